Source: an optimization exercise on an open RTL-to-GDS flow (aim: small area, a short achievable clock period and few clock cycles per item). Production flows keep margins and buffers that such runs may drop.
At most, simulation tests tie the RTL to the original design; equivalence was not proved.
Order is by start time. A run may have started before the one above it ended, and the first run may already hold edits.
Not every run is shown, and edits may drop behaviour that the tests do not exercise.
No functional check of the RTL was part of run 1.

### design/flow/run.sh
#!/bin/bash
# synth_recipe.tcl (not shown) runs the flow's synth.tcl, then flattens the netlist and writes it again
# the make line also repeats each setting of config.mk as NAME=value (left out here)
make -C /OpenROAD-flow-scripts/flow DESIGN_CONFIG=/design/flow/config.mk WORK_HOME=/design/flow/orfs CLKGATE_MAP_FILE= SYNTH_SCRIPT=/design/flow/synth_recipe.tcl finish
### design/flow/design.v
module limiter (
    input  wire        clk,
    input  wire        rst,
    input  wire [5:0]  la,         
    input  wire        in_valid,
    output wire        in_ready,
    input  wire [31:0] x,          
    input  wire [30:0] thr,        
    input  wire [30:0] k,          
    output wire        out_valid,
    input  wire        out_ready,
    output wire [31:0] y,          
    output wire [28:0] gr          
);
    localparam [28:0] ONE = 29'h1000_0000;       
    localparam [2:0] S_IDLE = 3'd0,
                     S_GN   = 3'd1,
                     S_CHK  = 3'd2,
                     S_SDIV = 3'd3,
                     S_UPD  = 3'd4,
                     S_MUL  = 3'd5,
                     S_DONE = 3'd6;
    reg [2:0]  state;
    reg [28:0] g, s, t;
    reg [5:0]  h;
    reg [31:0] line [0:31];
    reg [31:0] r_x;
    reg [30:0] r_k;
    reg [28:0] gn;
    reg signed [31:0] r_y;
    reg [32:0] dv_r;        
    reg [31:0] dv_d;        
    reg [28:0] dv_q;        
    reg [4:0]  dv_cnt;
    wire [33:0] dv_sub = {dv_r, 1'b0} - {2'b00, dv_d};
    wire        dv_fit = ~dv_sub[33];
    wire [31:0] ax    = x[31] ? -x : x;
    wire [6:0]  la1   = {1'b0, la} + 7'd1;
    wire [28:0] one_m_g = ONE - g;
    wire [59:0] rel_p   = one_m_g * r_k;
    wire [28:0] g_rel   = g + rel_p[59:31];
    wire [5:0]  la_m1   = la - 6'd1;
    wire [31:0] x_leave = (la == 6'd0) ? r_x : line[la_m1[4:0]];
    wire signed [61:0] y_p = $signed(x_leave) * $signed({1'b0, g});
    integer i;
    always @(posedge clk) begin
        if (rst) begin
            state <= S_IDLE;
            g     <= ONE;
            s     <= 29'd0;
            t     <= ONE;
            h     <= 6'd0;
            for (i = 0; i < 32; i = i + 1)
                line[i] <= 32'd0;
        end else begin
            case (state)
            S_IDLE:
                if (in_valid) begin
                    r_x  <= x;
                    r_k  <= k;
                    if (ax <= {1'b0, thr}) begin
                        gn    <= ONE;
                        state <= S_CHK;
                    end else begin
                        dv_r   <= {2'b00, thr};
                        dv_d   <= ax;
                        dv_q   <= 29'd0;
                        dv_cnt <= 5'd28;
                        state  <= S_GN;
                    end
                end
            S_GN:
                if (dv_cnt != 5'd0) begin
                    dv_r   <= dv_fit ? dv_sub[32:0] : {dv_r[31:0], 1'b0};
                    dv_q   <= {dv_q[27:0], dv_fit};
                    dv_cnt <= dv_cnt - 5'd1;
                end else begin
                    gn    <= dv_q;
                    state <= S_CHK;
                end
            S_CHK: begin
                if (gn < ONE)
                    h <= la1[5:0];
                if (gn < g) begin
                    dv_r   <= 33'd0;
                    dv_d   <= {25'd0, la1};
                    dv_q   <= (g - gn) + {23'd0, la};
                    dv_cnt <= 5'd29;
                    state  <= S_SDIV;
                end else begin
                    state  <= S_UPD;
                end
            end
            S_SDIV:
                if (dv_cnt != 5'd0) begin
                    dv_r   <= (({dv_r[31:0], dv_q[28]}) >= {1'b0, dv_d})
                              ? ({dv_r[31:0], dv_q[28]} - {1'b0, dv_d})
                              : {dv_r[31:0], dv_q[28]};
                    dv_q   <= {dv_q[27:0],
                               (({dv_r[31:0], dv_q[28]}) >= {1'b0, dv_d})};
                    dv_cnt <= dv_cnt - 5'd1;
                end else begin
                    if (dv_q > s) s <= dv_q;
                    if (gn < t)   t <= gn;
                    state <= S_UPD;
                end
            S_UPD: begin
                if (s != 29'd0) begin
                    if (g - s <= t || s > g) begin
                        g <= t;
                        s <= 29'd0;
                        t <= ONE;
                    end else begin
                        g <= g - s;
                    end
                end else if (h != 6'd0) begin
                    h <= h - 6'd1;
                end else begin
                    g <= g_rel;
                end
                state <= S_MUL;
            end
            S_MUL: begin
                r_y <= y_p[59:28];
                line[0] <= r_x;
                for (i = 1; i < 32; i = i + 1)
                    line[i] <= line[i - 1];
                state <= S_DONE;
            end
            S_DONE:
                if (out_ready)
                    state <= S_IDLE;
            default:
                state <= S_IDLE;
            endcase
        end
    end
    assign in_ready  = (state == S_IDLE);
    assign out_valid = (state == S_DONE);
    assign y         = r_y;
    assign gr        = g;
endmodule
### design/flow/config.mk
export PLATFORM = sky130hd
export DESIGN_NAME = limiter
export DESIGN_NICKNAME = limiter
export VERILOG_FILES = /design/flow/design.v
export SDC_FILE = /design/flow/constraint.sdc
export NUM_CORES = 4
export LEC_CHECK = 0
export CAP_MARGIN = 20
export CORE_MARGIN = 2
export CORE_UTILIZATION = 40
export SLEW_MARGIN = 20
### design/flow/constraint.sdc
create_clock -name core_clock -period 13.0 [get_ports {clk}]
set_input_delay 2.6000 -clock core_clock [delete_from_list [all_inputs] [get_ports {clk}]]
set_output_delay 2.6000 -clock core_clock [all_outputs]
set_load 0.01 [all_outputs]
==> metrics.yaml, run 1 <==
drive_above_1_share: 0.08905
clock_path_buffers: 4
numCtsBuffers: 161
synthCells: 14820
slew_headroom: 0.2084
antenna_found_initial: 13
drc: 0
clock_skew_ns: 0.09391
areaGrowthSynthToFinish_pct: 13.94
synth_seq_area_share: 0.2312
dp_hpwl_mm: 311.4
crit_arrival_ns: 13.39
slowest_delay_ns: 0.62
grt_start_max_net_pins: 225
setup_viol: 0
fill_cells: 30530
maxCapViolations: 0
clk_latency_ns: 0.89
syn_nets: 17400
place_congestion: 0.9487
root_buffer: "clkbuf_16"
path_max_fanout: 15
final_nets: 17620
via_per_inst: 5.387
fin_setup_tns_ns: 0
period_share: 0.9839
pin_count: 167
slowest_stage: "fa_1"
port_buffers: 166
drv_slew: 0
syn_area_per_cell_um2: 8.496
numClockSinks: 1343
hp-class: "flip-flop to flip-flop"
status: "no timing/DRC/antenna violations"
cpMostUsedCell: "fa_1"
yosysWarnings: 2
start_util: 0.4008
track_usage: 0.2594
ys_seq_elements: 1343
cts_tree: "built"
synth-edff-count: 223
crit_path_end_kind: "flip-flop"
drt-initial-drc-count: 9941
critPathRequiredTime_ns: 13.60
hold_viol: 0
coreArea_um2: 314200
grt_pass1_wl_mm: 639.9
ant_nets: 0
path_class: "primary input to flip-flop"
finalWorstPathRequiredPeriod_ns: 12.79
clk_pin_slew_worst_paths_ns: 0.06
async_flop_share: 0
htree_levels: 4
die-area_um2: 319300
die_w_um: 565.1
grt_pass1_vias: 105600
vias: 104200
synth_flop_cell: "dfxtp_1"
wl_per_cell_um: 21.36
die_h_um: 565.1
cts_hold_buf: 0
synth.distinct_cells: 101
drtPass1Iterations: 9
start_kind: "primary input"
row_count: 206
synth_area_um2: 125900
drt_wl_total_mm: 413.1
fmax_ghz: 0.07818
tightestPinTransition_ns: 1.187
gr-total-overflow: 0
[cell usage after synthesis (all sizes together), types with 25 or more instances]
cell       n  area (µm²)
a21o     151        1134
o21bai    36       274.0
a21oi   1410        7072
nor4      25       171.4
and3      34       212.7
nand3     94       470.5
ha       720        9009
mux2      25       281.5
dfxtp   1120       22420
fa      1749       35010
a222oi    45       450.4
o22ai     41       256.5
a22o     139        1217
nand2   3417       12840
a221oi   149        1311
and2     811        5074
inv     2067        7759
xor2      62       543.0
o21ai    220        1101
o211ai    25       187.7
nor3      74       370.4
a211oi    28       210.2
nor2b     38       237.7
a22oi    207        1554
nor2     271        1017
xnor2    174        1531
or3       36       225.2
edfxtp   223        6696
clkbuf   870        3266
buf       98       460.4
o21a      48       361.6
nand4    139       869.6
nand2b    50       312.8
[metal layers]
layer / routed length, µm / track usage / vias up / share of wire
li1: - / - / 47670 / -
met1: 171100 / 0.3421 / 51950 / 0.41
met2: 192800 / 0.4270 / 3699 / 0.47
met3: 29730 / 0.03779 / 876 / 0.072
met4: 19500 / 0.1049 / 4 / 0.047
met5: 27 / 0 / - / 0.000065
[through the flow]
stage	cells	hold slack, ns	worst slack (ns)	instance area, µm²	utilization
after floorplan	14820	0.4319	0.1253	125900	-
after global placement	19040	0.4424	-1.154	137700	0.4382
after detailed placement	19040	0.4439	-0.8535	137700	0.4382
after CTS	19330	0.4054	0.0005631	143200	0.4557
after global routing	19340	0.4298	-0.02185	143500	0.4566
final	19340	0.3900	0.2089	143500	0.4567
[placed cells by master (no fill, tap or decap), types with 223 or more instances in the layout]
cell,instances
a21oi_1,1373
and2_1,807
buf_4,754
dfxtp_1,1091
edfxtp_1,223
fa_1,1747
ha_1,719
inv_1,2062
nand2_1,3413
nor2_1,236
[cell families after synthesis]
kind of cell | synth area share
AND/OR/NAND/NOR | 0.1769
buffers and inverters | 0.09126
AO/OA/AOI/OAI | 0.1311
adder cells (fa/ha/maj) | 0.3496
flip-flops | 0.2312
XOR/XNOR | 0.01647
multiplexers | 0.003348
[flip-flops by register name, indices dropped and copies added (netlist names), 31 cells and up]
| name | flops |
|---|---|
| dv_r | 33 |
| line | 1024 |
| r_x | 32 |
| dv_d | 32 |
| r_y | 32 |
| r_k | 31 |
[worst paths after layout]
| path | from | endpoint | slack, ns | cells after the start |
|---|---|---|---|---|
| setup reg to reg | g[2] | g[27] | 0.77 | 45 |
| hold / removal | line[15][27] | line[16][27] | 0.39 | 2 |
| setup / recovery | la[1] | r_y[31] | 0.21 | 41 |
| hold reg to reg | line[15][27] | line[16][27] | 0.39 | 2 |
[area by class of cell]
| cell class | instances | area [µm²] | share of cell area |
|---|---|---|---|
| Multi-Input combinational cell | 10440 | 86410 | 0.6022 |
| Clock buffer | 232 | 4730 | 0.03296 |
| Inverter | 2069 | 7770 | 0.05415 |
| Tap cell | 4160 | 5205 | 0.03628 |
| Timing Repair Buffer | 1029 | 9490 | 0.06614 |
| Antenna cell | 12 | 30.03 | 0.0002093 |
| Sequential cell | 1343 | 29160 | 0.2032 |
| Clock inverter | 55 | 694.4 | 0.004840 |
[what timing repair did]
action,CTS,global route
hold endpoints to repair,0,0
setup buffers,4,4
setup endpoints to repair,1,28
resized for setup,1,45
cloned,0,1
pin swaps,1,13
[critical path: cells and delay by family]
family	cells	cell delay [ns]
AND/OR/NAND/NOR	8	1.40
XOR/XNOR	2	0.23
buffers and inverters	9	2.06
adder cells (fa/ha/maj)	10	4.58
AO/OA/AOI/OAI	12	2.47
Power of run 1 is left out: the tool's default activity adds up to more than one toggle a clock period on the data nets, which glitch-free logic cannot reach.
==> inputs of run 2 (changes only) <==
==> design/flow/design.v (replaced) <==
module limiter (
    input  wire        clk,
    input  wire        rst,
    input  wire [5:0]  la,         
    input  wire        in_valid,
    output wire        in_ready,
    input  wire [31:0] x,          
    input  wire [30:0] thr,        
    input  wire [30:0] k,          
    output wire        out_valid,
    input  wire        out_ready,
    output wire [31:0] y,          
    output wire [28:0] gr          
);
    localparam [28:0] ONE = 29'h1000_0000;       
    localparam [27:0] CUTS = (28'd1 << 7) | (28'd1 << 14) | (28'd1 << 21);
    reg  [5:0]  la_r;
    reg  [29:0] mrec_r;          
    reg  [2:0]  lsh_r;           
    reg  [29:0] mrec;
    reg  [2:0]  lsh;
    always @(*) begin
        case (la)
        6'd0:  begin mrec = 30'd536870912;  lsh = 3'd0; end
        6'd1:  begin mrec = 30'd536870912;  lsh = 3'd1; end
        6'd2:  begin mrec = 30'd715827883;  lsh = 3'd2; end
        6'd3:  begin mrec = 30'd536870912;  lsh = 3'd2; end
        6'd4:  begin mrec = 30'd858993460;  lsh = 3'd3; end
        6'd5:  begin mrec = 30'd715827883;  lsh = 3'd3; end
        6'd6:  begin mrec = 30'd613566757;  lsh = 3'd3; end
        6'd7:  begin mrec = 30'd536870912;  lsh = 3'd3; end
        6'd8:  begin mrec = 30'd954437177;  lsh = 3'd4; end
        6'd9:  begin mrec = 30'd858993460;  lsh = 3'd4; end
        6'd10: begin mrec = 30'd780903145;  lsh = 3'd4; end
        6'd11: begin mrec = 30'd715827883;  lsh = 3'd4; end
        6'd12: begin mrec = 30'd660764200;  lsh = 3'd4; end
        6'd13: begin mrec = 30'd613566757;  lsh = 3'd4; end
        6'd14: begin mrec = 30'd572662307;  lsh = 3'd4; end
        6'd15: begin mrec = 30'd536870912;  lsh = 3'd4; end
        6'd16: begin mrec = 30'd1010580541; lsh = 3'd5; end
        6'd17: begin mrec = 30'd954437177;  lsh = 3'd5; end
        6'd18: begin mrec = 30'd904203642;  lsh = 3'd5; end
        6'd19: begin mrec = 30'd858993460;  lsh = 3'd5; end
        6'd20: begin mrec = 30'd818089009;  lsh = 3'd5; end
        6'd21: begin mrec = 30'd780903145;  lsh = 3'd5; end
        6'd22: begin mrec = 30'd746950835;  lsh = 3'd5; end
        6'd23: begin mrec = 30'd715827883;  lsh = 3'd5; end
        6'd24: begin mrec = 30'd687194768;  lsh = 3'd5; end
        6'd25: begin mrec = 30'd660764200;  lsh = 3'd5; end
        6'd26: begin mrec = 30'd636291452;  lsh = 3'd5; end
        6'd27: begin mrec = 30'd613566757;  lsh = 3'd5; end
        6'd28: begin mrec = 30'd592409283;  lsh = 3'd5; end
        6'd29: begin mrec = 30'd572662307;  lsh = 3'd5; end
        6'd30: begin mrec = 30'd554189329;  lsh = 3'd5; end
        6'd31: begin mrec = 30'd536870912;  lsh = 3'd5; end
        default: begin mrec = 30'd1041204193; lsh = 3'd6; end
        endcase
    end
    always @(posedge clk) begin
        la_r   <= la;
        mrec_r <= mrec;
        lsh_r  <= lsh;
    end
    wire pipe_adv;               
    wire loop_adv;               
    reg         i_v, i_sg;
    reg  [31:0] i_dn;
    reg  [30:0] i_thr, i_k;
    always @(posedge clk) begin
        if (rst)
            i_v <= 1'b0;
        else if (pipe_adv)
            i_v <= in_valid;
        if (pipe_adv) begin
            i_sg  <= x[31];
            i_dn  <= x[31] ? x : ~x;
            i_thr <= thr;
            i_k   <= k;
        end
    end
    wire        rv  [0:28];
    wire        rsg [0:28];
    wire [31:0] rdn [0:28];
    wire [30:0] rk  [0:28];
    wire        rbg [0:28];
    wire [30:0] rr  [0:28];
    wire [27:0] rq  [0:28];
    wire [31:0] big_d = {1'b0, i_thr} + i_dn + {31'd0, ~i_sg};
    genvar gi;
    generate
        for (gi = 0; gi < 28; gi = gi + 1) begin : row
            wire        v_i, sg_i, bg_i;
            wire [31:0] dn_i;
            wire [30:0] k_i, r_i;
            wire [27:0] q_i;
            if (gi == 0) begin : first
                assign v_i = i_v; assign sg_i = i_sg; assign dn_i = i_dn;
                assign k_i = i_k; assign bg_i = big_d[31]; assign r_i = i_thr;
                assign q_i = 28'd0;
            end else if (CUTS[gi]) begin : cut
                reg        v_q, sg_q, bg_q;
                reg [31:0] dn_q;
                reg [30:0] k_q, r_q;
                reg [27:0] q_q;
                always @(posedge clk) begin
                    if (rst)
                        v_q <= 1'b0;
                    else if (pipe_adv)
                        v_q <= rv[gi];
                    if (pipe_adv) begin
                        sg_q <= rsg[gi]; dn_q <= rdn[gi]; k_q <= rk[gi];
                        bg_q <= rbg[gi]; r_q <= rr[gi]; q_q <= rq[gi];
                    end
                end
                assign v_i = v_q; assign sg_i = sg_q; assign dn_i = dn_q;
                assign k_i = k_q; assign bg_i = bg_q; assign r_i = r_q;
                assign q_i = q_q;
            end else begin : pass
                assign v_i = rv[gi]; assign sg_i = rsg[gi]; assign dn_i = rdn[gi];
                assign k_i = rk[gi]; assign bg_i = rbg[gi]; assign r_i = rr[gi];
                assign q_i = rq[gi];
            end
            wire [31:0] t  = {r_i, 1'b0} + dn_i + {31'd0, ~sg_i};
            wire        qb = ~t[31];
            assign rv[gi+1]  = v_i;
            assign rsg[gi+1] = sg_i;
            assign rdn[gi+1] = dn_i;
            assign rk[gi+1]  = k_i;
            assign rbg[gi+1] = bg_i;
            assign rr[gi+1]  = qb ? t[30:0] : {r_i[29:0], 1'b0};
            assign rq[gi+1]  = q_i | ({27'd0, qb} << (27 - gi));
        end
    endgenerate
    reg         p_v, p_sg, p_bg;
    reg  [31:0] p_dn;
    reg  [30:0] p_k;
    reg  [31:0] p_kp;            
    reg  [28:0] p_gn;
    always @(posedge clk) begin
        if (rst)
            p_v <= 1'b0;
        else if (pipe_adv)
            p_v <= rv[28];
        if (pipe_adv) begin
            p_sg <= rsg[28];
            p_dn <= rdn[28];
            p_k  <= rk[28];
            p_kp <= 32'h8000_0000 - {1'b0, rk[28]};
            p_bg <= rbg[28];
            p_gn <= rbg[28] ? {1'b0, rq[28]} : ONE;
        end
    end
    reg  [28:0] g, s, t;
    reg  [5:0]  h;
    reg         qdone;
    reg  [29:0] qp;              
    reg         y_v;             
    reg  [31:0] leave_r;
    reg         o_v;
    reg  [31:0] o_y;
    reg  [28:0] o_g;
    wire        out_free = ~o_v | out_ready;
    wire        lt       = p_gn < g;
    wire        need_q   = lt & ~qdone;
    assign loop_adv = p_v & ~need_q & (~y_v | out_free);
    assign pipe_adv = ~p_v | loop_adv;
    assign in_ready = pipe_adv & ~rst;
    wire [28:0] dnum  = g - p_gn + {23'd0, la_r};
    wire [58:0] qprod = dnum * mrec_r;
    wire [29:0] qsh   = qp >> lsh_r;
    wire [28:0] qv    = qsh[28:0];
    wire [60:0] rel   = g * p_kp + {2'b00, p_k, 28'd0};
    wire [28:0] g_rel = rel[59:31];
    wire [28:0] s1 = (lt && qv > s) ? qv : s;
    wire [28:0] t1 = (lt && p_gn < t) ? p_gn : t;
    wire [29:0] gs = {1'b0, g} - {1'b0, s1};
    wire        hit = gs[29] || (gs[28:0] <= t1);
    wire [5:0]  h1 = p_bg ? la_r + 6'd1 : h;
    wire [31:0] x_cur = p_sg ? p_dn : ~p_dn;
    wire [4:0]  segsel = (la_r[5]) ? 5'b11111 : la_r[4:0];
    wire        seg_e  = la_r[5];
    reg  [31:0] l0 [0:0];
    reg  [31:0] l1 [0:1];
    reg  [31:0] l2 [0:3];
    reg  [31:0] l3 [0:7];
    reg  [31:0] l4 [0:15];
    reg  [31:0] l5 [0:0];
    wire [31:0] c0 = x_cur;
    wire [31:0] c1 = segsel[0] ? l0[0]  : c0;
    wire [31:0] c2 = segsel[1] ? l1[1]  : c1;
    wire [31:0] c3 = segsel[2] ? l2[3]  : c2;
    wire [31:0] c4 = segsel[3] ? l3[7]  : c3;
    wire [31:0] c5 = segsel[4] ? l4[15] : c4;
    wire [31:0] c6 = seg_e     ? l5[0]  : c5;
    reg  [5:0]  fill;            
    wire [31:0] leave = (fill >= la_r) ? c6 : 32'd0;
    integer i;
    always @(posedge clk) begin
        if (loop_adv) begin
            l0[0] <= c0;
            l1[0] <= c1;
            for (i = 1; i < 2; i = i + 1) l1[i] <= l1[i-1];
            l2[0] <= c2;
            for (i = 1; i < 4; i = i + 1) l2[i] <= l2[i-1];
            l3[0] <= c3;
            for (i = 1; i < 8; i = i + 1) l3[i] <= l3[i-1];
            l4[0] <= c4;
            for (i = 1; i < 16; i = i + 1) l4[i] <= l4[i-1];
            l5[0] <= c5;
            leave_r <= leave;
        end
        if (rst)
            fill <= 6'd0;
        else if (loop_adv && fill != 6'd32)
            fill <= fill + 6'd1;
    end
    always @(posedge clk) begin
        if (rst) begin
            g     <= ONE;
            s     <= 29'd0;
            t     <= ONE;
            h     <= 6'd0;
            qdone <= 1'b0;
            y_v   <= 1'b0;
        end else begin
            if (p_v && need_q) begin
                qp    <= qprod[58:29];
                qdone <= 1'b1;
            end
            if (loop_adv) begin
                qdone <= 1'b0;
                if (s1 != 29'd0) begin
                    h <= h1;
                    if (hit) begin
                        g <= t1;
                        s <= 29'd0;
                        t <= ONE;
                    end else begin
                        g <= gs[28:0];
                        s <= s1;
                        t <= t1;
                    end
                end else if (h1 != 6'd0) begin
                    h <= h1 - 6'd1;
                end else begin
                    h <= h1;
                    g <= g_rel;
                end
            end
            if (loop_adv)
                y_v <= 1'b1;
            else if (out_free)
                y_v <= 1'b0;
        end
    end
    wire signed [61:0] yprod = $signed(leave_r) * $signed({1'b0, g});
    always @(posedge clk) begin
        if (rst)
            o_v <= 1'b0;
        else if (y_v && out_free)
            o_v <= 1'b1;
        else if (out_ready)
            o_v <= 1'b0;
        if (y_v && out_free) begin
            o_y <= yprod[59:28];
            o_g <= g;
        end
    end
    assign out_valid = o_v;
    assign y         = o_y;
    assign gr        = o_g;
endmodule
==> run 2 against run 1 <==
Against the previous run:
- synthesized cell count is 40% higher
- now fails the layout checks on setup timing
- final cell count up 59%
- via count up 54%
==> metrics.yaml, run 2 <==
grt_pass1_vias: 168000
synthCells: 20710
grt_pass1_wl_mm: 970.2
grt_start_max_net_pins: 172
dp_hpwl_mm: 496.7
fin_hold_ws_ns: 0.2964
vias: 160800
hold_viol: 0
track_usage: 0.2420
synth_top_cell_by_area: "fa_1"
final_nets: 28320
fmax_ghz: 0.03993
clk_pin_slew_worst_paths_ns: 0.06
period_share: 1.926
ys_top_cells_by_area: "fa_1, edfxtp_1, ha_1, inv_1, nand2_1"
drive_above_1_share: 0.2136
registers.top_by_ff_count: "l4"
cts_tree: "built"
synth_seq_area_share: 0.2636
root_buffer: "clkbuf_16"
final_cell_mix: "buf_4, inv_1, nand2_1"
setup_viol: 111
synth-edff-count: 1697
via_per_inst: 5.224
so.violations: "setup timing"
path_max_fanout: 14
multi_input_area_um2: 140900
gr-total-overflow: 0
r2r_start: "row[7].genblk1.cut.r_q[3]"
coreArea_um2: 509100
path_class: "flip-flop to flip-flop"
drc: 0
areaGrowthSynthToFinish_pct: 23.39
place_congestion: 0.9552
slew_headroom: 0.1606
antenna_found_initial: 47
clk_latency_ns: 0.97
rsz0062_at_grt: "yes"
synth_top_area_share: 0.2529
maxCapViolations: 0
syn_area_per_cell_um2: 9.868
yosysWarnings: 7
final_common_cell: "buf_4"
syn_nets: 25160
drtPass1Iterations: 6
start_kind: "flip-flop"
final_cell_count_no_fill: 30790
start_util: 0.4014
pin_count: 167
slowest_stage: "or4b_4"
die_h_um: 718.7
critPathRequiredTime_ns: 13.65
wl_per_cell_um: 20.61
drt-initial-drc-count: 10500
slowest_delay_ns: 0.57
status: "complete, but fails checks"
worst_slack_ns: -12.04
port_buffers: 166
rrSetupSlack_ns: -12.04
async_flop_share: 0
largest_register_ffs: 512
timing.rr.end: "row[14].genblk1.cut.r_q[2]"
reg_top3: "l4: 512 flops, l3: 256 flops, l2: 128 flops"
clock_skew_ns: 0.1379
timing.critical_path.from: "row[7].genblk1.cut.r_q[3]"
synthTopCellsByCount: "inv_1, nand2_1, fa_1"
fill_cells: 46500
finalWorstPathRequiredPeriod_ns: 25.04
drt_wl_total_mm: 634.5
regArea_um2: 53920
cp-endpoint: "row[14].genblk1.cut.r_q[2]"
yosysMostFrequentCell: "inv_1"
cpMostUsedCell: "a21o_1"
numCtsBuffers: 203
crit_arrival_ns: 25.69
synth_area_um2: 204300
dp.cells: 30160
reg2reg_depth: 120
synth_flop_cell: "edfxtp_1"
ys_seq_elements: 1842
clock_path_buffers: 4
synth.distinct_cells: 101
htree_levels: 4
drv_slew: 0
row_count: 262
die-area_um2: 516600
numClockSinks: 1842
die_w_um: 718.7
ant_nets: 0
tightestPinTransition_ns: 1.259
crit_path_end_kind: "flip-flop"
hp-class: "flip-flop to flip-flop"
-- run 2: cell types whose count changed after synthesis, sizes merged, moves of 161 or more --
cell and delta:
xnor2 +490, a21o +234, ha +1052, inv +1033
a22oi -161, nand2 -449, mux2 +305, fa +832
a21oi -493, nor2 +556, dfxtp -975, edfxtp +1474
xor2 +265, o21ai +523
-- run 2: how the worst min path moves through the flow --
stage              start  slack [ns]         to  depth (start not counted)
3_5_place_dp   l1[0][19]        0.40  l1[1][19]                          0
2_1_floorplan   l1[0][0]        0.40   l1[1][0]                          0
3_3_place_gp   l3[6][13]        0.40  l3[7][13]                          0
6_report       l4[6][14]        0.30  l4[7][14]                          0
4_1_cts        l4[6][14]        0.27  l4[7][14]                          0
5_1_grt        l4[3][14]        0.30  l4[4][14]                          0
-- run 2: cell type report --
class                      instances  area share
clock inverter                   116    0.005603
clock buffer                     257     0.02131
inverter                        3101     0.04635
multi-input combinational      14900      0.5588
tap                             6732     0.03341
timing repair buffer            3815      0.1203
antenna                           32   0.0003176
sequential                      1842      0.2138
-- run 2: logic make-up after synthesis --
logic type	count (synthesis)	share of synthesized area
simple gates	5807	0.1293
fa+ha+maj	4353	0.3614
buf+inv	3968	0.07323
compound gates	3232	0.1013
flops	1842	0.2636
xor+xnor	991	0.04263
mux	512	0.02850
other cells	1	0.00001835
-- run 2: metrics by stage --
step / utilization / instance area [µm²] / TNS [ns] / setup slack [ns]
after floorplan: - / 205700 / -3207.25 / -10.49
after global placement: 0.4690 / 238800 / -1366.80 / -14.31
after detailed placement: 0.4690 / 238800 / -1384.50 / -14.39
after CTS: 0.4865 / 247700 / -1197.20 / -12.08
after global routing: 0.4952 / 252100 / -1245.48 / -12.97
final: 0.4952 / 252100 / -1143.81 / -12.04
-- run 2: critical path, delay by kind of cell, from the launching register on --
family,cells,cell delay (ns)
simple gates,23,4.19
mux,3,0.92
xor+xnor,8,1.28
flops,1,0.42
buf+inv,20,2.93
fa+ha+maj,7,1.94
compound gates,59,12.97
-- run 2: layer usage --
layer  up-vias  track usage  routed length, µm
li1      74510            -                  -
met2      4785       0.4213             308700
met4         6       0.1198              38420
met1     80130       0.2928             249000
met3      1427      0.03533              38250
met5         -            0                 41
-- run 2: what timing repair did --
action,CTS,global route
endpoints found under the hold margin,0,0
gates resized for setup,290,657
hold buffers,0,0
pin swaps,180,456
gates cloned,3,14
endpoints found under the setup margin,123,125
setup buffers,90,129
Testbench counts for the RTL of run 2, summed over its fixed seeds: cycles 12,438, items 12,000.
Power of run 2 is left out for the same reason.
==> inputs of run 3 (changes only) <==
--- a/design/flow/design.v
+++ b/design/flow/design.v
@@ -13,7 +13,7 @@
     output wire [28:0] gr          
 );
     localparam [28:0] ONE = 29'h1000_0000;       
-    localparam [27:0] CUTS = (28'd1 << 7) | (28'd1 << 14) | (28'd1 << 21);
+    localparam [27:0] CUTS = 28'b1001_0010_0100_1001_0010_0100_1000;
     reg  [5:0]  la_r;
     reg  [29:0] mrec_r;          
     reg  [2:0]  lsh_r;           
@@ -136,6 +136,7 @@
     reg  [30:0] p_k;
     reg  [31:0] p_kp;            
     reg  [28:0] p_gn;
+    reg  [28:0] p_lmg;           
     always @(posedge clk) begin
         if (rst)
             p_v <= 1'b0;
@@ -148,6 +149,7 @@
             p_kp <= 32'h8000_0000 - {1'b0, rk[28]};
             p_bg <= rbg[28];
             p_gn <= rbg[28] ? {1'b0, rq[28]} : ONE;
+            p_lmg <= {23'd0, la_r} - (rbg[28] ? {1'b0, rq[28]} : ONE);
         end
     end
     reg  [28:0] g, s, t;
@@ -165,7 +167,7 @@
     assign loop_adv = p_v & ~need_q & (~y_v | out_free);
     assign pipe_adv = ~p_v | loop_adv;
     assign in_ready = pipe_adv & ~rst;
-    wire [28:0] dnum  = g - p_gn + {23'd0, la_r};
+    wire [28:0] dnum  = g + p_lmg;
     wire [58:0] qprod = dnum * mrec_r;
     wire [29:0] qsh   = qp >> lsh_r;
     wire [28:0] qv    = qsh[28:0];
==> run 3 against run 2 <==
Against the previous run:
- global-route usage shrank 3.8 points
- now clean on timing, DRC and antenna
- count of clock-buffer cells in the layout grew 93
- clock skew shrank 0.032 ns
- sequential share of layout area grew 8.8 points
- non-clock buffer count shrank 3326
- hold slack gained 0.072 ns
- wire length shrank 7.3%
- setup slack gained 13 ns
==> metrics.yaml, run 3 <==
final_common_cell: "inv_1"
synth.distinct_cells: 101
synth_seq_area_share: 0.3296
via_per_inst: 5.291
reg_top3: "l4: 512 flops, row.genblk1.cut.dn_q: 288 flops"
grt_start_max_net_pins: 219
htree_levels: 5
fmax_ghz: 0.08237
yosysWarnings: 7
finalWorstPathRequiredPeriod_ns: 12.14
synth_top_area_share: 0.3163
maxCapViolations: 0
start_util: 0.4020
synth_area_um2: 227400
numCtsBuffers: 292
crit_arrival_ns: 12.84
dp.cells: 28960
path_class: "flip-flop to flip-flop"
registers.top_by_ff_count: "l4"
status: "no timing/DRC/antenna violations"
largest_register_ffs: 512
areaGrowthSynthToFinish_pct: 9.175
pin_count: 167
place_congestion: 0.9207
cts_tree: "built"
slowest_stage: "a2111oi_1"
slew_headroom: 0.2180
ys_seq_elements: 2546
clock_skew_ns: 0.1061
drt-initial-drc-count: 11100
syn_area_per_cell_um2: 10.41
synthCells: 21840
slowest_delay_ns: 0.62
drive_above_1_share: 0.05425
dp_hpwl_mm: 443.9
hold_viol: 0
drv_slew: 0
final_nets: 26170
path_max_fanout: 32
ant_nets: 0
numClockSinks: 2546
antenna_found_initial: 20
crit_path_end_kind: "flip-flop"
tightestPinTransition_ns: 1.167
drt_wl_total_mm: 588.0
row_count: 276
port_buffers: 166
ys_top_cells_by_area: "edfxtp_1, fa_1, ha_1, inv_1, nand2_1"
syn_nets: 26260
root_buffer: "clkbuf_16"
final_cell_mix: "inv_1, nand2_1, fa_1"
async_flop_share: 0
start_kind: "flip-flop"
hp-class: "flip-flop to flip-flop"
setup_viol: 0
clk_latency_ns: 0.99
grt_pass1_vias: 161400
final_cell_count_no_fill: 29510
grt_pass1_wl_mm: 927.6
track_usage: 0.2044
coreArea_um2: 565700
die-area_um2: 574500
clk_pin_slew_worst_paths_ns: 0.06
drtPass1Iterations: 6
vias: 156100
cts_setup_buffers: 0
critPathRequiredTime_ns: 13.70
synth_flop_cell: "edfxtp_1"
yosysMostFrequentCell: "inv_1"
cpMostUsedCell: "a21oi_1"
synth_top_cell_by_area: "edfxtp_1"
synthTopCellsByCount: "inv_1, nand2_1, fa_1"
clock_path_buffers: 4
synth-edff-count: 2395
gr-total-overflow: 0
die_h_um: 757.9
die_w_um: 757.9
period_share: 0.9338
drc: 0
wl_per_cell_um: 19.92
==> run 3: cell count changes after synthesis, sizes merged, moves of 61 or more <==
| cell | before | now |
|---|---|---|
| a21o | 385 | 510 |
| a21oi | 917 | 1083 |
| edfxtp | 1697 | 2395 |
| inv | 3100 | 3304 |
| mux2 | 330 | 266 |
| mux2i | 166 | 235 |
| nand2 | 2968 | 2760 |
| nor3 | 227 | 166 |
| o21ai | 743 | 821 |
==> run 3: path summary, 6_finish.rpt <==
path                                                  start                          to  slack (ns)  depth (start not counted)
worst max-delay path            row[24].genblk1.cut.dn_q[1]  row[27].genblk1.cut.r_q[3]        0.86                         44
worst min-delay path                              l2[1][31]                   l2[2][31]        0.37                          0
worst max register to register  row[24].genblk1.cut.dn_q[1]  row[27].genblk1.cut.r_q[3]        0.86                         44
worst min register to register                    l2[1][31]                   l2[2][31]        0.37                          0
==> run 3: area by class of cell <==
class	instances	area, µm²
fillers	53290	317400
diodes	17	42.54
clock inverters	181	2156
repair buffers	489	4325
multi-input cells	15120	137200
clock buffers	350	7640
inverters	3306	12430
flip-flops and latches	2546	75000
well taps	7506	9392
==> run 3: per-stage QoR <==
stage                     setup slack, ns  TNS [ns]    util  cell area [µm²]  hold WS [ns]
final                              0.8603         0  0.4388           248200        0.3682
after global routing             -0.04088   -0.4142  0.4388           248200        0.3783
after CTS                          0.4016         0  0.4386           248100        0.3601
after detailed placement           0.4527         0  0.4213           238300        0.4045
after global placement             0.4238         0  0.4212           238300        0.4003
after floorplan                    -4.993  -5027.73       -           227400        0.4003
==> run 3: kinds of logic after synthesis <==
group	count (synthesis)	synth area share
adders and majority gates	4316	0.3226
xor gates and xnor gates	1016	0.03935
buffers and inverters	4177	0.06911
other	1	0.00001649
DFF	2546	0.3296
and+or+nand+nor	5644	0.1141
AOI/OAI and AO/OA	3639	0.1016
muxes	501	0.02359
==> run 3: worst max-delay path, delay by kind of cell (launching register included) <==
kind / cells / cell delay, ns
mux: 1 / 0.36
simple gates: 4 / 0.60
flops: 1 / 0.54
buf+inv: 4 / 0.63
compound gates: 27 / 6.72
fa+ha+maj: 3 / 1.00
xor+xnor: 5 / 1.94
==> run 3: metal layers <==
metal	global-route usage	share of wire
met2	0.3430	0.47
met3	0.02718	0.060
met4	0.06134	0.032
met1	0.2761	0.43
met5	0	0.000065
==> run 3: what timing repair did <==
item	4_1_cts	5_1_grt
endpoints found under the hold margin	0	0
hold buffers	0	0
gates resized for setup	0	5
endpoints found under the setup margin	0	63
Testbench counts for the RTL of run 3, summed over its fixed seeds: cycles 12,486, items 12,000.
Power of run 3 is left out for the same reason.
==> inputs of run 4 (changes only) <==
--- a/design/flow/design.v
+++ b/design/flow/design.v
@@ -168,13 +168,15 @@
     assign pipe_adv = ~p_v | loop_adv;
     assign in_ready = pipe_adv & ~rst;
     wire [28:0] dnum  = g + p_lmg;
-    wire [58:0] qprod = dnum * mrec_r;
+    wire [59:0] qprod;
+    lim_mul_att u_att (.a(dnum), .b(mrec_r), .p(qprod));
     wire [29:0] qsh   = qp >> lsh_r;
     wire [28:0] qv    = qsh[28:0];
-    wire [60:0] rel   = g * p_kp + {2'b00, p_k, 28'd0};
+    wire [60:0] rel;
+    lim_mul_rel u_rel (.a(g), .b(p_kp), .c({p_k, 28'd0}), .p(rel));
     wire [28:0] g_rel = rel[59:31];
-    wire [28:0] s1 = (lt && qv > s) ? qv : s;
-    wire [28:0] t1 = (lt && p_gn < t) ? p_gn : t;
+    wire [28:0] s1 = (qdone && qv > s) ? qv : s;
+    wire [28:0] t1 = (qdone && p_gn < t) ? p_gn : t;
     wire [29:0] gs = {1'b0, g} - {1'b0, s1};
     wire        hit = gs[29] || (gs[28:0] <= t1);
     wire [5:0]  h1 = p_bg ? la_r + 6'd1 : h;
@@ -255,7 +257,8 @@
                 y_v <= 1'b0;
         end
     end
-    wire signed [61:0] yprod = $signed(leave_r) * $signed({1'b0, g});
+    wire [61:0] yprod;
+    lim_mul_y u_y (.a(leave_r), .b(g), .p(yprod));
     always @(posedge clk) begin
         if (rst)
             o_v <= 1'b0;
@@ -272,3 +275,312 @@
     assign y         = o_y;
     assign gr        = o_g;
 endmodule
+module lim_mul_att (input wire [28:0] a, input wire [29:0] b, output wire [59:0] p);
+    wire [32:0] bx = {2'd0, b, 1'b0};
+    wire [30:0] a1 = {1'b0, 1'b0, a};
+    wire [30:0] a2 = {1'b0, a, 1'b0};
+    wire [2:0] d0 = bx[2:0];
+    wire one0 = d0[0] ^ d0[1];
+    wire two0 = (d0 == 3'b011) | (d0 == 3'b100);
+    wire neg0 = d0[2] & ~(d0 == 3'b111);
+    wire [30:0] r0 = ({31{one0}} & a1 | {31{two0}} & a2) ^ {31{neg0}};
+    wire [59:0] t0 = {29'd0, ~r0[30], r0[29:0]} << 0;
+    wire [2:0] d1 = bx[4:2];
+    wire one1 = d1[0] ^ d1[1];
+    wire two1 = (d1 == 3'b011) | (d1 == 3'b100);
+    wire neg1 = d1[2] & ~(d1 == 3'b111);
+    wire [30:0] r1 = ({31{one1}} & a1 | {31{two1}} & a2) ^ {31{neg1}};
+    wire [59:0] t1 = {29'd0, ~r1[30], r1[29:0]} << 2;
+    wire [2:0] d2 = bx[6:4];
+    wire one2 = d2[0] ^ d2[1];
+    wire two2 = (d2 == 3'b011) | (d2 == 3'b100);
+    wire neg2 = d2[2] & ~(d2 == 3'b111);
+    wire [30:0] r2 = ({31{one2}} & a1 | {31{two2}} & a2) ^ {31{neg2}};
+    wire [59:0] t2 = {29'd0, ~r2[30], r2[29:0]} << 4;
+    wire [2:0] d3 = bx[8:6];
+    wire one3 = d3[0] ^ d3[1];
+    wire two3 = (d3 == 3'b011) | (d3 == 3'b100);
+    wire neg3 = d3[2] & ~(d3 == 3'b111);
+    wire [30:0] r3 = ({31{one3}} & a1 | {31{two3}} & a2) ^ {31{neg3}};
+    wire [59:0] t3 = {29'd0, ~r3[30], r3[29:0]} << 6;
+    wire [2:0] d4 = bx[10:8];
+    wire one4 = d4[0] ^ d4[1];
+    wire two4 = (d4 == 3'b011) | (d4 == 3'b100);
+    wire neg4 = d4[2] & ~(d4 == 3'b111);
+    wire [30:0] r4 = ({31{one4}} & a1 | {31{two4}} & a2) ^ {31{neg4}};
+    wire [59:0] t4 = {29'd0, ~r4[30], r4[29:0]} << 8;
+    wire [2:0] d5 = bx[12:10];
+    wire one5 = d5[0] ^ d5[1];
+    wire two5 = (d5 == 3'b011) | (d5 == 3'b100);
+    wire neg5 = d5[2] & ~(d5 == 3'b111);
+    wire [30:0] r5 = ({31{one5}} & a1 | {31{two5}} & a2) ^ {31{neg5}};
+    wire [59:0] t5 = {29'd0, ~r5[30], r5[29:0]} << 10;
+    wire [2:0] d6 = bx[14:12];
+    wire one6 = d6[0] ^ d6[1];
+    wire two6 = (d6 == 3'b011) | (d6 == 3'b100);
+    wire neg6 = d6[2] & ~(d6 == 3'b111);
+    wire [30:0] r6 = ({31{one6}} & a1 | {31{two6}} & a2) ^ {31{neg6}};
+    wire [59:0] t6 = {29'd0, ~r6[30], r6[29:0]} << 12;
+    wire [2:0] d7 = bx[16:14];
+    wire one7 = d7[0] ^ d7[1];
+    wire two7 = (d7 == 3'b011) | (d7 == 3'b100);
+    wire neg7 = d7[2] & ~(d7 == 3'b111);
+    wire [30:0] r7 = ({31{one7}} & a1 | {31{two7}} & a2) ^ {31{neg7}};
+    wire [59:0] t7 = {29'd0, ~r7[30], r7[29:0]} << 14;
+    wire [2:0] d8 = bx[18:16];
+    wire one8 = d8[0] ^ d8[1];
+    wire two8 = (d8 == 3'b011) | (d8 == 3'b100);
+    wire neg8 = d8[2] & ~(d8 == 3'b111);
+    wire [30:0] r8 = ({31{one8}} & a1 | {31{two8}} & a2) ^ {31{neg8}};
+    wire [59:0] t8 = {29'd0, ~r8[30], r8[29:0]} << 16;
+    wire [2:0] d9 = bx[20:18];
+    wire one9 = d9[0] ^ d9[1];
+    wire two9 = (d9 == 3'b011) | (d9 == 3'b100);
+    wire neg9 = d9[2] & ~(d9 == 3'b111);
+    wire [30:0] r9 = ({31{one9}} & a1 | {31{two9}} & a2) ^ {31{neg9}};
+    wire [59:0] t9 = {29'd0, ~r9[30], r9[29:0]} << 18;
+    wire [2:0] d10 = bx[22:20];
+    wire one10 = d10[0] ^ d10[1];
+    wire two10 = (d10 == 3'b011) | (d10 == 3'b100);
+    wire neg10 = d10[2] & ~(d10 == 3'b111);
+    wire [30:0] r10 = ({31{one10}} & a1 | {31{two10}} & a2) ^ {31{neg10}};
+    wire [59:0] t10 = {29'd0, ~r10[30], r10[29:0]} << 20;
+    wire [2:0] d11 = bx[24:22];
+    wire one11 = d11[0] ^ d11[1];
+    wire two11 = (d11 == 3'b011) | (d11 == 3'b100);
+    wire neg11 = d11[2] & ~(d11 == 3'b111);
+    wire [30:0] r11 = ({31{one11}} & a1 | {31{two11}} & a2) ^ {31{neg11}};
+    wire [59:0] t11 = {29'd0, ~r11[30], r11[29:0]} << 22;
+    wire [2:0] d12 = bx[26:24];
+    wire one12 = d12[0] ^ d12[1];
+    wire two12 = (d12 == 3'b011) | (d12 == 3'b100);
+    wire neg12 = d12[2] & ~(d12 == 3'b111);
+    wire [30:0] r12 = ({31{one12}} & a1 | {31{two12}} & a2) ^ {31{neg12}};
+    wire [59:0] t12 = {29'd0, ~r12[30], r12[29:0]} << 24;
+    wire [2:0] d13 = bx[28:26];
+    wire one13 = d13[0] ^ d13[1];
+    wire two13 = (d13 == 3'b011) | (d13 == 3'b100);
+    wire neg13 = d13[2] & ~(d13 == 3'b111);
+    wire [30:0] r13 = ({31{one13}} & a1 | {31{two13}} & a2) ^ {31{neg13}};
+    wire [59:0] t13 = {29'd0, ~r13[30], r13[29:0]} << 26;
+    wire [2:0] d14 = bx[30:28];
+    wire one14 = d14[0] ^ d14[1];
+    wire two14 = (d14 == 3'b011) | (d14 == 3'b100);
+    wire neg14 = d14[2] & ~(d14 == 3'b111);
+    wire [30:0] r14 = ({31{one14}} & a1 | {31{two14}} & a2) ^ {31{neg14}};
+    wire [59:0] t14 = {29'd0, ~r14[30], r14[29:0]} << 28;
+    wire [2:0] d15 = bx[32:30];
+    wire one15 = d15[0] ^ d15[1];
+    wire two15 = (d15 == 3'b011) | (d15 == 3'b100);
+    wire neg15 = d15[2] & ~(d15 == 3'b111);
+    wire [30:0] r15 = ({31{one15}} & a1 | {31{two15}} & a2) ^ {31{neg15}};
+    wire [59:0] t15 = {29'd0, r15} << 30;
+    wire [59:0] nv = ({59'd0, neg0} << 0) | ({59'd0, neg1} << 2) | ({59'd0, neg2} << 4) | ({59'd0, neg3} << 6) | ({59'd0, neg4} << 8) | ({59'd0, neg5} << 10) | ({59'd0, neg6} << 12) | ({59'd0, neg7} << 14) | ({59'd0, neg8} << 16) | ({59'd0, neg9} << 18) | ({59'd0, neg10} << 20) | ({59'd0, neg11} << 22) | ({59'd0, neg12} << 24) | ({59'd0, neg13} << 26) | ({59'd0, neg14} << 28) | ({59'd0, neg15} << 30);
+    assign p = t0 + t1 + t2 + t3 + t4 + t5 + t6 + t7 + t8 + t9 + t10 + t11 + t12 + t13 + t14 + t15 + nv + 60'd768614336762478592;
+endmodule
+module lim_mul_rel (input wire [28:0] a, input wire [31:0] b, input wire [58:0] c, output wire [60:0] p);
+    wire [34:0] bx = {2'd0, b, 1'b0};
+    wire [30:0] a1 = {1'b0, 1'b0, a};
+    wire [30:0] a2 = {1'b0, a, 1'b0};
+    wire [2:0] d0 = bx[2:0];
+    wire one0 = d0[0] ^ d0[1];
+    wire two0 = (d0 == 3'b011) | (d0 == 3'b100);
+    wire neg0 = d0[2] & ~(d0 == 3'b111);
+    wire [30:0] r0 = ({31{one0}} & a1 | {31{two0}} & a2) ^ {31{neg0}};
+    wire [60:0] t0 = {30'd0, ~r0[30], r0[29:0]} << 0;
+    wire [2:0] d1 = bx[4:2];
+    wire one1 = d1[0] ^ d1[1];
+    wire two1 = (d1 == 3'b011) | (d1 == 3'b100);
+    wire neg1 = d1[2] & ~(d1 == 3'b111);
+    wire [30:0] r1 = ({31{one1}} & a1 | {31{two1}} & a2) ^ {31{neg1}};
+    wire [60:0] t1 = {30'd0, ~r1[30], r1[29:0]} << 2;
+    wire [2:0] d2 = bx[6:4];
+    wire one2 = d2[0] ^ d2[1];
+    wire two2 = (d2 == 3'b011) | (d2 == 3'b100);
+    wire neg2 = d2[2] & ~(d2 == 3'b111);
+    wire [30:0] r2 = ({31{one2}} & a1 | {31{two2}} & a2) ^ {31{neg2}};
+    wire [60:0] t2 = {30'd0, ~r2[30], r2[29:0]} << 4;
+    wire [2:0] d3 = bx[8:6];
+    wire one3 = d3[0] ^ d3[1];
+    wire two3 = (d3 == 3'b011) | (d3 == 3'b100);
+    wire neg3 = d3[2] & ~(d3 == 3'b111);
+    wire [30:0] r3 = ({31{one3}} & a1 | {31{two3}} & a2) ^ {31{neg3}};
+    wire [60:0] t3 = {30'd0, ~r3[30], r3[29:0]} << 6;
+    wire [2:0] d4 = bx[10:8];
+    wire one4 = d4[0] ^ d4[1];
+    wire two4 = (d4 == 3'b011) | (d4 == 3'b100);
+    wire neg4 = d4[2] & ~(d4 == 3'b111);
+    wire [30:0] r4 = ({31{one4}} & a1 | {31{two4}} & a2) ^ {31{neg4}};
+    wire [60:0] t4 = {30'd0, ~r4[30], r4[29:0]} << 8;
+    wire [2:0] d5 = bx[12:10];
+    wire one5 = d5[0] ^ d5[1];
+    wire two5 = (d5 == 3'b011) | (d5 == 3'b100);
+    wire neg5 = d5[2] & ~(d5 == 3'b111);
+    wire [30:0] r5 = ({31{one5}} & a1 | {31{two5}} & a2) ^ {31{neg5}};
+    wire [60:0] t5 = {30'd0, ~r5[30], r5[29:0]} << 10;
+    wire [2:0] d6 = bx[14:12];
+    wire one6 = d6[0] ^ d6[1];
+    wire two6 = (d6 == 3'b011) | (d6 == 3'b100);
+    wire neg6 = d6[2] & ~(d6 == 3'b111);
+    wire [30:0] r6 = ({31{one6}} & a1 | {31{two6}} & a2) ^ {31{neg6}};
+    wire [60:0] t6 = {30'd0, ~r6[30], r6[29:0]} << 12;
+    wire [2:0] d7 = bx[16:14];
+    wire one7 = d7[0] ^ d7[1];
+    wire two7 = (d7 == 3'b011) | (d7 == 3'b100);
+    wire neg7 = d7[2] & ~(d7 == 3'b111);
+    wire [30:0] r7 = ({31{one7}} & a1 | {31{two7}} & a2) ^ {31{neg7}};
+    wire [60:0] t7 = {30'd0, ~r7[30], r7[29:0]} << 14;
+    wire [2:0] d8 = bx[18:16];
+    wire one8 = d8[0] ^ d8[1];
+    wire two8 = (d8 == 3'b011) | (d8 == 3'b100);
+    wire neg8 = d8[2] & ~(d8 == 3'b111);
+    wire [30:0] r8 = ({31{one8}} & a1 | {31{two8}} & a2) ^ {31{neg8}};
+    wire [60:0] t8 = {30'd0, ~r8[30], r8[29:0]} << 16;
+    wire [2:0] d9 = bx[20:18];
+    wire one9 = d9[0] ^ d9[1];
+    wire two9 = (d9 == 3'b011) | (d9 == 3'b100);
+    wire neg9 = d9[2] & ~(d9 == 3'b111);
+    wire [30:0] r9 = ({31{one9}} & a1 | {31{two9}} & a2) ^ {31{neg9}};
+    wire [60:0] t9 = {30'd0, ~r9[30], r9[29:0]} << 18;
+    wire [2:0] d10 = bx[22:20];
+    wire one10 = d10[0] ^ d10[1];
+    wire two10 = (d10 == 3'b011) | (d10 == 3'b100);
+    wire neg10 = d10[2] & ~(d10 == 3'b111);
+    wire [30:0] r10 = ({31{one10}} & a1 | {31{two10}} & a2) ^ {31{neg10}};
+    wire [60:0] t10 = {30'd0, ~r10[30], r10[29:0]} << 20;
+    wire [2:0] d11 = bx[24:22];
+    wire one11 = d11[0] ^ d11[1];
+    wire two11 = (d11 == 3'b011) | (d11 == 3'b100);
+    wire neg11 = d11[2] & ~(d11 == 3'b111);
+    wire [30:0] r11 = ({31{one11}} & a1 | {31{two11}} & a2) ^ {31{neg11}};
+    wire [60:0] t11 = {30'd0, ~r11[30], r11[29:0]} << 22;
+    wire [2:0] d12 = bx[26:24];
+    wire one12 = d12[0] ^ d12[1];
+    wire two12 = (d12 == 3'b011) | (d12 == 3'b100);
+    wire neg12 = d12[2] & ~(d12 == 3'b111);
+    wire [30:0] r12 = ({31{one12}} & a1 | {31{two12}} & a2) ^ {31{neg12}};
+    wire [60:0] t12 = {30'd0, ~r12[30], r12[29:0]} << 24;
+    wire [2:0] d13 = bx[28:26];
+    wire one13 = d13[0] ^ d13[1];
+    wire two13 = (d13 == 3'b011) | (d13 == 3'b100);
+    wire neg13 = d13[2] & ~(d13 == 3'b111);
+    wire [30:0] r13 = ({31{one13}} & a1 | {31{two13}} & a2) ^ {31{neg13}};
+    wire [60:0] t13 = {30'd0, ~r13[30], r13[29:0]} << 26;
+    wire [2:0] d14 = bx[30:28];
+    wire one14 = d14[0] ^ d14[1];
+    wire two14 = (d14 == 3'b011) | (d14 == 3'b100);
+    wire neg14 = d14[2] & ~(d14 == 3'b111);
+    wire [30:0] r14 = ({31{one14}} & a1 | {31{two14}} & a2) ^ {31{neg14}};
+    wire [60:0] t14 = {30'd0, ~r14[30], r14[29:0]} << 28;
+    wire [2:0] d15 = bx[32:30];
+    wire one15 = d15[0] ^ d15[1];
+    wire two15 = (d15 == 3'b011) | (d15 == 3'b100);
+    wire neg15 = d15[2] & ~(d15 == 3'b111);
+    wire [30:0] r15 = ({31{one15}} & a1 | {31{two15}} & a2) ^ {31{neg15}};
+    wire [60:0] t15 = {30'd0, ~r15[30], r15[29:0]} << 30;
+    wire [2:0] d16 = bx[34:32];
+    wire one16 = d16[0] ^ d16[1];
+    wire two16 = (d16 == 3'b011) | (d16 == 3'b100);
+    wire neg16 = d16[2] & ~(d16 == 3'b111);
+    wire [30:0] r16 = ({31{one16}} & a1 | {31{two16}} & a2) ^ {31{neg16}};
+    wire [60:0] t16 = {30'd0, r16} << 32;
+    wire [60:0] nv = ({60'd0, neg0} << 0) | ({60'd0, neg1} << 2) | ({60'd0, neg2} << 4) | ({60'd0, neg3} << 6) | ({60'd0, neg4} << 8) | ({60'd0, neg5} << 10) | ({60'd0, neg6} << 12) | ({60'd0, neg7} << 14) | ({60'd0, neg8} << 16) | ({60'd0, neg9} << 18) | ({60'd0, neg10} << 20) | ({60'd0, neg11} << 22) | ({60'd0, neg12} << 24) | ({60'd0, neg13} << 26) | ({60'd0, neg14} << 28) | ({60'd0, neg15} << 30) | ({60'd0, neg16} << 32);
+    assign p = t0 + t1 + t2 + t3 + t4 + t5 + t6 + t7 + t8 + t9 + t10 + t11 + t12 + t13 + t14 + t15 + t16 + nv + 61'd768614336762478592 + {2'd0, c};
+endmodule
+module lim_mul_y (input wire [31:0] a, input wire [28:0] b, output wire [61:0] p);
+    wire [30:0] bx = {1'd0, b, 1'b0};
+    wire [33:0] a1 = {a[31], a[31], a};
+    wire [33:0] a2 = {a[31], a, 1'b0};
+    wire [2:0] d0 = bx[2:0];
+    wire one0 = d0[0] ^ d0[1];
+    wire two0 = (d0 == 3'b011) | (d0 == 3'b100);
+    wire neg0 = d0[2] & ~(d0 == 3'b111);
+    wire [33:0] r0 = ({34{one0}} & a1 | {34{two0}} & a2) ^ {34{neg0}};
+    wire [61:0] t0 = {28'd0, ~r0[33], r0[32:0]} << 0;
+    wire [2:0] d1 = bx[4:2];
+    wire one1 = d1[0] ^ d1[1];
+    wire two1 = (d1 == 3'b011) | (d1 == 3'b100);
+    wire neg1 = d1[2] & ~(d1 == 3'b111);
+    wire [33:0] r1 = ({34{one1}} & a1 | {34{two1}} & a2) ^ {34{neg1}};
+    wire [61:0] t1 = {28'd0, ~r1[33], r1[32:0]} << 2;
+    wire [2:0] d2 = bx[6:4];
+    wire one2 = d2[0] ^ d2[1];
+    wire two2 = (d2 == 3'b011) | (d2 == 3'b100);
+    wire neg2 = d2[2] & ~(d2 == 3'b111);
+    wire [33:0] r2 = ({34{one2}} & a1 | {34{two2}} & a2) ^ {34{neg2}};
+    wire [61:0] t2 = {28'd0, ~r2[33], r2[32:0]} << 4;
+    wire [2:0] d3 = bx[8:6];
+    wire one3 = d3[0] ^ d3[1];
+    wire two3 = (d3 == 3'b011) | (d3 == 3'b100);
+    wire neg3 = d3[2] & ~(d3 == 3'b111);
+    wire [33:0] r3 = ({34{one3}} & a1 | {34{two3}} & a2) ^ {34{neg3}};
+    wire [61:0] t3 = {28'd0, ~r3[33], r3[32:0]} << 6;
+    wire [2:0] d4 = bx[10:8];
+    wire one4 = d4[0] ^ d4[1];
+    wire two4 = (d4 == 3'b011) | (d4 == 3'b100);
+    wire neg4 = d4[2] & ~(d4 == 3'b111);
+    wire [33:0] r4 = ({34{one4}} & a1 | {34{two4}} & a2) ^ {34{neg4}};
+    wire [61:0] t4 = {28'd0, ~r4[33], r4[32:0]} << 8;
+    wire [2:0] d5 = bx[12:10];
+    wire one5 = d5[0] ^ d5[1];
+    wire two5 = (d5 == 3'b011) | (d5 == 3'b100);
+    wire neg5 = d5[2] & ~(d5 == 3'b111);
+    wire [33:0] r5 = ({34{one5}} & a1 | {34{two5}} & a2) ^ {34{neg5}};
+    wire [61:0] t5 = {28'd0, ~r5[33], r5[32:0]} << 10;
+    wire [2:0] d6 = bx[14:12];
+    wire one6 = d6[0] ^ d6[1];
+    wire two6 = (d6 == 3'b011) | (d6 == 3'b100);
+    wire neg6 = d6[2] & ~(d6 == 3'b111);
+    wire [33:0] r6 = ({34{one6}} & a1 | {34{two6}} & a2) ^ {34{neg6}};
+    wire [61:0] t6 = {28'd0, ~r6[33], r6[32:0]} << 12;
+    wire [2:0] d7 = bx[16:14];
+    wire one7 = d7[0] ^ d7[1];
+    wire two7 = (d7 == 3'b011) | (d7 == 3'b100);
+    wire neg7 = d7[2] & ~(d7 == 3'b111);
+    wire [33:0] r7 = ({34{one7}} & a1 | {34{two7}} & a2) ^ {34{neg7}};
+    wire [61:0] t7 = {28'd0, ~r7[33], r7[32:0]} << 14;
+    wire [2:0] d8 = bx[18:16];
+    wire one8 = d8[0] ^ d8[1];
+    wire two8 = (d8 == 3'b011) | (d8 == 3'b100);
+    wire neg8 = d8[2] & ~(d8 == 3'b111);
+    wire [33:0] r8 = ({34{one8}} & a1 | {34{two8}} & a2) ^ {34{neg8}};
+    wire [61:0] t8 = {28'd0, ~r8[33], r8[32:0]} << 16;
+    wire [2:0] d9 = bx[20:18];
+    wire one9 = d9[0] ^ d9[1];
+    wire two9 = (d9 == 3'b011) | (d9 == 3'b100);
+    wire neg9 = d9[2] & ~(d9 == 3'b111);
+    wire [33:0] r9 = ({34{one9}} & a1 | {34{two9}} & a2) ^ {34{neg9}};
+    wire [61:0] t9 = {28'd0, ~r9[33], r9[32:0]} << 18;
+    wire [2:0] d10 = bx[22:20];
+    wire one10 = d10[0] ^ d10[1];
+    wire two10 = (d10 == 3'b011) | (d10 == 3'b100);
+    wire neg10 = d10[2] & ~(d10 == 3'b111);
+    wire [33:0] r10 = ({34{one10}} & a1 | {34{two10}} & a2) ^ {34{neg10}};
+    wire [61:0] t10 = {28'd0, ~r10[33], r10[32:0]} << 20;
+    wire [2:0] d11 = bx[24:22];
+    wire one11 = d11[0] ^ d11[1];
+    wire two11 = (d11 == 3'b011) | (d11 == 3'b100);
+    wire neg11 = d11[2] & ~(d11 == 3'b111);
+    wire [33:0] r11 = ({34{one11}} & a1 | {34{two11}} & a2) ^ {34{neg11}};
+    wire [61:0] t11 = {28'd0, ~r11[33], r11[32:0]} << 22;
+    wire [2:0] d12 = bx[26:24];
+    wire one12 = d12[0] ^ d12[1];
+    wire two12 = (d12 == 3'b011) | (d12 == 3'b100);
+    wire neg12 = d12[2] & ~(d12 == 3'b111);
+    wire [33:0] r12 = ({34{one12}} & a1 | {34{two12}} & a2) ^ {34{neg12}};
+    wire [61:0] t12 = {28'd0, ~r12[33], r12[32:0]} << 24;
+    wire [2:0] d13 = bx[28:26];
+    wire one13 = d13[0] ^ d13[1];
+    wire two13 = (d13 == 3'b011) | (d13 == 3'b100);
+    wire neg13 = d13[2] & ~(d13 == 3'b111);
+    wire [33:0] r13 = ({34{one13}} & a1 | {34{two13}} & a2) ^ {34{neg13}};
+    wire [61:0] t13 = {28'd0, ~r13[33], r13[32:0]} << 26;
+    wire [2:0] d14 = bx[30:28];
+    wire one14 = d14[0] ^ d14[1];
+    wire two14 = (d14 == 3'b011) | (d14 == 3'b100);
+    wire neg14 = d14[2] & ~(d14 == 3'b111);
+    wire [33:0] r14 = ({34{one14}} & a1 | {34{two14}} & a2) ^ {34{neg14}};
+    wire [61:0] t14 = {28'd0, ~r14[33], r14[32:0]} << 28;
+    wire [61:0] nv = ({61'd0, neg0} << 0) | ({61'd0, neg1} << 2) | ({61'd0, neg2} << 4) | ({61'd0, neg3} << 6) | ({61'd0, neg4} << 8) | ({61'd0, neg5} << 10) | ({61'd0, neg6} << 12) | ({61'd0, neg7} << 14) | ({61'd0, neg8} << 16) | ({61'd0, neg9} << 18) | ({61'd0, neg10} << 20) | ({61'd0, neg11} << 22) | ({61'd0, neg12} << 24) | ({61'd0, neg13} << 26) | ({61'd0, neg14} << 28);
+    assign p = t0 + t1 + t2 + t3 + t4 + t5 + t6 + t7 + t8 + t9 + t10 + t11 + t12 + t13 + t14 + nv + 62'd1537228675672440832;
+endmodule
==> run 4 against run 3 <==
Against the previous run:
- die area decreased by 9.2%
- critical path type unchanged
- setup slack got worse by 0.16 ns
- highest routed layer unchanged
- hold slack got worse by 0.035 ns
- cell area decreased by 8.9%
- via count decreased by 5.7%
==> metrics.yaml, run 4 <==
row_count: 263
clock_skew_ns: 0.1033
period_share: 0.9463
synth-edff-count: 2395
yosysWarnings: 7
numCtsBuffers: 292
async_flop_share: 0
regArea_um2: 74990
gr-total-overflow: 0
crit_path_end_kind: "flip-flop"
via_per_inst: 5.639
start_util: 0.4020
start_kind: "flip-flop"
synth.distinct_cells: 97
syn_area_per_cell_um2: 10.67
htree_levels: 5
slowest_stage: "or4_2"
grt_pass1_wl_mm: 868.8
cts_tree: "built"
grt_pass1_vias: 146400
ant_nets: 0
rsz0062_at_grt: "no"
final_common_cell: "edfxtp_1"
hp-class: "flip-flop to flip-flop"
clock_path_buffers: 4
vias: 147300
ys_top_cells_by_area: "edfxtp_1, fa_1, ha_1, xnor2_1, a22oi_1"
maxCapViolations: 0
slew_headroom: 0.1421
largest_register_ffs: 512
syn_nets: 22430
path_class: "flip-flop to flip-flop"
synth_seq_area_share: 0.3632
synth_area_um2: 206400
drtPass1Iterations: 9
setup_viol: 0
die-area_um2: 521700
crit_arrival_ns: 13.03
root_buffer: "clkbuf_16"
cts_hold_buf: 0
synthTopCellsByCount: "edfxtp_1, ha_1, inv_1"
fill_cells: 47990
cpMostUsedCell: "a21o_1"
clk_pin_slew_worst_paths_ns: 0.06
critPathRequiredTime_ns: 13.73
tightestPinTransition_ns: 1.273
pin_count: 167
ys_seq_elements: 2546
multi_input_area_um2: 121700
drive_above_1_share: 0.06912
antenna_found_initial: 14
final_cell_area_um2: 226000
timing.critical_path.from: "row[21].genblk1.cut.dn_q[1]"
synth_top_area_share: 0.3485
registers.top_by_ff_count: "l4"
clk_latency_ns: 0.98
numClockSinks: 2546
wl_per_cell_um: 21.62
synthCells: 19340
areaGrowthSynthToFinish_pct: 9.540
coreArea_um2: 513300
slowest_delay_ns: 0.95
drc: 0
grt_start_max_net_pins: 192
placed_area_um2: 216200
track_usage: 0.2109
synth_top_cell_by_area: "edfxtp_1"
path_max_fanout: 22
timing.rr.end: "row[24].genblk1.cut.r_q[3]"
die_w_um: 722.3
die_h_um: 722.3
synth_flop_cell: "edfxtp_1"
r2r_start: "row[21].genblk1.cut.dn_q[1]"
drt_wl_total_mm: 564.7
hold_viol: 0
place_congestion: 0.9026
cp-endpoint: "row[24].genblk1.cut.r_q[3]"
rrSetupSlack_ns: 0.70
drt-initial-drc-count: 12530
port_buffers: 166
final_cell_mix: "edfxtp_1, ha_1, inv_1"
final_nets: 22220
yosysMostFrequentCell: "edfxtp_1"
fmax_ghz: 0.08129
drv_slew: 0
finalWorstPathRequiredPeriod_ns: 12.30
status: "no timing/DRC/antenna violations"
dp_hpwl_mm: 403.4
reg_top3: "l4: 512 flops, row.genblk1.cut.dn_q: 288 flops"
reg2reg_depth: 44
run 4: cell families after synthesis:
group / Yosys count / share of synthesized area
and+or+nand+nor: 3229 / 0.07235
other: 1 / 0.00001817
DFF: 2546 / 0.3632
AOI/OAI and AO/OA: 4859 / 0.1560
buffers and inverters: 2761 / 0.05038
muxes: 592 / 0.03134
xor gates and xnor gates: 2363 / 0.1008
adders and majority gates: 2986 / 0.2259
run 4: timing repair:
action	in CTS	in global routing
endpoints found under the setup margin	0	201
resized for setup	0	11
setup buffers	0	12
run 4: per-stage QoR:
stage	setup TNS (ns)	setup slack [ns]	cells	util	hold WS, ns
3_3_place_gp	0	0.7472	25580	0.4211	0.4000
5_1_grt	0	0.01112	26120	0.4403	0.3261
2_1_floorplan	-4419.71	-4.851	19340	-	0.4003
3_5_place_dp	0	0.6568	25580	0.4211	0.4045
4_1_cts	0	0.5454	26100	0.4400	0.3370
6_report	0	0.6983	26120	0.4403	0.3336
run 4: area by class of cell:
| class | count | area share |
|---|---|---|
| Antenna cell | 5 | 0.00005535 |
| Clock inverter | 175 | 0.009039 |
| Inverter | 1724 | 0.02867 |
| Sequential cell | 2546 | 0.3317 |
| Multi-Input combinational cell | 14030 | 0.5385 |
| Tap cell | 6757 | 0.03740 |
| Timing Repair Buffer | 538 | 0.02085 |
| Clock buffer | 346 | 0.03378 |
run 4: layer usage:
layer / share of wire / vias to the layer above / global-route usage
met5: 0.000055 / - / 0
met1: 0.44 / 72290 / 0.2903
met4: 0.036 / 4 / 0.07147
met3: 0.070 / 1187 / 0.03093
li1: - / 68560 / -
met2: 0.46 / 5254 / 0.3402
run 4: worst min path at each step:
stage / start / cells after the start / end / slack, ns
4_1_cts: row[9].genblk1.cut.k_q[29] / 0 / row[12].genblk1.cut.k_q[29] / 0.34
3_5_place_dp: l1[0][10] / 0 / l1[1][10] / 0.40
2_1_floorplan: l1[0][0] / 0 / l1[1][0] / 0.40
6_report: row[9].genblk1.cut.k_q[29] / 0 / row[12].genblk1.cut.k_q[29] / 0.33
5_1_grt: row[9].genblk1.cut.k_q[29] / 0 / row[12].genblk1.cut.k_q[29] / 0.33
3_3_place_gp: l3[6][6] / 0 / l3[7][6] / 0.40
run 4: worst max-delay path: cells and delay by family (launching register included):
kind,cells,cell delay (ns)
xor+xnor,3,0.84
mux,1,0.41
buf+inv,4,0.59
flops,1,0.53
fa+ha+maj,3,0.96
compound gates,25,6.37
simple gates,8,2.38
Testbench counts for the RTL of run 4, summed over its fixed seeds: cycles 12,486, items 12,000.
Power of run 4 is left out for the same reason.
==> inputs of run 5 (changes only) <==
--- a/design/flow/config.mk
+++ b/design/flow/config.mk
@@ -7,5 +7,5 @@
 export LEC_CHECK = 0
 export CAP_MARGIN = 20
 export CORE_MARGIN = 2
-export CORE_UTILIZATION = 40
+export CORE_UTILIZATION = 60
 export SLEW_MARGIN = 20
==> run 5 against run 4 <==
Against the previous run:
- still clean
- final cell count is 8.4% lower
- non-clock buffer count grew 25
- clock skew shrank 0.043 ns
- global-route usage rose by 10 points
- die area decreased by 33%
==> metrics.yaml, run 5 <==
slowest_stage: "o41a_1"
critPathRequiredTime_ns: 13.62
registers.top_by_ff_count: "l4"
maxCapViolations: 0
numClockSinks: 2546
via_per_inst: 6.190
synth_top_area_share: 0.3485
hold_viol: 0
synth-xor-area-share: 0.1008
ant_nets: 0
areaGrowthSynthToFinish_pct: 8.029
final_util: 0.6505
tightestPinTransition_ns: 1.342
track_usage: 0.3139
syn_nets: 22430
synth_simple_gate_area_frac: 0.07235
synthTopCellsByCount: "edfxtp_1, ha_1, inv_1"
synth-edff-count: 2395
largest_register_ffs: 512
die-area_um2: 348600
dp_hpwl_mm: 389.1
grt_pass1_vias: 145600
drtPass1Iterations: 6
die_w_um: 590.5
drv_slew: 0
synth_seq_area_share: 0.3632
wl_per_cell_um: 23.09
drt_wl_total_mm: 552.5
ys_seq_elements: 2546
drc: 0
hp-class: "flip-flop to flip-flop"
reg_top3: "l4: 512 flops, row.genblk1.cut.dn_q: 288 flops"
setup_viol: 0
slowest_delay_ns: 0.52
cp.buffers_inverters: 4
clk_latency_ns: 0.94
die_h_um: 590.5
yosys.area_share.adder: 0.2259
synth_comb_area_leader: "adder cells"
clock_path_buffers: 4
fill_cells: 27530
path_class: "flip-flop to flip-flop"
port_buffers: 166
vias: 148100
antenna_found_initial: 23
crit_arrival_ns: 12.90
final_cell_mix: "edfxtp_1, ha_1, inv_1"
root_buffer: "clkbuf_16"
status: "no timing/DRC/antenna violations"
place_congestion: 0.9279
syn_area_per_cell_um2: 10.67
synth.distinct_cells: 97
cts_hold_buf: 0
htree_levels: 5
synth_flop_cell: "edfxtp_1"
finalWorstPathRequiredPeriod_ns: 12.29
final_common_cell: "edfxtp_1"
gr-total-overflow: 0
start_util: 0.6021
clock_skew_ns: 0.06000
row_count: 215
path_max_fanout: 29
period_share: 0.9450
final_nets: 22230
start_kind: "flip-flop"
synthMuxAreaShare: 0.03134
fmax_ghz: 0.08140
cts_tree: "built"
synth_compound_area_frac: 0.1560
synth_top_cell_by_area: "edfxtp_1"
synthCells: 19340
async_flop_share: 0
slew_headroom: 0.09582
pin_count: 167
numCtsBuffers: 279
grt_pass1_wl_mm: 854.8
rsz0062_at_grt: "no"
clk_pin_slew_worst_paths_ns: 0.06
drt-initial-drc-count: 14390
crit_family: "compound AO/OA/AOI/OAI gates"
crit_path_end_kind: "flip-flop"
yosysMostFrequentCell: "edfxtp_1"
synth_area_um2: 206400
coreArea_um2: 342700
grt_start_max_net_pins: 209
yosysWarnings: 7
drive_above_1_share: 0.06870
ys_top_cells_by_area: "edfxtp_1, fa_1, ha_1, xnor2_1, a22oi_1"
-- run 5: changes by cell type in the layout (fill, tap and decap cells not counted), sizes merged --
cell | before | now
inv | 1732 | 1736
clkinvlp | 18 | 9
clkbuf | 346 | 343
buf | 375 | 400
bufinv | 28 | 21
clkinv | 121 | 111
diode | 5 | 7
-- run 5: kinds of logic (layout without fill, tap and decap cells) --
group                    Yosys count  count (layout)
multiplexers                     592             592
AO/OA/AOI/OAI                   4859            4859
buffers and inverters           2761            2783
XOR/XNOR                        2363            2363
AND/OR/NAND/NOR                 3229            3229
flip-flops                      2546            2546
adder cells (fa/ha/maj)         2986            2986
other                              1               8
-- run 5: area by class of cell --
cell class | count | area, µm² | share of cell area
sequential | 2546 | 74980 | 0.3364
clock inverter | 153 | 1728 | 0.007751
timing repair buffer | 563 | 4911 | 0.02203
antenna | 7 | 17.52 | 0.00007858
tap | 4557 | 5702 | 0.02558
multi-input combinational | 14030 | 121800 | 0.5462
clock buffer | 343 | 7347 | 0.03296
inverter | 1724 | 6481 | 0.02907
-- run 5: path summary, 6_finish.rpt --
kind                                    start                         end  slack, ns  cells after the start
hold / removal                       l4[4][5]                    l4[5][5]       0.37                      0
setup / recovery  row[18].genblk1.cut.dn_q[4]  row[21].genblk1.cut.r_q[5]       0.71                     42
hold reg to reg                      l4[4][5]                    l4[5][5]       0.37                      0
setup reg to reg  row[18].genblk1.cut.dn_q[4]  row[21].genblk1.cut.r_q[5]       0.71                     42
-- run 5: metal layers --
metal  wire, µm  track usage  vias up
met3      44450      0.04830     1358
met1     241800       0.4499    72130
met4      20310       0.1042        4
met2     245900       0.4892     5994
met5         28            0        -
li1           -            -    68600
-- run 5: repair_timing --
| action | CTS | global route |
|---|---|---|
| endpoints found under the setup margin | 0 | 150 |
| gates resized for setup | 0 | 16 |
| setup buffers | 0 | 9 |
-- run 5: per-stage QoR --
stage	instance area [µm²]	TNS [ns]	hold WS (ns)	cells	worst slack (ns)
3_3_place_gp	213600	0	0.4002	23410	0.4882
5_1_grt	222900	0	0.3747	23920	0.02755
4_1_cts	222700	0	0.3781	23910	0.4465
3_5_place_dp	213600	0	0.4045	23410	0.4764
2_1_floorplan	206400	-4419.71	0.4003	19340	-4.851
6_report	222900	0	0.3749	23920	0.7146
-- run 5: worst reg2reg max path: cells and delay by family (launching register included) --
kind | cells | cell delay, ns
muxes | 3 | 1.09
buffers and inverters | 4 | 0.76
adders and majority gates | 3 | 1.11
DFF | 1 | 0.48
and+or+nand+nor | 5 | 0.91
AOI/OAI and AO/OA | 23 | 6.52
xor gates and xnor gates | 4 | 1.17
Power of run 5 is left out for the same reason.
==> inputs of run 6 (changes only) <==
--- a/design/flow/design.v
+++ b/design/flow/design.v
@@ -13,7 +13,16 @@
     output wire [28:0] gr          
 );
     localparam [28:0] ONE = 29'h1000_0000;       
-    localparam [27:0] CUTS = 28'b1001_0010_0100_1001_0010_0100_1000;
+    localparam [27:0] CUTS = (28'd1 << 5) | (28'd1 << 10) | (28'd1 << 15) | (28'd1 << 20) | (28'd1 << 25);
+    function integer stage_start;
+        input integer r;
+        integer j;
+        begin
+            stage_start = 0;
+            for (j = 1; j < r; j = j + 1)
+                if (CUTS[j]) stage_start = j;
+        end
+    endfunction
     reg  [5:0]  la_r;
     reg  [29:0] mrec_r;          
     reg  [2:0]  lsh_r;           
@@ -63,98 +72,164 @@
     end
     wire pipe_adv;               
     wire loop_adv;               
-    reg         i_v, i_sg;
-    reg  [31:0] i_dn;
-    reg  [30:0] i_thr, i_k;
+    wire [31:0] ax_in = x[31] ? 32'd0 - x : x;
+    reg  [4:0]  nz;
+    integer zi;
+    always @(*) begin
+        nz = 5'd0;
+        for (zi = 0; zi < 32; zi = zi + 1)
+            if (ax_in[zi]) nz = 5'd31 - zi[4:0];
+    end
+    reg         i_v, i_big;
+    reg  [31:0] i_x, i_an, i_bn;
+    reg  [30:0] i_k;
     always @(posedge clk) begin
         if (rst)
             i_v <= 1'b0;
         else if (pipe_adv)
             i_v <= in_valid;
         if (pipe_adv) begin
-            i_sg  <= x[31];
-            i_dn  <= x[31] ? x : ~x;
-            i_thr <= thr;
+            i_x   <= x;
             i_k   <= k;
+            i_big <= ax_in > {1'b0, thr};
+            i_bn  <= ax_in << nz;
+            i_an  <= {1'b0, thr} << nz;
         end
     end
     wire        rv  [0:28];
-    wire        rsg [0:28];
-    wire [31:0] rdn [0:28];
+    wire [31:0] rx  [0:28];
     wire [30:0] rk  [0:28];
     wire        rbg [0:28];
-    wire [30:0] rr  [0:28];
-    wire [27:0] rq  [0:28];
-    wire [31:0] big_d = {1'b0, i_thr} + i_dn + {31'd0, ~i_sg};
+    wire [31:0] rbn [0:28];
+    wire [34:0] rs  [0:28];
+    wire [34:0] rc  [0:28];
+    wire [27:0] rqp [0:28];
+    wire [27:0] rqn [0:28];
+    wire [28:0] rQ  [0:28];
+    wire [28:0] rQM [0:28];
     genvar gi;
     generate
         for (gi = 0; gi < 28; gi = gi + 1) begin : row
-            wire        v_i, sg_i, bg_i;
-            wire [31:0] dn_i;
-            wire [30:0] k_i, r_i;
-            wire [27:0] q_i;
+            wire        v_i, bg_i;
+            wire [31:0] x_i, bn_i;
+            wire [30:0] k_i;
+            wire [34:0] s_i, c_i;
+            wire [27:0] qp_i, qn_i;
+            wire [28:0] Q_i, QM_i;
             if (gi == 0) begin : first
-                assign v_i = i_v; assign sg_i = i_sg; assign dn_i = i_dn;
-                assign k_i = i_k; assign bg_i = big_d[31]; assign r_i = i_thr;
-                assign q_i = 28'd0;
+                assign v_i = i_v; assign x_i = i_x; assign k_i = i_k; assign bg_i = i_big;
+                assign bn_i = i_bn; assign s_i = {3'b000, i_an}; assign c_i = 35'd0;
+                assign qp_i = 28'd0; assign qn_i = 28'd0;
+                assign Q_i = 29'd0; assign QM_i = 29'h1000_0000;
             end else if (CUTS[gi]) begin : cut
-                reg        v_q, sg_q, bg_q;
-                reg [31:0] dn_q;
-                reg [30:0] k_q, r_q;
-                reg [27:0] q_q;
+                localparam integer A = stage_start(gi);
+                localparam [28:0] UO = 29'd1 << (28 - A);
+                localparam [28:0] UN = 29'd1 << (28 - gi);
+                wire [28:0] dd   = {1'b0, rqp[gi]} - {1'b0, rqn[gi]};
+                wire [28:0] dlo  = dd & (UO - 29'd1);
+                wire [28:0] base = dd[28] ? rQM[gi] : rQ[gi];
+                wire [28:0] cq   = base | dlo;
+                wire [28:0] cqm  = (dd == 29'd0) ? (rQM[gi] | (UO - UN)) : (base | (dlo - UN));
+                reg  [28:0] Q_q, QM_q;
+                reg        v_q, bg_q;
+                reg [31:0] x_q, bn_q;
+                reg [30:0] k_q;
+                reg [34:0] s_q, c_q;
                 always @(posedge clk) begin
                     if (rst)
                         v_q <= 1'b0;
                     else if (pipe_adv)
                         v_q <= rv[gi];
                     if (pipe_adv) begin
-                        sg_q <= rsg[gi]; dn_q <= rdn[gi]; k_q <= rk[gi];
-                        bg_q <= rbg[gi]; r_q <= rr[gi]; q_q <= rq[gi];
+                        x_q <= rx[gi]; k_q <= rk[gi]; bg_q <= rbg[gi]; bn_q <= rbn[gi];
+                        s_q <= rs[gi]; c_q <= rc[gi]; Q_q <= cq; QM_q <= cqm;
                     end
                 end
-                assign v_i = v_q; assign sg_i = sg_q; assign dn_i = dn_q;
-                assign k_i = k_q; assign bg_i = bg_q; assign r_i = r_q;
-                assign q_i = q_q;
+                assign v_i = v_q; assign x_i = x_q; assign k_i = k_q; assign bg_i = bg_q;
+                assign bn_i = bn_q; assign s_i = s_q; assign c_i = c_q;
+                assign qp_i = 28'd0; assign qn_i = 28'd0;
+                assign Q_i = Q_q; assign QM_i = QM_q;
             end else begin : pass
-                assign v_i = rv[gi]; assign sg_i = rsg[gi]; assign dn_i = rdn[gi];
-                assign k_i = rk[gi]; assign bg_i = rbg[gi]; assign r_i = rr[gi];
-                assign q_i = rq[gi];
+                assign v_i = rv[gi]; assign x_i = rx[gi]; assign k_i = rk[gi]; assign bg_i = rbg[gi];
+                assign bn_i = rbn[gi]; assign s_i = rs[gi]; assign c_i = rc[gi];
+                assign qp_i = rqp[gi]; assign qn_i = rqn[gi];
+                assign Q_i = rQ[gi]; assign QM_i = rQM[gi];
             end
-            wire [31:0] t  = {r_i, 1'b0} + dn_i + {31'd0, ~sg_i};
-            wire        qb = ~t[31];
+            wire [34:0] s2  = {s_i[33:0], 1'b0};
+            wire [34:0] c2  = {c_i[33:0], 1'b0};
+            wire        qpos, qneg;
+            if (gi == 0 || CUTS[gi]) begin : direct
+                wire [3:0] est = s2[34:31] + c2[34:31];
+                assign qpos = ~est[3];
+                assign qneg = est[3] & ~(&est[2:0]);
+            end else begin : spec
+                assign qpos = row[gi-1].pp_p ? row[gi-1].np_p : row[gi-1].pn_p ? row[gi-1].nn_p : row[gi-1].nz_p;
+                assign qneg = row[gi-1].pp_p ? row[gi-1].np_n : row[gi-1].pn_p ? row[gi-1].nn_n : row[gi-1].nz_n;
+            end
+            wire        pp_p = qpos;
+            wire        pn_p = qneg;
+            wire [34:0] op  = qpos ? ~{3'b000, bn_i} : (qneg ? {3'b000, bn_i} : 35'd0);
+            wire [34:0] cy  = (s2 & c2) | (s2 & op) | (c2 & op);
+            wire [34:0] opp = ~{3'b000, bn_i};
+            wire [34:0] opn = {3'b000, bn_i};
+            wire [34:0] sp_ = s2 ^ c2 ^ opp;
+            wire [34:0] cp_ = (s2 & c2) | (s2 & opp) | (c2 & opp);
+            wire [34:0] sn_ = s2 ^ c2 ^ opn;
+            wire [34:0] cn_ = (s2 & c2) | (s2 & opn) | (c2 & opn);
+            wire [34:0] sz_ = s2 ^ c2;
+            wire [34:0] cz_ = s2 & c2;
+            wire [3:0]  ep  = sp_[33:30] + cp_[32:29];
+            wire [3:0]  en  = sn_[33:30] + cn_[32:29];
+            wire [3:0]  ez  = sz_[33:30] + cz_[32:29];
+            wire        np_p = ~ep[3], np_n = ep[3] & ~(&ep[2:0]);
+            wire        nn_p = ~en[3], nn_n = en[3] & ~(&en[2:0]);
+            wire        nz_p = ~ez[3], nz_n = ez[3] & ~(&ez[2:0]);
             assign rv[gi+1]  = v_i;
-            assign rsg[gi+1] = sg_i;
-            assign rdn[gi+1] = dn_i;
+            assign rx[gi+1]  = x_i;
             assign rk[gi+1]  = k_i;
             assign rbg[gi+1] = bg_i;
-            assign rr[gi+1]  = qb ? t[30:0] : {r_i[29:0], 1'b0};
-            assign rq[gi+1]  = q_i | ({27'd0, qb} << (27 - gi));
+            assign rbn[gi+1] = bn_i;
+            assign rs[gi+1]  = s2 ^ c2 ^ op;
+            assign rc[gi+1]  = {cy[33:0], qpos};
+            assign rqp[gi+1] = qp_i | ({27'd0, qpos} << (27 - gi));
+            assign rqn[gi+1] = qn_i | ({27'd0, qneg} << (27 - gi));
+            assign rQ[gi+1]  = Q_i;
+            assign rQM[gi+1] = QM_i;
         end
     endgenerate
-    reg         p_v, p_sg, p_bg;
-    reg  [31:0] p_dn;
+    localparam integer AE = stage_start(28);
+    localparam [28:0] UOE = 29'd1 << (28 - AE);
+    wire [34:0] wfin = rs[28] + rc[28];
+    wire        wneg = wfin[34];
+    wire [28:0] fd   = {1'b0, rqp[28]} - {1'b0, rqn[28]};
+    wire [28:0] flo  = fd & (UOE - 29'd1);
+    wire [28:0] fbas = fd[28] ? rQM[28] : rQ[28];
+    wire [28:0] fq   = fbas | flo;
+    wire [28:0] fqm  = (fd == 29'd0) ? (rQM[28] | (UOE - 29'd1)) : (fbas | (flo - 29'd1));
+    wire [28:0] gn_d = rbg[28] ? {1'b0, (wneg ? fqm[27:0] : fq[27:0])} : ONE;
+    reg         p_v, p_bg;
+    reg  [31:0] p_x;
     reg  [30:0] p_k;
     reg  [31:0] p_kp;            
     reg  [28:0] p_gn;
-    reg  [28:0] p_lmg;           
     always @(posedge clk) begin
         if (rst)
             p_v <= 1'b0;
         else if (pipe_adv)
             p_v <= rv[28];
         if (pipe_adv) begin
-            p_sg <= rsg[28];
-            p_dn <= rdn[28];
-            p_k  <= rk[28];
-            p_kp <= 32'h8000_0000 - {1'b0, rk[28]};
-            p_bg <= rbg[28];
-            p_gn <= rbg[28] ? {1'b0, rq[28]} : ONE;
-            p_lmg <= {23'd0, la_r} - (rbg[28] ? {1'b0, rq[28]} : ONE);
+            p_x   <= rx[28];
+            p_k   <= rk[28];
+            p_kp  <= 32'h8000_0000 - {1'b0, rk[28]};
+            p_bg  <= rbg[28];
+            p_gn  <= gn_d;
         end
     end
     reg  [28:0] g, s, t;
     reg  [5:0]  h;
     reg         qdone;
+    reg         qa;              
+    reg  [28:0] dnum_r;
     reg  [29:0] qp;              
     reg         y_v;             
     reg  [31:0] leave_r;
@@ -167,20 +242,19 @@
     assign loop_adv = p_v & ~need_q & (~y_v | out_free);
     assign pipe_adv = ~p_v | loop_adv;
     assign in_ready = pipe_adv & ~rst;
-    wire [28:0] dnum  = g + p_lmg;
-    wire [59:0] qprod;
-    lim_mul_att u_att (.a(dnum), .b(mrec_r), .p(qprod));
+    wire [28:0] dnum  = g - p_gn + {23'd0, la_r};
     wire [29:0] qsh   = qp >> lsh_r;
     wire [28:0] qv    = qsh[28:0];
     wire [60:0] rel;
-    lim_mul_rel u_rel (.a(g), .b(p_kp), .c({p_k, 28'd0}), .p(rel));
+    lim_mul_rel u_rel (.a(qa ? dnum_r : g), .b(qa ? {2'b00, mrec_r} : p_kp),
+                       .c(qa ? 59'd0 : {p_k, 28'd0}), .p(rel));
     wire [28:0] g_rel = rel[59:31];
     wire [28:0] s1 = (qdone && qv > s) ? qv : s;
     wire [28:0] t1 = (qdone && p_gn < t) ? p_gn : t;
     wire [29:0] gs = {1'b0, g} - {1'b0, s1};
     wire        hit = gs[29] || (gs[28:0] <= t1);
     wire [5:0]  h1 = p_bg ? la_r + 6'd1 : h;
-    wire [31:0] x_cur = p_sg ? p_dn : ~p_dn;
+    wire [31:0] x_cur = p_x;
     wire [4:0]  segsel = (la_r[5]) ? 5'b11111 : la_r[4:0];
     wire        seg_e  = la_r[5];
     reg  [31:0] l0 [0:0];
@@ -225,10 +299,16 @@
             t     <= ONE;
             h     <= 6'd0;
             qdone <= 1'b0;
+            qa    <= 1'b0;
             y_v   <= 1'b0;
         end else begin
-            if (p_v && need_q) begin
-                qp    <= qprod[58:29];
+            if (p_v && need_q && !qa) begin
+                qa     <= 1'b1;
+                dnum_r <= dnum;
+            end
+            if (qa) begin
+                qa    <= 1'b0;
+                qp    <= rel[58:29];
                 qdone <= 1'b1;
             end
             if (loop_adv) begin
@@ -275,109 +355,6 @@
     assign y         = o_y;
     assign gr        = o_g;
 endmodule
-module lim_mul_att (input wire [28:0] a, input wire [29:0] b, output wire [59:0] p);
-    wire [32:0] bx = {2'd0, b, 1'b0};
-    wire [30:0] a1 = {1'b0, 1'b0, a};
-    wire [30:0] a2 = {1'b0, a, 1'b0};
-    wire [2:0] d0 = bx[2:0];
-    wire one0 = d0[0] ^ d0[1];
-    wire two0 = (d0 == 3'b011) | (d0 == 3'b100);
-    wire neg0 = d0[2] & ~(d0 == 3'b111);
-    wire [30:0] r0 = ({31{one0}} & a1 | {31{two0}} & a2) ^ {31{neg0}};
-    wire [59:0] t0 = {29'd0, ~r0[30], r0[29:0]} << 0;
-    wire [2:0] d1 = bx[4:2];
-    wire one1 = d1[0] ^ d1[1];
-    wire two1 = (d1 == 3'b011) | (d1 == 3'b100);
-    wire neg1 = d1[2] & ~(d1 == 3'b111);
-    wire [30:0] r1 = ({31{one1}} & a1 | {31{two1}} & a2) ^ {31{neg1}};
-    wire [59:0] t1 = {29'd0, ~r1[30], r1[29:0]} << 2;
-    wire [2:0] d2 = bx[6:4];
-    wire one2 = d2[0] ^ d2[1];
-    wire two2 = (d2 == 3'b011) | (d2 == 3'b100);
-    wire neg2 = d2[2] & ~(d2 == 3'b111);
-    wire [30:0] r2 = ({31{one2}} & a1 | {31{two2}} & a2) ^ {31{neg2}};
-    wire [59:0] t2 = {29'd0, ~r2[30], r2[29:0]} << 4;
-    wire [2:0] d3 = bx[8:6];
-    wire one3 = d3[0] ^ d3[1];
-    wire two3 = (d3 == 3'b011) | (d3 == 3'b100);
-    wire neg3 = d3[2] & ~(d3 == 3'b111);
-    wire [30:0] r3 = ({31{one3}} & a1 | {31{two3}} & a2) ^ {31{neg3}};
-    wire [59:0] t3 = {29'd0, ~r3[30], r3[29:0]} << 6;
-    wire [2:0] d4 = bx[10:8];
-    wire one4 = d4[0] ^ d4[1];
-    wire two4 = (d4 == 3'b011) | (d4 == 3'b100);
-    wire neg4 = d4[2] & ~(d4 == 3'b111);
-    wire [30:0] r4 = ({31{one4}} & a1 | {31{two4}} & a2) ^ {31{neg4}};
-    wire [59:0] t4 = {29'd0, ~r4[30], r4[29:0]} << 8;
-    wire [2:0] d5 = bx[12:10];
-    wire one5 = d5[0] ^ d5[1];
-    wire two5 = (d5 == 3'b011) | (d5 == 3'b100);
-    wire neg5 = d5[2] & ~(d5 == 3'b111);
-    wire [30:0] r5 = ({31{one5}} & a1 | {31{two5}} & a2) ^ {31{neg5}};
-    wire [59:0] t5 = {29'd0, ~r5[30], r5[29:0]} << 10;
-    wire [2:0] d6 = bx[14:12];
-    wire one6 = d6[0] ^ d6[1];
-    wire two6 = (d6 == 3'b011) | (d6 == 3'b100);
-    wire neg6 = d6[2] & ~(d6 == 3'b111);
-    wire [30:0] r6 = ({31{one6}} & a1 | {31{two6}} & a2) ^ {31{neg6}};
-    wire [59:0] t6 = {29'd0, ~r6[30], r6[29:0]} << 12;
-    wire [2:0] d7 = bx[16:14];
-    wire one7 = d7[0] ^ d7[1];
-    wire two7 = (d7 == 3'b011) | (d7 == 3'b100);
-    wire neg7 = d7[2] & ~(d7 == 3'b111);
-    wire [30:0] r7 = ({31{one7}} & a1 | {31{two7}} & a2) ^ {31{neg7}};
-    wire [59:0] t7 = {29'd0, ~r7[30], r7[29:0]} << 14;
-    wire [2:0] d8 = bx[18:16];
-    wire one8 = d8[0] ^ d8[1];
-    wire two8 = (d8 == 3'b011) | (d8 == 3'b100);
-    wire neg8 = d8[2] & ~(d8 == 3'b111);
-    wire [30:0] r8 = ({31{one8}} & a1 | {31{two8}} & a2) ^ {31{neg8}};
-    wire [59:0] t8 = {29'd0, ~r8[30], r8[29:0]} << 16;
-    wire [2:0] d9 = bx[20:18];
-    wire one9 = d9[0] ^ d9[1];
-    wire two9 = (d9 == 3'b011) | (d9 == 3'b100);
-    wire neg9 = d9[2] & ~(d9 == 3'b111);
-    wire [30:0] r9 = ({31{one9}} & a1 | {31{two9}} & a2) ^ {31{neg9}};
-    wire [59:0] t9 = {29'd0, ~r9[30], r9[29:0]} << 18;
-    wire [2:0] d10 = bx[22:20];
-    wire one10 = d10[0] ^ d10[1];
-    wire two10 = (d10 == 3'b011) | (d10 == 3'b100);
-    wire neg10 = d10[2] & ~(d10 == 3'b111);
-    wire [30:0] r10 = ({31{one10}} & a1 | {31{two10}} & a2) ^ {31{neg10}};
-    wire [59:0] t10 = {29'd0, ~r10[30], r10[29:0]} << 20;
-    wire [2:0] d11 = bx[24:22];
-    wire one11 = d11[0] ^ d11[1];
-    wire two11 = (d11 == 3'b011) | (d11 == 3'b100);
-    wire neg11 = d11[2] & ~(d11 == 3'b111);
-    wire [30:0] r11 = ({31{one11}} & a1 | {31{two11}} & a2) ^ {31{neg11}};
-    wire [59:0] t11 = {29'd0, ~r11[30], r11[29:0]} << 22;
-    wire [2:0] d12 = bx[26:24];
-    wire one12 = d12[0] ^ d12[1];
-    wire two12 = (d12 == 3'b011) | (d12 == 3'b100);
-    wire neg12 = d12[2] & ~(d12 == 3'b111);
-    wire [30:0] r12 = ({31{one12}} & a1 | {31{two12}} & a2) ^ {31{neg12}};
-    wire [59:0] t12 = {29'd0, ~r12[30], r12[29:0]} << 24;
-    wire [2:0] d13 = bx[28:26];
-    wire one13 = d13[0] ^ d13[1];
-    wire two13 = (d13 == 3'b011) | (d13 == 3'b100);
-    wire neg13 = d13[2] & ~(d13 == 3'b111);
-    wire [30:0] r13 = ({31{one13}} & a1 | {31{two13}} & a2) ^ {31{neg13}};
-    wire [59:0] t13 = {29'd0, ~r13[30], r13[29:0]} << 26;
-    wire [2:0] d14 = bx[30:28];
-    wire one14 = d14[0] ^ d14[1];
-    wire two14 = (d14 == 3'b011) | (d14 == 3'b100);
-    wire neg14 = d14[2] & ~(d14 == 3'b111);
-    wire [30:0] r14 = ({31{one14}} & a1 | {31{two14}} & a2) ^ {31{neg14}};
-    wire [59:0] t14 = {29'd0, ~r14[30], r14[29:0]} << 28;
-    wire [2:0] d15 = bx[32:30];
-    wire one15 = d15[0] ^ d15[1];
-    wire two15 = (d15 == 3'b011) | (d15 == 3'b100);
-    wire neg15 = d15[2] & ~(d15 == 3'b111);
-    wire [30:0] r15 = ({31{one15}} & a1 | {31{two15}} & a2) ^ {31{neg15}};
-    wire [59:0] t15 = {29'd0, r15} << 30;
-    wire [59:0] nv = ({59'd0, neg0} << 0) | ({59'd0, neg1} << 2) | ({59'd0, neg2} << 4) | ({59'd0, neg3} << 6) | ({59'd0, neg4} << 8) | ({59'd0, neg5} << 10) | ({59'd0, neg6} << 12) | ({59'd0, neg7} << 14) | ({59'd0, neg8} << 16) | ({59'd0, neg9} << 18) | ({59'd0, neg10} << 20) | ({59'd0, neg11} << 22) | ({59'd0, neg12} << 24) | ({59'd0, neg13} << 26) | ({59'd0, neg14} << 28) | ({59'd0, neg15} << 30);
-    assign p = t0 + t1 + t2 + t3 + t4 + t5 + t6 + t7 + t8 + t9 + t10 + t11 + t12 + t13 + t14 + t15 + nv + 60'd768614336762478592;
-endmodule
 module lim_mul_rel (input wire [28:0] a, input wire [31:0] b, input wire [58:0] c, output wire [60:0] p);
     wire [34:0] bx = {2'd0, b, 1'b0};
     wire [30:0] a1 = {1'b0, 1'b0, a};
--- a/design/flow/config.mk
+++ b/design/flow/config.mk
@@ -7,5 +7,5 @@
 export LEC_CHECK = 0
 export CAP_MARGIN = 20
 export CORE_MARGIN = 2
-export CORE_UTILIZATION = 60
+export CORE_UTILIZATION = 40
 export SLEW_MARGIN = 20
==> run 6 against run 5 <==
Against the previous run:
- synthesized cell count fell by 15%
- area after synthesis fell by 8.7%
- hold slack got worse by 0.015 ns
- register-to-register slack improved by 0.55 ns
- highest routed layer unchanged
==> metrics.yaml, run 6 <==
status: "no timing/DRC/antenna violations"
track_usage: 0.2076
drtPass1Iterations: 6
die-area_um2: 476400
path_class: "flip-flop to flip-flop"
largest_register_ffs: 512
cts_hold_buf: 0
yosysWarnings: 7
drv_slew: 0
synth_comb_area_leader: "adder cells"
yosysMostFrequentCell: "edfxtp_1"
yosys.area_share.adder: 0.2655
gr-total-overflow: 0
numCtsBuffers: 283
dp_hpwl_mm: 362.3
r2r_start: "row[10].genblk1.cut.s_q[31]"
clk_latency_ns: 0.93
clock_skew_ns: 0.08758
cts_resized: 0
regArea_um2: 74830
numClockSinks: 2541
final_cell_area_um2: 205700
rsz0062_at_grt: "no"
antenna_found_initial: 15
start_util: 0.4007
drc: 0
synth_area_um2: 188400
slowest_delay_ns: 0.64
grt_start_max_net_pins: 198
clock_path_buffers: 4
setup_viol: 0
areaGrowthSynthToFinish_pct: 9.226
syn_area_per_cell_um2: 11.40
htree_levels: 5
slew_headroom: 0.2296
drive_above_1_share: 0.07445
vias: 122700
ys_seq_elements: 2541
rrSetupSlack_ns: 1.27
synth.distinct_cells: 122
cts_tree: "built"
port_buffers: 166
cts_setup_buffers: 0
fmax_ghz: 0.08524
drt_wl_total_mm: 501.0
timing.rr.end: "rQM[16][21]"
ant_nets: 0
synthMuxAreaShare: 0.03526
tightestPinTransition_ns: 1.156
coreArea_um2: 470100
pin_count: 167
final_nets: 19250
die_w_um: 690.2
period_share: 0.9025
hold_viol: 0
grt_pass1_vias: 124900
synth_compound_area_frac: 0.1126
registers.top_by_ff_count: "l4"
clk_pin_slew_worst_paths_ns: 0.06
maxCapViolations: 0
multi_input_area_um2: 101900
ys_top_cells_by_area: "edfxtp_1, fa_1, ha_1, inv_1, xnor2_1"
cp-endpoint: "rQM[16][21]"
synth-xor-area-share: 0.06163
synth_seq_area_share: 0.3972
synth_top_area_share: 0.3815
hp-class: "flip-flop to flip-flop"
synth_top_cell_by_area: "edfxtp_1"
slowest_stage: "or2_2"
cpMostUsedCell: "a21oi_1"
row_count: 252
synth-edff-count: 2393
grt_pass1_wl_mm: 772.7
finalWorstPathRequiredPeriod_ns: 11.73
final_cell_mix: "edfxtp_1, inv_1, fa_1"
start_kind: "flip-flop"
synth_flop_cell: "edfxtp_1"
placed_area_um2: 196600
die_h_um: 690.2
synthTopCellsByCount: "edfxtp_1, inv_1, fa_1"
final_common_cell: "edfxtp_1"
syn_nets: 19550
async_flop_share: 0
crit_path_end_kind: "flip-flop"
via_per_inst: 5.413
reg2reg_depth: 41
timing.critical_path.from: "row[10].genblk1.cut.s_q[31]"
drt-initial-drc-count: 10970
synthCells: 16530
wl_per_cell_um: 22.10
crit_arrival_ns: 12.45
fill_cells: 43520
reg_top3: "l4: 512 flops, l3: 256 flops, row.genblk1.cut.s_q: 170 flops"
fin_setup_tns_ns: 0
path_max_fanout: 40
place_congestion: 0.9148
root_buffer: "clkbuf_16"
synth_simple_gate_area_frac: 0.06258
critPathRequiredTime_ns: 13.71
==> run 6: changes by cell type after synthesis, moves of 134 or more <==
cell	delta
nand2b_1	-134
nand2_1	-188
fa_1	+562
inv_1	+455
ha_1	-629
a21oi_1	-261
nand3_1	-147
xnor2_1	-752
a22oi_1	-382
xor2_1	-297
a21o_1	-372
==> run 6: cells by family after synthesis <==
logic type | Yosys count
XOR/XNOR | 1312
buffers and inverters | 3230
other | 1
flip-flops | 2541
AND/OR/NAND/NOR | 2617
adder cells (fa/ha/maj) | 2919
multiplexers | 598
AO/OA/AOI/OAI | 3307
==> run 6: worst min path at each step <==
stage                                from                    endpoint  slack, ns  cells past startpoint
2_1_floorplan                    l1[0][0]                    l1[1][0]       0.40                      0
5_1_grt        row[15].genblk1.cut.k_q[0]  row[20].genblk1.cut.k_q[0]       0.38                      0
4_1_cts        row[15].genblk1.cut.k_q[0]  row[20].genblk1.cut.k_q[0]       0.36                      0
6_report       row[15].genblk1.cut.k_q[0]  row[20].genblk1.cut.k_q[0]       0.36                      0
3_3_place_gp                    l3[6][19]                   l3[7][19]       0.40                      0
3_5_place_dp                     l1[0][6]                    l1[1][6]       0.40                      0
==> run 6: cell type report <==
cell class / count / share of cell area
Tap cell: 6223 / 0.03785
Antenna cell: 7 / 0.00008514
Sequential cell: 2541 / 0.3637
Multi-Input combinational cell: 10750 / 0.4952
Inverter: 2189 / 0.03998
Timing Repair Buffer: 453 / 0.01893
Clock buffer: 341 / 0.03625
Clock inverter: 163 / 0.007967
==> run 6: critical path: cells and delay by family, from the launching register on <==
kind,cells,cell delay (ns)
AOI/OAI and AO/OA,13,2.27
buffers and inverters,6,1.20
and+or+nand+nor,8,2.48
DFF,1,0.35
adders and majority gates,10,4.37
muxes,2,0.44
xor gates and xnor gates,2,0.40
==> run 6: stage by stage <==
step,utilization,hold WS [ns],std cells,setup slack [ns]
6_report,0.4376,0.3594,22670,1.268
3_5_place_dp,0.4182,0.4045,22160,1.249
2_1_floorplan,-,0.4003,16530,1.038
5_1_grt,0.4376,0.3780,22670,0.4854
3_3_place_gp,0.4181,0.4002,22160,1.291
4_1_cts,0.4375,0.3628,22660,1.196
==> run 6: routing by layer <==
metal  part of all wire  global-route usage
met1               0.44              0.2953
met2               0.45              0.3236
met3              0.075             0.03637
met4              0.033             0.06379
met5           0.000068                   0
Testbench counts for the RTL of run 6, summed over its fixed seeds: cycles 12,836, items 12,000.
Power of run 6 is left out for the same reason.
==> inputs of run 7 (changes only) <==
--- a/design/flow/config.mk
+++ b/design/flow/config.mk
@@ -8,4 +8,5 @@
 export CAP_MARGIN = 20
 export CORE_MARGIN = 2
 export CORE_UTILIZATION = 40
+export SETUP_SLACK_MARGIN = 1.5
 export SLEW_MARGIN = 20
==> run 7 against run 6 <==
Against the previous run:
- cell area up 0.13%
- die area unchanged
- sequential share of layout area about the same
- critical endpoint is now rQM[16][19]
- wire length up 0.15%
- setup slack better by 0.88 ns
==> metrics.yaml, run 7 <==
status: "no timing/DRC/antenna violations"
htree_levels: 5
finalWorstPathRequiredPeriod_ns: 10.85
slowest_delay_ns: 0.61
multi_input_area_um2: 102000
ant_nets: 0
cpMostUsedCell: "a21oi_1"
fin_setup_tns_ns: 0
areaGrowthSynthToFinish_pct: 9.368
yosysWarnings: 7
die-area_um2: 476400
hold_viol: 0
crit_family: "adder cells"
slew_headroom: 0.2307
crit_path_end_kind: "flip-flop"
clk_latency_ns: 0.96
cts_tree: "built"
port_buffers: 166
final_cell_mix: "edfxtp_1, inv_1, fa_1"
final_common_cell: "edfxtp_1"
synthTopCellsByCount: "edfxtp_1, inv_1, fa_1"
fill_cells: 43390
synth-edff-count: 2393
synth_area_um2: 188400
gr-total-overflow: 0
path_max_fanout: 37
yosysMostFrequentCell: "edfxtp_1"
die_h_um: 690.2
drt_wl_total_mm: 501.8
synth.distinct_cells: 122
ys_top_cells_by_area: "edfxtp_1, fa_1, ha_1, inv_1, xnor2_1"
final_cell_area_um2: 206000
row_count: 252
tightestPinTransition_ns: 1.151
setup_viol: 0
synth_flop_cell: "edfxtp_1"
path_class: "flip-flop to flip-flop"
final_nets: 19260
placed_area_um2: 196600
start_kind: "flip-flop"
post-place-ws_ns: 1.201
worst_slack_ns: 2.145
drive_above_1_share: 0.07644
async_flop_share: 0
regArea_um2: 74830
maxCapViolations: 0
wl_per_cell_um: 22.12
via_per_inst: 5.405
numClockSinks: 2541
grt_pass1_wl_mm: 770.8
drc: 0
synth_seq_area_share: 0.3972
fmax_ghz: 0.09213
crit_arrival_ns: 11.58
antenna_found_initial: 16
synth_top_area_share: 0.3815
grt_start_max_net_pins: 180
rsz0062_at_grt: "yes"
period_share: 0.8350
clock_skew_ns: 0.1175
synth_top_cell_by_area: "edfxtp_1"
syn_nets: 19550
registers.top_by_ff_count: "l4"
drv_slew: 0
syn_area_per_cell_um2: 11.40
clock_path_buffers: 4
cp.buffers_inverters: 5
final_util: 0.4382
largest_register_ffs: 512
die_w_um: 690.2
pin_count: 167
slowest_stage: "fa_1"
drt-initial-drc-count: 11820
synthCells: 16530
critPathRequiredTime_ns: 13.73
drtPass1Iterations: 9
start_util: 0.4007
root_buffer: "clkbuf_16"
dp_hpwl_mm: 362.6
place_congestion: 0.9086
coreArea_um2: 470100
reg_top3: "l4: 512 flops, l3: 256 flops, row.genblk1.cut.s_q: 170 flops"
grt_pass1_vias: 124200
ys_seq_elements: 2541
vias: 122600
track_usage: 0.2070
numCtsBuffers: 282
hp-class: "flip-flop to flip-flop"
clk_pin_slew_worst_paths_ns: 0.06
-- run 7: area by class of cell --
type                       instances  area share
multi-input combinational      10760      0.4952
sequential                      2541      0.3633
inverter                        2189     0.03998
tap                             6223     0.03780
clock buffer                     344     0.03593
timing repair buffer             466     0.01981
clock inverter                   161    0.007902
antenna                            9   0.0001093
timing repair inverter             1  0.00002430
-- run 7: final timing paths --
check	startpoint	cells after the start	slack, ns	end
hold / removal	row[15].genblk1.cut.k_q[0]	0	0.35	row[20].genblk1.cut.k_q[0]
setup reg to reg	row[10].genblk1.cut.s_q[32]	40	2.15	rQM[16][19]
setup / recovery	row[10].genblk1.cut.s_q[32]	40	2.15	rQM[16][19]
hold reg to reg	row[15].genblk1.cut.k_q[0]	0	0.35	row[20].genblk1.cut.k_q[0]
-- run 7: kinds of logic after synthesis --
logic type,Yosys count,share of synthesized area
multiplexers,598,0.03526
adder cells (fa/ha/maj),2919,0.2655
buffers and inverters,3230,0.06514
flip-flops,2541,0.3972
XOR/XNOR,1312,0.06163
AO/OA/AOI/OAI,3307,0.1126
AND/OR/NAND/NOR,2617,0.06258
other,1,0.00001991
-- run 7: per-layer routing --
layer	routed length (µm)	GRT usage	vias to the layer above
li1	-	-	56060
met1	223900	0.2943	61340
met2	224900	0.3235	4344
met3	36290	0.03652	899
met4	16610	0.06189	6
met5	117	0.001600	-
-- run 7: repair_timing --
item | in CTS | in global routing
hold buffers | 0 | 0
endpoints found under the setup margin | 33 | 79
setup buffers | 3 | 9
pin swaps | 1 | 2
gates cloned | 1 | 1
resized for setup | 6 | 39
hold endpoints to repair | 0 | 0
-- run 7: metrics by stage --
stage	instances	hold WS (ns)
6_report	22690	0.3549
5_1_grt	22690	0.3749
2_1_floorplan	16530	0.4003
4_1_cts	22670	0.3604
3_5_place_dp	22160	0.4045
3_3_place_gp	22160	0.4000
Power of run 7 is left out for the same reason.
==> inputs of run 8 (changes only) <==
--- a/design/flow/design.v
+++ b/design/flow/design.v
@@ -107,6 +107,8 @@
     wire [27:0] rqn [0:28];
     wire [28:0] rQ  [0:28];
     wire [28:0] rQM [0:28];
+    wire [27:0] rDP [0:28];
+    wire [27:0] rDN [0:28];
     genvar gi;
     generate
         for (gi = 0; gi < 28; gi = gi + 1) begin : row
@@ -116,21 +118,25 @@
             wire [34:0] s_i, c_i;
             wire [27:0] qp_i, qn_i;
             wire [28:0] Q_i, QM_i;
+            wire [27:0] dp_i, dn_i;
             if (gi == 0) begin : first
                 assign v_i = i_v; assign x_i = i_x; assign k_i = i_k; assign bg_i = i_big;
                 assign bn_i = i_bn; assign s_i = {3'b000, i_an}; assign c_i = 35'd0;
                 assign qp_i = 28'd0; assign qn_i = 28'd0;
                 assign Q_i = 29'd0; assign QM_i = 29'h1000_0000;
+                assign dp_i = 28'd0; assign dn_i = 28'd0;
             end else if (CUTS[gi]) begin : cut
-                localparam integer A = stage_start(gi);
-                localparam [28:0] UO = 29'd1 << (28 - A);
-                localparam [28:0] UN = 29'd1 << (28 - gi);
-                wire [28:0] dd   = {1'b0, rqp[gi]} - {1'b0, rqn[gi]};
+                localparam integer A  = stage_start(gi);
+                localparam integer A2 = stage_start(A);
+                localparam [28:0] UO = 29'd1 << (28 - A2);
+                localparam [28:0] UN = 29'd1 << (28 - A);
+                wire [28:0] dd   = {1'b0, rDP[gi]} - {1'b0, rDN[gi]};
                 wire [28:0] dlo  = dd & (UO - 29'd1);
                 wire [28:0] base = dd[28] ? rQM[gi] : rQ[gi];
                 wire [28:0] cq   = base | dlo;
                 wire [28:0] cqm  = (dd == 29'd0) ? (rQM[gi] | (UO - UN)) : (base | (dlo - UN));
                 reg  [28:0] Q_q, QM_q;
+                reg  [27:0] dp_q, dn_q;
                 reg        v_q, bg_q;
                 reg [31:0] x_q, bn_q;
                 reg [30:0] k_q;
@@ -143,17 +149,20 @@
                     if (pipe_adv) begin
                         x_q <= rx[gi]; k_q <= rk[gi]; bg_q <= rbg[gi]; bn_q <= rbn[gi];
                         s_q <= rs[gi]; c_q <= rc[gi]; Q_q <= cq; QM_q <= cqm;
+                        dp_q <= rqp[gi]; dn_q <= rqn[gi];
                     end
                 end
                 assign v_i = v_q; assign x_i = x_q; assign k_i = k_q; assign bg_i = bg_q;
                 assign bn_i = bn_q; assign s_i = s_q; assign c_i = c_q;
                 assign qp_i = 28'd0; assign qn_i = 28'd0;
                 assign Q_i = Q_q; assign QM_i = QM_q;
+                assign dp_i = dp_q; assign dn_i = dn_q;
             end else begin : pass
                 assign v_i = rv[gi]; assign x_i = rx[gi]; assign k_i = rk[gi]; assign bg_i = rbg[gi];
                 assign bn_i = rbn[gi]; assign s_i = rs[gi]; assign c_i = rc[gi];
                 assign qp_i = rqp[gi]; assign qn_i = rqn[gi];
                 assign Q_i = rQ[gi]; assign QM_i = rQM[gi];
+                assign dp_i = rDP[gi]; assign dn_i = rDN[gi];
             end
             wire [34:0] s2  = {s_i[33:0], 1'b0};
             wire [34:0] c2  = {c_i[33:0], 1'b0};
@@ -195,17 +204,26 @@
             assign rqn[gi+1] = qn_i | ({27'd0, qneg} << (27 - gi));
             assign rQ[gi+1]  = Q_i;
             assign rQM[gi+1] = QM_i;
+            assign rDP[gi+1] = dp_i;
+            assign rDN[gi+1] = dn_i;
         end
     endgenerate
-    localparam integer AE = stage_start(28);
-    localparam [28:0] UOE = 29'd1 << (28 - AE);
+    localparam integer AE  = stage_start(28);
+    localparam integer AE2 = stage_start(AE);
+    localparam [28:0] UOE2 = 29'd1 << (28 - AE2);
+    localparam [28:0] UOE  = 29'd1 << (28 - AE);
+    wire [28:0] ed   = {1'b0, rDP[28]} - {1'b0, rDN[28]};
+    wire [28:0] elo  = ed & (UOE2 - 29'd1);
+    wire [28:0] ebas = ed[28] ? rQM[28] : rQ[28];
+    wire [28:0] eq   = ebas | elo;
+    wire [28:0] eqm  = (ed == 29'd0) ? (rQM[28] | (UOE2 - UOE)) : (ebas | (elo - UOE));
     wire [34:0] wfin = rs[28] + rc[28];
     wire        wneg = wfin[34];
     wire [28:0] fd   = {1'b0, rqp[28]} - {1'b0, rqn[28]};
     wire [28:0] flo  = fd & (UOE - 29'd1);
-    wire [28:0] fbas = fd[28] ? rQM[28] : rQ[28];
+    wire [28:0] fbas = fd[28] ? eqm : eq;
     wire [28:0] fq   = fbas | flo;
-    wire [28:0] fqm  = (fd == 29'd0) ? (rQM[28] | (UOE - 29'd1)) : (fbas | (flo - 29'd1));
+    wire [28:0] fqm  = (fd == 29'd0) ? (eqm | (UOE - 29'd1)) : (fbas | (flo - 29'd1));
     wire [28:0] gn_d = rbg[28] ? {1'b0, (wneg ? fqm[27:0] : fq[27:0])} : ONE;
     reg         p_v, p_bg;
     reg  [31:0] p_x;
@@ -249,10 +267,16 @@
     lim_mul_rel u_rel (.a(qa ? dnum_r : g), .b(qa ? {2'b00, mrec_r} : p_kp),
                        .c(qa ? 59'd0 : {p_k, 28'd0}), .p(rel));
     wire [28:0] g_rel = rel[59:31];
-    wire [28:0] s1 = (qdone && qv > s) ? qv : s;
-    wire [28:0] t1 = (qdone && p_gn < t) ? p_gn : t;
-    wire [29:0] gs = {1'b0, g} - {1'b0, s1};
-    wire        hit = gs[29] || (gs[28:0] <= t1);
+    wire        use_q = qdone && (qv > s);
+    wire [28:0] s1  = use_q ? qv : s;
+    wire [28:0] t1  = (qdone && p_gn < t) ? p_gn : t;
+    wire [29:0] gms = {1'b0, g} - {1'b0, s};
+    wire [29:0] gmq = {1'b0, g} - {1'b0, qv};
+    wire        hs  = gms[29] || ((gms[28:0] <= t) && (!qdone || gms[28:0] <= p_gn));
+    wire        hq  = gmq[29] || ((gmq[28:0] <= t) && (gmq[28:0] <= p_gn));
+    wire        hit = hs || (qdone && hq);
+    wire [29:0] gs  = use_q ? gmq : gms;
+    wire        s1nz = qdone || (s != 29'd0);      
     wire [5:0]  h1 = p_bg ? la_r + 6'd1 : h;
     wire [31:0] x_cur = p_x;
     wire [4:0]  segsel = (la_r[5]) ? 5'b11111 : la_r[4:0];
@@ -313,7 +337,7 @@
             end
             if (loop_adv) begin
                 qdone <= 1'b0;
-                if (s1 != 29'd0) begin
+                if (s1nz) begin
                     h <= h1;
                     if (hit) begin
                         g <= t1;
--- a/design/flow/config.mk
+++ b/design/flow/config.mk
@@ -8,5 +8,5 @@
 export CAP_MARGIN = 20
 export CORE_MARGIN = 2
 export CORE_UTILIZATION = 40
-export SETUP_SLACK_MARGIN = 1.5
+export SETUP_SLACK_MARGIN = 2.5
 export SLEW_MARGIN = 20
==> run 8 against run 7 <==
Against the previous run:
- cell area is 1.1% higher
- count of clock-buffer cells in the layout increased by 12
- wire length up 1.3%
- global-route usage increased by 0.17 points
- non-clock buffer count rose by 12
- setup slack improved by 0.67 ns
- die area up 0.88%
- highest routed layer unchanged
- synthesized cell count increased by 0.82%
- final cell count is 0.94% higher
==> metrics.yaml, run 8 <==
fin_setup_tns_ns: 0
timing.critical_path.from: "lsh_r[1]"
gr-total-overflow: 0
timing.rr.end: "g[0]"
finalWorstPathRequiredPeriod_ns: 10.18
via_per_inst: 5.396
reg_top3: "l4: 512 flops, l3: 256 flops, row.genblk1.cut.s_q: 170 flops"
hold_depth: 0
numClockSinks: 2534
synth_seq_area_share: 0.3926
place_congestion: 0.9438
synth-xor-area-share: 0.06334
final_common_cell: "edfxtp_1"
cts_hold_buf: 0
fmax_ghz: 0.09820
synth_simple_gate_area_frac: 0.05772
pin_count: 167
clock_path_buffers: 4
track_usage: 0.2087
cpMostUsedCell: "a21oi_1"
syn_nets: 19810
synth_compound_area_frac: 0.1141
dp_hpwl_mm: 374.1
fill_cells: 43750
syn_area_per_cell_um2: 11.41
synthMuxAreaShare: 0.03544
htree_levels: 5
drt_wl_total_mm: 508.2
min_from: "l3[4][7]"
rsz0062_at_grt: "yes"
clk_pin_slew_worst_paths_ns: 0.06
hold_viol: 0
slowest_stage: "o31ai_1"
yosysMostFrequentCell: "edfxtp_1"
drtPass1Iterations: 6
drc: 0
synth_top_cell_by_area: "edfxtp_1"
drive_above_1_share: 0.07216
ant_nets: 0
path_max_fanout: 53
routed.top_layer: "met5"
final_util: 0.4395
synth_top_area_share: 0.3770
path_class: "flip-flop to flip-flop"
yosys.area_share.adder: 0.2716
reg2reg_depth: 35
r2r_start: "lsh_r[1]"
drv_slew: 0
slew_headroom: 0.2464
numCtsBuffers: 287
vias: 123600
grt_pass1_vias: 126900
row_count: 253
wl_met2_mm: 235.5
synthTopCellsByCount: "edfxtp_1, inv_1, fa_1"
grt_start_max_net_pins: 194
drt-initial-drc-count: 11190
areaGrowthSynthToFinish_pct: 9.588
async_flop_share: 0
die_h_um: 693.3
start_util: 0.4010
synth.distinct_cells: 98
slowest_delay_ns: 0.66
final_nets: 19560
rrSetupSlack_ns: 2.82
coreArea_um2: 473900
synth_comb_area_leader: "adder cells"
final_cell_mix: "edfxtp_1, inv_1, fa_1"
maxCapViolations: 0
port_buffers: 166
drt-met1-wl_mm: 219.7
antenna_found_initial: 21
ys_top_cells_by_area: "edfxtp_1, fa_1, ha_1, inv_1, xnor2_1"
setup_viol: 0
status: "no timing/DRC/antenna violations"
start_kind: "flip-flop"
synth_area_um2: 190000
hp-class: "flip-flop to flip-flop"
yosysWarnings: 7
die_w_um: 693.3
critPathRequiredTime_ns: 13.84
wl_per_cell_um: 22.19
root_buffer: "clkbuf_16"
synthCells: 16660
period_share: 0.7834
ys_seq_elements: 2534
largest_register_ffs: 512
crit_arrival_ns: 11.02
die-area_um2: 480600
clk_latency_ns: 0.97
clock_skew_ns: 0.1168
synth_flop_cell: "edfxtp_1"
worst_slack_ns: 2.816
wl_met3_mm: 32.94
grt_pass1_wl_mm: 780.7
synth-edff-count: 2386
crit_path_end_kind: "flip-flop"
cp-endpoint: "g[0]"
post-place-ws_ns: 1.571
tightestPinTransition_ns: 1.127
cts_tree: "built"
registers.top_by_ff_count: "l4"
[run 8: what timing repair did]
| action | 4_1_cts | 5_1_grt |
|---|---|---|
| setup endpoints to repair | 125 | 213 |
| setup buffers | 6 | 7 |
| gates resized for setup | 13 | 50 |
| cloned | 2 | 3 |
| pin swaps | 3 | 7 |
[run 8: worst min path at each step]
stage / to / slack [ns]
3_3_place_gp: l3[7][17] / 0.40
2_1_floorplan: l1[1][0] / 0.40
3_5_place_dp: l1[1][22] / 0.40
4_1_cts: l3[5][7] / 0.39
6_report: l3[5][7] / 0.38
5_1_grt: l4[14][0] / 0.40
[run 8: metrics by stage]
stage / area [µm²] / hold slack, ns / cells
6_report: 208200 / 0.3787 / 22900
5_1_grt: 208200 / 0.3988 / 22890
4_1_cts: 207900 / 0.3859 / 22880
3_5_place_dp: 198600 / 0.4045 / 22360
2_1_floorplan: 190100 / 0.4003 / 16660
3_3_place_gp: 198600 / 0.4002 / 22360
[run 8: kinds of logic after synthesis]
kind of cell / Yosys count
DFF: 2534
buffers and inverters: 3274
muxes: 613
xor gates and xnor gates: 1360
and+or+nand+nor: 2470
AOI/OAI and AO/OA: 3365
adders and majority gates: 3044
other: 1
[run 8: final cells by class]
type	count	area, µm²	share of cell area
multi-input cells	10860	103800	0.4986
flip-flops and latches	2534	74620	0.3583
inverters	2258	8483	0.04074
well taps	6247	7816	0.03753
clock buffers	356	7472	0.03588
repair buffers	478	4275	0.02053
clock inverters	161	1712	0.008219
diodes	12	30.03	0.0001442
repair inverters	1	5.005	0.00002403
[run 8: per-layer routing]
layer / GRT usage / up-vias
met5: 0 / -
met4: 0.07572 / 2
met3: 0.03328 / 979
met2: 0.3369 / 3991
met1: 0.2843 / 61940
li1: - / 56670
[run 8: worst max-delay path: cells and delay by family, from the launching register on]
kind	cells	cell delay (ns)
adders and majority gates	3	0.71
and+or+nand+nor	5	1.77
xor gates and xnor gates	1	0.58
DFF	1	0.30
buffers and inverters	4	1.32
muxes	2	0.81
AOI/OAI and AO/OA	20	4.51
Testbench counts for the RTL of run 8, summed over its fixed seeds: cycles 12,836, items 12,000.
Power of run 8 is left out for the same reason.
==> inputs of run 9 (changes only) <==
--- a/design/flow/config.mk
+++ b/design/flow/config.mk
@@ -8,5 +8,5 @@
 export CAP_MARGIN = 20
 export CORE_MARGIN = 2
 export CORE_UTILIZATION = 40
-export SETUP_SLACK_MARGIN = 2.5
+export SETUP_SLACK_MARGIN = 4.0
 export SLEW_MARGIN = 20
==> run 9 against run 8 <==
Against the previous run:
- wire length rose by 5.2%
- setup slack improved by 1.4 ns
- clock skew decreased by 0.0040 ns
- highest routed layer unchanged
- synthesized cell count unchanged
- first-iteration DRC count is 5.4% higher
- still clean on timing, DRC and antenna
- hold slack got worse by 0.0024 ns
- final cell count rose by 1.7%
- fmax is 15% higher
- utilization increased by 1.5 points
==> metrics.yaml, run 9 <==
place_congestion: 0.9438
synth_compound_area_frac: 0.1141
synth_top_area_share: 0.3770
synth_flop_cell: "edfxtp_1"
async_flop_share: 0
numCtsBuffers: 287
final_nets: 19950
clock_skew_ns: 0.1128
maxCapViolations: 0
setup_viol: 0
yosysWarnings: 7
tightestPinTransition_ns: 1.124
clk_latency_ns: 0.97
ys_top_cells_by_area: "edfxtp_1, fa_1, ha_1, inv_1, xnor2_1"
synth_comb_area_leader: "adder cells"
htree_levels: 5
slew_headroom: 0.2490
die_h_um: 693.3
registers.top_by_ff_count: "l4"
synth-xor-area-share: 0.06334
clock_path_buffers: 4
synth_simple_gate_area_frac: 0.05772
slowest_delay_ns: 0.62
syn_area_per_cell_um2: 11.41
areaGrowthSynthToFinish_pct: 13.30
synth_area_um2: 190000
synthCells: 16660
synth_top_cell_by_area: "edfxtp_1"
drtPass1Iterations: 7
vias: 126900
start_util: 0.4010
synth-edff-count: 2386
fmax_ghz: 0.1133
synthTopCellsByCount: "edfxtp_1, inv_1, fa_1"
track_usage: 0.2124
numClockSinks: 2534
start_kind: "flip-flop"
reg_top3: "l4: 512 flops, l3: 256 flops, row.genblk1.cut.s_q: 170 flops"
coreArea_um2: 473900
hp-class: "flip-flop to flip-flop"
clk_pin_slew_worst_paths_ns: 0.06
crit_path_end_kind: "flip-flop"
rsz0062_at_grt: "yes"
yosys.area_share.adder: 0.2716
largest_register_ffs: 512
finalWorstPathRequiredPeriod_ns: 8.823
synth.distinct_cells: 98
dp.cells: 22360
status: "no timing/DRC/antenna violations"
die-area_um2: 480600
die_w_um: 693.3
ant_nets: 0
final_cell_count_no_fill: 23290
via_per_inst: 5.449
wl_per_cell_um: 22.95
slowest_stage: "fa_2"
final_cell_mix: "edfxtp_1, inv_1, fa_1"
path_max_fanout: 8
critPathRequiredTime_ns: 13.66
dp_hpwl_mm: 374.1
crit_arrival_ns: 9.48
pin_count: 167
grt_pass1_wl_mm: 792.0
grt_pass1_vias: 128100
synth_seq_area_share: 0.3926
grt_start_max_net_pins: 194
drt-initial-drc-count: 11800
final_common_cell: "edfxtp_1"
row_count: 253
hold_viol: 0
drv_slew: 0
period_share: 0.6787
drt_wl_total_mm: 534.5
synthMuxAreaShare: 0.03544
antenna_found_initial: 21
drive_above_1_share: 0.1143
cpMostUsedCell: "buf_12"
cts_tree: "built"
drc: 0
ys_seq_elements: 2534
path_class: "flip-flop to flip-flop"
syn_nets: 19810
yosysMostFrequentCell: "edfxtp_1"
gr-total-overflow: 0
root_buffer: "clkbuf_16"
port_buffers: 166
-- run 9: final timing paths --
path | from | endpoint | slack [ns] | cells past startpoint
hold / removal | l3[4][7] | l3[5][7] | 0.38 | 0
setup reg to reg | row[20].genblk1.cut.s_q[30] | row[25].genblk1.cut.s_q[17] | 4.18 | 41
hold reg to reg | l3[4][7] | l3[5][7] | 0.38 | 0
setup / recovery | row[20].genblk1.cut.s_q[30] | row[25].genblk1.cut.s_q[17] | 4.18 | 41
-- run 9: critical path: cells and delay by family, from the launching register on --
family	cells	cell delay, ns
AOI/OAI and AO/OA	11	1.54
xor gates and xnor gates	1	0.16
adders and majority gates	10	3.75
buffers and inverters	10	1.09
DFF	1	0.40
muxes	1	0.16
and+or+nand+nor	8	1.51
-- run 9: kinds of logic (layout without fill, tap and decap cells) --
kind of cell,Yosys count,count (layout)
compound gates,3365,3368
xor+xnor,1360,1360
fa+ha+maj,3044,3044
buf+inv,3274,3611
flops,2534,2534
mux,613,636
other cells,1,10
simple gates,2470,2477
-- run 9: final cells by class --
cell class / instances / area [µm²]
Fill cell: 43130 / 258600
Sequential cell: 2534 / 74640
Timing Repair inverter: 1 / 7.507
Multi-Input combinational cell: 10890 / 106700
Clock buffer: 356 / 7472
Clock inverter: 161 / 1712
Inverter: 2258 / 8588
Timing Repair Buffer: 835 / 8344
Tap cell: 6247 / 7816
Antenna cell: 9 / 22.52
-- run 9: routing by layer --
layer | GRT usage | routed length (µm) | vias to the layer above
met5 | 0 | 211 | -
met1 | 0.2891 | 226800 | 63730
met2 | 0.3428 | 247100 | 4602
met4 | 0.07823 | 21270 | 8
li1 | - | - | 57480
met3 | 0.03395 | 39130 | 1064
-- run 9: timing repair --
action | 4_1_cts | 5_1_grt
resized for setup | 282 | 484
endpoints found under the setup margin | 482 | 410
pin swaps | 47 | 139
setup buffers | 95 | 241
hold buffers | 0 | 0
gates cloned | 20 | 49
-- run 9: metrics by stage --
stage                     setup TNS (ns)  setup slack (ns)  hold slack (ns)  cell area [µm²]    util
after floorplan                 -3135.88            -2.584           0.4003           190100       -
after global placement                 0             1.764           0.4002           198600  0.4190
after detailed placement               0             1.571           0.4045           198600  0.4191
after CTS                              0             3.994           0.3859           210200  0.4436
after global routing                   0             3.870           0.3988           215300  0.4543
final                                  0             4.177           0.3763           215300  0.4543
Power of run 9 is left out for the same reason.
==> inputs of run 10 (changes only) <==
--- a/design/flow/config.mk
+++ b/design/flow/config.mk
@@ -8,5 +8,5 @@
 export CAP_MARGIN = 20
 export CORE_MARGIN = 2
 export CORE_UTILIZATION = 40
-export SETUP_SLACK_MARGIN = 4.0
+export SETUP_SLACK_MARGIN = 5.0
 export SLEW_MARGIN = 20
==> run 10 against run 9 <==
Against the previous run:
- die area is the same
- first-iteration DRC count grew 3.7%
- cell area up 4.2%
- clock skew is 0.0048 ns lower
- register-to-register slack barely moved
- hold slack improved by 0.0030 ns
- utilization rose by 1.9 points
- via count up 2.1%
- final cell count is 1.6% higher
- count of clock-buffer cells in the layout is the same
- non-clock buffer count rose by 347
- critical endpoint is now row[15].genblk1.cut.s_q[28]
- highest routed layer unchanged
==> metrics.yaml, run 10 <==
status: "no timing/DRC/antenna violations"
die_h_um: 693.3
numCtsBuffers: 287
registers.top_by_ff_count: "l4"
largest_register_ffs: 512
cts_hold_buf: 0
yosysWarnings: 7
synth-edff-count: 2386
period_share: 0.6786
synth_compound_area_frac: 0.1141
final_cell_mix: "edfxtp_1, inv_1, fa_1"
row_count: 253
fmax_ghz: 0.1134
start_kind: "flip-flop"
clock_skew_ns: 0.1079
numClockSinks: 2534
crit_arrival_ns: 9.51
final_cell_count_no_fill: 23650
final_cell_area_um2: 224300
synth_flop_cell: "edfxtp_1"
dp.cells: 22360
clk_latency_ns: 0.97
track_usage: 0.2253
gr-total-overflow: 0
pin_count: 167
slowest_delay_ns: 0.55
ys_top_cells_by_area: "edfxtp_1, fa_1, ha_1, inv_1, xnor2_1"
clk_pin_slew_worst_paths_ns: 0.06
synth.distinct_cells: 98
slowest_stage: "fa_1"
syn_nets: 19810
place_congestion: 0.9438
synthMuxAreaShare: 0.03544
grt_pass1_vias: 133000
synth_simple_gate_area_frac: 0.05772
drive_above_1_share: 0.1714
final_common_cell: "edfxtp_1"
placed_area_um2: 198600
drt_wl_total_mm: 554.4
tightestPinTransition_ns: 1.114
die-area_um2: 480600
clock_path_buffers: 4
yosys.area_share.adder: 0.2716
cpMostUsedCell: "fa_2"
drt-initial-drc-count: 12230
root_buffer: "clkbuf_16"
slew_headroom: 0.2552
synth_area_um2: 190000
ant_nets: 0
critPathRequiredTime_ns: 13.69
finalWorstPathRequiredPeriod_ns: 8.821
drv_slew: 0
antenna_found_initial: 21
ys_seq_elements: 2534
htree_levels: 5
final_nets: 20300
rsz0062_at_grt: "yes"
yosysMostFrequentCell: "edfxtp_1"
final_util: 0.4734
hp-class: "flip-flop to flip-flop"
coreArea_um2: 473900
drc: 0
syn_area_per_cell_um2: 11.41
reg_top3: "l4: 512 flops, l3: 256 flops, row.genblk1.cut.s_q: 170 flops"
areaGrowthSynthToFinish_pct: 18.05
drtPass1Iterations: 7
synth_top_cell_by_area: "edfxtp_1"
grt_start_max_net_pins: 194
wl_per_cell_um: 23.44
synthCells: 16660
synth_seq_area_share: 0.3926
via_per_inst: 5.480
synth_top_area_share: 0.3770
hold_viol: 0
setup_viol: 0
maxCapViolations: 0
async_flop_share: 0
fin_setup_tns_ns: 0
die_w_um: 693.3
path_class: "flip-flop to flip-flop"
cts_tree: "built"
start_util: 0.4010
grt_pass1_wl_mm: 833.3
synth-xor-area-share: 0.06334
vias: 129600
fill_cells: 42030
synthTopCellsByCount: "edfxtp_1, inv_1, fa_1"
synth_comb_area_leader: "adder cells"
path_max_fanout: 7
port_buffers: 166
dp_hpwl_mm: 374.1
crit_path_end_kind: "flip-flop"
-- run 10: what timing repair did --
action | 4_1_cts | 5_1_grt
setup buffers | 502 | 150
setup endpoints to repair | 518 | 505
cloned | 94 | 12
pin swaps | 515 | 383
gates resized for setup | 1461 | 548
-- run 10: path summary, 6_finish.rpt --
path | start | end | slack, ns | depth (start not counted)
max | row[10].genblk1.cut.s_q[31] | row[15].genblk1.cut.s_q[28] | 4.18 | 38
max reg2reg | row[10].genblk1.cut.s_q[31] | row[15].genblk1.cut.s_q[28] | 4.18 | 38
min | l3[4][7] | l3[5][7] | 0.38 | 0
min reg2reg | l3[4][7] | l3[5][7] | 0.38 | 0
-- run 10: layout make-up --
cell class,count,area [µm²],area share
repair inverters,2,15.01,0.00006693
inverters,2258,8648,0.03855
diodes,17,42.54,0.0001896
clock inverters,161,1712,0.007630
well taps,6247,7816,0.03484
repair buffers,1182,13220,0.05893
clock buffers,356,7472,0.03331
multi-input cells,10890,110700,0.4936
flip-flops and latches,2534,74680,0.3329
-- run 10: worst max-delay path: cells and delay by family (launching register included) --
family          cells  cell delay, ns
fa+ha+maj          11            4.33
compound gates      6            0.87
flops               1            0.39
simple gates        8            1.44
buf+inv            11            1.17
xor+xnor            2            0.34
-- run 10: metrics by stage --
stage	hold WS, ns	worst slack [ns]
after floorplan	0.4003	-2.584
after global placement	0.4002	1.764
after detailed placement	0.4045	1.571
after CTS	0.3859	4.164
after global routing	0.3988	3.891
final	0.3793	4.179
-- run 10: logic make-up after synthesis --
logic type                 Yosys count
other                                1
muxes                              613
AOI/OAI and AO/OA                 3365
and+or+nand+nor                   2470
adders and majority gates         3044
DFF                               2534
buffers and inverters             3274
xor gates and xnor gates          1360
-- run 10: metal layers --
metal,up-vias,track usage,wire length (µm)
li1,58280,-,-
met1,65060,0.3011,230900
met2,4988,0.3626,256700
met3,1258,0.03988,41310
met4,4,0.09241,25340
met5,-,0.001700,124
Power of run 10 is left out for the same reason.
==> inputs of run 11 (changes only) <==
--- a/design/flow/design.v
+++ b/design/flow/design.v
@@ -73,13 +73,23 @@
     wire pipe_adv;               
     wire loop_adv;               
     wire [31:0] ax_in = x[31] ? 32'd0 - x : x;
-    reg  [4:0]  nz;
-    integer zi;
-    always @(*) begin
-        nz = 5'd0;
-        for (zi = 0; zi < 32; zi = zi + 1)
-            if (ax_in[zi]) nz = 5'd31 - zi[4:0];
-    end
+    wire [31:0] na0 = ax_in;
+    wire [31:0] nt0 = {1'b0, thr};
+    wire        z16 = ~|na0[31:16];
+    wire [31:0] na1 = z16 ? {na0[15:0], 16'd0} : na0;
+    wire [31:0] nt1 = z16 ? {nt0[15:0], 16'd0} : nt0;
+    wire        z8  = ~|na1[31:24];
+    wire [31:0] na2 = z8  ? {na1[23:0], 8'd0} : na1;
+    wire [31:0] nt2 = z8  ? {nt1[23:0], 8'd0} : nt1;
+    wire        z4  = ~|na2[31:28];
+    wire [31:0] na3 = z4  ? {na2[27:0], 4'd0} : na2;
+    wire [31:0] nt3 = z4  ? {nt2[27:0], 4'd0} : nt2;
+    wire        z2  = ~|na3[31:30];
+    wire [31:0] na4 = z2  ? {na3[29:0], 2'd0} : na3;
+    wire [31:0] nt4 = z2  ? {nt3[29:0], 2'd0} : nt3;
+    wire        z1  = ~na4[31];
+    wire [31:0] na5 = z1  ? {na4[30:0], 1'd0} : na4;
+    wire [31:0] nt5 = z1  ? {nt4[30:0], 1'd0} : nt4;
     reg         i_v, i_big;
     reg  [31:0] i_x, i_an, i_bn;
     reg  [30:0] i_k;
@@ -92,8 +102,8 @@
             i_x   <= x;
             i_k   <= k;
             i_big <= ax_in > {1'b0, thr};
-            i_bn  <= ax_in << nz;
-            i_an  <= {1'b0, thr} << nz;
+            i_bn  <= na5;
+            i_an  <= nt5;
         end
     end
     wire        rv  [0:28];
--- a/design/flow/config.mk
+++ b/design/flow/config.mk
@@ -8,5 +8,5 @@
 export CAP_MARGIN = 20
 export CORE_MARGIN = 2
 export CORE_UTILIZATION = 40
-export SETUP_SLACK_MARGIN = 5.0
+export SETUP_SLACK_MARGIN = 4.5
 export SLEW_MARGIN = 20
==> run 11 against run 10 <==
Against the previous run:
- global-route usage down 0.64 points
- sequential share of layout area rose by 0.88 points
- critical path type unchanged
- still clean on timing, DRC and antenna
- critical endpoint is now row[25].genblk1.cut.s_q[3]
- non-clock buffer count is 244 lower
- synthesized cell count shrank 0.46%
- hold slack improved by 0.014 ns
- area after synthesis increased by 0.11%
- clock skew up 0.0057 ns
==> metrics.yaml, run 11 <==
status: "no timing/DRC/antenna violations"
regArea_um2: 74680
hold_viol: 0
drt_wl_total_mm: 547.1
registers.top_by_ff_count: "l4"
maxCapViolations: 0
pin_count: 167
drv_slew: 0
clock_skew_ns: 0.1136
synth_area_um2: 190200
port_buffers: 166
cpMostUsedCell: "fa_2"
dp.cells: 22300
syn_nets: 19730
track_usage: 0.2190
ant_nets: 0
drc: 0
final_cell_count_no_fill: 23330
fill_cells: 42920
dp_hpwl_mm: 380.3
yosysWarnings: 7
multi_input_area_um2: 108700
tightestPinTransition_ns: 1.323
crit_path_end_kind: "flip-flop"
path_max_fanout: 8
clk_latency_ns: 0.95
critPathRequiredTime_ns: 13.61
rrSetupSlack_ns: 4.21
die_w_um: 693.6
start_util: 0.4012
largest_register_ffs: 512
grt_start_max_net_pins: 214
synth.distinct_cells: 109
synth_flop_cell: "edfxtp_1"
reg_top3: "l4: 512 flops, l3: 256 flops, row.genblk1.cut.s_q: 170 flops"
synth-edff-count: 2386
fin_setup_tns_ns: 0
row_count: 253
clk_pin_slew_worst_paths_ns: 0.06
vias: 128200
grt_pass1_vias: 128700
final_util: 0.4609
coreArea_um2: 474200
ys_seq_elements: 2534
hp-class: "flip-flop to flip-flop"
areaGrowthSynthToFinish_pct: 14.89
rsz0062_at_grt: "yes"
slowest_delay_ns: 0.61
drt-initial-drc-count: 12410
antenna_found_initial: 29
final_cell_mix: "edfxtp_1, inv_1, fa_1"
cts_tree: "built"
final_nets: 20000
clock_path_buffers: 4
die_h_um: 693.6
path_class: "flip-flop to flip-flop"
slew_headroom: 0.1173
drtPass1Iterations: 6
finalWorstPathRequiredPeriod_ns: 8.794
root_buffer: "clkbuf_16"
place_congestion: 0.9571
numClockSinks: 2534
gr-total-overflow: 0
via_per_inst: 5.497
yosysMostFrequentCell: "edfxtp_1"
crit_arrival_ns: 9.40
die-area_um2: 481100
synthCells: 16580
syn_area_per_cell_um2: 11.47
setup_viol: 0
synthTopCellsByCount: "edfxtp_1, inv_1, fa_1"
fmax_ghz: 0.1137
synth_top_area_share: 0.3766
slowest_stage: "fa_2"
ys_top_cells_by_area: "edfxtp_1, fa_1, ha_1, xnor2_1, inv_1"
htree_levels: 5
period_share: 0.6764
cts_hold_buf: 0
wl_per_cell_um: 23.45
synth_seq_area_share: 0.3922
start_kind: "flip-flop"
numCtsBuffers: 283
grt_pass1_wl_mm: 811.9
final_common_cell: "edfxtp_1"
drive_above_1_share: 0.1421
synth_top_cell_by_area: "edfxtp_1"
async_flop_share: 0
-- run 11: cell count changes in the layout (fill, tap and decap cells not counted), sizes merged, moves of 16 or more --
cell,change
buf,-243
nor2,-149
a21oi,-143
nand2,+109
xor2,-81
xnor2,+60
mux2i,+51
o21ai,+47
or3,+40
nand3,+28
nor2b,-18
and2,+16
-- run 11: worst max-delay path, delay by kind of cell, from the launching register on --
kind / cells / cell delay, ns
AO/OA/AOI/OAI: 13 / 2.28
XOR/XNOR: 1 / 0.07
adder cells (fa/ha/maj): 9 / 3.56
buffers and inverters: 10 / 1.20
flip-flops: 1 / 0.42
multiplexers: 1 / 0.15
AND/OR/NAND/NOR: 4 / 0.89
-- run 11: final cells by class --
type                            instances  share of cell area
Antenna cell                            9           0.0001030
Multi-Input combinational cell      10840              0.4972
Timing Repair Buffer                  938             0.04477
Clock buffer                          350             0.03447
Tap cell                             6247             0.03576
Timing Repair inverter                  2          0.00008014
Inverter                             2253             0.03955
Sequential cell                      2534              0.3417
Clock inverter                        160            0.006366
-- run 11: metal layers --
layer | GRT usage | vias up | wire length, µm | part of all wire
met4 | 0.07661 | 8 | 21520 | 0.039
met5 | 0 | - | 46 | 0.000084
met2 | 0.3494 | 5056 | 249100 | 0.46
li1 | - | 57650 | - | -
met1 | 0.3045 | 64480 | 235100 | 0.43
met3 | 0.03272 | 1057 | 41400 | 0.076
-- run 11: metrics by stage --
step / hold slack (ns) / cell area [µm²] / worst slack, ns
after floorplan: 0.4003 / 190300 / -9.075
after global placement: 0.4000 / 198900 / 2.166
after detailed placement: 0.4045 / 198900 / 2.065
after CTS: 0.3878 / 212600 / 4.167
after global routing: 0.3853 / 218600 / 3.926
final: 0.3938 / 218600 / 4.206
-- run 11: cell families (layout without fill, tap and decap cells) --
group | Yosys count | after routing | share of synthesized area
AOI/OAI and AO/OA | 3254 | 3262 | 0.1119
buffers and inverters | 3246 | 3703 | 0.06452
adders and majority gates | 3042 | 3042 | 0.2711
DFF | 2534 | 2534 | 0.3922
and+or+nand+nor | 2486 | 2498 | 0.05875
xor gates and xnor gates | 1343 | 1343 | 0.06279
muxes | 678 | 691 | 0.03871
other | 1 | 10 | 0.00001971
-- run 11: worst paths after layout --
check	startpoint	endpoint	cells past startpoint
worst max-delay path	row[20].c_i[30]	row[25].genblk1.cut.s_q[3]	38
worst min-delay path	row[15].genblk1.cut.bg_q	row[20].genblk1.cut.bg_q	0
worst max register to register	row[20].c_i[30]	row[25].genblk1.cut.s_q[3]	38
worst min register to register	row[15].genblk1.cut.bg_q	row[20].genblk1.cut.bg_q	0
-- run 11: repair_timing --
item,4_1_cts,5_1_grt
cloned,35,38
setup buffers,210,229
pin swaps,147,344
resized for setup,592,799
endpoints found under the setup margin,500,488
Testbench counts for the RTL of run 11, summed over its fixed seeds: cycles 12,836, items 12,000.
Power of run 11 is left out for the same reason.
==> inputs of run 12 (changes only) <==
--- a/design/flow/config.mk
+++ b/design/flow/config.mk
@@ -8,5 +8,5 @@
 export CAP_MARGIN = 20
 export CORE_MARGIN = 2
 export CORE_UTILIZATION = 40
-export SETUP_SLACK_MARGIN = 4.5
+export SETUP_SLACK_MARGIN = 4.0
 export SLEW_MARGIN = 20
==> run 12 against run 11 <==
Against the previous run:
- die area unchanged
- fmax shrank 1.9%
- synthesized cell count stayed put
- final cell count is 1.2% lower
- wire length down 3.8%
- register-to-register slack worse by 0.17 ns
- sequential share of layout area grew 1.0 points
- clock skew fell by 0.031 ns
- largest cell class unchanged
- highest routed layer unchanged
==> metrics.yaml, run 12 <==
drtPass1Iterations: 6
start_kind: "flip-flop"
drt-initial-drc-count: 11600
htree_levels: 5
start_util: 0.4012
synth_simple_gate_area_frac: 0.05875
period_share: 0.6898
fill_cells: 43610
yosysWarnings: 7
synth_comb_area_leader: "adder cells"
timing.critical_path.from: "row[20].c_i[30]"
root_buffer: "clkbuf_16"
synth_top_area_share: 0.3766
cpMostUsedCell: "fa_2"
syn_area_per_cell_um2: 11.47
synth-xor-area-share: 0.06279
grt_pass1_wl_mm: 798.5
cts_tree: "built"
hp-class: "flip-flop to flip-flop"
maxCapViolations: 0
ys_seq_elements: 2534
place_congestion: 0.9510
tightestPinTransition_ns: 1.213
yosys.area_share.adder: 0.2711
final_nets: 19720
clk_pin_slew_worst_paths_ns: 0.06
port_buffers: 166
synth_top_cell_by_area: "edfxtp_1"
slowest_delay_ns: 0.56
fin_setup_tns_ns: 0
registers.top_by_ff_count: "l4"
crit_path_end_kind: "flip-flop"
areaGrowthSynthToFinish_pct: 11.50
synth.distinct_cells: 109
track_usage: 0.2144
row_count: 253
fmax_ghz: 0.1115
cts_hold_buf: 0
pin_count: 167
largest_register_ffs: 512
numCtsBuffers: 285
synth_flop_cell: "edfxtp_1"
syn_nets: 19730
clock_skew_ns: 0.08306
die_h_um: 693.6
async_flop_share: 0
slew_headroom: 0.1912
wl_per_cell_um: 22.83
yosysMostFrequentCell: "edfxtp_1"
slowest_stage: "fa_1"
via_per_inst: 5.450
die_w_um: 693.6
finalWorstPathRequiredPeriod_ns: 8.968
path_class: "flip-flop to flip-flop"
critPathRequiredTime_ns: 13.63
dp_hpwl_mm: 379.1
hold_viol: 0
rsz0062_at_grt: "yes"
final_cell_area_um2: 212100
drc: 0
clock_path_buffers: 4
synth_compound_area_frac: 0.1119
synth_area_um2: 190200
final_cell_mix: "edfxtp_1, inv_1, fa_1"
r2r_start: "row[20].c_i[30]"
synth-edff-count: 2386
ys_top_cells_by_area: "edfxtp_1, fa_1, ha_1, xnor2_1, inv_1"
ant_nets: 0
reg_top3: "l4: 512 flops, l3: 256 flops, row.genblk1.cut.s_q: 170 flops"
antenna_found_initial: 18
coreArea_um2: 474200
numClockSinks: 2534
synthCells: 16580
min_from: "row[20].genblk1.cut.x_q[12]"
setup_viol: 0
drv_slew: 0
synthTopCellsByCount: "edfxtp_1, inv_1, fa_1"
path_max_fanout: 5
status: "no timing/DRC/antenna violations"
gr-total-overflow: 0
synthMuxAreaShare: 0.03871
grt_start_max_net_pins: 199
synth_seq_area_share: 0.3922
drive_above_1_share: 0.1002
crit_arrival_ns: 9.60
clk_latency_ns: 0.97
placed_area_um2: 198800
final_common_cell: "edfxtp_1"
die-area_um2: 481100
grt_pass1_vias: 128200
vias: 125600
drt_wl_total_mm: 526.1
-- run 12: kinds of logic after synthesis --
group / Yosys count
xor gates and xnor gates: 1343
muxes: 678
buffers and inverters: 3246
DFF: 2534
other: 1
adders and majority gates: 3042
AOI/OAI and AO/OA: 3254
and+or+nand+nor: 2486
-- run 12: layout make-up --
cell class              instances  area [µm²]  area share
diodes                          7       17.52  0.00008258
multi-input cells           10810      105500      0.4974
inverters                    2253        8586     0.04048
clock inverters               165        1638    0.007722
flip-flops and latches       2534       74650      0.3519
repair inverters                3       25.02   0.0001180
clock buffers                 333        7375     0.03477
repair buffers                688        6506     0.03067
well taps                    6247        7816     0.03685
-- run 12: worst paths after layout --
kind / endpoint / slack (ns) / depth (start not counted)
worst max-delay path: row[25].genblk1.cut.s_q[13] / 4.03 / 36
worst min-delay path: row[25].genblk1.cut.x_q[12] / 0.36 / 0
worst min register to register: row[25].genblk1.cut.x_q[12] / 0.36 / 0
worst max register to register: row[25].genblk1.cut.s_q[13] / 4.03 / 36
-- run 12: layer usage --
layer	wire, µm	global-route usage
met5	23	0
met4	20010	0.07431
met3	36110	0.03335
met2	242700	0.3441
met1	227300	0.2959
-- run 12: what timing repair did --
action                                  in CTS  in global routing
endpoints found under the setup margin     464                425
setup buffers                               95                122
pin swaps                                   58                 92
resized for setup                          257                268
cloned                                      16                 14
-- run 12: critical path: cells and delay by family (launching register included) --
kind	cells	cell delay, ns
multiplexers	3	0.83
AND/OR/NAND/NOR	6	0.95
flip-flops	1	0.45
adder cells (fa/ha/maj)	9	3.68
buffers and inverters	7	0.76
AO/OA/AOI/OAI	10	1.84
XOR/XNOR	1	0.18
-- run 12: metrics by stage --
step	instances	utilization	worst slack, ns	hold slack (ns)
finish	23040	0.4473	4.032	0.3556
global route	23040	0.4473	3.725	0.3548
CTS	22900	0.4427	3.990	0.3489
detailed placement	22290	0.4192	1.868	0.4045
global placement	22290	0.4192	2.028	0.4000
floorplan	16580	-	-9.075	0.4003
Power of run 12 is left out for the same reason.
==> inputs of run 13 (changes only) <==
--- a/design/flow/config.mk
+++ b/design/flow/config.mk
@@ -8,5 +8,6 @@
 export CAP_MARGIN = 20
 export CORE_MARGIN = 2
 export CORE_UTILIZATION = 40
+export CTS_BUF_LIST = sky130_fd_sc_hd__clkbuf_4 sky130_fd_sc_hd__clkbuf_8
 export SETUP_SLACK_MARGIN = 4.0
 export SLEW_MARGIN = 20
==> run 13 against run 12 <==
Against the previous run:
- fmax up 1.3%
- wire length up 0.98%
- highest routed layer unchanged
- via count up 0.96%
- critical path depth up 1
- count of clock-buffer cells in the layout up 225
- non-clock buffer count up 38
- global-route usage up 0.090 points
- area after synthesis unchanged
- sequential cell count unchanged
- sequential share of layout area down 0.082 points
==> metrics.yaml, run 13 <==
status: "no timing/DRC/antenna violations"
cp.buffers_inverters: 8
numClockSinks: 2534
drtPass1Iterations: 8
track_usage: 0.2153
slew_headroom: 0.2205
row_count: 253
grt_pass1_wl_mm: 802.5
htree_levels: 5
worst_slack_ns: 4.149
wl_per_cell_um: 22.77
fin_setup_tns_ns: 0
port_buffers: 166
crit_family: "adder cells"
largest_register_ffs: 512
r2r_start: "row[20].c_i[30]"
numCtsBuffers: 422
drive_above_1_share: 0.1181
dp_hpwl_mm: 379.1
worstHoldEndpoint: "l4[7][15]"
period_share: 0.6808
synth_flop_cell: "edfxtp_1"
synth-edff-count: 2386
clock_path_buffers: 4
hold_viol: 0
clk_latency_ns: 1.17
path_class: "flip-flop to flip-flop"
drt_wl_total_mm: 531.3
grt_pass1_vias: 129500
yosysWarnings: 7
start_kind: "flip-flop"
slowest_delay_ns: 0.63
synth_seq_area_share: 0.3922
die_h_um: 693.6
reg2reg_depth: 37
tightestPinTransition_ns: 1.161
finalWorstPathRequiredPeriod_ns: 8.851
ant_nets: 0
synth.distinct_cells: 109
pin_count: 167
via_per_inst: 5.433
fmax_ghz: 0.1130
synthCells: 16580
cts_tree: "built"
dp.cells: 22290
async_flop_share: 0
critPathRequiredTime_ns: 13.82
multi_input_area_um2: 106000
slowest_stage: "fa_2"
antenna_found_initial: 17
coreArea_um2: 474200
gr-total-overflow: 0
synth_top_cell_by_area: "edfxtp_1"
crit_path_end_kind: "flip-flop"
ys_top_cells_by_area: "edfxtp_1, fa_1, ha_1, xnor2_1, inv_1"
rsz0062_at_grt: "yes"
syn_area_per_cell_um2: 11.47
place_congestion: 0.9510
clock_skew_ns: 0.1739
maxCapViolations: 0
drv_slew: 0
vias: 126800
regArea_um2: 74650
final_cell_mix: "edfxtp_1, inv_1, fa_1"
fill_cells: 43710
hold_depth: 0
grt_start_max_net_pins: 199
drt-initial-drc-count: 11360
die_w_um: 693.6
drc: 0
final_cell_count_no_fill: 23330
root_buffer: "clkbuf_8"
registers.top_by_ff_count: "l4"
synth_area_um2: 190200
final_common_cell: "edfxtp_1"
synth_top_area_share: 0.3766
crit_arrival_ns: 9.67
ys_seq_elements: 2534
rrSetupSlack_ns: 4.15
timing.rr.end: "row[25].genblk1.cut.s_q[4]"
post-place-ws_ns: 1.868
hp-class: "flip-flop to flip-flop"
path_max_fanout: 5
yosysMostFrequentCell: "edfxtp_1"
min_from: "l4[6][15]"
final_nets: 19900
reg_top3: "l4: 512 flops, l3: 256 flops, row.genblk1.cut.s_q: 170 flops"
setup_viol: 0
die-area_um2: 481100
start_util: 0.4012
synthTopCellsByCount: "edfxtp_1, inv_1, fa_1"
clk_pin_slew_worst_paths_ns: 0.07
areaGrowthSynthToFinish_pct: 11.76
syn_nets: 19730
[run 13: cell counts after synthesis]
No cell type changed its count.
[run 13: worst register-to-register path: cells and delay by family, from the launching register on]
family,cells,cell delay (ns)
flip-flops,1,0.45
buffers and inverters,8,0.93
adder cells (fa/ha/maj),9,3.52
AND/OR/NAND/NOR,6,0.96
AO/OA/AOI/OAI,10,1.82
multiplexers,3,0.83
XOR/XNOR,1,0.15
[run 13: cell families after synthesis]
family | count (synthesis) | share of synthesized area
other cells | 1 | 0.00001971
fa+ha+maj | 3042 | 0.2711
buf+inv | 3246 | 0.06452
simple gates | 2486 | 0.05875
flops | 2534 | 0.3922
compound gates | 3254 | 0.1119
xor+xnor | 1343 | 0.06279
mux | 678 | 0.03871
[run 13: per-layer routing]
layer / wire [µm] / vias to the layer above / GRT usage
li1: - / 57410 / -
met3: 36470 / 1116 / 0.03394
met5: 11 / - / 0
met4: 21730 / 2 / 0.08083
met1: 228300 / 63590 / 0.2947
met2: 244800 / 4652 / 0.3452
[run 13: how the worst max path moves through the flow]
stage                                  end                        start  depth (start not counted)  slack [ns]
2_1_floorplan                      i_an[0]                    out_ready                          6       -9.07
3_3_place_gp   row[20].genblk1.cut.s_q[11]  row[15].genblk1.cut.s_q[31]                         34        2.03
3_5_place_dp    row[20].genblk1.cut.s_q[4]  row[15].genblk1.cut.s_q[31]                         34        1.87
4_1_cts        row[15].genblk1.cut.s_q[31]              row[10].c_i[31]                         39        4.01
5_1_grt        row[25].genblk1.cut.s_q[29]              row[20].c_i[30]                         40        3.84
6_report        row[25].genblk1.cut.s_q[4]              row[20].c_i[30]                         37        4.15
[run 13: what timing repair did]
action,4_1_cts,5_1_grt
pin swaps,54,139
cloned,16,26
gates resized for setup,247,380
setup endpoints to repair,463,408
hold buffers,0,0
setup buffers,86,155
[run 13: area by class of cell]
class / count / share of cell area
clock buffers: 558 / 0.03236
multi-input cells: 10810 / 0.4988
repair buffers: 726 / 0.03334
clock inverters: 196 / 0.007050
repair inverters: 3 / 0.0001177
well taps: 6247 / 0.03676
flip-flops and latches: 2534 / 0.3511
diodes: 4 / 0.00004708
inverters: 2253 / 0.04044
[run 13: metrics by stage]
step | hold WS, ns | instance area (µm²) | utilization
final | 0.2958 | 212600 | 0.4484
after global routing | 0.3579 | 212600 | 0.4483
after CTS | 0.2941 | 209200 | 0.4412
after detailed placement | 0.4045 | 198800 | 0.4192
after global placement | 0.4000 | 198800 | 0.4192
after floorplan | 0.4003 | 190300 | -
Power of run 13 is left out for the same reason.
==> inputs of run 14 (changes only) <==
--- a/design/flow/config.mk
+++ b/design/flow/config.mk
@@ -7,7 +7,6 @@
 export LEC_CHECK = 0
 export CAP_MARGIN = 20
 export CORE_MARGIN = 2
-export CORE_UTILIZATION = 40
-export CTS_BUF_LIST = sky130_fd_sc_hd__clkbuf_4 sky130_fd_sc_hd__clkbuf_8
+export CORE_UTILIZATION = 55
 export SETUP_SLACK_MARGIN = 4.0
 export SLEW_MARGIN = 20
==> run 14 against run 13 <==
Against the previous run:
- final cell count is 8.1% lower
- cell area shrank 0.28%
- utilization increased by 17 points
- register-to-register slack got worse by 0.17 ns
- setup slack worse by 0.17 ns
- critical path depth up 4
- hold slack better by 0.055 ns
- sequential cell count unchanged
- synthesized cell count did not move
- critical path type unchanged
- highest routed layer unchanged
==> metrics.yaml, run 14 <==
clock_path_buffers: 4
dp_hpwl_mm: 372.5
synth_top_area_share: 0.3766
coreArea_um2: 343500
syn_area_per_cell_um2: 11.47
start_util: 0.5538
min_from: "row[20].genblk1.cut.x_q[24]"
largest_register_ffs: 512
period_share: 0.6937
clk_latency_ns: 0.96
cpMostUsedCell: "buf_6"
slowest_stage: "fa_1"
drive_above_1_share: 0.1091
tightestPinTransition_ns: 1.082
wl_per_cell_um: 24.92
drtPass1Iterations: 9
numCtsBuffers: 285
htree_levels: 5
fmax_ghz: 0.1109
registers.top_by_ff_count: "l4"
drt-initial-drc-count: 12430
die-area_um2: 350600
final_common_cell: "edfxtp_1"
cp.buffers_inverters: 15
pin_count: 167
ys_seq_elements: 2534
numClockSinks: 2534
path_class: "flip-flop to flip-flop"
start_kind: "flip-flop"
grt_pass1_vias: 126900
synth-edff-count: 2386
r2r_start: "row[20].genblk1.cut.s_q[30]"
slew_headroom: 0.2760
setup_viol: 0
grt_pass1_wl_mm: 799.9
finalWorstPathRequiredPeriod_ns: 9.018
synth_top_cell_by_area: "edfxtp_1"
final_cell_mix: "edfxtp_1, inv_1, fa_1"
drt_wl_total_mm: 534.0
areaGrowthSynthToFinish_pct: 11.45
post-place-ws_ns: 2.276
worst_slack_ns: 3.982
fin_setup_tns_ns: 0
cts_hold_buf: 0
synth.distinct_cells: 109
port_buffers: 166
synth_flop_cell: "edfxtp_1"
ys_top_cells_by_area: "edfxtp_1, fa_1, ha_1, xnor2_1, inv_1"
synth_area_um2: 190200
synthTopCellsByCount: "edfxtp_1, inv_1, fa_1"
gr-total-overflow: 0
final_nets: 19790
hold_viol: 0
path_max_fanout: 5
drv_slew: 0
synth_seq_area_share: 0.3922
rsz0062_at_grt: "yes"
final_cell_area_um2: 212000
grt_start_max_net_pins: 201
root_buffer: "clkbuf_16"
yosysMostFrequentCell: "edfxtp_1"
timing.critical_path.from: "row[20].genblk1.cut.s_q[30]"
syn_nets: 19730
crit_arrival_ns: 9.63
yosysWarnings: 7
reg_top3: "l4: 512 flops, l3: 256 flops, row.genblk1.cut.s_q: 170 flops"
track_usage: 0.3005
crit_path_end_kind: "flip-flop"
crit_family: "adder cells"
placed_area_um2: 196700
drc: 0
async_flop_share: 0
die_h_um: 592.1
cts_tree: "built"
synthCells: 16580
row_count: 215
hp-class: "flip-flop to flip-flop"
clk_pin_slew_worst_paths_ns: 0.06
place_congestion: 0.9769
ant_nets: 0
via_per_inst: 5.913
slowest_delay_ns: 0.55
maxCapViolations: 0
die_w_um: 592.1
antenna_found_initial: 21
critPathRequiredTime_ns: 13.61
status: "no timing/DRC/antenna violations"
clock_skew_ns: 0.1082
vias: 126700
## run 14: cell counts after synthesis
Identical to the previous run, type by type.
## run 14: through the flow
stage / instances / util / hold WS [ns]
floorplan: 16580 / - / 0.4003
global placement: 20610 / 0.5726 / 0.4002
finish: 21430 / 0.6172 / 0.3512
detailed placement: 20610 / 0.5727 / 0.4045
CTS: 21250 / 0.6069 / 0.3433
global route: 21430 / 0.6171 / 0.3537
## run 14: worst reg2reg max path, delay by kind of cell (launching register included)
family	cells	cell delay, ns
AOI/OAI and AO/OA	8	1.23
xor gates and xnor gates	1	0.19
adders and majority gates	9	3.73
buffers and inverters	15	1.65
DFF	1	0.39
muxes	2	0.52
and+or+nand+nor	6	1.02
## run 14: cells by family after synthesis
family                     synth area share
other                            0.00001971
AOI/OAI and AO/OA                    0.1119
and+or+nand+nor                     0.05875
xor gates and xnor gates            0.06279
muxes                               0.03871
adders and majority gates            0.2711
buffers and inverters               0.06452
DFF                                  0.3922
## run 14: per-layer routing
metal  wire length (µm)  part of all wire  track usage  vias to the layer above
met4              17970             0.034      0.09357                       14
met5                 97           0.00018    0.0008117                        -
li1                   -                 -            -                    57150
met1             233600              0.44       0.4341                    63570
met3              46860             0.088      0.06149                     1062
met2             235500              0.44       0.4573                     4929
## run 14: path summary, 6_finish.rpt
check | to | slack [ns] | cells after the start
hold reg to reg | row[25].genblk1.cut.x_q[24] | 0.35 | 0
setup reg to reg | row[25].genblk1.cut.s_q[9] | 3.98 | 41
setup / recovery | row[25].genblk1.cut.s_q[9] | 3.98 | 41
hold / removal | row[25].genblk1.cut.x_q[24] | 0.35 | 0
## run 14: layout make-up
type                            count  area [µm²]
Inverter                         2253        8569
Sequential cell                  2534       74630
Fill cell                       27610      131500
Multi-Input combinational cell  10830      106600
Timing Repair Buffer              747        7413
Antenna cell                        8       20.02
Tap cell                         4557        5702
Clock buffer                      350        7551
Clock inverter                    158        1562
## run 14: timing repair
action                                  in CTS  in global routing
hold endpoints to repair                     0                  0
cloned                                      25                 25
setup buffers                              104                153
endpoints found under the setup margin     493                436
gates resized for setup                    314                417
pin swaps                                   68                163
Power of run 14 is left out for the same reason.
==> inputs of run 15 (changes only) <==
--- a/design/flow/design.v
+++ b/design/flow/design.v
@@ -145,7 +145,7 @@
                 wire [28:0] base = dd[28] ? rQM[gi] : rQ[gi];
                 wire [28:0] cq   = base | dlo;
                 wire [28:0] cqm  = (dd == 29'd0) ? (rQM[gi] | (UO - UN)) : (base | (dlo - UN));
-                reg  [28:0] Q_q, QM_q;
+                reg  [28:0] Q_q;
                 reg  [27:0] dp_q, dn_q;
                 reg        v_q, bg_q;
                 reg [31:0] x_q, bn_q;
@@ -158,14 +158,14 @@
                         v_q <= rv[gi];
                     if (pipe_adv) begin
                         x_q <= rx[gi]; k_q <= rk[gi]; bg_q <= rbg[gi]; bn_q <= rbn[gi];
-                        s_q <= rs[gi]; c_q <= rc[gi]; Q_q <= cq; QM_q <= cqm;
+                        s_q <= rs[gi]; c_q <= rc[gi]; Q_q <= cq;
                         dp_q <= rqp[gi]; dn_q <= rqn[gi];
                     end
                 end
                 assign v_i = v_q; assign x_i = x_q; assign k_i = k_q; assign bg_i = bg_q;
                 assign bn_i = bn_q; assign s_i = s_q; assign c_i = c_q;
                 assign qp_i = 28'd0; assign qn_i = 28'd0;
-                assign Q_i = Q_q; assign QM_i = QM_q;
+                assign Q_i = Q_q; assign QM_i = Q_q - UN;
                 assign dp_i = dp_q; assign dn_i = dn_q;
             end else begin : pass
                 assign v_i = rv[gi]; assign x_i = rx[gi]; assign k_i = rk[gi]; assign bg_i = rbg[gi];
--- a/design/flow/config.mk
+++ b/design/flow/config.mk
@@ -7,6 +7,7 @@
 export LEC_CHECK = 0
 export CAP_MARGIN = 20
 export CORE_MARGIN = 2
-export CORE_UTILIZATION = 55
+export CORE_UTILIZATION = 40
+export CTS_BUF_LIST = sky130_fd_sc_hd__clkbuf_4 sky130_fd_sc_hd__clkbuf_8
 export SETUP_SLACK_MARGIN = 4.0
 export SLEW_MARGIN = 20
==> run 15 against run 14 <==
Against the previous run:
- still clean
- non-clock buffer count fell by 85
- via count fell by 1.3%
- clock skew increased by 0.072 ns
- setup slack improved by 0.27 ns
- first-iteration DRC count down 7.3%
- die area increased by 35%
- sequential share of layout area shrank 0.20 points
- highest routed layer unchanged
==> metrics.yaml, run 15 <==
status: "no timing/DRC/antenna violations"
path_class: "flip-flop to flip-flop"
root_buffer: "clkbuf_8"
largest_register_ffs: 512
slew_headroom: 0.1920
clk_latency_ns: 1.18
coreArea_um2: 467300
yosysWarnings: 7
cp.depth: 35
synth_top_cell_by_area: "edfxtp_1"
drt-initial-drc-count: 11520
worst_slack_ns: 4.248
cts_hold_buf: 0
drc: 0
via_per_inst: 5.410
hp-class: "flip-flop to flip-flop"
row_count: 251
setup_viol: 0
port_buffers: 166
synth_area_um2: 187600
fin_setup_tns_ns: 0
finalWorstPathRequiredPeriod_ns: 8.752
slowest_stage: "fa_2"
start_util: 0.4015
synth_flop_cell: "edfxtp_1"
place_congestion: 0.9553
yosysMostFrequentCell: "edfxtp_1"
synthTopCellsByCount: "edfxtp_1, inv_1, fa_1"
numClockSinks: 2484
gr-total-overflow: 0
synth_simple_gate_area_frac: 0.05881
critPathRequiredTime_ns: 13.76
drive_above_1_share: 0.1111
start_kind: "flip-flop"
die_w_um: 688.9
cp.buffers_inverters: 9
synth_comb_area_leader: "adder cells"
crit_family: "adder cells"
synth-xor-area-share: 0.06578
pin_count: 167
synth.distinct_cells: 101
clock_path_buffers: 4
timing.rr.end: "row[20].genblk1.cut.s_q[17]"
final_nets: 19720
crit_arrival_ns: 9.51
reg_top3: "l4: 512 flops, l3: 256 flops, row.genblk1.cut.s_q: 170 flops"
ys_top_cells_by_area: "edfxtp_1, fa_1, ha_1, xnor2_1, inv_1"
registers.top_by_ff_count: "l4"
cp-endpoint: "row[20].genblk1.cut.s_q[17]"
reg2reg_depth: 35
ys_seq_elements: 2484
drt_wl_total_mm: 515.3
synthCells: 16480
final_util: 0.4471
rsz0062_at_grt: "no"
die-area_um2: 474600
async_flop_share: 0
path_max_fanout: 7
dp_hpwl_mm: 367.9
r2r_start: "row[15].c_i[30]"
fmax_ghz: 0.1143
period_share: 0.6732
maxCapViolations: 0
crit_path_end_kind: "flip-flop"
grt_pass1_vias: 127900
wl_per_cell_um: 22.28
synth_compound_area_frac: 0.1133
synthMuxAreaShare: 0.03256
numCtsBuffers: 417
post-place-ws_ns: 3.071
hold_viol: 0
die_h_um: 688.9
areaGrowthSynthToFinish_pct: 11.36
grt_pass1_wl_mm: 781.6
grt_start_max_net_pins: 187
final_common_cell: "edfxtp_1"
drtPass1Iterations: 7
yosys.area_share.adder: 0.2745
synth-edff-count: 2336
htree_levels: 5
timing.critical_path.from: "row[15].c_i[30]"
clk_pin_slew_worst_paths_ns: 0.06
clock_skew_ns: 0.1798
rrSetupSlack_ns: 4.25
tightestPinTransition_ns: 1.208
syn_area_per_cell_um2: 11.38
syn_nets: 19630
slowest_delay_ns: 0.58
cts_tree: "built"
final_cell_mix: "edfxtp_1, inv_1, fa_1"
drv_slew: 0
ant_nets: 0
synth_seq_area_share: 0.3897
fill_cells: 43190
track_usage: 0.2122
antenna_found_initial: 15
vias: 125100
synth_top_area_share: 0.3739
## run 15: area by class of cell
type,count,area [µm²],share of cell area
timing repair buffer,662,6390,0.03058
tap,6198,7755,0.03712
clock inverter,223,1794,0.008587
antenna,8,20.02,0.00009581
clock buffer,536,6689,0.03201
sequential,2484,73120,0.3500
multi-input combinational,10770,104700,0.5010
inverter,2253,8497,0.04067
## run 15: per-stage QoR
stage,cell area [µm²],cells,hold WS [ns]
after floorplan,187700,16480,0.4003
after global placement,196000,22150,0.4000
after detailed placement,196100,22150,0.4045
after CTS,205700,22950,0.2838
after global routing,208900,23130,0.3187
final,208900,23130,0.2738
## run 15: kinds of logic (layout without fill, tap and decap cells)
kind of cell    after synthesis  count (layout)
compound gates             3296            3300
xor+xnor                   1395            1395
fa+ha+maj                  3037            3037
buf+inv                    3247            3674
flops                      2484            2484
mux                         555             562
other cells                   1               9
simple gates               2469            2470
## run 15: per-layer routing
metal / routed length (µm) / GRT usage / vias up
li1: - / - / 56680
met1: 222400 / 0.2927 / 62960
met2: 236800 / 0.3404 / 4464
met3: 36020 / 0.03252 / 1015
met4: 20020 / 0.07537 / 10
met5: 65 / 0 / -
## run 15: worst min path at each step
stage          cells past startpoint  slack (ns)                          to                       start
2_1_floorplan                      0        0.40                    l1[1][0]                    l1[0][0]
3_3_place_gp                       0        0.40                   l3[3][25]                   l3[2][25]
3_5_place_dp                       0        0.40                   l1[1][18]                   l1[0][18]
4_1_cts                            0        0.28  row[20].genblk1.cut.k_q[2]  row[15].genblk1.cut.k_q[2]
5_1_grt                            0        0.32  row[25].genblk1.cut.k_q[3]  row[20].genblk1.cut.k_q[3]
6_report                           0        0.27  row[20].genblk1.cut.k_q[2]  row[15].genblk1.cut.k_q[2]
## run 15: repair_timing
action	4_1_cts	5_1_grt
cloned	9	21
setup endpoints to repair	346	448
setup buffers	28	151
pin swaps	17	55
resized for setup	161	348
hold endpoints to repair	0	0
## run 15: worst register-to-register path: cells and delay by family (launching register included)
family,cells,cell delay (ns)
mux,2,0.48
compound gates,8,1.37
simple gates,5,1.03
fa+ha+maj,10,3.94
buf+inv,9,1.02
flops,1,0.44
xor+xnor,1,0.16
Testbench counts for the RTL of run 15, summed over its fixed seeds: cycles 12,836, items 12,000.
Power of run 15 is left out for the same reason.
==> inputs of run 16 (changes only) <==
--- a/design/flow/config.mk
+++ b/design/flow/config.mk
@@ -9,5 +9,5 @@
 export CORE_MARGIN = 2
 export CORE_UTILIZATION = 40
 export CTS_BUF_LIST = sky130_fd_sc_hd__clkbuf_4 sky130_fd_sc_hd__clkbuf_8
-export SETUP_SLACK_MARGIN = 4.0
+export SETUP_SLACK_MARGIN = 3.5
 export SLEW_MARGIN = 20
==> run 16 against run 15 <==
Against the previous run:
- fmax shrank 4.6%
- sequential cell count is the same
- die area did not move
- register-to-register slack got worse by 0.42 ns
- largest cell class unchanged
- highest routed layer unchanged
- still clean on timing, DRC and antenna
- sequential share of layout area is 0.48 points higher
- utilization fell by 0.60 points
- synthesized cell count unchanged
- area after synthesis unchanged
- clock skew is 0.0034 ns lower
- wire length fell by 1.7%
- final cell count is 0.59% lower
- via count fell by 0.86%
==> metrics.yaml, run 16 <==
status: "no timing/DRC/antenna violations"
synthTopCellsByCount: "edfxtp_1, inv_1, fa_1"
clk_pin_slew_worst_paths_ns: 0.06
drtPass1Iterations: 7
hold_viol: 0
syn_nets: 19630
drive_above_1_share: 0.09338
synth_top_cell_by_area: "edfxtp_1"
gr-total-overflow: 0
track_usage: 0.2105
setup_viol: 0
tightestPinTransition_ns: 1.257
numCtsBuffers: 417
grt_pass1_vias: 127500
slew_headroom: 0.1562
crit_family: "adder cells"
synth-edff-count: 2336
die_h_um: 688.9
final_common_cell: "edfxtp_1"
fill_cells: 43480
vias: 124100
start_kind: "flip-flop"
synth_area_um2: 187600
place_congestion: 0.9553
synth_flop_cell: "edfxtp_1"
wl_per_cell_um: 22.04
root_buffer: "clkbuf_8"
numClockSinks: 2484
die_w_um: 688.9
slowest_stage: "fa_2"
pin_count: 167
clock_skew_ns: 0.1764
maxCapViolations: 0
clk_latency_ns: 1.19
synthCells: 16480
reg_top3: "l4: 512 flops, l3: 256 flops, row.genblk1.cut.s_q: 170 flops"
async_flop_share: 0
dp_hpwl_mm: 367.9
grt_pass1_wl_mm: 776.4
grt_start_max_net_pins: 187
htree_levels: 5
fmax_ghz: 0.1090
areaGrowthSynthToFinish_pct: 9.856
drt_wl_total_mm: 506.8
fin_hold_ws_ns: 0.2821
drc: 0
via_per_inst: 5.395
synth_seq_area_share: 0.3897
path_class: "flip-flop to flip-flop"
cp.buffers_inverters: 5
antenna_found_initial: 25
period_share: 0.7056
ys_top_cells_by_area: "edfxtp_1, fa_1, ha_1, xnor2_1, inv_1"
largest_register_ffs: 512
critPathRequiredTime_ns: 13.75
cpMostUsedCell: "fa_1"
start_util: 0.4015
hp-class: "flip-flop to flip-flop"
rsz0062_at_grt: "no"
finalWorstPathRequiredPeriod_ns: 9.173
yosysWarnings: 7
dp.cells: 22150
drt-initial-drc-count: 11300
synth.distinct_cells: 101
yosysMostFrequentCell: "edfxtp_1"
final_cell_count_no_fill: 22990
final_nets: 19580
syn_area_per_cell_um2: 11.38
ant_nets: 0
fin_setup_tns_ns: 0
registers.top_by_ff_count: "l4"
crit_arrival_ns: 9.92
coreArea_um2: 467300
clock_path_buffers: 4
ys_seq_elements: 2484
die-area_um2: 474600
cts_tree: "built"
row_count: 251
slowest_delay_ns: 0.63
path_max_fanout: 34
final_cell_mix: "edfxtp_1, inv_1, fa_1"
crit_path_end_kind: "flip-flop"
drv_slew: 0
port_buffers: 166
synth_top_area_share: 0.3739
run 16: cell counts after synthesis:
No cell type changed its count.
run 16: path summary, 6_finish.rpt:
kind | to | cells after the start | start | slack [ns]
max | row[20].genblk1.cut.s_q[24] | 31 | row[15].genblk1.cut.s_q[30] | 3.83
min | row[20].genblk1.cut.k_q[2] | 0 | row[15].genblk1.cut.k_q[2] | 0.28
max reg2reg | row[20].genblk1.cut.s_q[24] | 31 | row[15].genblk1.cut.s_q[30] | 3.83
min reg2reg | row[20].genblk1.cut.k_q[2] | 0 | row[15].genblk1.cut.k_q[2] | 0.28
run 16: stage by stage:
stage / util / cell area (µm²) / worst slack, ns
2_1_floorplan: - / 187700 / -11.50
4_1_cts: 0.4381 / 204700 / 3.513
3_3_place_gp: 0.4195 / 196000 / 3.041
5_1_grt: 0.4410 / 206100 / 3.467
6_report: 0.4411 / 206100 / 3.827
3_5_place_dp: 0.4196 / 196100 / 3.071
run 16: cell type report:
class                      count  area, µm²  share of cell area
antenna                       15      37.54           0.0001821
timing repair buffer         526       4773             0.02316
tap                         6198       7755             0.03762
clock inverter               223       1794            0.008705
multi-input combinational  10760     103500              0.5020
clock buffer                 536       6689             0.03245
sequential                  2484      73120              0.3548
inverter                    2253       8476             0.04112
run 16: logic make-up after synthesis:
kind of cell             share of synthesized area
multiplexers                               0.03256
adder cells (fa/ha/maj)                     0.2745
other                                   0.00001999
buffers and inverters                      0.06534
flip-flops                                  0.3897
AO/OA/AOI/OAI                               0.1133
AND/OR/NAND/NOR                            0.05881
XOR/XNOR                                   0.06578
run 16: worst reg2reg max path, delay by kind of cell, from the launching register on:
kind | cells | cell delay [ns]
adder cells (fa/ha/maj) | 9 | 3.96
AO/OA/AOI/OAI | 9 | 1.98
AND/OR/NAND/NOR | 5 | 1.22
buffers and inverters | 5 | 0.68
XOR/XNOR | 2 | 0.45
flip-flops | 1 | 0.42
multiplexers | 1 | 0.11
run 16: per-layer routing:
metal,share of wire,GRT usage,wire length (µm),vias up
met5,0.00019,0,98,-
met4,0.038,0.07443,19180,14
met3,0.069,0.03233,34770,1052
met2,0.46,0.3385,233700,4355
met1,0.43,0.2898,219000,62240
li1,-,-,-,56400
run 16: repair_timing:
item / in CTS / in global routing
cloned: 0 / 11
setup endpoints to repair: 262 / 350
setup buffers: 2 / 53
resized for setup: 30 / 185
hold buffers: 0 / 0
pin swaps: 0 / 19
Power of run 16 is left out for the same reason.
==> inputs of run 17 (changes only) <==
--- a/design/flow/config.mk
+++ b/design/flow/config.mk
@@ -8,6 +8,6 @@
 export CAP_MARGIN = 20
 export CORE_MARGIN = 2
 export CORE_UTILIZATION = 40
-export CTS_BUF_LIST = sky130_fd_sc_hd__clkbuf_4 sky130_fd_sc_hd__clkbuf_8
-export SETUP_SLACK_MARGIN = 3.5
+export CTS_BUF_LIST = sky130_fd_sc_hd__clkbuf_2 sky130_fd_sc_hd__clkbuf_4
+export SETUP_SLACK_MARGIN = 4.0
 export SLEW_MARGIN = 20
==> run 17 against run 16 <==
Against the previous run:
- clock skew rose by 0.071 ns
- first-iteration DRC count rose by 1.7%
- highest routed layer unchanged
- register-to-register slack improved by 0.41 ns
- critical endpoint is now row[20].genblk1.cut.s_q[30]
- count of clock-buffer cells in the layout rose by 410
- non-clock buffer count rose by 95
- hold slack got worse by 0.046 ns
- critical path type unchanged
- cell area rose by 0.98%
==> metrics.yaml, run 17 <==
crit_arrival_ns: 9.89
die_w_um: 688.9
synth_flop_cell: "edfxtp_1"
status: "no timing/DRC/antenna violations"
root_buffer: "clkbuf_4"
crit_family: "adder cells"
final_cell_mix: "edfxtp_1, inv_1, fa_1"
drt-met1-wl_mm: 221.9
wl_met3_mm: 36.53
worstHoldEndpoint: "row[15].genblk1.cut.k_q[0]"
start_util: 0.4015
grt_pass1_wl_mm: 785.1
grt_pass1_vias: 130100
r2r_start: "row[15].c_i[30]"
rrSetupSlack_ns: 4.23
path_max_fanout: 17
fin_setup_tns_ns: 0
grt_start_max_net_pins: 187
cts_hold_buf: 0
period_share: 0.6743
pin_count: 167
drv_slew: 0
die_h_um: 688.9
slowest_stage: "fa_2"
antenna_found_initial: 27
yosysWarnings: 7
syn_nets: 19630
reg_top3: "l4: 512 flops, l3: 256 flops, row.genblk1.cut.s_q: 170 flops"
via_per_inst: 5.401
timing.rr.end: "row[20].genblk1.cut.s_q[30]"
gr-total-overflow: 0
yosysMostFrequentCell: "edfxtp_1"
slew_headroom: 0.1813
ys_seq_elements: 2484
hold_viol: 0
synth_simple_gate_area_frac: 0.05881
synth_seq_area_share: 0.3897
drt_wl_total_mm: 515.7
port_buffers: 166
crit_path_end_kind: "flip-flop"
coreArea_um2: 467300
dp_hpwl_mm: 367.9
synth_compound_area_frac: 0.1133
numCtsBuffers: 666
die-area_um2: 474600
numClockSinks: 2484
tightestPinTransition_ns: 1.219
rsz0062_at_grt: "no"
drtPass1Iterations: 8
synthTopCellsByCount: "edfxtp_1, inv_1, fa_1"
drc: 0
areaGrowthSynthToFinish_pct: 10.93
critPathRequiredTime_ns: 14.12
clk_pin_slew_worst_paths_ns: 0.07
clock_skew_ns: 0.2472
async_flop_share: 0
slowest_delay_ns: 0.58
track_usage: 0.2131
min_from: "row[10].genblk1.cut.k_q[0]"
routed.top_layer: "met5"
drt-initial-drc-count: 11500
vias: 126700
synth-edff-count: 2336
path_class: "flip-flop to flip-flop"
ys_top_cells_by_area: "edfxtp_1, fa_1, ha_1, xnor2_1, inv_1"
synthCells: 16480
synth-xor-area-share: 0.06578
clock_path_buffers: 4
synthMuxAreaShare: 0.03256
ant_nets: 0
wl_per_cell_um: 21.99
hp-class: "flip-flop to flip-flop"
hold_depth: 0
registers.top_by_ff_count: "l4"
syn_area_per_cell_um2: 11.38
place_congestion: 0.9553
synth.distinct_cells: 101
htree_levels: 6
cp.buffers_inverters: 6
fmax_ghz: 0.1141
post-place-ws_ns: 3.071
final_common_cell: "edfxtp_1"
finalWorstPathRequiredPeriod_ns: 8.766
largest_register_ffs: 512
synth_top_cell_by_area: "edfxtp_1"
maxCapViolations: 0
synth_comb_area_leader: "adder cells"
setup_viol: 0
drive_above_1_share: 0.1278
row_count: 251
reg2reg_depth: 32
worst_slack_ns: 4.234
cpMostUsedCell: "fa_1"
final_nets: 19930
wl_met2_mm: 237.3
clk_latency_ns: 1.62
synth_area_um2: 187600
yosys.area_share.adder: 0.2745
cts_tree: "built"
synth_top_area_share: 0.3739
fill_cells: 43560
start_kind: "flip-flop"
==> run 17: what timing repair did <==
action | 4_1_cts | 5_1_grt
gates resized for setup | 161 | 305
pin swaps | 17 | 41
gates cloned | 8 | 19
setup endpoints to repair | 346 | 448
setup buffers | 31 | 107
endpoints found under the hold margin | 0 | 0
==> run 17: routing by layer <==
| metal | vias up | global-route usage |
|---|---|---|
| li1 | 57440 | - |
| met5 | - | 0 |
| met4 | 20 | 0.07955 |
| met3 | 1033 | 0.03627 |
| met1 | 63450 | 0.2910 |
| met2 | 4709 | 0.3407 |
==> run 17: logic make-up after synthesis <==
| logic type | after synthesis |
|---|---|
| fa+ha+maj | 3037 |
| buf+inv | 3247 |
| simple gates | 2469 |
| xor+xnor | 1395 |
| mux | 555 |
| other cells | 1 |
| flops | 2484 |
| compound gates | 3296 |
==> run 17: worst max-delay path by stage <==
stage | startpoint | endpoint | slack (ns) | depth (start not counted)
2_1_floorplan | out_ready | in_ready | -11.50 | 5
3_3_place_gp | qa | g[27] | 3.04 | 30
3_5_place_dp | row[20].genblk1.cut.s_q[30] | row[25].genblk1.cut.s_q[14] | 3.07 | 33
4_1_cts | qa | g[27] | 3.96 | 30
5_1_grt | row[15].c_i[30] | row[20].genblk1.cut.s_q[30] | 3.94 | 34
6_report | row[15].c_i[30] | row[20].genblk1.cut.s_q[30] | 4.23 | 32
==> run 17: final cells by class <==
type                            instances  area, µm²  share of cell area
Antenna cell                           19      47.55           0.0002284
Clock buffer                          946       7102             0.03412
Clock inverter                        165       1185            0.005693
Inverter                             2253       8493             0.04081
Multi-Input combinational cell      10760     104400              0.5018
Sequential cell                      2484      73120              0.3513
Tap cell                             6198       7755             0.03726
Timing Repair Buffer                  621       5993             0.02880
==> run 17: through the flow <==
step / hold WS [ns] / area [µm²] / util / std cells
6_report: 0.2359 / 208100 / 0.4454 / 23450
5_1_grt: 0.3072 / 208100 / 0.4453 / 23430
4_1_cts: 0.2237 / 205500 / 0.4398 / 23300
3_5_place_dp: 0.4045 / 196100 / 0.4196 / 22150
3_3_place_gp: 0.4000 / 196000 / 0.4195 / 22150
2_1_floorplan: 0.4003 / 187700 / - / 16480
==> run 17: worst reg2reg max path, delay by kind of cell (launching register included) <==
family	cells	cell delay [ns]
fa+ha+maj	9	3.80
mux	2	0.49
buf+inv	6	0.73
flops	1	0.43
compound gates	10	2.01
simple gates	5	0.93
Power of run 17 is left out for the same reason.
==> inputs of run 18 (changes only) <==
--- a/design/flow/config.mk
+++ b/design/flow/config.mk
@@ -8,6 +8,7 @@
 export CAP_MARGIN = 20
 export CORE_MARGIN = 2
 export CORE_UTILIZATION = 40
-export CTS_BUF_LIST = sky130_fd_sc_hd__clkbuf_2 sky130_fd_sc_hd__clkbuf_4
-export SETUP_SLACK_MARGIN = 4.0
+export CTS_BUF_LIST = sky130_fd_sc_hd__clkbuf_4 sky130_fd_sc_hd__clkbuf_8
+export PLACE_DENSITY_LB_ADDON = 0.1
+export SETUP_SLACK_MARGIN = 4.25
 export SLEW_MARGIN = 20
==> run 18 against run 17 <==
Against the previous run:
- utilization grew 0.71 points
- critical path depth down 17
- setup slack improved by 0.27 ns
- register-to-register slack improved by 0.28 ns
- area after synthesis unchanged
- global-route usage grew 1.9 points
- die area unchanged
- final cell count decreased by 0.88%
==> metrics.yaml, run 18 <==
status: "no timing/DRC/antenna violations"
die_w_um: 688.9
async_flop_share: 0
yosysWarnings: 7
drc: 0
synth_top_area_share: 0.3739
syn_nets: 19630
final_cell_mix: "edfxtp_1, inv_1, fa_1"
final_util: 0.4525
synthCells: 16480
areaGrowthSynthToFinish_pct: 12.70
final_nets: 19830
numClockSinks: 2484
final_cell_count_no_fill: 23240
drive_above_1_share: 0.1270
clock_skew_ns: 0.1705
finalWorstPathRequiredPeriod_ns: 8.497
ys_top_cells_by_area: "edfxtp_1, fa_1, ha_1, xnor2_1, inv_1"
die_h_um: 688.9
drtPass1Iterations: 6
synth-edff-count: 2336
row_count: 251
yosysMostFrequentCell: "edfxtp_1"
start_util: 0.4015
synthTopCellsByCount: "edfxtp_1, inv_1, fa_1"
numCtsBuffers: 433
fin_setup_tns_ns: 0
placed_area_um2: 196000
hold_viol: 0
path_max_fanout: 43
track_usage: 0.2323
period_share: 0.6536
die-area_um2: 474600
via_per_inst: 5.385
coreArea_um2: 467300
place_congestion: 0.9432
synth_area_um2: 187600
ant_nets: 0
crit_path_end_kind: "flip-flop"
slew_headroom: 0.2720
fmax_ghz: 0.1177
path_class: "primary input to flip-flop"
clock_path_buffers: 4
wl_per_cell_um: 24.17
pin_count: 167
vias: 125200
clk_pin_slew_worst_paths_ns: 0.06
setup_viol: 0
dp.cells: 22150
dp_hpwl_mm: 395.7
final_cell_area_um2: 211500
port_buffers: 166
gr-total-overflow: 0
reg_top3: "l4: 512 flops, l3: 256 flops, row.genblk1.cut.s_q: 170 flops"
clk_latency_ns: 1.19
synth.distinct_cells: 101
grt_pass1_wl_mm: 837.1
critPathRequiredTime_ns: 13.86
largest_register_ffs: 512
maxCapViolations: 0
grt_start_max_net_pins: 192
synth_top_cell_by_area: "edfxtp_1"
drt_wl_total_mm: 561.7
htree_levels: 5
cp.buffers_inverters: 3
crit_family: "compound AO/OA/AOI/OAI gates"
synth_seq_area_share: 0.3897
syn_area_per_cell_um2: 11.38
start_kind: "primary input"
drt-initial-drc-count: 10620
rsz0062_at_grt: "yes"
cts_tree: "built"
grt_pass1_vias: 128300
antenna_found_initial: 18
tightestPinTransition_ns: 1.090
drv_slew: 0
slowest_delay_ns: 0.59
slowest_stage: "clkdlybuf4s50_1"
ys_seq_elements: 2484
final_common_cell: "edfxtp_1"
synth_flop_cell: "edfxtp_1"
root_buffer: "clkbuf_8"
registers.top_by_ff_count: "l4"
hp-class: "flip-flop to flip-flop"
crit_chain: "clkdlybuf4s50_1 -> nor3_1 -> nand3_1 -> o41ai_1 -> xor2_1 -> o221ai_2 -> nor2_2 -> nand2_2 -> o221a_1 -> o41ai_2 -> a21oi_1 -> o21ai_4 -> buf_4 -> inv_2 -> mux2_1"
crit_arrival_ns: 9.36
## run 18: cell families (layout without fill, tap and decap cells)
family	count (synthesis)	after routing	synth area share
adders and majority gates	3037	3037	0.2745
muxes	555	569	0.03256
and+or+nand+nor	2469	2469	0.05881
AOI/OAI and AO/OA	3296	3301	0.1133
DFF	2484	2484	0.3897
other	1	8	0.00001999
xor gates and xnor gates	1395	1395	0.06578
buffers and inverters	3247	3781	0.06534
## run 18: worst reg2reg max path, delay by kind of cell (launching register included)
| family | cells | cell delay (ns) |
|---|---|---|
| AO/OA/AOI/OAI | 10 | 1.58 |
| multiplexers | 1 | 0.17 |
| XOR/XNOR | 2 | 0.33 |
| flip-flops | 1 | 0.39 |
| AND/OR/NAND/NOR | 4 | 0.92 |
| adder cells (fa/ha/maj) | 10 | 3.62 |
| buffers and inverters | 9 | 1.23 |
## run 18: worst paths after layout
check | from | end | slack [ns] | cells after the start
min reg2reg | l3[3][28] | l3[4][28] | 0.36 | 0
max reg2reg | row[15].c_i[30] | row[20].genblk1.cut.s_q[29] | 4.51 | 36
max | x[13] | i_an[23] | 4.50 | 15
min | l3[3][28] | l3[4][28] | 0.36 | 0
## run 18: per-stage QoR
stage	worst slack, ns	hold WS, ns
2_1_floorplan	-11.50	0.4003
3_3_place_gp	2.802	0.4000
3_5_place_dp	2.764	0.4045
4_1_cts	4.171	0.3280
5_1_grt	4.192	0.3263
6_report	4.503	0.3625
## run 18: cell type report
cell class,instances,area (µm²)
Antenna cell,7,17.52
Clock buffer,616,7427
Clock inverter,164,1501
Fill cell,43700,255900
Inverter,2253,8527
Multi-Input combinational cell,10770,105500
Sequential cell,2484,73130
Tap cell,6198,7755
Timing Repair Buffer,747,7624
Timing Repair inverter,1,7.507
## run 18: metal layers
layer,part of all wire,up-vias,global-route usage
li1,-,56960,-
met5,0.00014,-,0
met2,0.45,3868,0.3676
met3,0.065,855,0.03846
met4,0.028,12,0.06060
met1,0.45,63460,0.3313
## run 18: timing repair
| item | CTS | global route |
|---|---|---|
| setup endpoints to repair | 486 | 472 |
| gates cloned | 29 | 29 |
| resized for setup | 342 | 402 |
| setup buffers | 110 | 139 |
| hold buffers | 0 | 0 |
| pin swaps | 59 | 148 |
Power of run 18 is left out for the same reason.
==> inputs of run 19 (changes only) <==
--- a/design/flow/design.v
+++ b/design/flow/design.v
@@ -91,7 +91,8 @@
     wire [31:0] na5 = z1  ? {na4[30:0], 1'd0} : na4;
     wire [31:0] nt5 = z1  ? {nt4[30:0], 1'd0} : nt4;
     reg         i_v, i_big;
-    reg  [31:0] i_x, i_an, i_bn;
+    reg  [5:0]  i_x;             
+    reg  [31:0] i_an, i_bn;
     reg  [30:0] i_k;
     always @(posedge clk) begin
         if (rst)
@@ -99,7 +100,7 @@
         else if (pipe_adv)
             i_v <= in_valid;
         if (pipe_adv) begin
-            i_x   <= x;
+            i_x   <= {x[31], z16, z8, z4, z2, z1};
             i_k   <= k;
             i_big <= ax_in > {1'b0, thr};
             i_bn  <= na5;
@@ -107,7 +108,7 @@
         end
     end
     wire        rv  [0:28];
-    wire [31:0] rx  [0:28];
+    wire [5:0]  rx  [0:28];
     wire [30:0] rk  [0:28];
     wire        rbg [0:28];
     wire [31:0] rbn [0:28];
@@ -123,7 +124,8 @@
     generate
         for (gi = 0; gi < 28; gi = gi + 1) begin : row
             wire        v_i, bg_i;
-            wire [31:0] x_i, bn_i;
+            wire [5:0]  x_i;
+            wire [31:0] bn_i;
             wire [30:0] k_i;
             wire [34:0] s_i, c_i;
             wire [27:0] qp_i, qn_i;
@@ -148,7 +150,8 @@
                 reg  [28:0] Q_q;
                 reg  [27:0] dp_q, dn_q;
                 reg        v_q, bg_q;
-                reg [31:0] x_q, bn_q;
+                reg [5:0]  x_q;
+                reg [31:0] bn_q;
                 reg [30:0] k_q;
                 reg [34:0] s_q, c_q;
                 always @(posedge clk) begin
@@ -235,6 +238,8 @@
     wire [28:0] fq   = fbas | flo;
     wire [28:0] fqm  = (fd == 29'd0) ? (eqm | (UOE - 29'd1)) : (fbas | (flo - 29'd1));
     wire [28:0] gn_d = rbg[28] ? {1'b0, (wneg ? fqm[27:0] : fq[27:0])} : ONE;
+    wire [31:0] x_mag = rbn[28] >> rx[28][4:0];
+    wire [31:0] x_rec = rx[28][5] ? 32'd0 - x_mag : x_mag;
     reg         p_v, p_bg;
     reg  [31:0] p_x;
     reg  [30:0] p_k;
@@ -246,7 +251,7 @@
         else if (pipe_adv)
             p_v <= rv[28];
         if (pipe_adv) begin
-            p_x   <= rx[28];
+            p_x   <= x_rec;
             p_k   <= rk[28];
             p_kp  <= 32'h8000_0000 - {1'b0, rk[28]};
             p_bg  <= rbg[28];
--- a/design/flow/config.mk
+++ b/design/flow/config.mk
@@ -9,6 +9,5 @@
 export CORE_MARGIN = 2
 export CORE_UTILIZATION = 40
 export CTS_BUF_LIST = sky130_fd_sc_hd__clkbuf_4 sky130_fd_sc_hd__clkbuf_8
-export PLACE_DENSITY_LB_ADDON = 0.1
-export SETUP_SLACK_MARGIN = 4.25
+export SETUP_SLACK_MARGIN = 4.0
 export SLEW_MARGIN = 20
==> run 19 against run 18 <==
Against the previous run:
- utilization decreased by 0.15 points
- fmax decreased by 3.7%
- final cell count increased by 0.93%
- sequential cell count decreased by 156
- die area decreased by 0.45%
- critical endpoint is now row[10].genblk1.cut.s_q[3]
==> metrics.yaml, run 19 <==
synth-edff-count: 2180
worstHoldEndpoint: "l3[5][26]"
drt_wl_total_mm: 516.9
grt_start_max_net_pins: 208
coreArea_um2: 464200
synth_top_cell_by_area: "edfxtp_1"
path_class: "flip-flop to flip-flop"
grt_pass1_vias: 128500
drtPass1Iterations: 6
maxCapViolations: 0
drv_slew: 0
final_util: 0.4510
status: "no timing/DRC/antenna violations"
antenna_found_initial: 18
final_cell_mix: "inv_1, edfxtp_1, fa_1"
yosysWarnings: 7
crit_family: "adder cells"
synth.distinct_cells: 105
fmax_ghz: 0.1133
slowest_stage: "fa_2"
fill_cells: 43110
final_nets: 20090
gr-total-overflow: 0
cp.buffers_inverters: 7
die_w_um: 687.3
reg_top3: "l4: 512 flops, l3: 256 flops, row.genblk1.cut.s_q: 170 flops"
timing.rr.end: "row[10].genblk1.cut.s_q[3]"
ys_seq_elements: 2328
synth_flop_cell: "edfxtp_1"
die-area_um2: 472400
tightestPinTransition_ns: 1.269
finalWorstPathRequiredPeriod_ns: 8.823
r2r_start: "row[5].c_i[30]"
areaGrowthSynthToFinish_pct: 12.08
synth_top_area_share: 0.3505
min_from: "l3[4][26]"
crit_path_end_kind: "flip-flop"
die_h_um: 687.3
drc: 0
synth_area_um2: 186800
ys_top_cells_by_area: "edfxtp_1, fa_1, ha_1, xnor2_1, inv_1"
async_flop_share: 0
wl_per_cell_um: 22.03
largest_register_ffs: 512
drive_above_1_share: 0.1246
final_common_cell: "inv_1"
rrSetupSlack_ns: 4.18
fin_hold_ws_ns: 0.2626
clk_pin_slew_worst_paths_ns: 0.06
placed_area_um2: 194800
start_kind: "flip-flop"
grt_pass1_wl_mm: 777.4
via_per_inst: 5.431
vias: 127400
drt-initial-drc-count: 11310
cts_tree: "built"
syn_area_per_cell_um2: 11.09
rsz0062_at_grt: "yes"
dp_hpwl_mm: 367.7
hold_depth: 0
registers.top_by_ff_count: "l4"
hp-class: "flip-flop to flip-flop"
track_usage: 0.2106
setup_viol: 0
clock_path_buffers: 4
reg2reg_depth: 38
cpMostUsedCell: "fa_2"
htree_levels: 5
hold_viol: 0
synthTopCellsByCount: "inv_1, edfxtp_1, fa_1"
syn_nets: 19980
yosysMostFrequentCell: "inv_1"
slew_headroom: 0.1543
slowest_delay_ns: 0.59
critPathRequiredTime_ns: 13.76
root_buffer: "clkbuf_8"
ant_nets: 0
place_congestion: 0.9327
final_cell_area_um2: 209300
row_count: 250
cts_hold_buf: 0
synthCells: 16840
clk_latency_ns: 1.23
regArea_um2: 68460
pin_count: 167
synth_seq_area_share: 0.3663
numCtsBuffers: 400
period_share: 0.6787
multi_input_area_um2: 108700
path_max_fanout: 8
crit_arrival_ns: 9.58
clock_skew_ns: 0.1782
numClockSinks: 2328
start_util: 0.4024
port_buffers: 166
## run 19: cell count changes in the layout (fill, tap and decap cells not counted), moves of 29 or more
cell      previous run  this run
a21o_1             229       258
a22oi_1            920       878
clkbuf_4           168       117
clkbuf_8           448       416
edfxtp_1          2336      2180
mux2i_1            218       290
mux4_2              18        50
nand2_1            825       939
nand2b_1            60       124
nand3_1            133       187
nor2_1             853       705
o21ai_0            556       666
## run 19: layer usage
layer | share of wire | wire length (µm) | global-route usage | up-vias
li1 | - | - | - | 58080
met1 | 0.42 | 218200 | 0.2826 | 64000
met2 | 0.48 | 245600 | 0.3459 | 4396
met3 | 0.063 | 32760 | 0.02951 | 931
met4 | 0.039 | 20320 | 0.08109 | 2
met5 | 0.000025 | 13 | 0 | -
## run 19: cells by family after synthesis
kind of cell,Yosys count,synth area share
buffers and inverters,3329,0.06757
DFF,2328,0.3663
and+or+nand+nor,2665,0.06555
muxes,651,0.04002
other,1,0.00002008
AOI/OAI and AO/OA,3431,0.1178
adders and majority gates,3038,0.2758
xor gates and xnor gates,1396,0.06688
## run 19: worst reg2reg max path, delay by kind of cell (launching register included)
| family | cells | cell delay (ns) |
|---|---|---|
| fa+ha+maj | 9 | 3.87 |
| compound gates | 11 | 1.59 |
| simple gates | 8 | 1.38 |
| buf+inv | 7 | 0.75 |
| xor+xnor | 3 | 0.54 |
| flops | 1 | 0.41 |
## run 19: layout make-up
cell class | instances | share of cell area
diodes | 6 | 0.00007172
clock buffers | 531 | 0.03142
clock inverters | 199 | 0.008314
inverters | 2272 | 0.04153
multi-input cells | 11200 | 0.5192
flip-flops and latches | 2328 | 0.3270
well taps | 6174 | 0.03690
repair buffers | 750 | 0.03550
## run 19: worst max-delay path by stage
stage,startpoint,to,slack (ns),cells past startpoint
6_report,row[5].c_i[30],row[10].genblk1.cut.s_q[3],4.18,38
5_1_grt,row[15].c_i[31],row[20].genblk1.cut.s_q[18],3.90,40
4_1_cts,row[15].c_i[32],row[20].genblk1.cut.s_q[28],3.97,39
3_5_place_dp,row[20].c_i[31],row[25].genblk1.cut.s_q[11],2.05,37
3_3_place_gp,row[20].genblk1.cut.s_q[31],row[25].genblk1.cut.s_q[18],2.13,37
2_1_floorplan,out_ready,i_an[0],-5.85,6
## run 19: what timing repair did
item / in CTS / in global routing
gates resized for setup: 342 / 436
cloned: 17 / 32
setup buffers: 98 / 173
hold endpoints to repair: 0 / 0
pin swaps: 43 / 174
endpoints found under the setup margin: 434 / 417
## run 19: metrics by stage
stage	TNS (ns)	setup slack (ns)	instances
2_1_floorplan	-8999.83	-5.855	16840
3_3_place_gp	0	2.132	22400
3_5_place_dp	0	2.048	22400
4_1_cts	0	3.969	23250
5_1_grt	0	3.897	23460
6_report	0	4.177	23460
Testbench counts for the RTL of run 19, summed over its fixed seeds: cycles 12,836, items 12,000.
Power of run 19 is left out for the same reason.

==> separate check: timing with driven ports <==
How much do the figures lean on ideal ports? The routed layouts below were timed once more, with nothing changed but the port constraints. Step 1 sets driving cells, clkbuf_16 on the clock port and buf_2 on the other inputs (assumed; they add their load-dependent delay and slew). Step 2 also shifts input and output timing later by t, the mid clock arrival at the registers, as if the neighbouring blocks saw the same clock. Slacks: ideal / step 1 / step 2; pairs: ideal / step 1.
| run | t (ns) | slack for setup (ns) | worst setup path after step 2 |
|---|---|---|---|
| run 1 | 0.953 | 0.209 / 0.125 / -0.828 | input to register |
| run 2 | 1.021 | -12.041 / -12.041 / -12.041 | register to register |
| run 3 | 1.048 | 0.860 / 0.860 / 0.860 | register to register |
| run 4 | 1.043 | 0.698 / 0.698 / 0.698 | register to register |
| run 5 | 1.011 | 0.715 / 0.715 / 0.715 | register to register |
| run 6 | 0.996 | 1.268 / 1.268 / 1.268 | register to register |
| run 7 | 1.001 | 2.145 / 2.145 / 2.145 | register to register |
| run 8 | 1.020 | 2.816 / 2.816 / 2.816 | register to register |
| run 9 | 1.022 | 4.177 / 4.177 / 3.620 | input to register |
| run 10 | 1.036 | 4.179 / 4.179 / 4.179 | register to register |
| run 11 | 1.004 | 4.206 / 4.206 / 3.946 | input to register |
| run 12 | 1.028 | 4.032 / 4.032 / 3.521 | input to register |
| run 13 | 1.210 | 4.149 / 4.149 / 3.558 | input to register |
| run 14 | 1.014 | 3.982 / 3.982 / 3.549 | input to register |
| run 15 | 1.189 | 4.248 / 4.248 / 3.492 | input to register |
| run 16 | 1.192 | 3.827 / 3.827 / 3.547 | input to register |
| run 17 | 1.602 | 4.234 / 4.234 / 3.521 | input to register |
| run 18 | 1.218 | 4.503 / 4.426 / 3.376 | input to register |
| run 19 | 1.238 | 4.177 / 4.177 / 3.359 | input to register |
With both steps, setup timing fails in run 1, where it was met with ideal ports. For run 18, which loses most, drivers alone change the setup slack by -0.077 ns; drivers and shift together by -1.127 ns.
